What follows belongs to an exercise in optimizing a design on an open flow for small area and a short achievable clock period; a production flow would make more cautious choices. Where RTL was checked, it was by simulation tests only, not by an equivalence proof against the original. The runs stand in the order in which they began. Some may have run side by side, so a run need not build on the results above it, and the first need not be the original design. Some runs may be left out. An edit can pass the tests and still lose a function that they never use. For runs 5 and 6, only the layout was checked, not whether the RTL still works.

**flow/design.v**
```verilog
module rs108_beat_dec (
    input  wire [39:0] cw,
    input  wire        mark_en,
    input  wire [3:0]  mark_dev,
    output reg  [31:0] data,
    output reg  [1:0]  cls,
    output reg  [3:0]  loc
);
    function [3:0] gf_exp;
        input [3:0] k;
        begin
            case (k)
                4'd0:  gf_exp = 4'h1;
                4'd1:  gf_exp = 4'h2;
                4'd2:  gf_exp = 4'h4;
                4'd3:  gf_exp = 4'h8;
                4'd4:  gf_exp = 4'h3;
                4'd5:  gf_exp = 4'h6;
                4'd6:  gf_exp = 4'hc;
                4'd7:  gf_exp = 4'hb;
                4'd8:  gf_exp = 4'h5;
                4'd9:  gf_exp = 4'ha;
                4'd10: gf_exp = 4'h7;
                4'd11: gf_exp = 4'he;
                4'd12: gf_exp = 4'hf;
                4'd13: gf_exp = 4'hd;
                4'd14: gf_exp = 4'h9;
                default: gf_exp = 4'h1;
            endcase
        end
    endfunction
    function [3:0] gf_log;
        input [3:0] x;
        begin
            case (x)
                4'h1: gf_log = 4'd0;
                4'h2: gf_log = 4'd1;
                4'h4: gf_log = 4'd2;
                4'h8: gf_log = 4'd3;
                4'h3: gf_log = 4'd4;
                4'h6: gf_log = 4'd5;
                4'hc: gf_log = 4'd6;
                4'hb: gf_log = 4'd7;
                4'h5: gf_log = 4'd8;
                4'ha: gf_log = 4'd9;
                4'h7: gf_log = 4'd10;
                4'he: gf_log = 4'd11;
                4'hf: gf_log = 4'd12;
                4'hd: gf_log = 4'd13;
                4'h9: gf_log = 4'd14;
                default: gf_log = 4'd0;
            endcase
        end
    endfunction
    function [3:0] gf_mul_a;
        input [3:0] x;
        begin
            gf_mul_a = {x[2:0], 1'b0} ^ (x[3] ? 4'h3 : 4'h0);
        end
    endfunction
    function [3:0] mod15_add;
        input [3:0] a;
        input [3:0] b;
        reg [4:0] s;
        begin
            s = {1'b0, a} + {1'b0, b};
            mod15_add = (s >= 5'd15) ? s - 5'd15 : s[3:0];
        end
    endfunction
    function [3:0] mod15_sub;
        input [3:0] a;
        input [3:0] b;
        begin
            mod15_sub = (a >= b) ? a - b : a + 4'd15 - b;
        end
    endfunction
    reg [3:0] s1, s2;
    integer i;
    always @* begin
        s1 = 4'h0;
        s2 = 4'h0;
        for (i = 9; i >= 0; i = i - 1) begin
            s1 = gf_mul_a(s1) ^ cw[4*i +: 4];
            s2 = gf_mul_a(gf_mul_a(s2)) ^ cw[4*i +: 4];
        end
    end
    wire [3:0] log_s1 = gf_log(s1);
    wire [3:0] log_s2 = gf_log(s2);
    wire       s1_nz  = (s1 != 4'h0);
    wire       s2_nz  = (s2 != 4'h0);
    wire [3:0] err_loc = mod15_sub(log_s2, log_s1);
    wire [3:0] err_val = gf_exp(mod15_sub(mod15_add(log_s1, log_s1), log_s2));
    wire [3:0] ers_s2  = s1_nz ? gf_exp(mod15_add(log_s1, mark_dev)) : 4'h0;
    wire [3:0] ers_val = s1_nz ? gf_exp(mod15_sub(log_s1, mark_dev)) : 4'h0;
    reg [3:0] fix_pos;
    reg [3:0] fix_val;
    integer j;
    always @* begin
        cls     = 2'd0;
        loc     = 4'd0;
        fix_pos = 4'd0;
        fix_val = 4'h0;
        if (mark_en) begin
            if (s2 == ers_s2) begin
                fix_pos = mark_dev;
                fix_val = ers_val;
            end else begin
                cls = 2'd2;
            end
        end else begin
            if (!s1_nz && !s2_nz) begin
                cls = 2'd0;
            end else if (s1_nz && s2_nz && err_loc <= 4'd9) begin
                cls     = 2'd1;
                loc     = err_loc;
                fix_pos = err_loc;
                fix_val = err_val;
            end else begin
                cls = 2'd2;
            end
        end
        for (j = 0; j < 8; j = j + 1)
            data[4*j +: 4] = cw[4*j +: 4] ^ ((fix_pos == j) ? fix_val : 4'h0);
    end
endmodule
module rs108_line_dec (
    input  wire         clk,
    input  wire         rst,
    input  wire         in_valid,
    input  wire [319:0] in_data,
    input  wire         in_mark_en,
    input  wire [3:0]   in_mark_dev,
    input  wire         in_retry_en,
    input  wire         in_reread,
    output reg          out_valid,
    output reg          out_last,
    output reg  [255:0] out_data,
    output reg  [2:0]   out_kind,
    output reg  [3:0]   out_dev,
    output reg  [3:0]   out_beat
);
    localparam KIND_CLEAN     = 3'd0;
    localparam KIND_CORRECTED = 3'd1;
    localparam KIND_ERASURE   = 3'd2;
    localparam KIND_RETRY_OK  = 3'd3;
    localparam KIND_RETRY     = 3'd4;
    localparam KIND_UNCORR    = 3'd5;
    reg       second_q;
    reg       mark_en_q;
    reg [3:0] mark_dev_q;
    reg       retry_en_q;
    reg       reread_q;
    reg [1:0] worst_cls_q;
    reg [2:0] worst_beat_q;
    reg [3:0] worst_loc_q;
    wire       mark_en  = second_q ? mark_en_q  : in_mark_en;
    wire [3:0] mark_dev = second_q ? mark_dev_q : in_mark_dev;
    wire       retry_en = second_q ? retry_en_q : in_retry_en;
    wire       reread   = second_q ? reread_q   : in_reread;
    wire [255:0] dec_data;
    wire [15:0]  dec_cls;
    wire [31:0]  dec_loc;
    genvar g;
    generate
        for (g = 0; g < 8; g = g + 1) begin : beat
            rs108_beat_dec u_dec (
                .cw       (in_data[40*g +: 40]),
                .mark_en  (mark_en),
                .mark_dev (mark_dev),
                .data     (dec_data[32*g +: 32]),
                .cls      (dec_cls[2*g +: 2]),
                .loc      (dec_loc[4*g +: 4])
            );
        end
    endgenerate
    reg [1:0] half_cls;
    reg [2:0] half_beat;
    reg [3:0] half_loc;
    integer k;
    always @* begin
        half_cls  = dec_cls[1:0];
        half_beat = 3'd0;
        half_loc  = dec_loc[3:0];
        for (k = 1; k < 8; k = k + 1) begin
            if (dec_cls[2*k +: 2] > half_cls) begin
                half_cls  = dec_cls[2*k +: 2];
                half_beat = k;
                half_loc  = dec_loc[4*k +: 4];
            end
        end
    end
    reg [1:0] line_cls;
    reg [3:0] line_beat;
    reg [3:0] line_loc;
    reg [2:0] line_kind;
    reg [3:0] line_dev;
    always @* begin
        if (half_cls > worst_cls_q) begin
            line_cls  = half_cls;
            line_beat = {1'b1, half_beat};
            line_loc  = half_loc;
        end else begin
            line_cls  = worst_cls_q;
            line_beat = {1'b0, worst_beat_q};
            line_loc  = worst_loc_q;
        end
        if (mark_en) begin
            line_dev = mark_dev;
            if (line_cls == 2'd2)
                line_kind = (retry_en && !reread) ? KIND_RETRY : KIND_UNCORR;
            else
                line_kind = reread ? KIND_RETRY_OK : KIND_ERASURE;
        end else begin
            case (line_cls)
                2'd0:    begin line_kind = KIND_CLEAN;     line_dev = 4'hf;     end
                2'd1:    begin line_kind = KIND_CORRECTED; line_dev = line_loc; end
                default: begin line_kind = KIND_UNCORR;    line_dev = 4'hf;     end
            endcase
        end
    end
    always @(posedge clk) begin
        if (rst) begin
            second_q     <= 1'b0;
            mark_en_q    <= 1'b0;
            mark_dev_q   <= 4'd0;
            retry_en_q   <= 1'b0;
            reread_q     <= 1'b0;
            worst_cls_q  <= 2'd0;
            worst_beat_q <= 3'd0;
            worst_loc_q  <= 4'd0;
            out_valid    <= 1'b0;
            out_last     <= 1'b0;
            out_data     <= 256'd0;
            out_kind     <= 3'd0;
            out_dev      <= 4'd0;
            out_beat     <= 4'd0;
        end else begin
            out_valid <= in_valid;
            if (in_valid) begin
                second_q <= ~second_q;
                out_last <= second_q;
                out_data <= dec_data;
                if (!second_q) begin
                    mark_en_q    <= in_mark_en;
                    mark_dev_q   <= in_mark_dev;
                    retry_en_q   <= in_retry_en;
                    reread_q     <= in_reread;
                    worst_cls_q  <= half_cls;
                    worst_beat_q <= half_beat;
                    worst_loc_q  <= half_loc;
                end else begin
                    out_kind <= line_kind;
                    out_dev  <= line_dev;
                    out_beat <= line_beat;
                end
            end
        end
    end
endmodule
```
**flow/run.sh**
```bash
#!/bin/bash
# synth_recipe.tcl (not shown) runs the flow's synth.tcl, then flattens the netlist and writes it again
# the make line also repeats each setting of config.mk as NAME=value (left out here)
make -C /OpenROAD-flow-scripts/flow DESIGN_CONFIG=/design/flow/config.mk WORK_HOME=/design/flow/orfs CLKGATE_MAP_FILE= SYNTH_SCRIPT=/design/flow/synth_recipe.tcl finish
```
**flow/config.mk**
```make
export PLATFORM = sky130hd
export DESIGN_NAME = rs108_line_dec
export DESIGN_NICKNAME = rs108_line_dec
export VERILOG_FILES = /design/flow/design.v
export SDC_FILE = /design/flow/constraint.sdc
export NUM_CORES = 4
export LEC_CHECK = 0
export CAP_MARGIN = 20
export CORE_MARGIN = 2
export CORE_UTILIZATION = 40
export SLEW_MARGIN = 20
```
**flow/constraint.sdc**
```tcl
create_clock -name core_clock -period 16.5 [get_ports {clk}]
set_input_delay 3.3000 -clock core_clock [delete_from_list [all_inputs] [get_ports {clk}]]
set_output_delay 3.3000 -clock core_clock [all_outputs]
set_load 0.01 [all_outputs]
```
==> summary.txt, run 1 <==
Area contributors post-synth = dfxtp_1, xnor2_1, ha_1
Cells after DPL = 7,187
routability cong. = 0.957
worst endpoint required time = 17.00 ns
# clock sinks = 286
Arr. time, crit path = 16.25 ns
final hold vios = 0
total wire length = 159 mm
Iteration-0 DRC Markers = 3,317
FP Rows = 118
dpl hpwl = 128 mm
fillers = 10,100
Most used DFF post-synth = dfxtp_1
core area = 104,000 sq um
CP max-delay cell = fa_1
post-route ant nets = 0
most frequent cells in the layout = xnor2_1, clkdlybuf4s50_1, nor2_1
max_slew headroom = 26.4%
crit path launch type = primary input
Post-synth ARST share = 0%
WL/cell = 21.9 um
H-tree depth = 2
clock-pin slew of the registers on the worst-case setup and hold paths = 0.06 ns
antenna violations before repair = 4
endpoints failing setup = 0
multi-input logic area = 34,500 sq um
slowest stage delay, CP = 0.51 ns
syn nets = 5,964
iteration count of the initial detailed-routing pass = 6
clock buffer depth = 3
Vias per Instance = 5.75
crit-path max FO = 5
syn_area_per_cell = 8.17 sq um
y dimension of the die = 328 um
Worst path most repeated cell = inv_1
CTS root buffer = clkbuf_16
Slew @ Worst Pin = 1.10 ns
register area share after synthesis = 13.6%
# DRC = 0
Synth cell types = 122
layout net count = 6,669
CTS Buf Count = 39
CTS tree = done
outcome = complete, no violations
via count = 41,800
# IOs = 599
largest net degree at the start of global routing = 94
GR Util All Layers = 28.2%
first-pass GRT wire length = 238 mm
layout cell share with drive strength beyond 1 = 10.4%
register area = 5730 sq um
commonest non-fill, non-tap cell in the layout = xnor2_1
vias in the first global route = 39,000
Final Non-Filler Cells = 7,267
CP Class = primary input to register
top-area cell type share of the netlist area = 13.6%
gr ovfl total = 0
cell taking the most area after synthesis = dfxtp_1
Worst Hold Class = register to register
maximum clock rate = 0.0635 GHz
final setup skew = 0.0322 ns
Clk Latency, worst-skew pair = 0.61 ns
die area = 108,000 sq um
Yosys warning count = 2
cell count after synthesis = 5,151
I/O Buffers = 598
Pins Over Slew Limit = 0
#FFs+latches synth = 286
Syn Std Cell Area = 42,100 sq um
Layout Utilization = 50.9%
initial core utilization = 40.5%
post-layout min period = 15.75 ns
Tcrit/Tclk final = 95.4%
Post-synth EDFFs = 0
CP Capture Type = register
max-cap violation count = 0
die width = 328 um
Area Overhead vs Synth = 25.7%
stage by stage:
stage	setup TNS (ns)	hold WS [ns]	worst slack [ns]	cell area [sq um]
finish	0	0.464	0.753	52900
floorplan	0	0.429	0.0354	42200
global placement	-1.16	0.442	-0.197	51100
CTS	0	0.462	0.269	52400
detailed placement	-2.62	0.452	-0.353	51200
global route	-0.0200	0.483	-0.0111	52900
worst max-delay path, delay by kind of cell:
| family | cells | cell delay, ns |
|---|---|---|
| muxes | 3 | 0.82 |
| adders and majority gates | 13 | 3.65 |
| and+or+nand+nor | 13 | 1.54 |
| AOI/OAI and AO/OA | 25 | 4.04 |
| xor gates and xnor gates | 5 | 0.87 |
| buffers and inverters | 18 | 1.98 |
repair_timing:
| action | 4_1_cts | 5_1_grt |
|---|---|---|
| setup buffers | 0 | 6 |
| resized for setup | 0 | 73 |
| hold buffers | 0 | 0 |
| endpoints found under the setup margin | 0 | 12 |
area by class of cell:
cell class              instances  share of cell area (%)
multi-input cells            4260                    65.3
repair buffers                891                    15.5
flip-flops and latches        286                    10.8
well taps                    1380                    3.27
inverters                     378                    2.69
clock buffers                  56                    2.12
clock inverters                13                   0.286
diodes                          3                  0.0142
sequential cells by signal (all words and copies together) (netlist names), 2 cells and up:
signal and count:
mark_dev_q 4, out_beat 4, out_data 256, out_dev 4
out_kind 3, worst_beat_q 3, worst_cls_q 2, worst_loc_q 4
synthesized netlist by cell type (18+ instances only):
master	number
fa_1	56
a21oi_1	209
ha_1	427
o22ai_1	28
xor2_1	179
nand4_1	31
a21boi_0	19
o21a_1	32
or4_1	73
mux2i_1	74
o31ai_1	83
a311oi_1	154
o21ai_0	217
xnor2_1	637
o211ai_1	40
and2_1	27
or3_1	96
dfxtp_1	286
a32oi_1	29
inv_1	370
a31oi_1	35
a21o_1	69
nor3_1	121
nor3b_1	18
nor2_1	505
mux4_2	43
mux2_2	35
nand3_1	66
nor4_1	45
nand2_1	255
o31a_1	28
xnor3_1	63
a211oi_1	150
nand2b_1	25
clkbuf_1	188
o21bai_1	19
and3_1	27
a211o_1	18
buf_2	23
layer usage:
layer / GRT usage (%) / routed length [um]
met1: 38.3 / 71300
met3: 2.80 / 8780
met5: 0 / 0
met2: 47.3 / 74600
met4: 7.94 / 4460
logic make-up (layout without fill, tap and decap cells):
group / count (synthesis) / count (layout) / synth area share [%]
fa+ha+maj: 483 / 483 / 15.4
xor+xnor: 899 / 899 / 21.3
other cells: 0 / 3 / 0
mux: 152 / 152 / 5.00
simple gates: 1370 / 1370 / 15.9
compound gates: 1356 / 1356 / 23.3
buf+inv: 605 / 1338 / 5.57
flops: 286 / 286 / 13.6
path summary, 6_finish.rpt:
| path | slack, ns | startpoint | to | depth (start not counted) |
|---|---|---|---|---|
| setup / recovery | 0.75 | in_data[47] | out_kind[1] | 77 |
| hold / removal | 0.46 | worst_loc_q[0] | worst_loc_q[0] | 2 |
| setup reg to reg | 4.33 | second_q | out_kind[1] | 66 |
| hold reg to reg | 0.46 | worst_loc_q[0] | worst_loc_q[0] | 2 |
Power of run 1 is left out: the tool's default activity adds up to more than one toggle a clock period on the data nets, which glitch-free logic cannot reach.
==> inputs of run 2 (changes only) <==
==> flow/design.v (replaced) <==
module rs108_beat_dec (
    input  wire [39:0] cw,
    input  wire        mark_en,
    input  wire [9:0]  msel,
    output wire [31:0] data,
    output wire        bad,
    output wire        c1,
    output wire [3:0]  loc
);
    wire [3:0] s1, s2;
    assign s1[0] = cw[0] ^ cw[7] ^ cw[10] ^ cw[13] ^ cw[16] ^ cw[19] ^ cw[22] ^ cw[23] ^ cw[25] ^ cw[26] ^ cw[28] ^ cw[29] ^ cw[31] ^ cw[32] ^ cw[34] ^ cw[37] ^ cw[39];
    assign s1[1] = cw[1] ^ cw[4] ^ cw[7] ^ cw[10] ^ cw[11] ^ cw[13] ^ cw[14] ^ cw[16] ^ cw[17] ^ cw[19] ^ cw[20] ^ cw[22] ^ cw[25] ^ cw[27] ^ cw[28] ^ cw[30] ^ cw[31] ^ cw[33] ^ cw[34] ^ cw[35] ^ cw[36] ^ cw[37] ^ cw[38] ^ cw[39];
    assign s1[2] = cw[2] ^ cw[5] ^ cw[8] ^ cw[11] ^ cw[14] ^ cw[15] ^ cw[17] ^ cw[18] ^ cw[20] ^ cw[21] ^ cw[23] ^ cw[24] ^ cw[26] ^ cw[29] ^ cw[31] ^ cw[32] ^ cw[34] ^ cw[35] ^ cw[37] ^ cw[38] ^ cw[39];
    assign s1[3] = cw[3] ^ cw[6] ^ cw[9] ^ cw[12] ^ cw[15] ^ cw[18] ^ cw[19] ^ cw[21] ^ cw[22] ^ cw[24] ^ cw[25] ^ cw[27] ^ cw[28] ^ cw[30] ^ cw[33] ^ cw[35] ^ cw[36] ^ cw[38] ^ cw[39];
    assign s2[0] = cw[0] ^ cw[6] ^ cw[8] ^ cw[11] ^ cw[13] ^ cw[14] ^ cw[16] ^ cw[18] ^ cw[20] ^ cw[22] ^ cw[23] ^ cw[24] ^ cw[25] ^ cw[26] ^ cw[27] ^ cw[28] ^ cw[29] ^ cw[35] ^ cw[37];
    assign s2[1] = cw[1] ^ cw[6] ^ cw[7] ^ cw[8] ^ cw[9] ^ cw[11] ^ cw[13] ^ cw[15] ^ cw[17] ^ cw[18] ^ cw[19] ^ cw[20] ^ cw[21] ^ cw[22] ^ cw[24] ^ cw[30] ^ cw[32] ^ cw[35] ^ cw[37] ^ cw[38];
    assign s2[2] = cw[2] ^ cw[4] ^ cw[7] ^ cw[9] ^ cw[10] ^ cw[12] ^ cw[14] ^ cw[16] ^ cw[18] ^ cw[19] ^ cw[20] ^ cw[21] ^ cw[22] ^ cw[23] ^ cw[24] ^ cw[25] ^ cw[31] ^ cw[33] ^ cw[38] ^ cw[39];
    assign s2[3] = cw[3] ^ cw[5] ^ cw[10] ^ cw[11] ^ cw[12] ^ cw[13] ^ cw[15] ^ cw[17] ^ cw[19] ^ cw[21] ^ cw[22] ^ cw[23] ^ cw[24] ^ cw[25] ^ cw[26] ^ cw[28] ^ cw[34] ^ cw[36] ^ cw[39];
    wire [9:0] eq;
    assign eq[0] = ~((s2[0] ^ s1[0]) | (s2[1] ^ s1[1]) | (s2[2] ^ s1[2]) | (s2[3] ^ s1[3]));
    assign eq[1] = ~((s2[0] ^ s1[3]) | (s2[1] ^ s1[0] ^ s1[3]) | (s2[2] ^ s1[1]) | (s2[3] ^ s1[2]));
    assign eq[2] = ~((s2[0] ^ s1[2]) | (s2[1] ^ s1[2] ^ s1[3]) | (s2[2] ^ s1[0] ^ s1[3]) | (s2[3] ^ s1[1]));
    assign eq[3] = ~((s2[0] ^ s1[1]) | (s2[1] ^ s1[1] ^ s1[2]) | (s2[2] ^ s1[2] ^ s1[3]) | (s2[3] ^ s1[0] ^ s1[3]));
    assign eq[4] = ~((s2[0] ^ s1[0] ^ s1[3]) | (s2[1] ^ s1[0] ^ s1[1] ^ s1[3]) | (s2[2] ^ s1[1] ^ s1[2]) | (s2[3] ^ s1[2] ^ s1[3]));
    assign eq[5] = ~((s2[0] ^ s1[2] ^ s1[3]) | (s2[1] ^ s1[0] ^ s1[2]) | (s2[2] ^ s1[0] ^ s1[1] ^ s1[3]) | (s2[3] ^ s1[1] ^ s1[2]));
    assign eq[6] = ~((s2[0] ^ s1[1] ^ s1[2]) | (s2[1] ^ s1[1] ^ s1[3]) | (s2[2] ^ s1[0] ^ s1[2]) | (s2[3] ^ s1[0] ^ s1[1] ^ s1[3]));
    assign eq[7] = ~((s2[0] ^ s1[0] ^ s1[1] ^ s1[3]) | (s2[1] ^ s1[0] ^ s1[2] ^ s1[3]) | (s2[2] ^ s1[1] ^ s1[3]) | (s2[3] ^ s1[0] ^ s1[2]));
    assign eq[8] = ~((s2[0] ^ s1[0] ^ s1[2]) | (s2[1] ^ s1[1] ^ s1[2] ^ s1[3]) | (s2[2] ^ s1[0] ^ s1[2] ^ s1[3]) | (s2[3] ^ s1[1] ^ s1[3]));
    assign eq[9] = ~((s2[0] ^ s1[1] ^ s1[3]) | (s2[1] ^ s1[0] ^ s1[1] ^ s1[2] ^ s1[3]) | (s2[2] ^ s1[1] ^ s1[2] ^ s1[3]) | (s2[3] ^ s1[0] ^ s1[2] ^ s1[3]));
    wire [9:0] hit = eq & msel;
    assign bad = ~|hit;
    assign c1  = ~mark_en & ~bad & (|s1);
    assign loc[0] = eq[1] | eq[3] | eq[5] | eq[7] | eq[9];
    assign loc[1] = eq[2] | eq[3] | eq[6] | eq[7];
    assign loc[2] = eq[4] | eq[5] | eq[6] | eq[7];
    assign loc[3] = eq[8] | eq[9];
    assign data[0] = cw[0] ^ (hit[0] & (s1[0]));
    assign data[1] = cw[1] ^ (hit[0] & (s1[1]));
    assign data[2] = cw[2] ^ (hit[0] & (s1[2]));
    assign data[3] = cw[3] ^ (hit[0] & (s1[3]));
    assign data[4] = cw[4] ^ (hit[1] & (s1[0] ^ s1[1]));
    assign data[5] = cw[5] ^ (hit[1] & (s1[2]));
    assign data[6] = cw[6] ^ (hit[1] & (s1[3]));
    assign data[7] = cw[7] ^ (hit[1] & (s1[0]));
    assign data[8] = cw[8] ^ (hit[2] & (s1[0] ^ s1[1] ^ s1[2]));
    assign data[9] = cw[9] ^ (hit[2] & (s1[3]));
    assign data[10] = cw[10] ^ (hit[2] & (s1[0]));
    assign data[11] = cw[11] ^ (hit[2] & (s1[0] ^ s1[1]));
    assign data[12] = cw[12] ^ (hit[3] & (s1[0] ^ s1[1] ^ s1[2] ^ s1[3]));
    assign data[13] = cw[13] ^ (hit[3] & (s1[0]));
    assign data[14] = cw[14] ^ (hit[3] & (s1[0] ^ s1[1]));
    assign data[15] = cw[15] ^ (hit[3] & (s1[0] ^ s1[1] ^ s1[2]));
    assign data[16] = cw[16] ^ (hit[4] & (s1[1] ^ s1[2] ^ s1[3]));
    assign data[17] = cw[17] ^ (hit[4] & (s1[0] ^ s1[1]));
    assign data[18] = cw[18] ^ (hit[4] & (s1[0] ^ s1[1] ^ s1[2]));
    assign data[19] = cw[19] ^ (hit[4] & (s1[0] ^ s1[1] ^ s1[2] ^ s1[3]));
    assign data[20] = cw[20] ^ (hit[5] & (s1[0] ^ s1[2] ^ s1[3]));
    assign data[21] = cw[21] ^ (hit[5] & (s1[0] ^ s1[1] ^ s1[2]));
    assign data[22] = cw[22] ^ (hit[5] & (s1[0] ^ s1[1] ^ s1[2] ^ s1[3]));
    assign data[23] = cw[23] ^ (hit[5] & (s1[1] ^ s1[2] ^ s1[3]));
    assign data[24] = cw[24] ^ (hit[6] & (s1[1] ^ s1[3]));
    assign data[25] = cw[25] ^ (hit[6] & (s1[0] ^ s1[1] ^ s1[2] ^ s1[3]));
    assign data[26] = cw[26] ^ (hit[6] & (s1[1] ^ s1[2] ^ s1[3]));
    assign data[27] = cw[27] ^ (hit[6] & (s1[0] ^ s1[2] ^ s1[3]));
    assign data[28] = cw[28] ^ (hit[7] & (s1[0] ^ s1[2]));
    assign data[29] = cw[29] ^ (hit[7] & (s1[1] ^ s1[2] ^ s1[3]));
    assign data[30] = cw[30] ^ (hit[7] & (s1[0] ^ s1[2] ^ s1[3]));
    assign data[31] = cw[31] ^ (hit[7] & (s1[1] ^ s1[3]));
endmodule
module rs108_line_dec (
    input  wire         clk,
    input  wire         rst,
    input  wire         in_valid,
    input  wire [319:0] in_data,
    input  wire         in_mark_en,
    input  wire [3:0]   in_mark_dev,
    input  wire         in_retry_en,
    input  wire         in_reread,
    output reg          out_valid,
    output reg          out_last,
    output reg  [255:0] out_data,
    output reg  [2:0]   out_kind,
    output reg  [3:0]   out_dev,
    output reg  [3:0]   out_beat
);
    reg       second_q;
    reg       mark_en_q;
    reg [3:0] mark_dev_q;
    reg       retry_en_q;
    reg       reread_q;
    reg       wbad_q;
    reg       wc1_q;
    reg [2:0] wbeat_q;
    reg [3:0] wloc_q;
    wire       mark_en  = second_q ? mark_en_q  : in_mark_en;
    wire [3:0] mark_dev = second_q ? mark_dev_q : in_mark_dev;
    wire       retry_en = second_q ? retry_en_q : in_retry_en;
    wire       reread   = second_q ? reread_q   : in_reread;
    wire [9:0] msel;
    genvar g;
    generate
        for (g = 0; g < 10; g = g + 1) begin : sel
            assign msel[g] = ~mark_en | (mark_dev == g);
        end
    endgenerate
    wire [255:0] dec_data;
    wire [7:0]   bad, c1;
    wire [31:0]  loc;
    generate
        for (g = 0; g < 8; g = g + 1) begin : beat
            rs108_beat_dec u_dec (
                .cw      (in_data[40*g +: 40]),
                .mark_en (mark_en),
                .msel    (msel),
                .data    (dec_data[32*g +: 32]),
                .bad     (bad[g]),
                .c1      (c1[g]),
                .loc     (loc[4*g +: 4])
            );
        end
    endgenerate
    function [2:0] first;
        input [7:0] v;
        integer n;
        begin
            first = 3'd0;
            for (n = 7; n >= 0; n = n - 1)
                if (v[n]) first = n;
        end
    endfunction
    reg [3:0] c1_loc;
    integer k;
    always @* begin
        c1_loc = 4'd0;
        for (k = 7; k >= 0; k = k - 1)
            if (c1[k]) c1_loc = loc[4*k +: 4];
    end
    wire       hbad  = |bad;
    wire       hc1   = |c1;
    wire [2:0] hbeat = hbad ? first(bad) : first(c1);
    wire       take2 = (hbad & ~wbad_q) | (hc1 & ~wbad_q & ~wc1_q);
    wire       lbad  = hbad | wbad_q;
    wire       lc1   = ~lbad & (hc1 | wc1_q);
    wire [3:0] lbeat = take2 ? {1'b1, hbeat} : {1'b0, wbeat_q};
    wire [3:0] lloc  = take2 ? c1_loc : wloc_q;
    reg [2:0] lkind;
    reg [3:0] ldev;
    always @* begin
        if (mark_en) begin
            ldev = mark_dev;
            if (lbad)
                lkind = (retry_en && !reread) ? 3'd4 : 3'd5;
            else
                lkind = reread ? 3'd3 : 3'd2;
        end else if (lbad) begin
            lkind = 3'd5;
            ldev  = 4'hf;
        end else if (lc1) begin
            lkind = 3'd1;
            ldev  = lloc;
        end else begin
            lkind = 3'd0;
            ldev  = 4'hf;
        end
    end
    always @(posedge clk) begin
        if (rst) begin
            second_q  <= 1'b0;
            out_valid <= 1'b0;
        end else begin
            out_valid <= in_valid;
            if (in_valid)
                second_q <= ~second_q;
        end
        if (in_valid && !second_q) begin
            mark_en_q  <= in_mark_en;
            mark_dev_q <= in_mark_dev;
            retry_en_q <= in_retry_en;
            reread_q   <= in_reread;
            wbad_q     <= hbad;
            wc1_q      <= hc1;
            wbeat_q    <= hbeat;
            wloc_q     <= c1_loc;
        end
        out_last <= second_q;
        out_data <= dec_data;
        out_kind <= lkind;
        out_dev  <= ldev;
        out_beat <= lbeat;
    end
endmodule
==> summary.txt, run 2 <==
outcome = complete, no violations (unchanged)
FP Rows = 92 (was 118)
CTS Buf Count = 37 (was 39)
layout cell share with drive strength beyond 1 = 6.63% (was 10.4%)
Area Overhead vs Synth = 32.6% (was 25.7%)
antenna violations before repair = 3 (was 4)
maximum clock rate = 0.114 GHz (was 0.0635 GHz)
most frequent cells in the layout = clkdlybuf4s50_1, xnor2_1, dfxtp_1 (was xnor2_1, clkdlybuf4s50_1, nor2_1)
post-route ant nets = 0 (unchanged)
vias in the first global route = 21,600 (was 39,000)
register area share after synthesis = 23.3% (was 13.6%)
GR Util All Layers = 27.1% (was 28.2%)
worst endpoint required time = 16.96 ns (was 17.00 ns)
initial core utilization = 40.3% (was 40.5%)
CTS resizes = 0 (unchanged)
Pins Over Slew Limit = 0 (unchanged)
die area = 65,300 sq um (was 108,000 sq um)
H-tree depth = 2 (unchanged)
most instantiated cells after synthesis = xnor2_1, dfxtp_1, xor2_1 (was xnor2_1, nor2_1, ha_1)
Slew @ Worst Pin = 1.12 ns (was 1.10 ns)
# DRC = 0 (unchanged)
post-layout min period = 8.76 ns (was 15.75 ns)
reg2reg path depth = 13 (was 66)
reg2reg setup slack = 11.16 ns (was 4.33 ns)
Post-synth ARST share = 0% (unchanged)
Vias per Instance = 5.31 (was 5.75)
Post-synth EDFFs = 16 (was 0)
via count = 21,200 (was 41,800)
clock buffer depth = 3 (unchanged)
CTS root buffer = clkbuf_16 (unchanged)
Arr. time, crit path = 9.22 ns (was 16.25 ns)
CTS tree = done (unchanged)
most frequent cell after synthesis = xnor2_1 (unchanged)
CP Class = primary input to register (unchanged)
layout net count = 3,458 (was 6,669)
Top reg by flops = out_data (unchanged)
Worst Hold Class = register to register (unchanged)
worst-case hold path end point = out_beat[0] (was worst_loc_q[0])
core area = 62,900 sq um (was 104,000 sq um)
Clk Latency, worst-skew pair = 0.57 ns (was 0.61 ns)
Post-CTS Setup Inserts = 0 (unchanged)
# hold bufs at CTS = 0 (unchanged)
max_slew headroom = 25.6% (was 26.4%)
top-area cell type share of the netlist area = 21.4% (was 13.6%)
die width = 256 um (was 328 um)
# clock sinks = 286 (unchanged)
routability cong. = 0.958 (was 0.957)
Most used DFF post-synth = dfxtp_1 (unchanged)
syn nets = 2,867 (was 5,964)
final setup skew = 0.0202 ns (was 0.0322 ns)
max-cap violation count = 0 (unchanged)
endpoints failing setup = 0 (unchanged)
Iteration-0 DRC Markers = 1,617 (was 3,317)
commonest non-fill, non-tap cell in the layout = clkdlybuf4s50_1 (was xnor2_1)
crit-path max FO = 13 (was 5)
dpl hpwl = 73.8 mm (was 128 mm)
# IOs = 599 (unchanged)
cell taking the most area after synthesis = dfxtp_1 (unchanged)
max reg flops = 256 (unchanged)
total wire length = 91.5 mm (was 159 mm)
Synth cell types = 110 (was 122)
Sum Neg Setup Slack = 0 ns (unchanged)
hold path start = wbeat_q[0] (was worst_loc_q[0])
hold depth = 1 (was 2)
first-pass GRT wire length = 136 mm (was 238 mm)
Tcrit/Tclk final = 53.1% (was 95.4%)
y dimension of the die = 256 um (was 328 um)
Area contributors post-synth = dfxtp_1, xnor2_1, xnor3_1 (was dfxtp_1, xnor2_1, ha_1)
Yosys warning count = 1 (was 2)
clock-pin slew of the registers on the worst-case setup and hold paths = 0.07 ns (was 0.06 ns)
syn_area_per_cell = 10.0 sq um (was 8.17 sq um)
largest net degree at the start of global routing = 32 (was 94)
final hold vios = 0 (unchanged)
Syn Std Cell Area = 25,300 sq um (was 42,100 sq um)
crit path launch type = primary input (unchanged)
FF-to-FF End = out_dev[3] (was out_kind[1])
iteration count of the initial detailed-routing pass = 6 (unchanged)
unrepaired setup endpoints after global routing = no
CP Capture Type = register (unchanged)
I/O Buffers = 598 (unchanged)
WL/cell = 22.9 um (was 21.9 um)
cell count after synthesis = 2,531 (was 5,151)
#FFs+latches synth = 286 (unchanged)
gr ovfl total = 0 (unchanged)
RR Startpoint = second_q (unchanged)
run 2: cell count changes in the layout (fill, tap and decap cells not counted), sizes merged, moves of 126 or more:
cell / previous run / this run
o21ai: 226 / 45
a21oi: 212 / 33
xnor3: 65 / 191
inv: 378 / 33
nor2: 507 / 200
buf: 294 / 19
a311oi: 155 / 7
ha: 427 / 6
a211oi: 153 / 19
run 2: final cells by class:
| type | count | area [sq um] |
|---|---|---|
| clock inverter | 26 | 324 |
| clock buffer | 41 | 951 |
| sequential | 286 | 5890 |
| timing repair buffer | 617 | 6130 |
| tap | 846 | 1060 |
| antenna | 2 | 5.00 |
| multi-input combinational | 2151 | 19100 |
| inverter | 29 | 114 |
| fill | 5697 | 29300 |
run 2: per-layer routing:
metal  vias up  track usage [%]  wire, um
met4         2             8.67      3030
li1       9910                -         -
met1     10300             34.6     37800
met5         -                0        15
met2       879             46.0     43900
met3       154             5.38      6690
run 2: worst max-delay path, cell delays in order:
cell and delay, ns:
clkdlybuf4s50_1 0.56, xnor3_1 0.49, xnor2_1 0.31, xnor3_1 0.51
xnor3_1 0.77, xor2_1 0.44, mux2i_1 0.32, o22ai_1 0.23
or4_1 0.60, nor3_1 0.37, a21boi_1 0.27, a211oi_1 0.43
o2111ai_1 0.20, o221a_2 0.20, o221a_1 0.21
run 2: how the worst max path moves through the flow:
stage / from / to
after floorplan: in_data[182] / out_dev[1]
after CTS: in_data[207] / out_dev[2]
final: in_data[207] / out_dev[2]
after global placement: in_data[141] / out_dev[1]
after global routing: in_data[207] / out_dev[2]
after detailed placement: in_data[207] / out_dev[2]
run 2: logic make-up (layout without fill, tap and decap cells):
group,count (synthesis),count (layout),share of synthesized area [%]
flip-flops,286,286,23.3
AND/OR/NAND/NOR,760,760,14.8
buffers and inverters,94,713,1.58
other,0,2,0
adder cells (fa/ha/maj),6,6,0.297
AO/OA/AOI/OAI,250,250,7.38
XOR/XNOR,1083,1083,50.5
multiplexers,52,52,2.20
run 2: per-stage QoR:
| stage | cells | area (sq um) | hold WS, ns | setup WS, ns | util [%] |
|---|---|---|---|---|---|
| floorplan | 2531 | 25300 | 0.387 | 8.69 | - |
| global placement | 3929 | 32300 | 0.438 | 7.05 | 51.3 |
| detailed placement | 3929 | 32300 | 0.444 | 7.21 | 51.4 |
| CTS | 3996 | 33600 | 0.461 | 7.79 | 53.4 |
| global route | 3998 | 33600 | 0.478 | 7.49 | 53.4 |
| finish | 3998 | 33600 | 0.463 | 7.74 | 53.4 |
Power of run 2 is not shown: the default activity estimate is doubtful for this run.
==> inputs of run 3 (changes only) <==
==> flow/design.v (replaced) <==
module rs108_beat_dec (
    input  wire [39:0] cw,
    input  wire [9:0]  msel,
    output wire [31:0] data,
    output wire        bad,
    output wire        nz,
    output wire [3:0]  loc
);
    wire t40 = cw[22] ^ cw[25];
    wire t41 = cw[21] ^ cw[24];
    wire t42 = cw[28] ^ t40;
    wire t43 = cw[19] ^ cw[39];
    wire t44 = cw[13] ^ cw[37];
    wire t45 = cw[23] ^ cw[26];
    wire t46 = cw[10] ^ t43;
    wire t47 = cw[18] ^ cw[38];
    wire t48 = cw[11] ^ cw[17];
    wire t49 = cw[14] ^ cw[20];
    wire t50 = cw[15] ^ t41;
    wire t51 = cw[7] ^ cw[31];
    wire t52 = cw[8] ^ cw[35];
    wire t53 = t46 ^ t51;
    wire t54 = cw[29] ^ t45;
    wire t55 = cw[9] ^ t47;
    wire t56 = cw[36] ^ t42;
    wire t57 = cw[16] ^ t49;
    wire t58 = cw[34] ^ t48;
    wire t59 = cw[32] ^ t52;
    wire t60 = cw[27] ^ cw[30];
    wire t61 = cw[3] ^ cw[12];
    wire t62 = cw[33] ^ cw[35];
    wire t63 = cw[0] ^ t44;
    wire t64 = t50 ^ t61;
    wire t65 = cw[1] ^ t44;
    wire t66 = cw[6] ^ t55;
    wire t67 = t60 ^ t62;
    wire t68 = cw[5] ^ t58;
    wire t69 = t42 ^ t63;
    wire t70 = cw[4] ^ t57;
    wire t71 = t53 ^ t70;
    wire t72 = t50 ^ t59;
    wire t73 = t54 ^ t69;
    wire t74 = t56 ^ t67;
    wire t75 = cw[19] ^ cw[30];
    wire t76 = cw[12] ^ t41;
    wire t77 = cw[6] ^ cw[27];
    wire t78 = cw[33] ^ t40;
    wire t79 = cw[31] ^ cw[37];
    wire t80 = cw[7] ^ cw[20];
    wire t81 = t75 ^ t80;
    wire t82 = cw[2] ^ cw[23];
    wire t83 = cw[22] ^ t48;
    wire t84 = cw[11] ^ cw[24];
    wire t85 = cw[2] ^ t47;
    wire t86 = cw[18] ^ t84;
    wire t87 = cw[39] ^ t49;
    wire t88 = cw[13] ^ t45;
    wire t89 = cw[32] ^ cw[34];
    wire t90 = cw[16] ^ t89;
    wire t91 = t54 ^ t79;
    wire t92 = t55 ^ t76;
    wire t93 = t58 ^ t65;
    wire t94 = t85 ^ t87;
    wire t95 = t65 ^ t81;
    wire t96 = t78 ^ t82;
    wire t97 = t52 ^ t77;
    wire t98 = t57 ^ t86;
    wire t99 = t46 ^ t56;
    wire t100 = t72 ^ t91;
    wire t101 = t43 ^ t64;
    wire t102 = cw[38] ^ t93;
    wire t103 = t64 ^ t68;
    wire t104 = t72 ^ t95;
    wire t105 = t73 ^ t90;
    wire t106 = t71 ^ t96;
    wire t107 = t74 ^ t102;
    wire t108 = t66 ^ t83;
    wire t109 = t68 ^ t94;
    wire t110 = t73 ^ t98;
    wire t111 = t66 ^ t101;
    wire t112 = t104 ^ t108;
    wire t113 = t88 ^ t103;
    wire t114 = t53 ^ t105;
    wire t115 = t74 ^ t111;
    wire t116 = t100 ^ t109;
    wire t117 = t99 ^ t113;
    wire t118 = t71 ^ t107;
    wire t119 = t97 ^ t110;
    wire t120 = t92 ^ t106;
    wire [3:0] s1, s2;
    assign s1[0] = t114;
    assign s1[1] = t118;
    assign s1[2] = t116;
    assign s1[3] = t115;
    assign s2[0] = t119;
    assign s2[1] = t112;
    assign s2[2] = t120;
    assign s2[3] = t117;
    wire [9:0] eq;
    assign eq[0] = ~((s2[0] ^ s1[0]) | (s2[1] ^ s1[1]) | (s2[2] ^ s1[2]) | (s2[3] ^ s1[3]));
    assign eq[1] = ~((s2[0] ^ s1[3]) | (s2[1] ^ s1[0] ^ s1[3]) | (s2[2] ^ s1[1]) | (s2[3] ^ s1[2]));
    assign eq[2] = ~((s2[0] ^ s1[2]) | (s2[1] ^ s1[2] ^ s1[3]) | (s2[2] ^ s1[0] ^ s1[3]) | (s2[3] ^ s1[1]));
    assign eq[3] = ~((s2[0] ^ s1[1]) | (s2[1] ^ s1[1] ^ s1[2]) | (s2[2] ^ s1[2] ^ s1[3]) | (s2[3] ^ s1[0] ^ s1[3]));
    assign eq[4] = ~((s2[0] ^ s1[0] ^ s1[3]) | (s2[1] ^ s1[0] ^ s1[1] ^ s1[3]) | (s2[2] ^ s1[1] ^ s1[2]) | (s2[3] ^ s1[2] ^ s1[3]));
    assign eq[5] = ~((s2[0] ^ s1[2] ^ s1[3]) | (s2[1] ^ s1[0] ^ s1[2]) | (s2[2] ^ s1[0] ^ s1[1] ^ s1[3]) | (s2[3] ^ s1[1] ^ s1[2]));
    assign eq[6] = ~((s2[0] ^ s1[1] ^ s1[2]) | (s2[1] ^ s1[1] ^ s1[3]) | (s2[2] ^ s1[0] ^ s1[2]) | (s2[3] ^ s1[0] ^ s1[1] ^ s1[3]));
    assign eq[7] = ~((s2[0] ^ s1[0] ^ s1[1] ^ s1[3]) | (s2[1] ^ s1[0] ^ s1[2] ^ s1[3]) | (s2[2] ^ s1[1] ^ s1[3]) | (s2[3] ^ s1[0] ^ s1[2]));
    assign eq[8] = ~((s2[0] ^ s1[0] ^ s1[2]) | (s2[1] ^ s1[1] ^ s1[2] ^ s1[3]) | (s2[2] ^ s1[0] ^ s1[2] ^ s1[3]) | (s2[3] ^ s1[1] ^ s1[3]));
    assign eq[9] = ~((s2[0] ^ s1[1] ^ s1[3]) | (s2[1] ^ s1[0] ^ s1[1] ^ s1[2] ^ s1[3]) | (s2[2] ^ s1[1] ^ s1[2] ^ s1[3]) | (s2[3] ^ s1[0] ^ s1[2] ^ s1[3]));
    assign loc[0] = eq[1] | eq[3] | eq[5] | eq[7] | eq[9];
    assign loc[1] = eq[2] | eq[3] | eq[6] | eq[7];
    assign loc[2] = eq[4] | eq[5] | eq[6] | eq[7];
    assign loc[3] = eq[8] | eq[9];
    wire [9:0] hit = eq & msel;
    assign bad = ~|hit;
    assign nz  = |s1;
    assign data[0] = cw[0] ^ (hit[0] & (s1[0]));
    assign data[1] = cw[1] ^ (hit[0] & (s1[1]));
    assign data[2] = cw[2] ^ (hit[0] & (s1[2]));
    assign data[3] = cw[3] ^ (hit[0] & (s1[3]));
    assign data[4] = cw[4] ^ (hit[1] & (s1[0] ^ s1[1]));
    assign data[5] = cw[5] ^ (hit[1] & (s1[2]));
    assign data[6] = cw[6] ^ (hit[1] & (s1[3]));
    assign data[7] = cw[7] ^ (hit[1] & (s1[0]));
    assign data[8] = cw[8] ^ (hit[2] & (s1[0] ^ s1[1] ^ s1[2]));
    assign data[9] = cw[9] ^ (hit[2] & (s1[3]));
    assign data[10] = cw[10] ^ (hit[2] & (s1[0]));
    assign data[11] = cw[11] ^ (hit[2] & (s1[0] ^ s1[1]));
    assign data[12] = cw[12] ^ (hit[3] & (s1[0] ^ s1[1] ^ s1[2] ^ s1[3]));
    assign data[13] = cw[13] ^ (hit[3] & (s1[0]));
    assign data[14] = cw[14] ^ (hit[3] & (s1[0] ^ s1[1]));
    assign data[15] = cw[15] ^ (hit[3] & (s1[0] ^ s1[1] ^ s1[2]));
    assign data[16] = cw[16] ^ (hit[4] & (s1[1] ^ s1[2] ^ s1[3]));
    assign data[17] = cw[17] ^ (hit[4] & (s1[0] ^ s1[1]));
    assign data[18] = cw[18] ^ (hit[4] & (s1[0] ^ s1[1] ^ s1[2]));
    assign data[19] = cw[19] ^ (hit[4] & (s1[0] ^ s1[1] ^ s1[2] ^ s1[3]));
    assign data[20] = cw[20] ^ (hit[5] & (s1[0] ^ s1[2] ^ s1[3]));
    assign data[21] = cw[21] ^ (hit[5] & (s1[0] ^ s1[1] ^ s1[2]));
    assign data[22] = cw[22] ^ (hit[5] & (s1[0] ^ s1[1] ^ s1[2] ^ s1[3]));
    assign data[23] = cw[23] ^ (hit[5] & (s1[1] ^ s1[2] ^ s1[3]));
    assign data[24] = cw[24] ^ (hit[6] & (s1[1] ^ s1[3]));
    assign data[25] = cw[25] ^ (hit[6] & (s1[0] ^ s1[1] ^ s1[2] ^ s1[3]));
    assign data[26] = cw[26] ^ (hit[6] & (s1[1] ^ s1[2] ^ s1[3]));
    assign data[27] = cw[27] ^ (hit[6] & (s1[0] ^ s1[2] ^ s1[3]));
    assign data[28] = cw[28] ^ (hit[7] & (s1[0] ^ s1[2]));
    assign data[29] = cw[29] ^ (hit[7] & (s1[1] ^ s1[2] ^ s1[3]));
    assign data[30] = cw[30] ^ (hit[7] & (s1[0] ^ s1[2] ^ s1[3]));
    assign data[31] = cw[31] ^ (hit[7] & (s1[1] ^ s1[3]));
endmodule
module rs108_line_dec (
    input  wire         clk,
    input  wire         rst,
    input  wire         in_valid,
    input  wire [319:0] in_data,
    input  wire         in_mark_en,
    input  wire [3:0]   in_mark_dev,
    input  wire         in_retry_en,
    input  wire         in_reread,
    output reg          out_valid,
    output reg          out_last,
    output reg  [255:0] out_data,
    output reg  [2:0]   out_kind,
    output reg  [3:0]   out_dev,
    output reg  [3:0]   out_beat
);
    reg       second_q;
    reg       mark_en_q;
    reg [3:0] mark_dev_q;
    reg       retry_en_q;
    reg       reread_q;
    reg [7:0] bad_q;
    reg [7:0] nz_q;
    reg [3:0] loc_q;
    reg       wbad_q;
    reg [2:0] wbadb_q;
    reg       wnz_q;
    reg [2:0] wnzb_q;
    reg [3:0] wloc_q;
    wire       mark_en  = second_q ? mark_en_q  : in_mark_en;
    wire [3:0] mark_dev = second_q ? mark_dev_q : in_mark_dev;
    wire [9:0] msel;
    genvar g;
    generate
        for (g = 0; g < 10; g = g + 1) begin : sel
            assign msel[g] = ~mark_en | (mark_dev == g);
        end
    endgenerate
    wire [255:0] dec_data;
    wire [7:0]   bad, nz;
    wire [31:0]  loc;
    generate
        for (g = 0; g < 8; g = g + 1) begin : beat
            rs108_beat_dec u_dec (
                .cw   (in_data[40*g +: 40]),
                .msel (msel),
                .data (dec_data[32*g +: 32]),
                .bad  (bad[g]),
                .nz   (nz[g]),
                .loc  (loc[4*g +: 4])
            );
        end
    endgenerate
    reg [3:0] floc;
    reg       seen;
    integer k;
    always @* begin
        floc = 4'd0;
        seen = 1'b0;
        for (k = 0; k < 8; k = k + 1) begin
            if (nz[k] && !seen) floc = floc | loc[4*k +: 4];
            seen = seen | nz[k];
        end
    end
    function [2:0] first;
        input [7:0] v;
        integer n;
        begin
            first = 3'd0;
            for (n = 7; n >= 0; n = n - 1)
                if (v[n]) first = n;
        end
    endfunction
    always @(posedge clk) begin
        if (rst) begin
            second_q  <= 1'b0;
            out_valid <= 1'b0;
        end else begin
            out_valid <= in_valid;
            if (in_valid)
                second_q <= ~second_q;
        end
        if (in_valid && !second_q) begin
            mark_en_q  <= in_mark_en;
            mark_dev_q <= in_mark_dev;
            retry_en_q <= in_retry_en;
            reread_q   <= in_reread;
        end
        if (out_valid && !out_last) begin
            wbad_q  <= |bad_q;
            wbadb_q <= first(bad_q);
            wnz_q   <= |nz_q;
            wnzb_q  <= first(nz_q);
            wloc_q  <= loc_q;
        end
        out_last <= second_q;
        out_data <= dec_data;
        bad_q    <= bad;
        nz_q     <= nz;
        loc_q    <= floc;
    end
    wire hbad = |bad_q;
    wire hnz  = |nz_q;
    wire lbad = wbad_q | hbad;
    always @* begin
        if (mark_en_q) begin
            if (lbad)
                out_kind = (retry_en_q && !reread_q) ? 3'd4 : 3'd5;
            else
                out_kind = reread_q ? 3'd3 : 3'd2;
            out_dev = mark_dev_q;
        end else begin
            if (lbad)
                out_kind = 3'd5;
            else if (wnz_q || hnz)
                out_kind = 3'd1;
            else
                out_kind = 3'd0;
            if (lbad)
                out_dev = 4'hf;
            else if (wnz_q)
                out_dev = wloc_q;
            else if (hnz)
                out_dev = loc_q;
            else
                out_dev = 4'hf;
        end
        if (wbad_q)
            out_beat = {1'b0, wbadb_q};
        else if (hbad)
            out_beat = {1'b1, first(bad_q)};
        else if (mark_en_q)
            out_beat = 4'd0;
        else if (wnz_q)
            out_beat = {1'b0, wnzb_q};
        else if (hnz)
            out_beat = {1'b1, first(nz_q)};
        else
            out_beat = 4'd0;
    end
endmodule
==> summary.txt, run 3 <==
outcome = complete, no violations (unchanged)
cell count after synthesis = 2,469 (was 2,531)
Post-synth EDFFs = 19 (was 16)
Iteration-0 DRC Markers = 1,148 (was 1,617)
antenna violations before repair = 5 (was 3)
Slew @ Worst Pin = 1.12 ns (about the same)
CP Class = primary input to register (unchanged)
die area = 61,500 sq um (was 65,300 sq um)
largest net degree at the start of global routing = 26 (was 32)
Area contributors post-synth = dfxtp_1, xnor2_1, xnor3_1 (unchanged)
worst setup margin = 8.91 ns (was 7.74 ns)
commonest non-fill, non-tap cell in the layout = xnor2_1 (was clkdlybuf4s50_1)
top-area cell type share of the netlist area = 23.4% (was 21.4%)
Sum Neg Setup Slack = 0 ns (unchanged)
initial core utilization = 40.4% (was 40.3%)
max_slew headroom = 25.5% (was 25.6%)
Clk Latency, worst-skew pair = 0.56 ns (was 0.57 ns)
Post-DP Area = 30,700 sq um (was 32,300 sq um)
Final Non-Filler Cells = 3,865 (was 3,998)
#FFs+latches synth = 298 (was 286)
register area share after synthesis = 25.8% (was 23.3%)
reg2reg setup slack = 12.94 ns (was 11.16 ns)
gr ovfl total = 0 (unchanged)
total wire length = 84.9 mm (was 91.5 mm)
vias in the first global route = 20,100 (was 21,600)
dpl ws = 8.39 ns (was 7.21 ns)
syn nets = 2,807 (was 2,867)
routability cong. = 0.937 (was 0.958)
cell taking the most area after synthesis = dfxtp_1 (unchanged)
clock buffer depth = 3 (unchanged)
most frequent cells in the layout = xnor2_1, clkdlybuf4s50_1, dfxtp_1 (was clkdlybuf4s50_1, xnor2_1, dfxtp_1)
via count = 19,800 (was 21,200)
Syn Std Cell Area = 23,800 sq um (was 25,300 sq um)
final hold vios = 0 (unchanged)
Tcrit/Tclk final = 46.0% (was 53.1%)
clock-pin slew of the registers on the worst-case setup and hold paths = 0.06 ns (was 0.07 ns)
Area Overhead vs Synth = 34.6% (was 32.6%)
WL/cell = 22.0 um (was 22.9 um)
Top Registers = out_data: 256 flops, bad_q: 8 flops, nz_q: 8 flops
crit-path max FO = 13 (unchanged)
endpoints failing setup = 0 (unchanged)
Arr. time, crit path = 8.08 ns (was 9.22 ns)
Top reg by flops = out_data (unchanged)
CTS resizes = 0 (unchanged)
GR Util All Layers = 26.6% (was 27.1%)
Post-CTS Setup Inserts = 0 (unchanged)
max reg flops = 256 (unchanged)
CP Capture Type = register (unchanged)
layout cell share with drive strength beyond 1 = 5.73% (was 6.63%)
final setup skew = 0.0116 ns (was 0.0202 ns)
most instantiated cells after synthesis = xnor2_1, dfxtp_1, nand2_1 (was xnor2_1, dfxtp_1, xor2_1)
Vias per Instance = 5.13 (was 5.31)
maximum clock rate = 0.132 GHz (was 0.114 GHz)
Synth cell types = 87 (was 110)
# IOs = 599 (unchanged)
H-tree depth = 2 (unchanged)
dpl hpwl = 68.7 mm (was 73.8 mm)
Post-synth ARST share = 0% (unchanged)
FP Rows = 89 (was 92)
Cells after DPL = 3,798 (was 3,929)
unrepaired setup endpoints after global routing = no (unchanged)
worst endpoint required time = 17.00 ns (was 16.96 ns)
first-pass GRT wire length = 124 mm (was 136 mm)
syn_area_per_cell = 9.65 sq um (was 10.0 sq um)
Worst Hold Class = register to register (unchanged)
core area = 58,900 sq um (was 62,900 sq um)
CTS tree = done (unchanged)
post-route ant nets = 0 (unchanged)
CTS Buf Count = 37 (unchanged)
iteration count of the initial detailed-routing pass = 8 (was 6)
layout net count = 3,403 (was 3,458)
Most used DFF post-synth = dfxtp_1 (unchanged)
# clock sinks = 298 (was 286)
post-layout min period = 7.59 ns (was 8.76 ns)
crit path launch type = primary input (unchanged)
die width = 248 um (was 256 um)
Pins Over Slew Limit = 0 (unchanged)
cell area after layout = 32,100 sq um (was 33,600 sq um)
I/O Buffers = 598 (unchanged)
CTS root buffer = clkbuf_16 (unchanged)
Yosys warning count = 1 (unchanged)
max-cap violation count = 0 (unchanged)
# DRC = 0 (unchanged)
# hold bufs at CTS = 0 (unchanged)
most frequent cell after synthesis = xnor2_1 (unchanged)
y dimension of the die = 248 um (was 256 um)
[run 3: cell count changes after synthesis, moves of 12 or more]
cell	previous run	this run
xnor3_1	177	125
nand2_1	189	233
xor2_1	253	217
or3_1	37	50
o21ai_0	34	18
o22ai_1	9	22
nor2_1	200	176
nor2b_1	8	25
xnor2_1	578	635
nor4_1	5	17
[run 3: logic make-up after synthesis]
logic type,share of synthesized area [%]
adder cells (fa/ha/maj),0.420
buffers and inverters,1.70
multiplexers,1.79
AO/OA/AOI/OAI,5.24
AND/OR/NAND/NOR,16.6
flip-flops,25.8
XOR/XNOR,48.4
[run 3: critical path: stages]
cell and delay, ns:
clkdlybuf4s50_1 0.56, xnor3_1 0.47, xnor3_1 0.49, xnor2_1 0.38
xor2_1 0.84, and3_1 0.43, inv_2 0.13, nor4_1 0.73
inv_1 0.14, a41oi_1 0.40, a221oi_1 0.11, nand4_1 0.11
[run 3: final cells by class]
cell class	instances	area (sq um)
clock inverter	8	124
timing repair buffer	625	6190
tap	773	967
fill	5325	26800
multi-input combinational	2075	17400
antenna	3	7.51
inverter	28	105
sequential	298	6160
clock buffer	55	1150
[run 3: path summary, 6_finish.rpt]
check	depth (start not counted)	end	start
max	12	loc_q[0]	in_data[24]
max reg2reg	6	out_data[226]	second_q
min reg2reg	0	wloc_q[1]	loc_q[1]
min	0	wloc_q[1]	loc_q[1]
[run 3: stage by stage]
stage | hold slack [ns] | util [%]
after floorplan | 0.371 | -
after global placement | 0.442 | 52.2
after detailed placement | 0.443 | 52.2
after CTS | 0.463 | 54.4
after global routing | 0.471 | 54.4
final | 0.457 | 54.4
[run 3: layer usage]
| metal | up-vias | wire (um) | GRT usage [%] |
|---|---|---|---|
| met5 | - | 34 | 0 |
| met3 | 121 | 5640 | 4.92 |
| met1 | 9540 | 35300 | 33.7 |
| met4 | 6 | 2120 | 7.33 |
| li1 | 9473 | - | - |
| met2 | 685 | 41800 | 46.0 |
Power of run 3 is not shown: the default activity estimate is doubtful for this run.
==> inputs of run 4 (changes only) <==
==> flow/flow/run.sh (new file) <==
#!/bin/bash
# Layout flow: the standard ORFS flow (standard.sh), with every input and
# output port buffered by a sky130_fd_sc_hd__buf_2 instead of the default
# port buffer cell. make's full output goes to make.log here; ORFS keeps each
# step's log under orfs/logs/.
set -euo pipefail
bash standard.sh "BUFFER_PORTS_ARGS=-buffer_cell sky130_fd_sc_hd__buf_2" finish > make.log 2>&1
==> flow/standard.sh (new file) <==
#!/bin/bash
# synth_recipe.tcl (not shown) runs the flow's synth.tcl, then flattens the netlist and writes it again
# the make line also repeats each setting of config.mk as NAME=value (left out here)
make -C /OpenROAD-flow-scripts/flow DESIGN_CONFIG=/design/flow/config.mk WORK_HOME=/design/flow/orfs CLKGATE_MAP_FILE= SYNTH_SCRIPT=/design/flow/synth_recipe.tcl "${@:-finish}"
--- a/flow/config.mk
+++ b/flow/config.mk
@@ -7,5 +7,5 @@
 export LEC_CHECK = 0
 export CAP_MARGIN = 20
 export CORE_MARGIN = 2
-export CORE_UTILIZATION = 40
+export CORE_UTILIZATION = 60
 export SLEW_MARGIN = 20
removed: flow/run.sh
==> summary.txt, run 4 <==
outcome = complete, no violations (unchanged)
fillers = 2,944 (was 5,325)
initial core utilization = 61.2% (was 40.4%)
clock-pin slew of the registers on the worst-case setup and hold paths = 0.06 ns (about the same)
top-area cell type share of the netlist area = 23.4% (unchanged)
Iteration-0 DRC Markers = 1,765 (was 1,148)
Synth cell types = 87 (unchanged)
I/O Buffers = 598 (unchanged)
max-cap violation count = 0 (unchanged)
slowest stage delay, CP = 0.76 ns (was 0.84 ns)
antenna violations before repair = 4 (was 5)
final setup skew = 0.0109 ns (was 0.0116 ns)
layout net count = 3,395 (was 3,403)
dpl ws = 9.05 ns (was 8.39 ns)
Worst Hold Class = register to register (unchanged)
vias in the first global route = 20,500 (was 20,100)
crit-path max FO = 15 (was 13)
reg2reg setup slack = 13.04 ns (was 12.94 ns)
CTS resizes = 0 (unchanged)
Vias per Instance = 5.64 (was 5.13)
hold depth = 0 (unchanged)
GR Util All Layers = 35.4% (was 26.6%)
first-pass GRT wire length = 115 mm (was 124 mm)
max_slew headroom = 16.8% (was 25.5%)
CTS root buffer = clkbuf_16 (unchanged)
FP Rows = 72 (was 89)
most instantiated cells after synthesis = xnor2_1, dfxtp_1, nand2_1 (unchanged)
worst-case hold path end point = wloc_q[2] (was wloc_q[1])
maximum clock rate = 0.144 GHz (was 0.132 GHz)
worst setup margin = 9.56 ns (was 8.91 ns)
# IOs = 599 (unchanged)
worst setup path start = in_data[91] (was in_data[24])
Yosys warning count = 1 (unchanged)
Post-CTS Setup Inserts = 0 (unchanged)
clock buffer depth = 3 (unchanged)
cell taking the most area after synthesis = dfxtp_1 (unchanged)
Area contributors post-synth = dfxtp_1, xnor2_1, xnor3_1 (unchanged)
Post-DP Area = 27,400 sq um (was 30,700 sq um)
syn nets = 2,807 (unchanged)
via count = 20,300 (was 19,800)
routability cong. = 0.991 (was 0.937)
FF-to-FF End = out_data[225] (was out_data[226])
Top reg by flops = out_data (unchanged)
register area share after synthesis = 25.8% (unchanged)
CP Capture Type = register (unchanged)
WL/cell = 20.9 um (was 22.0 um)
syn_area_per_cell = 9.65 sq um (unchanged)
CP max-delay cell = xnor2_2 (was xor2_1)
crit path launch type = primary input (unchanged)
total wire length = 75.3 mm (was 84.9 mm)
Pins Over Slew Limit = 0 (unchanged)
Sum Neg Setup Slack = 0 ns (unchanged)
y dimension of the die = 203 um (was 248 um)
Top Registers = out_data: 256 flops, bad_q: 8 flops, nz_q: 8 flops (unchanged)
register area = 6160 sq um (unchanged)
iteration count of the initial detailed-routing pass = 5 (was 8)
Clk Latency, worst-skew pair = 0.55 ns (was 0.56 ns)
CP cell instances = buf_2 -> xnor2_1 -> xnor3_1 -> xnor2_1 -> xnor2_2 -> xnor2_1 -> or3_1 -> a211oi_1 -> nor3_1 -> a31oi_1 -> a221oi_1 -> o211ai_1 (was clkdlybuf4s50_1 -> xnor3_1 -> xnor3_1 -> xnor2_1 -> xor2_1 -> and3_1 -> inv_2 -> nor4_1 -> inv_1 -> a41oi_1 -> a221oi_1 -> nand4_1)
unrepaired setup endpoints after global routing = no (unchanged)
worst endpoint required time = 16.96 ns (was 17.00 ns)
Area Overhead vs Synth = 20.3% (was 34.6%)
Arr. time, crit path = 7.39 ns (was 8.08 ns)
H-tree depth = 2 (unchanged)
post-route ant nets = 0 (unchanged)
commonest non-fill, non-tap cell in the layout = xnor2_1 (unchanged)
worst hold slack = 0.443 ns (was 0.457 ns)
cell area after layout = 28,700 sq um (was 32,100 sq um)
max reg flops = 256 (unchanged)
# DRC = 0 (unchanged)
CTS tree = done (unchanged)
#FFs+latches synth = 298 (unchanged)
multi-input logic area = 17,300 sq um (was 17,400 sq um)
die area = 41,300 sq um (was 61,500 sq um)
most frequent cells in the layout = xnor2_1, buf_2, dfxtp_1 (was xnor2_1, clkdlybuf4s50_1, dfxtp_1)
cell count after synthesis = 2,469 (unchanged)
# clock sinks = 298 (unchanged)
Post-synth EDFFs = 19 (unchanged)
CTS Buf Count = 34 (was 37)
Worst path most repeated cell = xnor2_1 (was xnor3_1)
final hold vios = 0 (unchanged)
hold path start = loc_q[2] (was loc_q[1])
Most used DFF post-synth = dfxtp_1 (unchanged)
RR Startpoint = second_q (unchanged)
most frequent cell after synthesis = xnor2_1 (unchanged)
die width = 203 um (was 248 um)
CP Class = primary input to register (unchanged)
gr ovfl total = 0 (unchanged)
Post-synth ARST share = 0% (unchanged)
dpl hpwl = 59.6 mm (was 68.7 mm)
largest net degree at the start of global routing = 26 (unchanged)
post-layout min period = 6.94 ns (was 7.59 ns)
core area = 38,900 sq um (was 58,900 sq um)
reg2reg path depth = 6 (unchanged)
layout cell share with drive strength beyond 1 = 25.0% (was 5.73%)
endpoints failing setup = 0 (unchanged)
# hold bufs at CTS = 0 (unchanged)
Slew @ Worst Pin = 1.25 ns (was 1.12 ns)
Tcrit/Tclk final = 42.0% (was 46.0%)
Syn Std Cell Area = 23,800 sq um (unchanged)
## run 4: cell counts after synthesis
No cell type changed its count.
## run 4: critical path: cells and delay by family
kind	cells	cell delay, ns
and+or+nand+nor	2	0.61
xor gates and xnor gates	5	2.28
AOI/OAI and AO/OA	4	1.06
buffers and inverters	1	0.13
## run 4: layout make-up
cell class / instances / area share, %
Timing Repair Buffer: 620 / 11.0
Clock inverter: 12 / 0.524
Antenna cell: 3 / 0.0262
Clock buffer: 49 / 3.82
Inverter: 28 / 0.367
Multi-Input combinational cell: 2075 / 60.5
Tap cell: 518 / 2.26
Sequential cell: 298 / 21.5
## run 4: kinds of logic after synthesis
logic type	after synthesis	share of synthesized area (%)
flops	298	25.8
simple gates	803	16.6
mux	42	1.79
xor+xnor	1038	48.4
compound gates	184	5.24
buf+inv	96	1.70
fa+ha+maj	8	0.420
## run 4: how the worst max path moves through the flow
stage          endpoint  depth (start not counted)
3_5_place_dp   loc_q[1]                         11
4_1_cts        loc_q[1]                         11
3_3_place_gp   loc_q[1]                         12
6_report       loc_q[1]                         12
5_1_grt        loc_q[1]                         12
2_1_floorplan  loc_q[3]                         15
## run 4: through the flow
step / util [%] / cells
after floorplan: - / 2469
after global placement: 70.3 / 3539
after detailed placement: 70.3 / 3539
after CTS: 73.5 / 3600
after global routing: 73.7 / 3603
final: 73.7 / 3603
## run 4: layer usage
layer	share of wire, %	vias to the layer above	track usage (%)
li1	-	9464	-
met5	0.017	-	0
met2	49	921	61.8
met4	4.0	2	14.7
met1	39	9757	43.6
met3	7.4	177	5.61
Power of run 4 is not shown: the default activity estimate is doubtful for this run.
==> inputs of run 5 (changes only) <==
--- a/flow/design.v
+++ b/flow/design.v
@@ -1,11 +1,10 @@
-module rs108_beat_dec (
+module rs108_beat_syn (
     input  wire [39:0] cw,
     input  wire [9:0]  msel,
-    output wire [31:0] data,
-    output wire        bad,
-    output wire        nz,
-    output wire [3:0]  loc
+    output wire [3:0]  s1,
+    output wire [9:0]  hit
 );
+    wire [3:0] s2;
     wire t40 = cw[22] ^ cw[25];
     wire t41 = cw[21] ^ cw[24];
     wire t42 = cw[28] ^ t40;
@@ -87,7 +86,6 @@
     wire t118 = t71 ^ t107;
     wire t119 = t97 ^ t110;
     wire t120 = t92 ^ t106;
-    wire [3:0] s1, s2;
     assign s1[0] = t114;
     assign s1[1] = t118;
     assign s1[2] = t116;
@@ -107,45 +105,55 @@
     assign eq[7] = ~((s2[0] ^ s1[0] ^ s1[1] ^ s1[3]) | (s2[1] ^ s1[0] ^ s1[2] ^ s1[3]) | (s2[2] ^ s1[1] ^ s1[3]) | (s2[3] ^ s1[0] ^ s1[2]));
     assign eq[8] = ~((s2[0] ^ s1[0] ^ s1[2]) | (s2[1] ^ s1[1] ^ s1[2] ^ s1[3]) | (s2[2] ^ s1[0] ^ s1[2] ^ s1[3]) | (s2[3] ^ s1[1] ^ s1[3]));
     assign eq[9] = ~((s2[0] ^ s1[1] ^ s1[3]) | (s2[1] ^ s1[0] ^ s1[1] ^ s1[2] ^ s1[3]) | (s2[2] ^ s1[1] ^ s1[2] ^ s1[3]) | (s2[3] ^ s1[0] ^ s1[2] ^ s1[3]));
-    assign loc[0] = eq[1] | eq[3] | eq[5] | eq[7] | eq[9];
-    assign loc[1] = eq[2] | eq[3] | eq[6] | eq[7];
-    assign loc[2] = eq[4] | eq[5] | eq[6] | eq[7];
-    assign loc[3] = eq[8] | eq[9];
-    wire [9:0] hit = eq & msel;
+    assign hit = eq & msel;
+endmodule
+module rs108_beat_dec (
+    input  wire [31:0] raw,
+    input  wire [3:0]  s1,
+    input  wire [9:0]  hit,
+    output wire [31:0] data,
+    output wire        bad,
+    output wire        nz,
+    output wire [3:0]  loc
+);
+    assign loc[0] = hit[1] | hit[3] | hit[5] | hit[7] | hit[9];
+    assign loc[1] = hit[2] | hit[3] | hit[6] | hit[7];
+    assign loc[2] = hit[4] | hit[5] | hit[6] | hit[7];
+    assign loc[3] = hit[8] | hit[9];
     assign bad = ~|hit;
     assign nz  = |s1;
-    assign data[0] = cw[0] ^ (hit[0] & (s1[0]));
-    assign data[1] = cw[1] ^ (hit[0] & (s1[1]));
-    assign data[2] = cw[2] ^ (hit[0] & (s1[2]));
-    assign data[3] = cw[3] ^ (hit[0] & (s1[3]));
-    assign data[4] = cw[4] ^ (hit[1] & (s1[0] ^ s1[1]));
-    assign data[5] = cw[5] ^ (hit[1] & (s1[2]));
-    assign data[6] = cw[6] ^ (hit[1] & (s1[3]));
-    assign data[7] = cw[7] ^ (hit[1] & (s1[0]));
-    assign data[8] = cw[8] ^ (hit[2] & (s1[0] ^ s1[1] ^ s1[2]));
-    assign data[9] = cw[9] ^ (hit[2] & (s1[3]));
-    assign data[10] = cw[10] ^ (hit[2] & (s1[0]));
-    assign data[11] = cw[11] ^ (hit[2] & (s1[0] ^ s1[1]));
-    assign data[12] = cw[12] ^ (hit[3] & (s1[0] ^ s1[1] ^ s1[2] ^ s1[3]));
-    assign data[13] = cw[13] ^ (hit[3] & (s1[0]));
-    assign data[14] = cw[14] ^ (hit[3] & (s1[0] ^ s1[1]));
-    assign data[15] = cw[15] ^ (hit[3] & (s1[0] ^ s1[1] ^ s1[2]));
-    assign data[16] = cw[16] ^ (hit[4] & (s1[1] ^ s1[2] ^ s1[3]));
-    assign data[17] = cw[17] ^ (hit[4] & (s1[0] ^ s1[1]));
-    assign data[18] = cw[18] ^ (hit[4] & (s1[0] ^ s1[1] ^ s1[2]));
-    assign data[19] = cw[19] ^ (hit[4] & (s1[0] ^ s1[1] ^ s1[2] ^ s1[3]));
-    assign data[20] = cw[20] ^ (hit[5] & (s1[0] ^ s1[2] ^ s1[3]));
-    assign data[21] = cw[21] ^ (hit[5] & (s1[0] ^ s1[1] ^ s1[2]));
-    assign data[22] = cw[22] ^ (hit[5] & (s1[0] ^ s1[1] ^ s1[2] ^ s1[3]));
-    assign data[23] = cw[23] ^ (hit[5] & (s1[1] ^ s1[2] ^ s1[3]));
-    assign data[24] = cw[24] ^ (hit[6] & (s1[1] ^ s1[3]));
-    assign data[25] = cw[25] ^ (hit[6] & (s1[0] ^ s1[1] ^ s1[2] ^ s1[3]));
-    assign data[26] = cw[26] ^ (hit[6] & (s1[1] ^ s1[2] ^ s1[3]));
-    assign data[27] = cw[27] ^ (hit[6] & (s1[0] ^ s1[2] ^ s1[3]));
-    assign data[28] = cw[28] ^ (hit[7] & (s1[0] ^ s1[2]));
-    assign data[29] = cw[29] ^ (hit[7] & (s1[1] ^ s1[2] ^ s1[3]));
-    assign data[30] = cw[30] ^ (hit[7] & (s1[0] ^ s1[2] ^ s1[3]));
-    assign data[31] = cw[31] ^ (hit[7] & (s1[1] ^ s1[3]));
+    assign data[0] = raw[0] ^ (hit[0] & (s1[0]));
+    assign data[1] = raw[1] ^ (hit[0] & (s1[1]));
+    assign data[2] = raw[2] ^ (hit[0] & (s1[2]));
+    assign data[3] = raw[3] ^ (hit[0] & (s1[3]));
+    assign data[4] = raw[4] ^ (hit[1] & (s1[0] ^ s1[1]));
+    assign data[5] = raw[5] ^ (hit[1] & (s1[2]));
+    assign data[6] = raw[6] ^ (hit[1] & (s1[3]));
+    assign data[7] = raw[7] ^ (hit[1] & (s1[0]));
+    assign data[8] = raw[8] ^ (hit[2] & (s1[0] ^ s1[1] ^ s1[2]));
+    assign data[9] = raw[9] ^ (hit[2] & (s1[3]));
+    assign data[10] = raw[10] ^ (hit[2] & (s1[0]));
+    assign data[11] = raw[11] ^ (hit[2] & (s1[0] ^ s1[1]));
+    assign data[12] = raw[12] ^ (hit[3] & (s1[0] ^ s1[1] ^ s1[2] ^ s1[3]));
+    assign data[13] = raw[13] ^ (hit[3] & (s1[0]));
+    assign data[14] = raw[14] ^ (hit[3] & (s1[0] ^ s1[1]));
+    assign data[15] = raw[15] ^ (hit[3] & (s1[0] ^ s1[1] ^ s1[2]));
+    assign data[16] = raw[16] ^ (hit[4] & (s1[1] ^ s1[2] ^ s1[3]));
+    assign data[17] = raw[17] ^ (hit[4] & (s1[0] ^ s1[1]));
+    assign data[18] = raw[18] ^ (hit[4] & (s1[0] ^ s1[1] ^ s1[2]));
+    assign data[19] = raw[19] ^ (hit[4] & (s1[0] ^ s1[1] ^ s1[2] ^ s1[3]));
+    assign data[20] = raw[20] ^ (hit[5] & (s1[0] ^ s1[2] ^ s1[3]));
+    assign data[21] = raw[21] ^ (hit[5] & (s1[0] ^ s1[1] ^ s1[2]));
+    assign data[22] = raw[22] ^ (hit[5] & (s1[0] ^ s1[1] ^ s1[2] ^ s1[3]));
+    assign data[23] = raw[23] ^ (hit[5] & (s1[1] ^ s1[2] ^ s1[3]));
+    assign data[24] = raw[24] ^ (hit[6] & (s1[1] ^ s1[3]));
+    assign data[25] = raw[25] ^ (hit[6] & (s1[0] ^ s1[1] ^ s1[2] ^ s1[3]));
+    assign data[26] = raw[26] ^ (hit[6] & (s1[1] ^ s1[2] ^ s1[3]));
+    assign data[27] = raw[27] ^ (hit[6] & (s1[0] ^ s1[2] ^ s1[3]));
+    assign data[28] = raw[28] ^ (hit[7] & (s1[0] ^ s1[2]));
+    assign data[29] = raw[29] ^ (hit[7] & (s1[1] ^ s1[2] ^ s1[3]));
+    assign data[30] = raw[30] ^ (hit[7] & (s1[0] ^ s1[2] ^ s1[3]));
+    assign data[31] = raw[31] ^ (hit[7] & (s1[1] ^ s1[3]));
 endmodule
 module rs108_line_dec (
     input  wire         clk,
@@ -168,14 +176,9 @@
     reg [3:0] mark_dev_q;
     reg       retry_en_q;
     reg       reread_q;
-    reg [7:0] bad_q;
-    reg [7:0] nz_q;
-    reg [3:0] loc_q;
-    reg       wbad_q;
-    reg [2:0] wbadb_q;
-    reg       wnz_q;
-    reg [2:0] wnzb_q;
-    reg [3:0] wloc_q;
+    reg [255:0] raw_q;
+    reg [31:0]  s1_q;
+    reg [79:0]  hit_q;
     wire       mark_en  = second_q ? mark_en_q  : in_mark_en;
     wire [3:0] mark_dev = second_q ? mark_dev_q : in_mark_dev;
     wire [9:0] msel;
@@ -185,14 +188,56 @@
             assign msel[g] = ~mark_en | (mark_dev == g);
         end
     endgenerate
+    reg       wbad_q;
+    reg [2:0] wbadb_q;
+    reg       wnz_q;
+    reg [2:0] wnzb_q;
+    reg [3:0] wloc_q;
+    wire [31:0] s1;
+    wire [79:0] hit;
+    generate
+        for (g = 0; g < 8; g = g + 1) begin : sy
+            rs108_beat_syn u_syn (
+                .cw   (in_data[40*g +: 40]),
+                .msel (msel),
+                .s1   (s1[4*g +: 4]),
+                .hit  (hit[10*g +: 10])
+            );
+        end
+    endgenerate
+    always @(posedge clk) begin
+        if (rst) begin
+            second_q  <= 1'b0;
+            out_valid <= 1'b0;
+        end else begin
+            out_valid <= in_valid;
+            if (in_valid)
+                second_q <= ~second_q;
+        end
+        if (in_valid && !second_q) begin
+            mark_en_q  <= in_mark_en;
+            mark_dev_q <= in_mark_dev;
+            retry_en_q <= in_retry_en;
+            reread_q   <= in_reread;
+        end
+        out_last <= second_q;
+        s1_q     <= s1;
+        hit_q    <= hit;
+    end
+    generate
+        for (g = 0; g < 8; g = g + 1) begin : rw
+            always @(posedge clk) raw_q[32*g +: 32] <= in_data[40*g +: 32];
+        end
+    endgenerate
     wire [255:0] dec_data;
     wire [7:0]   bad, nz;
     wire [31:0]  loc;
     generate
         for (g = 0; g < 8; g = g + 1) begin : beat
             rs108_beat_dec u_dec (
-                .cw   (in_data[40*g +: 40]),
-                .msel (msel),
+                .raw  (raw_q[32*g +: 32]),
+                .s1   (s1_q[4*g +: 4]),
+                .hit  (hit_q[10*g +: 10]),
                 .data (dec_data[32*g +: 32]),
                 .bad  (bad[g]),
                 .nz   (nz[g]),
@@ -221,37 +266,19 @@
         end
     endfunction
     always @(posedge clk) begin
-        if (rst) begin
-            second_q  <= 1'b0;
-            out_valid <= 1'b0;
-        end else begin
-            out_valid <= in_valid;
-            if (in_valid)
-                second_q <= ~second_q;
-        end
-        if (in_valid && !second_q) begin
-            mark_en_q  <= in_mark_en;
-            mark_dev_q <= in_mark_dev;
-            retry_en_q <= in_retry_en;
-            reread_q   <= in_reread;
-        end
         if (out_valid && !out_last) begin
-            wbad_q  <= |bad_q;
-            wbadb_q <= first(bad_q);
-            wnz_q   <= |nz_q;
-            wnzb_q  <= first(nz_q);
-            wloc_q  <= loc_q;
+            wbad_q  <= |bad;
+            wbadb_q <= first(bad);
+            wnz_q   <= |nz;
+            wnzb_q  <= first(nz);
+            wloc_q  <= floc;
         end
-        out_last <= second_q;
-        out_data <= dec_data;
-        bad_q    <= bad;
-        nz_q     <= nz;
-        loc_q    <= floc;
     end
-    wire hbad = |bad_q;
-    wire hnz  = |nz_q;
+    wire hbad = |bad;
+    wire hnz  = |nz;
     wire lbad = wbad_q | hbad;
     always @* begin
+        out_data = dec_data;
         if (mark_en_q) begin
             if (lbad)
                 out_kind = (retry_en_q && !reread_q) ? 3'd4 : 3'd5;
@@ -270,20 +297,20 @@
             else if (wnz_q)
                 out_dev = wloc_q;
             else if (hnz)
-                out_dev = loc_q;
+                out_dev = floc;
             else
                 out_dev = 4'hf;
         end
         if (wbad_q)
             out_beat = {1'b0, wbadb_q};
         else if (hbad)
-            out_beat = {1'b1, first(bad_q)};
+            out_beat = {1'b1, first(bad)};
         else if (mark_en_q)
             out_beat = 4'd0;
         else if (wnz_q)
             out_beat = {1'b0, wnzb_q};
         else if (hnz)
-            out_beat = {1'b1, first(nz_q)};
+            out_beat = {1'b1, first(nz)};
         else
             out_beat = 4'd0;
     end
--- a/flow/config.mk
+++ b/flow/config.mk
@@ -8,4 +8,5 @@
 export CAP_MARGIN = 20
 export CORE_MARGIN = 2
 export CORE_UTILIZATION = 60
+export CTS_BUF_LIST = sky130_fd_sc_hd__clkbuf_4
 export SLEW_MARGIN = 20
==> summary.txt, run 5 <==
y dimension of the die = 207 um (was 203 um)
# hold bufs at CTS = 0 (unchanged)
clock buffer depth = 3 (unchanged)
crit-path max FO = 11 (was 15)
max-cap violation count = 0 (unchanged)
Most used DFF post-synth = dfxtp_1 (unchanged)
max reg flops = 256 (unchanged)
CTS tree = done (unchanged)
# IOs = 599 (unchanged)
gr ovfl total = 0 (unchanged)
most frequent cell after synthesis = xnor2_1 (unchanged)
register area share after synthesis = 32.4% (was 25.8%)
initial core utilization = 60.6% (was 61.2%)
Vias per Instance = 5.45 (was 5.64)
CTS root buffer = clkbuf_4 (was clkbuf_16)
# DRC = 0 (unchanged)
Slew @ Worst Pin = 1.14 ns (was 1.25 ns)
reg2reg path depth = 8 (was 6)
Pins Over Slew Limit = 0 (unchanged)
Sum Neg Setup Slack = 0 ns (unchanged)
worst setup path start = s1_q[16] (was in_data[91])
# clock sinks = 390 (was 298)
outcome = complete, no violations (unchanged)
layout net count = 3,448 (was 3,395)
largest net degree at the start of global routing = 21 (was 26)
Top reg by flops = raw_q (was out_data)
CP Capture Type = output port (was register)
Arr. time, crit path = 3.89 ns (was 7.39 ns)
cell taking the most area after synthesis = dfxtp_1 (unchanged)
fillers = 3,188 (was 2,944)
Clk Latency, worst-skew pair = 0.85 ns (was 0.55 ns)
iteration count of the initial detailed-routing pass = 6 (was 5)
FF-to-FF End = wloc_q[3] (was out_data[225])
Top Registers = raw_q: 256 flops, hit_q: 80 flops, s1_q: 32 flops (was out_data: 256 flops, bad_q: 8 flops, nz_q: 8 flops)
die width = 207 um (was 203 um)
Area contributors post-synth = dfxtp_1, xnor2_1, xnor3_1 (unchanged)
Post-synth ARST share = 0% (unchanged)
Yosys warning count = 1 (unchanged)
Post-synth EDFFs = 19 (unchanged)
endpoints failing setup = 0 (unchanged)
layout cell share with drive strength beyond 1 = 26.0% (was 25.0%)
Worst Hold Class = register to register (unchanged)
CP Class = register to output port (was primary input to register)
Tcrit/Tclk final = 43.6% (was 42.0%)
final hold vios = 0 (unchanged)
dpl hpwl = 57.6 mm (was 59.6 mm)
most instantiated cells after synthesis = xnor2_1, dfxtp_1, nand2_1 (unchanged)
final setup skew = 0.0524 ns (was 0.0109 ns)
H-tree depth = 3 (was 2)
routability cong. = 0.922 (was 0.991)
Syn Std Cell Area = 24,700 sq um (was 23,800 sq um)
vias in the first global route = 20,100 (was 20,500)
multi-input logic area = 16,300 sq um (was 17,300 sq um)
Post-CTS Setup Inserts = 0 (unchanged)
RR Startpoint = s1_q[16] (was second_q)
FP Rows = 74 (was 72)
syn nets = 2,792 (was 2,807)
core area = 40,700 sq um (was 38,900 sq um)
max_slew headroom = 23.8% (was 16.8%)
unrepaired setup endpoints after global routing = no (unchanged)
top-area cell type share of the netlist area = 30.1% (was 23.4%)
cell count after synthesis = 2,454 (was 2,469)
post-route ant nets = 0 (unchanged)
antenna violations before repair = 11 (was 4)
die area = 42,800 sq um (was 41,300 sq um)
via count = 20,300 (about the same)
crit path to = out_dev[3] (was loc_q[1])
Iteration-0 DRC Markers = 1,749 (was 1,765)
post-layout min period = 7.19 ns (was 6.94 ns)
Synth cell types = 72 (was 87)
clock-pin slew of the registers on the worst-case setup and hold paths = 0.06 ns (about the same)
worst endpoint required time = 13.20 ns (was 16.96 ns)
reg2reg setup slack = 13.80 ns (was 13.04 ns)
WL/cell = 19.8 um (was 20.9 um)
register area = 8000 sq um (was 6160 sq um)
maximum clock rate = 0.139 GHz (was 0.144 GHz)
syn_area_per_cell = 10.1 sq um (was 9.65 sq um)
CTS Buf Count = 105 (was 34)
GR Util All Layers = 33.3% (was 35.4%)
crit path launch type = register (was primary input)
total wire length = 73.7 mm (was 75.3 mm)
I/O Buffers = 598 (unchanged)
commonest non-fill, non-tap cell in the layout = xnor2_1 (unchanged)
first-pass GRT wire length = 109 mm (was 115 mm)
CTS resizes = 0 (unchanged)
most frequent cells in the layout = xnor2_1, buf_2, dfxtp_1 (unchanged)
#FFs+latches synth = 390 (was 298)
Area Overhead vs Synth = 19.8% (was 20.3%)
==> run 5: logic make-up (layout without fill, tap and decap cells) <==
logic type	after synthesis	in the layout	share of synthesized area, %
AO/OA/AOI/OAI	189	189	5.40
XOR/XNOR	1032	1032	45.7
adder cells (fa/ha/maj)	8	8	0.405
buffers and inverters	108	840	1.71
flip-flops	390	390	32.4
multiplexers	24	24	1.04
other	0	8	0
AND/OR/NAND/NOR	703	703	13.4
==> run 5: per-layer routing <==
layer / up-vias / GRT usage [%] / part of all wire, %
met5: - / 0 / 0.039
met1: 9687 / 41.2 / 40
li1: 9589 / - / -
met2: 862 / 56.1 / 49
met3: 158 / 7.30 / 7.7
met4: 4 / 14.2 / 3.4
==> run 5: cell type report <==
cell class | count | share of cell area, %
antenna | 8 | 0.0677
clock buffer | 157 | 3.98
clock inverter | 26 | 0.440
inverter | 50 | 0.634
multi-input combinational | 1956 | 55.3
sequential | 390 | 27.0
tap | 532 | 2.25
timing repair buffer | 607 | 10.3
==> run 5: worst min path at each step <==
stage | startpoint | end | slack, ns | depth (start not counted)
4_1_cts | second_q | out_last | 0.66 | 0
6_report | out_last | wloc_q[1] | 0.63 | 1
5_1_grt | out_last | wloc_q[1] | 0.66 | 1
3_3_place_gp | second_q | out_last | 0.57 | 0
2_1_floorplan | second_q | out_last | 0.39 | 0
3_5_place_dp | second_q | out_last | 0.58 | 0
==> run 5: per-stage QoR <==
step           instances  utilization [%]  hold slack (ns)  setup slack [ns]  cell area (sq um)
6_report            3726             72.6            0.629              9.31              29600
3_5_place_dp        3535             69.3            0.583              9.54              28200
2_1_floorplan       2454                -            0.387             10.55              24700
5_1_grt             3723             72.6            0.656              9.09              29600
4_1_cts             3718             72.5            0.658              9.32              29600
3_3_place_gp        3535             69.3            0.570              9.64              28200
==> run 5: critical path: stages (launching register included) <==
cell	delay, ns
dfxtp_1	0.39
inv_1	0.09
ha_1	0.14
nor3b_1	0.91
nand2_1	0.25
nor2_1	0.23
nand2_1	0.12
o22ai_1	0.28
a211o_1	0.19
o22ai_1	0.09
a22oi_1	0.19
buf_2	0.20
Power of run 5 is not shown: the default activity estimate is doubtful for this run.
==> inputs of run 6 (changes only) <==
--- a/flow/config.mk
+++ b/flow/config.mk
@@ -8,5 +8,4 @@
 export CAP_MARGIN = 20
 export CORE_MARGIN = 2
 export CORE_UTILIZATION = 60
-export CTS_BUF_LIST = sky130_fd_sc_hd__clkbuf_4
 export SLEW_MARGIN = 20
==> summary.txt, run 6 <==
final setup skew = 0.0103 ns (was 0.0524 ns)
post-route ant nets = 0 (unchanged)
Top Registers = raw_q: 256 flops, hit_q: 80 flops, s1_q: 32 flops (unchanged)
most frequent cell after synthesis = xnor2_1 (unchanged)
# clock sinks = 390 (unchanged)
gr busiest metal = met2 (unchanged)
max-cap violation count = 0 (unchanged)
Vias per Instance = 5.50 (was 5.45)
fillers = 3,126 (was 3,188)
Area contributors post-synth = dfxtp_1, xnor2_1, xnor3_1 (unchanged)
crit path launch type = register (unchanged)
vias in the first global route = 19,600 (was 20,100)
WL/cell = 20.3 um (was 19.8 um)
max_slew headroom = 24.9% (was 23.8%)
Arr. time, crit path = 3.59 ns (was 3.89 ns)
largest net degree at the start of global routing = 21 (unchanged)
layout cell share with drive strength beyond 1 = 23.8% (was 26.0%)
final hold vios = 0 (unchanged)
antenna violations before repair = 11 (unchanged)
CP Class = register to output port (unchanged)
syn_area_per_cell = 10.1 sq um (unchanged)
reg2reg path depth = 7 (was 8)
I/O Buffers = 598 (unchanged)
core area = 40,700 sq um (unchanged)
first-pass GRT wire length = 108 mm (was 109 mm)
die width = 207 um (unchanged)
hold depth = 0 (was 1)
hold path start = second_q (was out_last)
reg2reg setup slack = 13.77 ns (was 13.80 ns)
Simple-Gate Fraction of Synth Area = 13.4% (unchanged)
layout net count = 3,387 (was 3,448)
clock buffer depth = 3 (unchanged)
Post-synth EDFFs = 19 (unchanged)
Post-synth ARST share = 0% (unchanged)
post-synthesis mux area share = 1.04% (unchanged)
Clk Latency, worst-skew pair = 0.59 ns (was 0.85 ns)
XOR/XNOR share of the synthesized area = 45.7% (unchanged)
via count = 19,900 (was 20,300)
Synth cell types = 72 (unchanged)
post-layout min period = 6.89 ns (was 7.19 ns)
FF-to-FF End = wloc_q[1] (was wloc_q[3])
# IOs = 599 (unchanged)
M2 GR Usage = 56.4% (was 56.1%)
Tcrit/Tclk final = 41.8% (was 43.6%)
clock-pin slew of the registers on the worst-case setup and hold paths = 0.06 ns (about the same)
# DRC = 0 (unchanged)
#FFs+latches synth = 390 (unchanged)
Post-CTS Setup Inserts = 0 (unchanged)
syn nets = 2,792 (unchanged)
crit-path max FO = 11 (unchanged)
top-area cell type share of the netlist area = 30.1% (unchanged)
total wire length = 73.6 mm (was 73.7 mm)
dpl hpwl = 57.6 mm (unchanged)
CTS Buf Count = 44 (was 105)
Pins Over Slew Limit = 0 (unchanged)
routability cong. = 0.922 (unchanged)
y dimension of the die = 207 um (unchanged)
CTS resizes = 0 (unchanged)
Most used DFF post-synth = dfxtp_1 (unchanged)
CTS root buffer = clkbuf_16 (was clkbuf_4)
routing usage on met3 = 6.33% (was 7.30%)
Iteration-0 DRC Markers = 1,656 (was 1,749)
Yosys warning count = 1 (unchanged)
FP Rows = 74 (unchanged)
cell count after synthesis = 2,454 (unchanged)
Sum Neg Setup Slack = 0 ns (unchanged)
cell taking the most area after synthesis = dfxtp_1 (unchanged)
Worst Hold Class = register to register (unchanged)
GR Util All Layers = 33.1% (was 33.3%)
# hold bufs at CTS = 0 (unchanged)
RR Startpoint = s1_q[16] (unchanged)
worst endpoint required time = 13.20 ns (about the same)
die area = 42,800 sq um (unchanged)
H-tree depth = 2 (was 3)
maximum clock rate = 0.145 GHz (was 0.139 GHz)
worst-case hold path end point = out_last (was wloc_q[1])
largest family of logic cells by synthesized area = XOR/XNOR gates (unchanged)
outcome = complete, no violations (unchanged)
max reg flops = 256 (unchanged)
initial core utilization = 60.6% (unchanged)
Syn Std Cell Area = 24,700 sq um (unchanged)
most instantiated cells after synthesis = xnor2_1, dfxtp_1, nand2_1 (unchanged)
commonest non-fill, non-tap cell in the layout = xnor2_1 (unchanged)
endpoints failing setup = 0 (unchanged)
unrepaired setup endpoints after global routing = no (unchanged)
iteration count of the initial detailed-routing pass = 6 (unchanged)
CP Capture Type = output port (unchanged)
register area share after synthesis = 32.4% (unchanged)
Slew @ Worst Pin = 1.12 ns (was 1.14 ns)
CTS tree = done (unchanged)
post-synthesis adder-cell area fraction = 0.405% (unchanged)
Compound-Gate Fraction of Synth Area = 5.40% (unchanged)
GRT met1 Usage = 41.4% (was 41.2%)
most frequent cells in the layout = xnor2_1, buf_2, dfxtp_1 (unchanged)
Area Overhead vs Synth = 20.4% (was 19.8%)
gr ovfl total = 0 (unchanged)
Top reg by flops = raw_q (unchanged)
-- run 6: cell types whose count changed in the layout (fill, tap and decap cells not counted) --
cell        delta
clkbuf_1       +6
clkbuf_8      +10
clkinvlp_4     +1
clkinv_2       +2
inv_6          +3
bufinv_16      +2
inv_2          -1
clkinv_1      -19
clkbuf_4     -157
clkbuf_16     +46
-- run 6: worst max path at each step --
stage                       from    endpoint  cells past startpoint
detailed placement   in_data[64]   hit_q[16]                     10
floorplan           in_data[146]   hit_q[39]                      8
global placement     in_data[64]   hit_q[16]                     10
finish                  s1_q[16]  out_dev[3]                     11
global route            s1_q[20]  out_dev[3]                     11
CTS                     s1_q[20]  out_dev[3]                     11
-- run 6: logic make-up (layout without fill, tap and decap cells) --
kind of cell    after synthesis  count (layout)
compound gates              189             189
xor+xnor                   1032            1032
fa+ha+maj                     8               8
buf+inv                     108             733
flops                       390             390
mux                          24              24
other cells                   0               8
simple gates                703             703
-- run 6: through the flow --
stage / hold WS [ns] / instance area, sq um / std cells / setup WS [ns] / util [%]
global route: 0.640 / 29700 / 3616 / 9.40 / 73.0
floorplan: 0.387 / 24700 / 2454 / 10.55 / -
detailed placement: 0.583 / 28200 / 3535 / 9.54 / 69.3
CTS: 0.587 / 29700 / 3611 / 9.66 / 72.9
global placement: 0.570 / 28200 / 3535 / 9.64 / 69.3
finish: 0.614 / 29700 / 3619 / 9.61 / 73.0
-- run 6: critical path, stage by stage (launching register included) --
cell and delay (ns):
dfxtp_1 0.38, inv_1 0.09, ha_1 0.13, nor3b_1 0.89, nand2_1 0.21, nor2_1 0.22
nand2_1 0.16, o22ai_1 0.24, a211o_1 0.19, o22ai_1 0.09, a22oi_1 0.18, buf_2 0.20
-- run 6: layer usage --
layer,vias up,wire (um)
met4,4,2530
met1,9587,30100
met2,746,35800
met3,162,5110
li1,9416,-
met5,-,25
-- run 6: final cells by class --
cell class	instances	area, sq um	share of cell area [%]
diodes	8	20.0	0.0673
clock buffers	62	1310	4.41
clock inverters	14	159	0.534
inverters	50	188	0.631
multi-input cells	1956	16300	55.0
flip-flops and latches	390	8000	26.9
well taps	532	666	2.24
repair buffers	607	3060	10.3
Power of run 6 is not shown: the default activity estimate is doubtful for this run.
==> inputs of run 7 (changes only) <==
--- a/flow/design.v
+++ b/flow/design.v
@@ -113,7 +113,6 @@
     input  wire [9:0]  hit,
     output wire [31:0] data,
     output wire        bad,
-    output wire        nz,
     output wire [3:0]  loc
 );
     assign loc[0] = hit[1] | hit[3] | hit[5] | hit[7] | hit[9];
@@ -121,7 +120,6 @@
     assign loc[2] = hit[4] | hit[5] | hit[6] | hit[7];
     assign loc[3] = hit[8] | hit[9];
     assign bad = ~|hit;
-    assign nz  = |s1;
     assign data[0] = raw[0] ^ (hit[0] & (s1[0]));
     assign data[1] = raw[1] ^ (hit[0] & (s1[1]));
     assign data[2] = raw[2] ^ (hit[0] & (s1[2]));
@@ -179,6 +177,7 @@
     reg [255:0] raw_q;
     reg [31:0]  s1_q;
     reg [79:0]  hit_q;
+    reg [7:0]   nz_q;
     wire       mark_en  = second_q ? mark_en_q  : in_mark_en;
     wire [3:0] mark_dev = second_q ? mark_dev_q : in_mark_dev;
     wire [9:0] msel;
@@ -195,6 +194,7 @@
     reg [3:0] wloc_q;
     wire [31:0] s1;
     wire [79:0] hit;
+    wire [7:0]  nz_in;
     generate
         for (g = 0; g < 8; g = g + 1) begin : sy
             rs108_beat_syn u_syn (
@@ -203,6 +203,7 @@
                 .s1   (s1[4*g +: 4]),
                 .hit  (hit[10*g +: 10])
             );
+            assign nz_in[g] = |s1[4*g +: 4];
         end
     endgenerate
     always @(posedge clk) begin
@@ -223,6 +224,7 @@
         out_last <= second_q;
         s1_q     <= s1;
         hit_q    <= hit;
+        nz_q     <= nz_in;
     end
     generate
         for (g = 0; g < 8; g = g + 1) begin : rw
@@ -230,7 +232,8 @@
         end
     endgenerate
     wire [255:0] dec_data;
-    wire [7:0]   bad, nz;
+    wire [7:0]   bad;
+    wire [7:0]   nz = nz_q;
     wire [31:0]  loc;
     generate
         for (g = 0; g < 8; g = g + 1) begin : beat
@@ -240,7 +243,6 @@
                 .hit  (hit_q[10*g +: 10]),
                 .data (dec_data[32*g +: 32]),
                 .bad  (bad[g]),
-                .nz   (nz[g]),
                 .loc  (loc[4*g +: 4])
             );
         end
==> summary.txt, run 7 <==
dpl hpwl = 56.5 mm (was 57.6 mm)
first-pass GRT wire length = 107 mm (was 108 mm)
Synth cell types = 71 (was 72)
final hold vios = 0 (unchanged)
gr ovfl total = 0 (unchanged)
syn nets = 2,808 (was 2,792)
max reg flops = 256 (unchanged)
outcome = complete, no violations (unchanged)
slowest stage delay, CP = 0.73 ns (was 0.89 ns)
FF-to-FF End = hit_q[2] (was wloc_q[1])
CP max-delay cell = nor4_1 (was nor3b_1)
vias in the first global route = 19,400 (was 19,600)
CTS tree = done (unchanged)
cell count after synthesis = 2,478 (was 2,454)
Syn Std Cell Area = 24,500 sq um (was 24,700 sq um)
Arr. time, crit path = 3.19 ns (was 3.59 ns)
most instantiated cells after synthesis = xnor2_1, dfxtp_1, nand2_1 (unchanged)
Area contributors post-synth = dfxtp_1, xnor2_1, xor2_1 (was dfxtp_1, xnor2_1, xnor3_1)
maximum clock rate = 0.154 GHz (was 0.145 GHz)
reg2reg setup slack = 13.85 ns (was 13.77 ns)
Post-synth ARST share = 0% (unchanged)
clock-pin slew of the registers on the worst-case setup and hold paths = 0.06 ns (about the same)
iteration count of the initial detailed-routing pass = 6 (unchanged)
XOR/XNOR share of the synthesized area = 45.8% (was 45.7%)
register area share after synthesis = 33.3% (was 32.4%)
Yosys warning count = 1 (unchanged)
Area Overhead vs Synth = 20.8% (was 20.4%)
endpoints failing setup = 0 (unchanged)
CTS root buffer = clkbuf_16 (unchanged)
CTS resizes = 0 (unchanged)
Clk Latency, worst-skew pair = 0.58 ns (was 0.59 ns)
largest family of logic cells by synthesized area = XOR/XNOR gates (unchanged)
#FFs+latches synth = 398 (was 390)
via count = 19,700 (was 19,900)
RR Startpoint = second_q (was s1_q[16])
Pins Over Slew Limit = 0 (unchanged)
core area = 40,600 sq um (was 40,700 sq um)
commonest non-fill, non-tap cell in the layout = xnor2_1 (unchanged)
layout cell share with drive strength beyond 1 = 24.7% (was 23.8%)
clock buffer depth = 3 (unchanged)
post-route ant nets = 0 (unchanged)
layout net count = 3,399 (was 3,387)
total wire length = 72.2 mm (was 73.6 mm)
# clock sinks = 398 (was 390)
antenna violations before repair = 9 (was 11)
CP cell instances = nor4_1 -> nand3_1 -> nand2_1 -> or2_2 -> nand2b_1 -> nor2_1 -> inv_1 -> nor2_1 -> a22oi_1 -> buf_2 (was inv_1 -> ha_1 -> nor3b_1 -> nand2_1 -> nor2_1 -> nand2_1 -> o22ai_1 -> a211o_1 -> o22ai_1 -> a22oi_1 -> buf_2)
# hold bufs at CTS = 0 (unchanged)
most frequent cell after synthesis = xnor2_1 (unchanged)
y dimension of the die = 206 um (was 207 um)
Simple-Gate Fraction of Synth Area = 13.2% (was 13.4%)
most frequent cells in the layout = xnor2_1, buf_2, dfxtp_1 (unchanged)
CP Class = register to output port (unchanged)
WL/cell = 19.8 um (was 20.3 um)
Vias per Instance = 5.42 (was 5.50)
Most used DFF post-synth = dfxtp_1 (unchanged)
Worst path most repeated cell = nor2_1
I/O Buffers = 598 (unchanged)
Top reg by flops = raw_q (unchanged)
top-area cell type share of the netlist area = 31.0% (was 30.1%)
syn_area_per_cell = 9.89 sq um (was 10.1 sq um)
CTS Buf Count = 44 (unchanged)
Tcrit/Tclk final = 39.4% (was 41.8%)
Iteration-0 DRC Markers = 1,519 (was 1,656)
FP Rows = 74 (unchanged)
max_slew headroom = 25.7% (was 24.9%)
worst setup path start = hit_q[15] (was s1_q[16])
unrepaired setup endpoints after global routing = no (unchanged)
max-cap violation count = 0 (unchanged)
Post-synth EDFFs = 19 (unchanged)
Compound-Gate Fraction of Synth Area = 5.29% (was 5.40%)
Top Registers = raw_q: 256 flops, hit_q: 80 flops, s1_q: 32 flops (unchanged)
post-synthesis adder-cell area fraction = 0% (was 0.405%)
die width = 206 um (was 207 um)
Worst Hold Class = register to register (unchanged)
final setup skew = 0.0173 ns (was 0.0103 ns)
die area = 42,500 sq um (was 42,800 sq um)
Sum Neg Setup Slack = 0 ns (unchanged)
reg2reg path depth = 5 (was 7)
largest net degree at the start of global routing = 22 (was 21)
Slew @ Worst Pin = 1.11 ns (was 1.12 ns)
CP Capture Type = output port (unchanged)
H-tree depth = 2 (unchanged)
initial core utilization = 60.4% (was 60.6%)
# IOs = 599 (unchanged)
routability cong. = 0.966 (was 0.922)
post-synthesis mux area share = 0.919% (was 1.04%)
# DRC = 0 (unchanged)
GR Util All Layers = 32.7% (was 33.1%)
cell taking the most area after synthesis = dfxtp_1 (unchanged)
Post-CTS Setup Inserts = 0 (unchanged)
post-layout min period = 6.49 ns (was 6.89 ns)
worst endpoint required time = 13.20 ns (about the same)
crit-path max FO = 6 (was 11)
crit path to = out_dev[2] (was out_dev[3])
crit path launch type = register (unchanged)
[run 7: worst max-delay path, delay by kind of cell (launching register included)]
family	cells	cell delay [ns]
DFF	1	0.40
and+or+nand+nor	7	1.72
buffers and inverters	2	0.32
AOI/OAI and AO/OA	1	0.16
[run 7: area by class of cell]
type / count / area, sq um
Tap cell: 532 / 666
Timing Repair Buffer: 606 / 3050
Sequential cell: 398 / 8160
Clock inverter: 17 / 203
Inverter: 33 / 126
Multi-Input combinational cell: 1986 / 16000
Antenna cell: 6 / 15.0
Clock buffer: 62 / 1330
Fill cell: 3183 / 11000
[run 7: logic make-up after synthesis]
family / after synthesis
buffers and inverters: 94
AND/OR/NAND/NOR: 677
multiplexers: 21
XOR/XNOR: 1096
flip-flops: 398
AO/OA/AOI/OAI: 192
[run 7: worst min-delay path by stage]
stage                          end  slack (ns)  cells after the start  startpoint
after global routing      out_last        0.64                      0    second_q
final                     out_last        0.61                      0    second_q
after CTS                 out_last        0.59                      0    second_q
after detailed placement  out_last        0.58                      0    second_q
after global placement    out_last        0.56                      0    second_q
after floorplan           out_last        0.41                      0    second_q
[run 7: layer usage]
metal  GRT usage [%]  up-vias  part of all wire (%)
li1                -     9399                     -
met2            57.3      761                    49
met5               0        -                 0.053
met3            6.58      145                   7.0
met1            40.2     9423                    40
met4            10.7        6                   3.2
[run 7: stage by stage]
stage | hold slack, ns | instance area, sq um | utilization [%] | setup slack, ns | std cells
after floorplan | 0.405 | 24500 | - | 10.53 | 2478
after global placement | 0.564 | 28000 | 69.1 | 9.69 | 3555
after detailed placement | 0.584 | 28000 | 69.1 | 9.52 | 3555
after CTS | 0.592 | 29500 | 72.8 | 10.05 | 3634
after global routing | 0.639 | 29600 | 73.0 | 9.89 | 3637
final | 0.615 | 29600 | 73.0 | 10.01 | 3640
Power of run 7 is not shown: the default activity estimate is doubtful for this run.
==> inputs of run 8 (changes only) <==
==> flow/flow/run.sh (replaced) <==
#!/bin/bash
set -euo pipefail
bash standard.sh "BUFFER_PORTS_ARGS=-buffer_cell sky130_fd_sc_hd__buf_2" \
  "SETUP_SLACK_MARGIN=10.5" finish > make.log 2>&1
==> summary.txt, run 8 <==
outcome = complete, no violations (unchanged)
Post-synth EDFFs = 19 (unchanged)
Critical path buffers and inverters = 2 (unchanged)
most frequent cells in the layout = xnor2_1, buf_2, dfxtp_1 (unchanged)
worst hold slack = 0.618 ns (was 0.615 ns)
FP Rows = 74 (unchanged)
Synth cell types = 71 (unchanged)
# hold bufs at CTS = 0 (unchanged)
# IOs = 599 (unchanged)
Clk Latency, worst-skew pair = 0.58 ns (about the same)
Syn Std Cell Area = 24,500 sq um (unchanged)
top-area cell type share of the netlist area = 31.0% (unchanged)
vias in the first global route = 19,500 (was 19,400)
final setup skew = 0.0191 ns (was 0.0173 ns)
CTS tree = done (unchanged)
cell count after synthesis = 2,478 (unchanged)
y dimension of the die = 206 um (unchanged)
# DRC = 0 (unchanged)
layout cell share with drive strength beyond 1 = 27.3% (was 24.7%)
dpl ws = 9.52 ns (unchanged)
Top Registers = raw_q: 256 flops, hit_q: 80 flops, s1_q: 32 flops (unchanged)
max-cap violation count = 0 (unchanged)
post-route ant nets = 0 (unchanged)
GR Util All Layers = 32.9% (was 32.7%)
core area = 40,600 sq um (unchanged)
worst endpoint required time = 13.20 ns (about the same)
Post-synth ARST share = 0% (unchanged)
Tcrit/Tclk final = 37.0% (was 39.4%)
Top reg by flops = raw_q (unchanged)
unrepaired setup endpoints after global routing = yes (was no)
iteration count of the initial detailed-routing pass = 5 (was 6)
maximum clock rate = 0.164 GHz (was 0.154 GHz)
Worst Hold Class = register to register (unchanged)
Largest delay share family, worst path = simple AND/OR/NAND/NOR gates (unchanged)
register area share after synthesis = 33.3% (unchanged)
endpoints failing setup = 0 (unchanged)
I/O Buffers = 598 (unchanged)
cell taking the most area after synthesis = dfxtp_1 (unchanged)
CP Capture Type = output port (unchanged)
Pins Over Slew Limit = 0 (unchanged)
layout net count = 3,409 (was 3,399)
commonest non-fill, non-tap cell in the layout = xnor2_1 (unchanged)
Yosys warning count = 1 (unchanged)
Post-DP Area = 28,000 sq um (unchanged)
die width = 206 um (unchanged)
Sum Neg Setup Slack = 0 ns (unchanged)
gr ovfl total = 0 (unchanged)
Area contributors post-synth = dfxtp_1, xnor2_1, xor2_1 (unchanged)
Slew @ Worst Pin = 1.02 ns (was 1.11 ns)
syn nets = 2,808 (unchanged)
via count = 19,700 (unchanged)
cell area after layout = 30,200 sq um (was 29,600 sq um)
Area Overhead vs Synth = 23.4% (was 20.8%)
final hold vios = 0 (unchanged)
CP Class = register to output port (unchanged)
initial core utilization = 60.4% (unchanged)
max_slew headroom = 32.2% (was 25.7%)
first-pass GRT wire length = 108 mm (was 107 mm)
post-layout min period = 6.11 ns (was 6.49 ns)
WL/cell = 20.0 um (was 19.8 um)
syn_area_per_cell = 9.89 sq um (unchanged)
H-tree depth = 2 (unchanged)
crit path launch type = register (unchanged)
most frequent cell after synthesis = xnor2_1 (unchanged)
worst setup margin = 10.39 ns (was 10.01 ns)
# clock sinks = 398 (unchanged)
crit-path max FO = 6 (unchanged)
Arr. time, crit path = 2.81 ns (was 3.19 ns)
largest net degree at the start of global routing = 22 (unchanged)
Most used DFF post-synth = dfxtp_1 (unchanged)
clock buffer depth = 3 (unchanged)
routability cong. = 0.966 (unchanged)
die area = 42,500 sq um (unchanged)
most instantiated cells after synthesis = xnor2_1, dfxtp_1, nand2_1 (unchanged)
#FFs+latches synth = 398 (unchanged)
CP max-delay cell = dfxtp_1 (was nor4_1)
antenna violations before repair = 10 (was 9)
Vias per Instance = 5.41 (was 5.42)
max reg flops = 256 (unchanged)
Iteration-0 DRC Markers = 1,524 (was 1,519)
CTS Buf Count = 44 (unchanged)
dpl hpwl = 56.5 mm (unchanged)
slowest stage delay, CP = 0.46 ns (was 0.73 ns)
total wire length = 72.9 mm (was 72.2 mm)
clock-pin slew of the registers on the worst-case setup and hold paths = 0.06 ns (about the same)
CTS root buffer = clkbuf_16 (unchanged)
CP cell instances = nor4_4 -> nand3_2 -> o31ai_4 -> nor2_1 -> nand2b_4 -> nor2_4 -> inv_1 -> nor2_2 -> a22oi_1 -> buf_2 (was nor4_1 -> nand3_1 -> nand2_1 -> or2_2 -> nand2b_1 -> nor2_1 -> inv_1 -> nor2_1 -> a22oi_1 -> buf_2)
## run 8: logic make-up after synthesis
group                     after synthesis  share of synthesized area, %
xor gates and xnor gates             1096                          45.8
and+or+nand+nor                       677                          13.2
DFF                                   398                          33.3
AOI/OAI and AO/OA                     192                          5.29
buffers and inverters                  94                          1.52
muxes                                  21                         0.919
## run 8: layer usage
layer	wire length, um	part of all wire [%]	GRT usage, %	vias to the layer above
met5	56	0.077	0	-
met4	2190	3.0	10.6	8
met3	5100	7.0	6.76	138
met2	36300	50	57.7	784
met1	29200	40	40.2	9410
li1	-	-	-	9394
## run 8: final timing paths
path                            startpoint          to  slack [ns]  depth (start not counted)
worst max register to register    second_q    hit_q[2]       13.91                          5
worst min-delay path              second_q    out_last        0.62                          0
worst max-delay path             hit_q[63]  out_dev[0]       10.39                         10
worst min register to register    second_q    out_last        0.62                          0
## run 8: stage by stage
step | std cells | utilization (%)
3_5_place_dp | 3555 | 69.1
3_3_place_gp | 3555 | 69.1
2_1_floorplan | 2478 | -
5_1_grt | 3648 | 74.5
4_1_cts | 3634 | 73.3
6_report | 3650 | 74.5
## run 8: final cells by class
cell class                      instances  area, sq um
Multi-Input combinational cell       1986        16600
Fill cell                            3106        10300
Sequential cell                       398         8190
Timing Repair Buffer                  616         3140
Clock buffer                           62         1330
Tap cell                              532          666
Clock inverter                         17          203
Inverter                               33          130
Antenna cell                            6         15.0
## run 8: worst register-to-register path, cell delays in order (launching register included)
cell     delay, ns
dfxtp_1       0.66
nor2_1        0.14
a32o_1        0.26
a21oi_1       0.74
inv_1         0.37
and4b_1       0.31
## run 8: timing repair
item | CTS | global route
gates cloned | 0 | 0
gates resized for setup | 36 | 68
endpoints found under the hold margin | 0 | 0
pin swaps | 1 | 4
endpoints found under the setup margin | 50 | 58
setup buffers | 0 | 10
Power of run 8 is not shown: the default activity estimate is doubtful for this run.
==> inputs of run 9 (changes only) <==
==> flow/flow/run.sh (replaced) <==
#!/bin/bash
set -euo pipefail
bash standard.sh "BUFFER_PORTS_ARGS=-buffer_cell sky130_fd_sc_hd__buf_2" \
  "SETUP_SLACK_MARGIN=11.5" finish > make.log 2>&1
==> summary.txt, run 9 <==
Post-synth EDFFs = 19 (unchanged)
I/O Buffers = 598 (unchanged)
Synth cell types = 71 (unchanged)
dpl hpwl = 57.6 mm (was 56.5 mm)
most instantiated cells after synthesis = xnor2_1, dfxtp_1, nand2_1 (unchanged)
worst endpoint type = top-level output
register area share after synthesis = 33.3% (unchanged)
# hold bufs at CTS = 0 (unchanged)
Exit stage = 5_1_grt
syn_area_per_cell = 9.89 sq um (unchanged)
# IOs = 599 (unchanged)
Err = [ERROR DPL-0038] Utilization greater than 100%, impossible to legalize
top-area cell type share of the netlist area = 31.0% (unchanged)
FP Rows = 74 (unchanged)
clock buffer depth = 3 (unchanged)
# clock sinks = 398 (unchanged)
dpl ws = 9.97 ns (was 9.52 ns)
most frequent cell after synthesis = xnor2_1 (unchanged)
H-tree depth = 2 (unchanged)
Yosys warning count = 1 (unchanged)
Post-synth ARST share = 0% (unchanged)
largest net degree at the start of global routing = 21
CTS root buffer = clkbuf_16 (unchanged)
Crit. endpoint post-GRT repair = out_dev[2]
y dimension of the die = 206 um (unchanged)
Syn Std Cell Area = 24,500 sq um (unchanged)
CTS Buf Count = 44 (unchanged)
#FFs+latches synth = 398 (unchanged)
Area contributors post-synth = dfxtp_1, xnor2_1, xor2_1 (unchanged)
routability cong. = 0.924 (was 0.966)
Most used DFF post-synth = dfxtp_1 (unchanged)
cell taking the most area after synthesis = dfxtp_1 (unchanged)
syn nets = 2,808 (unchanged)
initial core utilization = 60.4% (unchanged)
die width = 206 um (unchanged)
outcome = did not finish (was complete, no violations)
cell count after synthesis = 2,478 (unchanged)
[run 9: repair_timing]
action                                  4_1_cts
cloned                                        3
pin swaps                                   297
endpoints found under the setup margin      266
gates resized for setup                     757
setup buffers                               304
[run 9: worst max-delay path by stage]
stage                            end  slack (ns)  cells after the start
after detailed placement   hit_q[16]        9.97                     10
after floorplan             hit_q[9]       10.75                      9
after CTS                 out_dev[3]       10.46                     10
after global placement     hit_q[16]       10.04                     10
[run 9: logic make-up after synthesis]
group	share of synthesized area [%]
flip-flops	33.3
AND/OR/NAND/NOR	13.2
XOR/XNOR	45.8
AO/OA/AOI/OAI	5.29
buffers and inverters	1.52
multiplexers	0.919
[run 9: through the flow]
step / hold slack (ns) / instance area, sq um / instances
4_1_cts: 0.633 / 38200 / 3935
3_5_place_dp: 0.622 / 29800 / 3549
3_3_place_gp: 0.598 / 29800 / 3549
2_1_floorplan: 0.405 / 26500 / 2478
==> inputs of run 10 (changes only) <==
==> flow/flow/run.sh (replaced) <==
#!/bin/bash
set -euo pipefail
bash standard.sh "BUFFER_PORTS_ARGS=-buffer_cell sky130_fd_sc_hd__buf_2" \
  "SETUP_SLACK_MARGIN=10.5" finish > make.log 2>&1
--- a/flow/config.mk
+++ b/flow/config.mk
@@ -7,5 +7,5 @@
 export LEC_CHECK = 0
 export CAP_MARGIN = 20
 export CORE_MARGIN = 2
-export CORE_UTILIZATION = 60
+export CORE_UTILIZATION = 70
 export SLEW_MARGIN = 20
==> summary.txt, run 10 <==
unrepaired setup endpoints after global routing = yes
I/O Buffers = 598 (unchanged)
Post-synth EDFFs = 19 (unchanged)
CP max-delay cell = or4_1
dpl hpwl = 57.0 mm (was 57.6 mm)
Compound-Gate Fraction of Synth Area = 5.29% (unchanged)
most instantiated cells after synthesis = xnor2_1, dfxtp_1, nand2_1 (unchanged)
worst endpoint required time = 13.20 ns
fillers = 1,762
syn_area_per_cell = 9.89 sq um (unchanged)
layout net count = 3,423
H-tree depth = 2 (unchanged)
Most used DFF post-synth = dfxtp_1 (unchanged)
Top Registers = raw_q: 256 flops, hit_q: 80 flops, s1_q: 32 flops
cell area after layout = 30,300 sq um
final hold vios = 0
Critical path buffers and inverters = 1
routability cong. = 0.970 (was 0.924)
Synth cell types = 71 (unchanged)
maximum clock rate = 0.165 GHz
multi-input logic area = 16,700 sq um
most frequent cells in the layout = xnor2_1, buf_2, dfxtp_1
layout cell share with drive strength beyond 1 = 28.4%
initial core utilization = 70.9% (was 60.4%)
die width = 191 um (was 206 um)
Pins Over Slew Limit = 0
y dimension of the die = 191 um (was 206 um)
Largest delay share family, worst path = simple AND/OR/NAND/NOR gates
slowest stage delay, CP = 0.54 ns
Post-DP Area = 27,900 sq um (was 29,800 sq um)
Syn Std Cell Area = 24,500 sq um (unchanged)
via count = 21,600
Worst Hold Class = register to register
FP Rows = 68 (was 74)
largest family of logic cells by synthesized area = XOR/XNOR gates (unchanged)
reg2reg setup slack = 13.54 ns
top-area cell type share of the netlist area = 31.0% (unchanged)
Iteration-0 DRC Markers = 2,350
first-pass GRT wire length = 116 mm
post-route ant nets = 0
WL/cell = 22.7 um
Area contributors post-synth = dfxtp_1, xnor2_1, xor2_1 (unchanged)
Area Overhead vs Synth = 23.8%
#FFs+latches synth = 398 (unchanged)
cell taking the most area after synthesis = dfxtp_1 (unchanged)
gr ovfl total = 0
Vias per Instance = 6.01
antenna violations before repair = 13
CP Capture Type = output port
cell count after synthesis = 2,478 (unchanged)
Arr. time, crit path = 2.74 ns
max-cap violation count = 0
CTS Buf Count = 44 (unchanged)
# DRC = 0
commonest non-fill, non-tap cell in the layout = xnor2_1
final setup skew = 0.0196 ns
Layout Utilization = 87.8%
crit path launch type = register
Simple-Gate Fraction of Synth Area = 13.2% (unchanged)
outcome = complete, no violations (was did not finish)
register area share after synthesis = 33.3% (unchanged)
max reg flops = 256
XOR/XNOR share of the synthesized area = 45.8% (unchanged)
syn nets = 2,808 (unchanged)
Clk Latency, worst-skew pair = 0.58 ns
post-synthesis mux area share = 0.919% (unchanged)
crit-path max FO = 5
# IOs = 599 (unchanged)
post-synthesis adder-cell area fraction = 0% (unchanged)
CP Class = register to output port
post-layout min period = 6.04 ns
die area = 36,500 sq um
endpoints failing setup = 0
max_slew headroom = 25.3%
Top reg by flops = raw_q
GR Util All Layers = 41.3%
total wire length = 81.7 mm
CP cell instances = or4_1 -> and3b_2 -> or2_2 -> or2_4 -> nand2b_4 -> nor2_4 -> nor2_2 -> nor2_1 -> a21oi_1 -> buf_4
clock buffer depth = 3 (unchanged)
Tcrit/Tclk final = 36.6%
Post-synth ARST share = 0% (unchanged)
iteration count of the initial detailed-routing pass = 7
Sum Neg Setup Slack = 0 ns
# hold bufs at CTS = 0 (unchanged)
# clock sinks = 398 (unchanged)
clock-pin slew of the registers on the worst-case setup and hold paths = 0.06 ns
Slew @ Worst Pin = 1.09 ns
Yosys warning count = 1 (unchanged)
most frequent cell after synthesis = xnor2_1 (unchanged)
vias in the first global route = 21,300
core area = 34,500 sq um
CTS root buffer = clkbuf_16 (unchanged)
register area = 8210 sq um
CTS tree = done
largest net degree at the start of global routing = 22
==> run 10: final timing paths <==
path                            startpoint          end  cells past startpoint
worst max-delay path             hit_q[35]  out_kind[0]                     10
worst min-delay path              second_q     out_last                      0
worst max register to register    second_q    hit_q[71]                      3
worst min register to register    second_q     out_last                      0
==> run 10: logic make-up after synthesis <==
kind of cell,after synthesis
multiplexers,21
AO/OA/AOI/OAI,192
buffers and inverters,94
AND/OR/NAND/NOR,677
XOR/XNOR,1096
flip-flops,398
==> run 10: what timing repair did <==
item / in CTS / in global routing
gates resized for setup: 69 / 77
endpoints found under the hold margin: 0 / 0
setup endpoints to repair: 47 / 67
cloned: 0 / 0
setup buffers: 7 / 18
pin swaps: 4 / 11
==> run 10: stage by stage <==
| step | hold WS [ns] | instances | setup WS, ns |
|---|---|---|---|
| 3_3_place_gp | 0.566 | 3477 | 9.69 |
| 6_report | 0.621 | 3592 | 10.46 |
| 2_1_floorplan | 0.405 | 2478 | 10.53 |
| 5_1_grt | 0.639 | 3586 | 10.19 |
| 4_1_cts | 0.614 | 3560 | 10.48 |
| 3_5_place_dp | 0.601 | 3477 | 9.58 |
==> run 10: cell type report <==
type                       count  share of cell area (%)
antenna                       14                   0.116
multi-input combinational   1986                    55.0
tap                          455                    1.88
inverter                      33                   0.417
clock inverter                19                   0.602
clock buffer                  57                    4.16
sequential                   398                    27.1
timing repair buffer         630                    10.7
==> run 10: layer usage <==
| metal | vias up | GRT usage (%) | share of wire, % |
|---|---|---|---|
| met5 | - | 0 | 0.037 |
| met1 | 10300 | 48.0 | 35 |
| met4 | 4 | 22.8 | 6.1 |
| met2 | 1436 | 71.8 | 50 |
| met3 | 367 | 7.60 | 9.1 |
| li1 | 9442 | - | - |
==> run 10: worst reg2reg max path, cell delays in order, from the launching register on <==
cell,delay [ns]
dfxtp_1,0.66
mux2i_1,0.96
a21oi_2,0.39
a2111oi_0,0.77
Power of run 10 is not shown: the default activity estimate is doubtful for this run.
==> inputs of run 11 (changes only) <==
==> flow/flow/run.sh (replaced) <==
#!/bin/bash
set -euo pipefail
bash standard.sh "BUFFER_PORTS_ARGS=-buffer_cell sky130_fd_sc_hd__buf_1" \
  "SETUP_SLACK_MARGIN=10.5" finish > make.log 2>&1
--- a/flow/config.mk
+++ b/flow/config.mk
@@ -7,5 +7,5 @@
 export LEC_CHECK = 0
 export CAP_MARGIN = 20
 export CORE_MARGIN = 2
-export CORE_UTILIZATION = 70
+export CORE_UTILIZATION = 60
 export SLEW_MARGIN = 20
==> summary.txt, run 11 <==
crit path launch type = register (unchanged)
Clk Latency, worst-skew pair = 0.58 ns (about the same)
dpl hpwl = 56.0 mm (was 57.0 mm)
Most used DFF post-synth = dfxtp_1 (unchanged)
layout cell share with drive strength beyond 1 = 10.2% (was 28.4%)
clock buffer depth = 3 (unchanged)
CP Capture Type = output port (unchanged)
Worst Hold Class = register to register (unchanged)
cell taking the most area after synthesis = dfxtp_1 (unchanged)
Post-synth EDFFs = 19 (unchanged)
# DRC = 0 (unchanged)
layout net count = 3,431 (was 3,423)
Yosys warning count = 1 (unchanged)
routability cong. = 0.935 (was 0.970)
total wire length = 72.1 mm (was 81.7 mm)
Cells after DPL = 3,558 (was 3,477)
RR Startpoint = mark_en_q (was second_q)
max reg flops = 256 (unchanged)
commonest non-fill, non-tap cell in the layout = xnor2_1 (unchanged)
unrepaired setup endpoints after global routing = yes (unchanged)
H-tree depth = 2 (unchanged)
CTS Buf Count = 45 (was 44)
core area = 40,600 sq um (was 34,500 sq um)
Arr. time, crit path = 2.78 ns (was 2.74 ns)
FF-to-FF End = hit_q[2] (was hit_q[71])
die width = 206 um (was 191 um)
max_slew headroom = 27.8% (was 25.3%)
gr ovfl total = 0 (unchanged)
max-cap violation count = 0 (unchanged)
via count = 19,800 (was 21,600)
CTS root buffer = clkbuf_16 (unchanged)
crit-path max FO = 3 (was 5)
most frequent cells in the layout = xnor2_1, buf_1, dfxtp_1 (was xnor2_1, buf_2, dfxtp_1)
register area share after synthesis = 33.3% (unchanged)
largest net degree at the start of global routing = 21 (was 22)
Area Overhead vs Synth = 21.6% (was 23.8%)
top-area cell type share of the netlist area = 31.0% (unchanged)
hold path start = second_q (unchanged)
final hold vios = 0 (unchanged)
y dimension of the die = 206 um (was 191 um)
CP Class = register to output port (unchanged)
iteration count of the initial detailed-routing pass = 8 (was 7)
Syn Std Cell Area = 24,500 sq um (unchanged)
first-pass GRT wire length = 106 mm (was 116 mm)
syn nets = 2,808 (unchanged)
worst-case hold path end point = out_last (unchanged)
FP Rows = 74 (was 68)
Tcrit/Tclk final = 36.8% (was 36.6%)
initial core utilization = 60.4% (was 70.9%)
worst endpoint required time = 13.20 ns (about the same)
# clock sinks = 398 (unchanged)
cell count after synthesis = 2,478 (unchanged)
most frequent cell after synthesis = xnor2_1 (unchanged)
# IOs = 599 (unchanged)
maximum clock rate = 0.164 GHz (was 0.165 GHz)
Final Non-Filler Cells = 3,665 (was 3,592)
syn_area_per_cell = 9.89 sq um (unchanged)
Pins Over Slew Limit = 0 (unchanged)
Area contributors post-synth = dfxtp_1, xnor2_1, xor2_1 (unchanged)
#FFs+latches synth = 398 (unchanged)
# hold bufs at CTS = 0 (unchanged)
reg2reg path depth = 4 (was 3)
die area = 42,500 sq um (was 36,500 sq um)
post-layout min period = 6.08 ns (was 6.04 ns)
outcome = complete, no violations (unchanged)
reg2reg setup slack = 13.80 ns (was 13.54 ns)
post-route ant nets = 0 (unchanged)
antenna violations before repair = 6 (was 13)
clock-pin slew of the registers on the worst-case setup and hold paths = 0.06 ns (about the same)
final setup skew = 0.0201 ns (was 0.0196 ns)
vias in the first global route = 19,200 (was 21,300)
Slew @ Worst Pin = 1.08 ns (was 1.09 ns)
WL/cell = 19.7 um (was 22.7 um)
most instantiated cells after synthesis = xnor2_1, dfxtp_1, nand2_1 (unchanged)
endpoints failing setup = 0 (unchanged)
CTS tree = done (unchanged)
hold depth = 0 (unchanged)
Iteration-0 DRC Markers = 1,584 (was 2,350)
Top Registers = raw_q: 256 flops, hit_q: 80 flops, s1_q: 32 flops (unchanged)
Vias per Instance = 5.41 (was 6.01)
Top reg by flops = raw_q (unchanged)
Synth cell types = 71 (unchanged)
Post-synth ARST share = 0% (unchanged)
Sum Neg Setup Slack = 0 ns (unchanged)
GR Util All Layers = 32.4% (was 41.3%)
I/O Buffers = 598 (unchanged)
[run 11: cell counts after synthesis]
Identical to the previous run, type by type.
[run 11: what timing repair did]
item / in CTS / in global routing
cloned: 0 / 0
pin swaps: 6 / 17
setup buffers: 7 / 21
endpoints found under the setup margin: 49 / 63
resized for setup: 97 / 90
[run 11: worst max path at each step]
stage	to	start	depth (start not counted)
floorplan	hit_q[9]	in_data[35]	9
global placement	hit_q[36]	in_data[131]	9
detailed placement	hit_q[36]	in_data[131]	9
CTS	out_kind[0]	hit_q[35]	11
global route	out_kind[0]	hit_q[61]	11
finish	out_kind[0]	hit_q[35]	11
[run 11: logic make-up after synthesis]
logic type	Yosys count	synth area share, %
AOI/OAI and AO/OA	192	5.29
xor gates and xnor gates	1096	45.8
buffers and inverters	94	1.52
DFF	398	33.3
muxes	21	0.919
and+or+nand+nor	677	13.2
[run 11: cell type report]
class | instances | area, sq um
flip-flops and latches | 398 | 8240
fillers | 3150 | 10800
clock inverters | 8 | 68.8
well taps | 532 | 666
inverters | 33 | 136
clock buffers | 69 | 1330
multi-input cells | 1986 | 16800
repair buffers | 637 | 2570
diodes | 2 | 5.00
[run 11: per-stage QoR]
| stage | util, % | hold WS [ns] | setup slack (ns) | cell area, sq um |
|---|---|---|---|---|
| 2_1_floorplan | - | 0.405 | 10.53 | 24500 |
| 3_3_place_gp | 67.3 | 0.574 | 9.76 | 27300 |
| 3_5_place_dp | 67.3 | 0.594 | 9.66 | 27300 |
| 4_1_cts | 71.8 | 0.600 | 10.38 | 29100 |
| 5_1_grt | 73.5 | 0.641 | 10.33 | 29800 |
| 6_report | 73.5 | 0.627 | 10.42 | 29800 |
[run 11: routing by layer]
layer	global-route usage [%]	share of wire (%)	routed length [um]
met4	11.7	3.3	2350
met3	5.77	6.7	4820
met2	56.0	49	35400
met1	40.7	41	29500
met5	0	0.087	63
[run 11: worst max-delay path, stage by stage (launching register included)]
cell and delay (ns):
dfxtp_4 0.34, or4_4 0.53, and3b_2 0.27, or2_4 0.13, or2_4 0.11, nand2b_4 0.13, nor2_4 0.05, buf_4 0.16
nor2_1 0.09, nor2_1 0.06, a21oi_1 0.13, buf_1 0.22
Power of run 11 is not shown: the default activity estimate is doubtful for this run.
==> inputs of run 12 (changes only) <==
==> flow/flow/run.sh (replaced) <==
#!/bin/bash
set -euo pipefail
bash standard.sh "BUFFER_PORTS_ARGS=-buffer_cell sky130_fd_sc_hd__buf_1" \
  "SETUP_SLACK_MARGIN=10.8" finish > make.log 2>&1
==> summary.txt, run 12 <==
maximum clock rate = 0.168 GHz (was 0.164 GHz)
Arr. time, crit path = 2.65 ns (was 2.78 ns)
post-route ant nets = 0 (unchanged)
Post-synth EDFFs = 19 (unchanged)
clock-pin slew of the registers on the worst-case setup and hold paths = 0.06 ns (about the same)
total wire length = 74.6 mm (was 72.1 mm)
Vias per Instance = 5.47 (was 5.41)
clock buffer depth = 3 (unchanged)
worst setup margin = 10.55 ns (was 10.42 ns)
cell taking the most area after synthesis = dfxtp_1 (unchanged)
commonest non-fill, non-tap cell in the layout = xnor2_1 (unchanged)
syn_area_per_cell = 9.89 sq um (unchanged)
Most used DFF post-synth = dfxtp_1 (unchanged)
Area contributors post-synth = dfxtp_1, xnor2_1, xor2_1 (unchanged)
core area = 40,600 sq um (unchanged)
Largest delay share family, worst path = compound AO/OA/AOI/OAI gates (was simple AND/OR/NAND/NOR gates)
CTS tree = done (unchanged)
die width = 206 um (unchanged)
Critical path buffers and inverters = 1 (was 2)
Top Registers = raw_q: 256 flops, hit_q: 80 flops, s1_q: 32 flops (unchanged)
Synth cell types = 71 (unchanged)
crit-path max FO = 6 (was 3)
# DRC = 0 (unchanged)
cell count after synthesis = 2,478 (unchanged)
Area Overhead vs Synth = 28.4% (was 21.6%)
dpl ws = 9.65 ns (was 9.66 ns)
FP Rows = 74 (unchanged)
I/O Buffers = 598 (unchanged)
CP max-delay cell = or4_1 (was or4_4)
gr ovfl total = 0 (unchanged)
H-tree depth = 2 (unchanged)
# IOs = 599 (unchanged)
syn nets = 2,808 (unchanged)
WL/cell = 19.9 um (was 19.7 um)
final setup skew = 0.0206 ns (was 0.0201 ns)
most frequent cell after synthesis = xnor2_1 (unchanged)
die area = 42,500 sq um (unchanged)
initial core utilization = 60.4% (unchanged)
routability cong. = 0.939 (was 0.935)
Iteration-0 DRC Markers = 1,715 (was 1,584)
unrepaired setup endpoints after global routing = yes (unchanged)
Top reg by flops = raw_q (unchanged)
fillers = 2,831 (was 3,150)
layout net count = 3,509 (was 3,431)
via count = 20,500 (was 19,800)
Sum Neg Setup Slack = 0 ns (unchanged)
# clock sinks = 398 (unchanged)
CP Capture Type = output port (unchanged)
layout cell share with drive strength beyond 1 = 15.6% (was 10.2%)
y dimension of the die = 206 um (unchanged)
worst endpoint required time = 13.20 ns (about the same)
Yosys warning count = 1 (unchanged)
CP cell instances = or4_1 -> o21ai_1 -> o21ai_0 -> a211o_1 -> o22ai_1 -> a22oi_2 -> buf_6 (was or4_4 -> and3b_2 -> or2_4 -> or2_4 -> nand2b_4 -> nor2_4 -> buf_4 -> nor2_1 -> nor2_1 -> a21oi_1 -> buf_1)
max-cap violation count = 0 (unchanged)
max_slew headroom = 22.7% (was 27.8%)
crit path launch type = register (unchanged)
#FFs+latches synth = 398 (unchanged)
Syn Std Cell Area = 24,500 sq um (unchanged)
Tcrit/Tclk final = 36.0% (was 36.8%)
cell area after layout = 31,500 sq um (was 29,800 sq um)
Post-synth ARST share = 0% (unchanged)
Pins Over Slew Limit = 0 (unchanged)
Post-DP Area = 27,600 sq um (was 27,300 sq um)
register area share after synthesis = 33.3% (unchanged)
max reg flops = 256 (unchanged)
endpoints failing setup = 0 (unchanged)
vias in the first global route = 19,500 (was 19,200)
Worst Hold Class = register to register (unchanged)
CP Class = register to output port (unchanged)
final hold vios = 0 (unchanged)
iteration count of the initial detailed-routing pass = 7 (was 8)
Clk Latency, worst-skew pair = 0.58 ns (about the same)
first-pass GRT wire length = 107 mm (was 106 mm)
most frequent cells in the layout = xnor2_1, buf_1, dfxtp_1 (unchanged)
top-area cell type share of the netlist area = 31.0% (unchanged)
outcome = complete, no violations (unchanged)
# hold bufs at CTS = 0 (unchanged)
most instantiated cells after synthesis = xnor2_1, dfxtp_1, nand2_1 (unchanged)
antenna violations before repair = 7 (was 6)
dpl hpwl = 55.4 mm (was 56.0 mm)
largest net degree at the start of global routing = 21 (unchanged)
Slew @ Worst Pin = 1.13 ns (was 1.08 ns)
GR Util All Layers = 32.7% (was 32.4%)
post-layout min period = 5.95 ns (was 6.08 ns)
slowest stage delay, CP = 0.55 ns (was 0.53 ns)
CTS root buffer = clkbuf_16 (unchanged)
CTS Buf Count = 45 (unchanged)
run 12: cell counts after synthesis:
Identical to the previous run, type by type.
run 12: area by class of cell:
type	instances	area [sq um]	area share, %
multi-input combinational	1987	17700	56.3
sequential	398	8250	26.2
timing repair buffer	714	3210	10.2
clock buffer	69	1360	4.31
tap	532	666	2.12
inverter	33	143	0.453
clock inverter	9	124	0.394
antenna	4	10.0	0.0318
run 12: final timing paths:
| kind | slack, ns | to | start | depth (start not counted) |
|---|---|---|---|---|
| max | 10.55 | out_dev[0] | hit_q[55] | 7 |
| min | 0.61 | out_last | second_q | 0 |
| max reg2reg | 13.50 | hit_q[12] | second_q | 5 |
| min reg2reg | 0.61 | out_last | second_q | 0 |
run 12: kinds of logic (layout without fill, tap and decap cells):
logic type / after synthesis / after routing / synth area share [%]
flip-flops: 398 / 398 / 33.3
AO/OA/AOI/OAI: 192 / 192 / 5.29
buffers and inverters: 94 / 825 / 1.52
multiplexers: 21 / 21 / 0.919
XOR/XNOR: 1096 / 1097 / 45.8
AND/OR/NAND/NOR: 677 / 677 / 13.2
other: 0 / 4 / 0
run 12: what timing repair did:
item                       in CTS  in global routing
gates cloned                    0                  1
pin swaps                      18                 44
setup endpoints to repair      90                 86
setup buffers                  19                 87
gates resized for setup       165                120
run 12: layer usage:
metal / wire, um / global-route usage [%] / share of wire [%]
met1: 29800 / 41.1 / 40
met3: 5190 / 5.88 / 6.9
met2: 36700 / 56.3 / 49
met4: 2930 / 11.8 / 3.9
met5: 42 / 0 / 0.056
run 12: metrics by stage:
stage / utilization [%] / std cells / hold WS [ns]
floorplan: - / 2478 / 0.405
global placement: 68.0 / 3557 / 0.569
detailed placement: 68.0 / 3557 / 0.598
CTS: 73.8 / 3654 / 0.604
global route: 77.6 / 3744 / 0.657
finish: 77.6 / 3746 / 0.615
Power of run 12 is not shown: the default activity estimate is doubtful for this run.
==> inputs of run 13 (changes only) <==
==> flow/flow/run.sh (replaced) <==
#!/bin/bash
set -euo pipefail
bash standard.sh "BUFFER_PORTS_ARGS=-buffer_cell sky130_fd_sc_hd__buf_1" \
  "SETUP_SLACK_MARGIN=10.5" finish > make.log 2>&1
--- a/flow/config.mk
+++ b/flow/config.mk
@@ -7,5 +7,6 @@
 export LEC_CHECK = 0
 export CAP_MARGIN = 20
 export CORE_MARGIN = 2
-export CORE_UTILIZATION = 60
+export CORE_UTILIZATION = 70
+export CTS_CLUSTER_SIZE = 50
 export SLEW_MARGIN = 20
==> summary.txt, run 13 <==
post-route ant nets = 0 (unchanged)
FF-to-FF End = hit_q[0] (was hit_q[12])
fillers = 1,938 (was 2,831)
clock-pin slew of the registers on the worst-case setup and hold paths = 0.06 ns (about the same)
worst setup path start = hit_q[35] (was hit_q[55])
CTS Buf Count = 44 (was 45)
#FFs+latches synth = 398 (unchanged)
# clock sinks = 398 (unchanged)
register area share after synthesis = 33.3% (unchanged)
reg2reg path depth = 4 (was 5)
core area = 34,500 sq um (was 40,600 sq um)
syn_area_per_cell = 9.89 sq um (unchanged)
cell count after synthesis = 2,478 (unchanged)
layout net count = 3,423 (was 3,509)
outcome = complete, no violations (unchanged)
slowest stage delay, CP = 0.53 ns (was 0.55 ns)
unrepaired setup endpoints after global routing = yes (unchanged)
multi-input logic area = 16,700 sq um (was 17,700 sq um)
cell taking the most area after synthesis = dfxtp_1 (unchanged)
FP Rows = 68 (was 74)
routability cong. = 0.963 (was 0.939)
CTS root buffer = clkbuf_16 (unchanged)
Critical path buffers and inverters = 1 (unchanged)
most frequent cell after synthesis = xnor2_1 (unchanged)
CP max-delay cell = or4_4 (was or4_1)
Synth cell types = 71 (unchanged)
Most used DFF post-synth = dfxtp_1 (unchanged)
WL met3 = 6.28 mm (was 5.19 mm)
Area Overhead vs Synth = 20.7% (was 28.4%)
endpoints failing setup = 0 (unchanged)
Largest delay share family, worst path = simple AND/OR/NAND/NOR gates (was compound AO/OA/AOI/OAI gates)
CP Depth = 10 (was 7)
Top Registers = raw_q: 256 flops, hit_q: 80 flops, s1_q: 32 flops (unchanged)
Slew @ Worst Pin = 1.17 ns (was 1.13 ns)
CTS tree = done (unchanged)
reg2reg setup slack = 13.69 ns (was 13.50 ns)
antenna violations before repair = 6 (was 7)
post-layout min period = 6.05 ns (was 5.95 ns)
Sum Neg Setup Slack = 0 ns (unchanged)
Area contributors post-synth = dfxtp_1, xnor2_1, xor2_1 (unchanged)
vias in the first global route = 20,800 (was 19,500)
Arr. time, crit path = 2.75 ns (was 2.65 ns)
max-cap violation count = 0 (unchanged)
y dimension of the die = 191 um (was 206 um)
CP Capture Type = output port (unchanged)
dpl hpwl = 55.5 mm (was 55.4 mm)
worst endpoint required time = 13.20 ns (about the same)
die width = 191 um (was 206 um)
Pins Over Slew Limit = 0 (unchanged)
total wire length = 75.5 mm (was 74.6 mm)
met2 WL post-DR = 37.3 mm (was 36.7 mm)
commonest non-fill, non-tap cell in the layout = xnor2_1 (unchanged)
Post-synth ARST share = 0% (unchanged)
CP cell instances = or4_4 -> and3b_2 -> or2_4 -> or2_4 -> nand2b_4 -> nor2_4 -> nor2_1 -> nor2_1 -> a21oi_1 -> buf_4 (was or4_1 -> o21ai_1 -> o21ai_0 -> a211o_1 -> o22ai_1 -> a22oi_2 -> buf_6)
max reg flops = 256 (unchanged)
crit-path max FO = 5 (was 6)
crit path launch type = register (unchanged)
WL/cell = 21.0 um (was 19.9 um)
most frequent cells in the layout = xnor2_1, buf_1, dfxtp_1 (unchanged)
via count = 20,800 (was 20,500)
syn nets = 2,808 (unchanged)
top sig layer = met5 (unchanged)
Worst Hold Class = register to register (unchanged)
first-pass GRT wire length = 110 mm (was 107 mm)
Top reg by flops = raw_q (unchanged)
gr ovfl total = 0 (unchanged)
register area = 8230 sq um (was 8250 sq um)
Iteration-0 DRC Markers = 1,727 (was 1,715)
most instantiated cells after synthesis = xnor2_1, dfxtp_1, nand2_1 (unchanged)
RR Startpoint = second_q (unchanged)
maximum clock rate = 0.165 GHz (was 0.168 GHz)
I/O Buffers = 598 (unchanged)
initial core utilization = 70.9% (was 60.4%)
Post-synth EDFFs = 19 (unchanged)
crit path to = out_kind[0] (was out_dev[0])
# DRC = 0 (unchanged)
Syn Std Cell Area = 24,500 sq um (unchanged)
top-area cell type share of the netlist area = 31.0% (unchanged)
GR Util All Layers = 39.0% (was 32.7%)
clock buffer depth = 3 (unchanged)
Met1 Wirelength = 27.9 mm (was 29.8 mm)
Vias per Instance = 5.80 (was 5.47)
layout cell share with drive strength beyond 1 = 9.53% (was 15.6%)
final setup skew = 0.0257 ns (was 0.0206 ns)
# IOs = 599 (unchanged)
CP Class = register to output port (unchanged)
iteration count of the initial detailed-routing pass = 6 (was 7)
# hold bufs at CTS = 0 (unchanged)
max_slew headroom = 22.1% (was 22.7%)
final hold vios = 0 (unchanged)
Tcrit/Tclk final = 36.7% (was 36.0%)
die area = 36,500 sq um (was 42,500 sq um)
H-tree depth = 2 (unchanged)
Yosys warning count = 1 (unchanged)
largest net degree at the start of global routing = 22 (was 21)
Clk Latency, worst-skew pair = 0.59 ns (was 0.58 ns)
[run 13: cell counts after synthesis]
Identical to the previous run, type by type.
[run 13: cell families after synthesis]
group / Yosys count / synth area share [%]
AOI/OAI and AO/OA: 192 / 5.29
xor gates and xnor gates: 1096 / 45.8
buffers and inverters: 94 / 1.52
DFF: 398 / 33.3
muxes: 21 / 0.919
and+or+nand+nor: 677 / 13.2
[run 13: how the worst min path moves through the flow]
stage,startpoint,end,slack [ns],cells past startpoint
floorplan,second_q,out_last,0.41,0
global placement,second_q,out_last,0.57,0
detailed placement,second_q,out_last,0.59,0
CTS,second_q,out_last,0.59,0
global route,second_q,out_last,0.64,0
finish,second_q,out_last,0.60,0
[run 13: per-layer routing]
layer	vias up	global-route usage [%]
li1	9461	-
met4	2	20.9
met5	-	0
met1	9939	45.7
met2	1156	66.7
met3	261	8.41
[run 13: area by class of cell]
| cell class | count | area share (%) |
|---|---|---|
| clock buffer | 64 | 4.32 |
| clock inverter | 16 | 0.660 |
| antenna | 6 | 0.0508 |
| sequential | 398 | 27.8 |
| multi-input combinational | 1986 | 56.3 |
| tap | 455 | 1.92 |
| timing repair buffer | 630 | 8.50 |
| inverter | 33 | 0.440 |
[run 13: timing repair]
action | in CTS | in global routing
pin swaps | 4 | 7
resized for setup | 75 | 84
setup buffers | 6 | 15
setup endpoints to repair | 48 | 59
cloned | 0 | 0
[run 13: per-stage QoR]
stage	hold slack (ns)	utilization [%]	area [sq um]	std cells	setup WS, ns
after detailed placement	0.586	78.7	27200	3481	9.55
after CTS	0.591	84.0	29000	3567	10.41
after global placement	0.568	78.7	27200	3481	9.70
after global routing	0.638	85.6	29600	3587	10.28
final	0.604	85.6	29600	3588	10.45
after floorplan	0.405	-	24500	2478	10.53
Power of run 13 is not shown: the default activity estimate is doubtful for this run.
==> inputs of run 14 (changes only) <==
--- a/flow/config.mk
+++ b/flow/config.mk
@@ -8,5 +8,5 @@
 export CAP_MARGIN = 20
 export CORE_MARGIN = 2
 export CORE_UTILIZATION = 70
-export CTS_CLUSTER_SIZE = 50
+export CTS_CLUSTER_SIZE = 30
 export SLEW_MARGIN = 20
==> summary.txt, run 14 <==
FP Rows = 68 (unchanged)
y dimension of the die = 191 um (unchanged)
post-route ant nets = 0 (unchanged)
Sum Neg Setup Slack = 0 ns (unchanged)
Area contributors post-synth = dfxtp_1, xnor2_1, xor2_1 (unchanged)
crit path launch type = register (unchanged)
endpoints failing setup = 0 (unchanged)
reg2reg path depth = 5 (was 4)
vias in the first global route = 20,800 (about the same)
Most used DFF post-synth = dfxtp_1 (unchanged)
most frequent cells in the layout = xnor2_1, buf_1, dfxtp_1 (unchanged)
top-area cell type share of the netlist area = 31.0% (unchanged)
total wire length = 75.6 mm (was 75.5 mm)
Top Registers = raw_q: 256 flops, hit_q: 80 flops, s1_q: 32 flops (unchanged)
cell count after synthesis = 2,478 (unchanged)
max reg flops = 256 (unchanged)
final setup skew = 0.0232 ns (was 0.0257 ns)
Iteration-0 DRC Markers = 1,802 (was 1,727)
H-tree depth = 2 (unchanged)
CP Class = register to output port (unchanged)
die width = 191 um (unchanged)
CTS Buf Count = 44 (unchanged)
Synth cell types = 71 (unchanged)
Pins Over Slew Limit = 0 (unchanged)
initial core utilization = 70.9% (unchanged)
Slew @ Worst Pin = 1.17 ns (about the same)
I/O Buffers = 598 (unchanged)
clock buffer depth = 3 (unchanged)
WL/cell = 21.1 um (was 21.0 um)
fillers = 1,942 (was 1,938)
CP Capture Type = output port (unchanged)
first-pass GRT wire length = 111 mm (was 110 mm)
syn nets = 2,808 (unchanged)
Syn Std Cell Area = 24,500 sq um (unchanged)
Yosys warning count = 1 (unchanged)
Post-synth ARST share = 0% (unchanged)
Arr. time, crit path = 2.78 ns (was 2.75 ns)
iteration count of the initial detailed-routing pass = 7 (was 6)
# DRC = 0 (unchanged)
Tcrit/Tclk final = 36.9% (was 36.7%)
register area share after synthesis = 33.3% (unchanged)
cell taking the most area after synthesis = dfxtp_1 (unchanged)
syn_area_per_cell = 9.89 sq um (unchanged)
CTS tree = done (unchanged)
post-layout min period = 6.08 ns (was 6.05 ns)
via count = 20,800 (about the same)
max_slew headroom = 22.0% (was 22.1%)
max-cap violation count = 0 (unchanged)
crit-path max FO = 5 (unchanged)
GR Util All Layers = 39.2% (was 39.0%)
routability cong. = 0.963 (unchanged)
commonest non-fill, non-tap cell in the layout = xnor2_1 (unchanged)
dpl hpwl = 55.5 mm (unchanged)
layout net count = 3,420 (was 3,423)
Top reg by flops = raw_q (unchanged)
Vias per Instance = 5.81 (was 5.80)
core area = 34,500 sq um (unchanged)
Clk Latency, worst-skew pair = 0.58 ns (was 0.59 ns)
# IOs = 599 (unchanged)
most instantiated cells after synthesis = xnor2_1, dfxtp_1, nand2_1 (unchanged)
reg2reg setup slack = 13.73 ns (was 13.69 ns)
outcome = complete, no violations (unchanged)
layout cell share with drive strength beyond 1 = 9.61% (was 9.53%)
CTS root buffer = clkbuf_16 (unchanged)
Worst Hold Class = register to register (unchanged)
# hold bufs at CTS = 0 (unchanged)
hold depth = 0 (unchanged)
worst endpoint required time = 13.20 ns (about the same)
Area Overhead vs Synth = 20.8% (was 20.7%)
FF-to-FF End = hit_q[12] (was hit_q[0])
worst setup path start = hit_q[35] (unchanged)
Layout Utilization = 85.7% (was 85.6%)
worst-case hold path end point = out_last (unchanged)
#FFs+latches synth = 398 (unchanged)
clock-pin slew of the registers on the worst-case setup and hold paths = 0.06 ns (about the same)
most frequent cell after synthesis = xnor2_1 (unchanged)
antenna violations before repair = 4 (was 6)
gr ovfl total = 0 (unchanged)
die area = 36,500 sq um (unchanged)
final hold vios = 0 (unchanged)
Post-synth EDFFs = 19 (unchanged)
unrepaired setup endpoints after global routing = yes (unchanged)
maximum clock rate = 0.164 GHz (was 0.165 GHz)
RR Startpoint = second_q (unchanged)
largest net degree at the start of global routing = 22 (unchanged)
# clock sinks = 398 (unchanged)
hold path start = second_q (unchanged)
[run 14: layout make-up]
cell class	count	area (sq um)	share of cell area (%)
Multi-Input combinational cell	1986	16700	56.3
Sequential cell	398	8220	27.8
Clock inverter	16	188	0.634
Inverter	33	130	0.440
Clock buffer	63	1320	4.47
Tap cell	455	569	1.92
Antenna cell	4	10.0	0.0338
Timing Repair Buffer	627	2480	8.39
[run 14: stage by stage]
step,instance area [sq um],setup slack (ns),hold WS [ns],std cells
after floorplan,24500,10.53,0.405,2478
after global placement,27200,9.70,0.568,3481
after detailed placement,27200,9.55,0.586,3481
after CTS,29000,10.41,0.602,3566
after global routing,29600,10.40,0.646,3582
final,29600,10.42,0.620,3582
[run 14: how the worst max path moves through the flow]
stage	endpoint	slack (ns)	cells past startpoint
4_1_cts	out_dev[0]	10.41	8
2_1_floorplan	hit_q[9]	10.53	9
3_3_place_gp	hit_q[17]	9.70	9
6_report	out_kind[0]	10.42	10
3_5_place_dp	hit_q[17]	9.55	9
5_1_grt	out_dev[2]	10.40	10
[run 14: repair_timing]
item                                    4_1_cts  5_1_grt
pin swaps                                     5        8
setup buffers                                 6       12
gates resized for setup                      75       84
gates cloned                                  0        0
endpoints found under the setup margin       49       62
hold endpoints to repair                      0        0
[run 14: cell families (layout without fill, tap and decap cells)]
logic type | count (synthesis) | after routing | synth area share, %
multiplexers | 21 | 21 | 0.919
AND/OR/NAND/NOR | 677 | 677 | 13.2
buffers and inverters | 94 | 739 | 1.52
XOR/XNOR | 1096 | 1096 | 45.8
flip-flops | 398 | 398 | 33.3
other | 0 | 4 | 0
AO/OA/AOI/OAI | 192 | 192 | 5.29
[run 14: worst max-delay path: stages (launching register included)]
cell	delay (ns)
dfxtp_4	0.34
or4_4	0.53
and3b_2	0.27
or2_4	0.13
or2_4	0.12
nand2b_4	0.15
nor2_4	0.06
nor2_1	0.10
nor2_1	0.07
a21oi_1	0.24
buf_4	0.19
[run 14: routing by layer]
layer	up-vias	share of wire, %	global-route usage (%)	wire length [um]
met2	1141	49	67.6	37200
met4	0	5.4	21.2	4080
li1	9448	-	-	-
met3	266	8.3	7.10	6310
met1	9963	37	46.3	28100
met5	-	0	0	0
Power of run 14 is not shown: the default activity estimate is doubtful for this run.
==> inputs of run 15 (changes only) <==
--- a/flow/config.mk
+++ b/flow/config.mk
@@ -8,5 +8,4 @@
 export CAP_MARGIN = 20
 export CORE_MARGIN = 2
 export CORE_UTILIZATION = 70
-export CTS_CLUSTER_SIZE = 30
 export SLEW_MARGIN = 20
==> summary.txt, run 15 <==
routability cong. = 0.963 (unchanged)
y dimension of the die = 191 um (unchanged)
register area = 8220 sq um (unchanged)
slowest stage delay, CP = 0.53 ns (about the same)
Top Registers = raw_q: 256 flops, hit_q: 80 flops, s1_q: 32 flops (unchanged)
Worst Hold Class = register to register (unchanged)
worst endpoint required time = 13.20 ns (about the same)
outcome = complete, no violations (unchanged)
CP cell instances = or4_4 -> and3b_2 -> or2_4 -> or2_4 -> nand2b_4 -> nor2_4 -> nor2_1 -> nor2_1 -> a21oi_1 -> buf_4 (unchanged)
#FFs+latches synth = 398 (unchanged)
dpl hpwl = 55.5 mm (unchanged)
clock-pin slew of the registers on the worst-case setup and hold paths = 0.06 ns (about the same)
Critical path buffers and inverters = 1 (unchanged)
syn nets = 2,808 (unchanged)
top-area cell type share of the netlist area = 31.0% (unchanged)
reg2reg path depth = 5 (unchanged)
first-pass GRT wire length = 111 mm (unchanged)
worst-case hold path end point = out_last (unchanged)
antenna violations before repair = 4 (unchanged)
# DRC = 0 (unchanged)
Tcrit/Tclk final = 36.9% (unchanged)
maximum clock rate = 0.164 GHz (unchanged)
Largest delay share family, worst path = simple AND/OR/NAND/NOR gates (unchanged)
Iteration-0 DRC Markers = 1,802 (unchanged)
FF-to-FF End = hit_q[12] (unchanged)
H-tree depth = 2 (unchanged)
multi-input logic area = 16,700 sq um (unchanged)
gr ovfl total = 0 (unchanged)
core area = 34,500 sq um (unchanged)
unrepaired setup endpoints after global routing = yes (unchanged)
Post-synth ARST share = 0% (unchanged)
vias in the first global route = 20,800 (unchanged)
initial core utilization = 70.9% (unchanged)
crit-path max FO = 5 (unchanged)
CTS tree = done (unchanged)
via count = 20,800 (unchanged)
# hold bufs at CTS = 0 (unchanged)
iteration count of the initial detailed-routing pass = 7 (unchanged)
Sum Neg Setup Slack = 0 ns (unchanged)
Top reg by flops = raw_q (unchanged)
I/O Buffers = 598 (unchanged)
GR Util All Layers = 39.2% (unchanged)
endpoints failing setup = 0 (unchanged)
syn_area_per_cell = 9.89 sq um (unchanged)
final hold vios = 0 (unchanged)
register area share after synthesis = 33.3% (unchanged)
Area Overhead vs Synth = 20.8% (unchanged)
die area = 36,500 sq um (unchanged)
post-layout min period = 6.08 ns (unchanged)
Vias per Instance = 5.81 (unchanged)
Clk Latency, worst-skew pair = 0.58 ns (about the same)
most frequent cells in the layout = xnor2_1, buf_1, dfxtp_1 (unchanged)
max_slew headroom = 22.0% (unchanged)
Pins Over Slew Limit = 0 (unchanged)
FP Rows = 68 (unchanged)
layout net count = 3,420 (unchanged)
crit path launch type = register (unchanged)
post-route ant nets = 0 (unchanged)
Syn Std Cell Area = 24,500 sq um (unchanged)
layout cell share with drive strength beyond 1 = 9.61% (unchanged)
Arr. time, crit path = 2.78 ns (about the same)
WL/cell = 21.1 um (unchanged)
die width = 191 um (unchanged)
fillers = 1,942 (unchanged)
cell count after synthesis = 2,478 (unchanged)
CP Class = register to output port (unchanged)
reg2reg setup slack = 13.73 ns (about the same)
total wire length = 75.6 mm (unchanged)
CP Capture Type = output port (unchanged)
hold path start = second_q (unchanged)
CP max-delay cell = or4_4 (unchanged)
clock buffer depth = 3 (unchanged)
Synth cell types = 71 (unchanged)
final setup skew = 0.0232 ns (unchanged)
most frequent cell after synthesis = xnor2_1 (unchanged)
# IOs = 599 (unchanged)
commonest non-fill, non-tap cell in the layout = xnor2_1 (unchanged)
Area contributors post-synth = dfxtp_1, xnor2_1, xor2_1 (unchanged)
Slew @ Worst Pin = 1.17 ns (unchanged)
most instantiated cells after synthesis = xnor2_1, dfxtp_1, nand2_1 (unchanged)
# clock sinks = 398 (unchanged)
Most used DFF post-synth = dfxtp_1 (unchanged)
CTS root buffer = clkbuf_16 (unchanged)
max reg flops = 256 (unchanged)
largest net degree at the start of global routing = 22 (unchanged)
Yosys warning count = 1 (unchanged)
max-cap violation count = 0 (unchanged)
cell taking the most area after synthesis = dfxtp_1 (unchanged)
RR Startpoint = second_q (unchanged)
CTS Buf Count = 44 (unchanged)
hold depth = 0 (unchanged)
Post-synth EDFFs = 19 (unchanged)
[run 15: worst max path at each step]
| stage | from | endpoint | slack (ns) | cells after the start |
|---|---|---|---|---|
| finish | hit_q[35] | out_kind[0] | 10.42 | 10 |
| global placement | in_data[63] | hit_q[17] | 9.70 | 9 |
| global route | hit_q[35] | out_dev[2] | 10.40 | 10 |
| floorplan | in_data[35] | hit_q[9] | 10.53 | 9 |
| CTS | hit_q[71] | out_dev[0] | 10.41 | 8 |
| detailed placement | in_data[63] | hit_q[17] | 9.55 | 9 |
[run 15: layout make-up]
type,instances,share of cell area [%]
Clock inverter,16,0.634
Antenna cell,4,0.0338
Timing Repair Buffer,627,8.39
Tap cell,455,1.92
Multi-Input combinational cell,1986,56.3
Inverter,33,0.440
Sequential cell,398,27.8
Clock buffer,63,4.47
[run 15: timing repair]
item | in CTS | in global routing
pin swaps | 5 | 8
gates resized for setup | 75 | 84
setup buffers | 6 | 12
setup endpoints to repair | 49 | 62
[run 15: worst reg2reg max path, delay by kind of cell, from the launching register on]
kind	cells	cell delay, ns
compound gates	2	0.66
buf+inv	1	0.34
flops	1	0.65
mux	1	0.95
simple gates	1	0.08
[run 15: metal layers]
layer | global-route usage (%) | vias up | wire [um]
met5 | 0 | - | 0
met4 | 21.2 | 0 | 4080
met3 | 7.10 | 266 | 6310
met2 | 67.6 | 1141 | 37200
met1 | 46.3 | 9963 | 28100
li1 | - | 9448 | -
[run 15: stage by stage]
step	worst slack [ns]	cell area, sq um	std cells	hold slack, ns	utilization (%)
6_report	10.42	29600	3582	0.620	85.7
4_1_cts	10.41	29000	3566	0.602	84.1
3_5_place_dp	9.55	27200	3481	0.586	78.7
5_1_grt	10.40	29600	3582	0.646	85.7
2_1_floorplan	10.53	24500	2478	0.405	-
3_3_place_gp	9.70	27200	3481	0.568	78.7
[run 15: logic make-up after synthesis]
| group | synth area share, % |
|---|---|
| mux | 0.919 |
| simple gates | 13.2 |
| buf+inv | 1.52 |
| compound gates | 5.29 |
| flops | 33.3 |
| xor+xnor | 45.8 |
Power of run 15 is not shown: the default activity estimate is doubtful for this run.
==> inputs of run 16 (changes only) <==
--- a/flow/config.mk
+++ b/flow/config.mk
@@ -8,4 +8,5 @@
 export CAP_MARGIN = 20
 export CORE_MARGIN = 2
 export CORE_UTILIZATION = 70
+export CTS_BUF_LIST = sky130_fd_sc_hd__clkbuf_8
 export SLEW_MARGIN = 20
==> summary.txt, run 16 <==
gr ovfl total = 0 (unchanged)
die width = 191 um (unchanged)
dpl ws = 9.55 ns (unchanged)
routability cong. = 0.963 (unchanged)
Sum Neg Setup Slack = 0 ns (unchanged)
clock-pin slew of the registers on the worst-case setup and hold paths = 0.06 ns (about the same)
reg2reg path depth = 4 (was 5)
vias in the first global route = 20,800 (about the same)
cell taking the most area after synthesis = dfxtp_1 (unchanged)
clock buffer depth = 3 (unchanged)
most instantiated cells after synthesis = xnor2_1, dfxtp_1, nand2_1 (unchanged)
Vias per Instance = 5.74 (was 5.81)
FP Rows = 68 (unchanged)
Synth cell types = 71 (unchanged)
reg2reg setup slack = 13.73 ns (about the same)
most frequent cell after synthesis = xnor2_1 (unchanged)
first-pass GRT wire length = 109 mm (was 111 mm)
Worst path most repeated cell = xnor2_1
RR Startpoint = mark_en_q (was second_q)
register area share after synthesis = 33.3% (unchanged)
final setup skew = 0.0341 ns (was 0.0232 ns)
most frequent cells in the layout = xnor2_1, buf_1, dfxtp_1 (unchanged)
# IOs = 599 (unchanged)
CP Class = primary input to register (was register to output port)
total wire length = 74.4 mm (was 75.6 mm)
Syn Std Cell Area = 24,500 sq um (unchanged)
layout cell share with drive strength beyond 1 = 10.2% (was 9.61%)
CTS Buf Count = 70 (was 44)
dpl hpwl = 55.5 mm (unchanged)
Post-synth EDFFs = 19 (unchanged)
Area contributors post-synth = dfxtp_1, xnor2_1, xor2_1 (unchanged)
worst endpoint required time = 16.99 ns (was 13.20 ns)
Tcrit/Tclk final = 36.6% (was 36.9%)
Slew @ Worst Pin = 1.18 ns (was 1.17 ns)
I/O Buffers = 598 (unchanged)
post-route ant nets = 0 (unchanged)
# DRC = 0 (unchanged)
#FFs+latches synth = 398 (unchanged)
FF-to-FF End = hit_q[2] (was hit_q[12])
maximum clock rate = 0.165 GHz (was 0.164 GHz)
top-area cell type share of the netlist area = 31.0% (unchanged)
cell count after synthesis = 2,478 (unchanged)
CP max-delay cell = xnor2_1 (was or4_4)
max-cap violation count = 0 (unchanged)
Final Non-Filler Cells = 3,625 (was 3,582)
Most used DFF post-synth = dfxtp_1 (unchanged)
unrepaired setup endpoints after global routing = yes (unchanged)
Top Registers = raw_q: 256 flops, hit_q: 80 flops, s1_q: 32 flops (unchanged)
hold path start = second_q (unchanged)
endpoints failing setup = 0 (unchanged)
commonest non-fill, non-tap cell in the layout = xnor2_1 (unchanged)
syn nets = 2,808 (unchanged)
syn_area_per_cell = 9.89 sq um (unchanged)
Clk Latency, worst-skew pair = 0.64 ns (was 0.58 ns)
crit path launch type = primary input (was register)
Pins Over Slew Limit = 0 (unchanged)
iteration count of the initial detailed-routing pass = 9 (was 7)
Layout Utilization = 85.1% (was 85.7%)
post-layout min period = 6.04 ns (was 6.08 ns)
Area Overhead vs Synth = 20.0% (was 20.8%)
max reg flops = 256 (unchanged)
Top reg by flops = raw_q (unchanged)
Yosys warning count = 1 (unchanged)
WL/cell = 20.5 um (was 21.1 um)
CP cell instances = buf_1 -> xnor2_1 -> xnor3_1 -> xnor2_1 -> xnor2_1 -> nor2_1 -> or2_2 -> or3_1 -> a2111oi_0 (was or4_4 -> and3b_2 -> or2_4 -> or2_4 -> nand2b_4 -> nor2_4 -> nor2_1 -> nor2_1 -> a21oi_1 -> buf_4)
Cells after DPL = 3,481 (unchanged)
worst setup margin = 10.46 ns (was 10.42 ns)
H-tree depth = 3 (was 2)
initial core utilization = 70.9% (unchanged)
outcome = complete, no violations (unchanged)
max_slew headroom = 20.9% (was 22.0%)
largest net degree at the start of global routing = 22 (unchanged)
GR Util All Layers = 38.6% (was 39.2%)
final hold vios = 0 (unchanged)
slowest stage delay, CP = 0.67 ns (was 0.53 ns)
CTS root buffer = clkbuf_8 (was clkbuf_16)
# hold bufs at CTS = 0 (unchanged)
via count = 20,800 (about the same)
layout net count = 3,445 (was 3,420)
worst-case hold path end point = out_last (unchanged)
Iteration-0 DRC Markers = 1,614 (was 1,802)
y dimension of the die = 191 um (unchanged)
Post-synth ARST share = 0% (unchanged)
antenna violations before repair = 6 (was 4)
CP Capture Type = register (was output port)
crit-path max FO = 9 (was 5)
CTS tree = done (unchanged)
# clock sinks = 398 (unchanged)
hold depth = 0 (unchanged)
Worst Hold Class = register to register (unchanged)
Arr. time, crit path = 6.54 ns (was 2.78 ns)
die area = 36,500 sq um (unchanged)
core area = 34,500 sq um (unchanged)
-- run 16: cells by family after synthesis --
group           Yosys count  share of synthesized area (%)
compound gates          192                           5.29
xor+xnor               1096                           45.8
buf+inv                  94                           1.52
flops                   398                           33.3
mux                      21                          0.919
simple gates            677                           13.2
-- run 16: worst max path at each step --
stage / start / end / slack [ns] / cells after the start
5_1_grt: in_data[263] / hit_q[63] / 10.28 / 9
6_report: in_data[263] / hit_q[63] / 10.46 / 9
3_3_place_gp: in_data[63] / hit_q[17] / 9.70 / 9
3_5_place_dp: in_data[63] / hit_q[17] / 9.55 / 9
2_1_floorplan: in_data[35] / hit_q[9] / 10.53 / 9
4_1_cts: hit_q[71] / out_dev[0] / 10.40 / 8
-- run 16: critical path, delay by kind of cell --
| family | cells | cell delay, ns |
|---|---|---|
| AOI/OAI and AO/OA | 1 | 0.47 |
| xor gates and xnor gates | 4 | 1.83 |
| buffers and inverters | 1 | 0.14 |
| and+or+nand+nor | 3 | 0.78 |
-- run 16: metrics by stage --
stage | cell area, sq um | hold WS, ns
after floorplan | 24500 | 0.405
after global placement | 27200 | 0.568
after detailed placement | 27200 | 0.586
after CTS | 28900 | 0.589
after global routing | 29400 | 0.633
final | 29400 | 0.597
-- run 16: final cells by class --
type	count	area (sq um)
timing repair buffer	626	2490
antenna	6	15.0
fill	1989	5140
sequential	398	8230
clock inverter	35	151
inverter	33	133
clock buffer	86	1180
tap	455	569
multi-input combinational	1986	16600
-- run 16: metal layers --
| layer | track usage (%) | routed length [um] | vias up | share of wire (%) |
|---|---|---|---|---|
| li1 | - | - | 9499 | - |
| met4 | 21.2 | 3830 | 0 | 5.1 |
| met3 | 6.94 | 5950 | 252 | 8.0 |
| met1 | 46.0 | 28100 | 9928 | 38 |
| met2 | 66.1 | 36500 | 1111 | 49 |
| met5 | 0 | 0 | - | 0 |
-- run 16: repair_timing --
action,in CTS,in global routing
hold endpoints to repair,0,0
setup buffers,4,13
setup endpoints to repair,44,63
resized for setup,86,83
pin swaps,2,15
Power of run 16 is not shown: the default activity estimate is doubtful for this run.
==> inputs of run 17 (changes only) <==
==> flow/flow/run.sh (replaced) <==
#!/bin/bash
set -euo pipefail
bash standard.sh "BUFFER_PORTS_ARGS=-buffer_cell sky130_fd_sc_hd__buf_1" \
  "SETUP_SLACK_MARGIN=10.4" finish > make.log 2>&1
--- a/flow/config.mk
+++ b/flow/config.mk
@@ -8,5 +8,4 @@
 export CAP_MARGIN = 20
 export CORE_MARGIN = 2
 export CORE_UTILIZATION = 70
-export CTS_BUF_LIST = sky130_fd_sc_hd__clkbuf_8
 export SLEW_MARGIN = 20
==> summary.txt, run 17 <==
die width = 191 um (unchanged)
I/O Buffers = 598 (unchanged)
Sum Neg Setup Slack = 0 ns (unchanged)
# clock sinks = 398 (unchanged)
clock-pin slew of the registers on the worst-case setup and hold paths = 0.06 ns (about the same)
commonest non-fill, non-tap cell in the layout = xnor2_1 (unchanged)
CTS tree = done (unchanged)
RR Startpoint = second_q (was mark_en_q)
layout cell share with drive strength beyond 1 = 7.71% (was 10.2%)
# DRC = 0 (unchanged)
crit-path max FO = 10 (was 9)
Area Overhead vs Synth = 19.0% (was 20.0%)
GR Util All Layers = 38.8% (was 38.6%)
gr ovfl total = 0 (unchanged)
worst-case hold path end point = out_last (unchanged)
post-route ant nets = 0 (unchanged)
most frequent cells in the layout = xnor2_1, buf_1, dfxtp_1 (unchanged)
Yosys warning count = 1 (unchanged)
FP Rows = 68 (unchanged)
Area contributors post-synth = dfxtp_1, xnor2_1, xor2_1 (unchanged)
Syn Std Cell Area = 24,500 sq um (unchanged)
unrepaired setup endpoints after global routing = yes (unchanged)
core area = 34,500 sq um (unchanged)
initial core utilization = 70.9% (unchanged)
die area = 36,500 sq um (unchanged)
Top Registers = raw_q: 256 flops, hit_q: 80 flops, s1_q: 32 flops (unchanged)
Compound-Gate Fraction of Synth Area = 5.29% (unchanged)
post-layout min period = 6.17 ns (was 6.04 ns)
via count = 20,500 (was 20,800)
Post-synth ARST share = 0% (unchanged)
WL/cell = 20.8 um (was 20.5 um)
Arr. time, crit path = 2.87 ns (was 6.54 ns)
syn nets = 2,808 (unchanged)
CP cell instances = nand2b_1 -> nor4_1 -> o22ai_1 -> or3_1 -> o22ai_1 -> a21oi_1 -> buf_2 (was buf_1 -> xnor2_1 -> xnor3_1 -> xnor2_1 -> xnor2_1 -> nor2_1 -> or2_2 -> or3_1 -> a2111oi_0)
FF-to-FF End = hit_q[12] (was hit_q[2])
max_slew headroom = 22.4% (was 20.9%)
max reg flops = 256 (unchanged)
hold path start = second_q (unchanged)
final setup skew = 0.0256 ns (was 0.0341 ns)
layout net count = 3,408 (was 3,445)
post-synthesis mux area share = 0.919% (unchanged)
antenna violations before repair = 5 (was 6)
Post-synth EDFFs = 19 (unchanged)
routability cong. = 0.963 (unchanged)
Iteration-0 DRC Markers = 1,718 (was 1,614)
# IOs = 599 (unchanged)
first-pass GRT wire length = 110 mm (was 109 mm)
slowest stage delay, CP = 0.60 ns (was 0.67 ns)
Worst Hold Class = register to register (unchanged)
CP Class = register to output port (was primary input to register)
iteration count of the initial detailed-routing pass = 6 (was 9)
syn_area_per_cell = 9.89 sq um (unchanged)
reg2reg path depth = 5 (was 4)
clock buffer depth = 3 (unchanged)
max-cap violation count = 0 (unchanged)
CP Capture Type = output port (was register)
total wire length = 74.2 mm (was 74.4 mm)
CP max-delay cell = dfxtp_1 (was xnor2_1)
XOR/XNOR share of the synthesized area = 45.8% (unchanged)
#FFs+latches synth = 398 (unchanged)
vias in the first global route = 20,700 (was 20,800)
Worst path most repeated cell = o22ai_1 (was xnor2_1)
CTS Buf Count = 44 (was 70)
outcome = complete, no violations (unchanged)
worst endpoint required time = 13.20 ns (was 16.99 ns)
cell taking the most area after synthesis = dfxtp_1 (unchanged)
final hold vios = 0 (unchanged)
Most used DFF post-synth = dfxtp_1 (unchanged)
Top reg by flops = raw_q (unchanged)
Clk Latency, worst-skew pair = 0.58 ns (was 0.64 ns)
Synth cell types = 71 (unchanged)
cell count after synthesis = 2,478 (unchanged)
CTS root buffer = clkbuf_16 (was clkbuf_8)
hold depth = 0 (unchanged)
Critical path buffers and inverters = 1 (unchanged)
most instantiated cells after synthesis = xnor2_1, dfxtp_1, nand2_1 (unchanged)
Slew @ Worst Pin = 1.16 ns (was 1.18 ns)
top-area cell type share of the netlist area = 31.0% (unchanged)
H-tree depth = 2 (was 3)
largest net degree at the start of global routing = 22 (unchanged)
post-synthesis adder-cell area fraction = 0% (unchanged)
y dimension of the die = 191 um (unchanged)
Largest delay share family, worst path = simple AND/OR/NAND/NOR gates (was XOR/XNOR gates)
dpl hpwl = 55.5 mm (unchanged)
crit path launch type = register (was primary input)
Tcrit/Tclk final = 37.4% (was 36.6%)
endpoints failing setup = 0 (unchanged)
Pins Over Slew Limit = 0 (unchanged)
register area share after synthesis = 33.3% (unchanged)
Vias per Instance = 5.75 (was 5.74)
Simple-Gate Fraction of Synth Area = 13.2% (unchanged)
maximum clock rate = 0.162 GHz (was 0.165 GHz)
largest family of logic cells by synthesized area = XOR/XNOR gates (unchanged)
most frequent cell after synthesis = xnor2_1 (unchanged)
reg2reg setup slack = 13.70 ns (was 13.73 ns)
[run 17: changes by cell type in the layout (fill, tap and decap cells not counted), sizes merged]
cell and change:
clkinvlp -3, buf -11, clkinv +6, bufinv +4, inv -26, diode -1
clkbuf -23
[run 17: final cells by class]
type / instances / area [sq um]
diodes: 5 / 12.5
clock buffers: 63 / 1320
clock inverters: 16 / 188
fillers: 2036 / 5390
inverters: 33 / 130
multi-input cells: 1986 / 16400
flip-flops and latches: 398 / 8200
well taps: 455 / 569
repair buffers: 615 / 2380
[run 17: cells by family (layout without fill, tap and decap cells)]
family	Yosys count	in the layout
XOR/XNOR	1096	1096
AND/OR/NAND/NOR	677	677
flip-flops	398	398
AO/OA/AOI/OAI	192	192
buffers and inverters	94	727
multiplexers	21	21
other	0	5
[run 17: layer usage]
metal	wire, um	vias to the layer above	track usage [%]
met1	28100	9787	45.7
li1	-	9414	-
met2	36400	1071	67.0
met5	28	-	0
met4	3820	4	21.1
met3	5850	251	7.21
[run 17: per-stage QoR]
step	hold slack (ns)	cells	util, %	area (sq um)	setup WS (ns)
CTS	0.602	3561	83.5	28800	10.37
global placement	0.568	3481	78.7	27200	9.70
global route	0.646	3570	84.4	29200	10.21
floorplan	0.405	2478	-	24500	10.53
finish	0.620	3571	84.4	29200	10.33
detailed placement	0.586	3481	78.7	27200	9.55
[run 17: worst max-delay path by stage]
stage                            from     endpoint  cells after the start  slack, ns
after floorplan           in_data[35]     hit_q[9]                      9      10.53
after global placement    in_data[63]    hit_q[17]                      9       9.70
after detailed placement  in_data[63]    hit_q[17]                      9       9.55
after CTS                   hit_q[35]  out_kind[0]                     10      10.37
after global routing          nz_q[0]  out_beat[1]                      9      10.21
final                         nz_q[0]   out_dev[1]                      7      10.33
[run 17: repair_timing]
item                                   4_1_cts  5_1_grt
resized for setup                           44       42
setup buffers                                1        5
hold buffers                                 0        0
setup endpoints to repair                   20       51
endpoints found under the hold margin        0        0
pin swaps                                    2        0
Power of run 17 is not shown: the default activity estimate is doubtful for this run.
==> inputs of run 18 (changes only) <==
==> flow/flow/run.sh (replaced) <==
#!/bin/bash
set -euo pipefail
bash standard.sh "BUFFER_PORTS_ARGS=-buffer_cell sky130_fd_sc_hd__buf_1" \
  "SETUP_SLACK_MARGIN=10.6" finish > make.log 2>&1
==> summary.txt, run 18 <==
outcome = complete, no violations (unchanged)
register area = 8230 sq um (was 8200 sq um)
routability cong. = 0.970 (was 0.963)
# DRC = 0 (unchanged)
Sum Neg Setup Slack = 0 ns (unchanged)
CP cell instances = or4_4 -> and3b_2 -> or2_4 -> or2_4 -> nand2b_4 -> nor2_4 -> inv_4 -> nor2_4 -> a21oi_2 -> buf_4 (was nand2b_1 -> nor4_1 -> o22ai_1 -> or3_1 -> o22ai_1 -> a21oi_1 -> buf_2)
CTS Buf Count = 43 (was 44)
Compound-Gate Fraction of Synth Area = 5.29% (unchanged)
layout cell share with drive strength beyond 1 = 12.5% (was 7.71%)
H-tree depth = 2 (unchanged)
GRT met1 Usage = 46.4% (was 45.7%)
Most used DFF post-synth = dfxtp_1 (unchanged)
Tcrit/Tclk final = 36.3% (was 37.4%)
routing usage on met3 = 8.24% (was 7.21%)
fillers = 1,756 (was 2,036)
crit-path max FO = 5 (was 10)
Top Registers = raw_q: 256 flops, hit_q: 80 flops, s1_q: 32 flops (unchanged)
Vias per Instance = 5.91 (was 5.75)
maximum clock rate = 0.167 GHz (was 0.162 GHz)
commonest non-fill, non-tap cell in the layout = xnor2_1 (unchanged)
cell count after synthesis = 2,478 (unchanged)
post-layout min period = 5.98 ns (was 6.17 ns)
initial core utilization = 70.9% (unchanged)
top-area cell type share of the netlist area = 31.0% (unchanged)
Area contributors post-synth = dfxtp_1, xnor2_1, xor2_1 (unchanged)
core area = 34,500 sq um (unchanged)
Post-synth ARST share = 0% (unchanged)
vias in the first global route = 20,600 (was 20,700)
largest net degree at the start of global routing = 22 (unchanged)
multi-input logic area = 17,200 sq um (was 16,400 sq um)
worst hold slack = 0.631 ns (was 0.620 ns)
XOR/XNOR share of the synthesized area = 45.8% (unchanged)
Worst Hold Class = register to register (unchanged)
Largest delay share family, worst path = simple AND/OR/NAND/NOR gates (unchanged)
CTS tree = done (unchanged)
max-cap violation count = 0 (unchanged)
Critical path buffers and inverters = 2 (was 1)
Top reg by flops = raw_q (unchanged)
most frequent cell after synthesis = xnor2_1 (unchanged)
iteration count of the initial detailed-routing pass = 6 (unchanged)
y dimension of the die = 191 um (unchanged)
FP Rows = 68 (unchanged)
Post-synth EDFFs = 19 (unchanged)
max reg flops = 256 (unchanged)
cell taking the most area after synthesis = dfxtp_1 (unchanged)
# clock sinks = 398 (unchanged)
syn nets = 2,808 (unchanged)
CP Class = register to output port (unchanged)
dpl hpwl = 55.6 mm (was 55.5 mm)
antenna violations before repair = 10 (was 5)
die area = 36,500 sq um (unchanged)
Yosys warning count = 1 (unchanged)
die width = 191 um (unchanged)
post-route ant nets = 0 (unchanged)
# IOs = 599 (unchanged)
Arr. time, crit path = 2.68 ns (was 2.87 ns)
CP max-delay cell = or4_4 (was dfxtp_1)
I/O Buffers = 598 (unchanged)
gr ovfl total = 0 (unchanged)
via count = 21,400 (was 20,500)
clock-pin slew of the registers on the worst-case setup and hold paths = 0.06 ns (about the same)
final setup skew = 0.0123 ns (was 0.0256 ns)
Clk Latency, worst-skew pair = 0.58 ns (about the same)
GR Util All Layers = 39.4% (was 38.8%)
Area Overhead vs Synth = 24.4% (was 19.0%)
CTS root buffer = clkbuf_16 (unchanged)
clock buffer depth = 3 (unchanged)
max_slew headroom = 31.9% (was 22.4%)
post-synthesis adder-cell area fraction = 0% (unchanged)
#FFs+latches synth = 398 (unchanged)
worst endpoint required time = 13.20 ns (about the same)
endpoints failing setup = 0 (unchanged)
CP Capture Type = output port (unchanged)
most instantiated cells after synthesis = xnor2_1, dfxtp_1, nand2_1 (unchanged)
Slew @ Worst Pin = 1.02 ns (was 1.16 ns)
Pins Over Slew Limit = 0 (unchanged)
Iteration-0 DRC Markers = 2,119 (was 1,718)
Synth cell types = 71 (unchanged)
post-synthesis mux area share = 0.919% (unchanged)
register area share after synthesis = 33.3% (unchanged)
largest family of logic cells by synthesized area = XOR/XNOR gates (unchanged)
Syn Std Cell Area = 24,500 sq um (unchanged)
most frequent cells in the layout = xnor2_1, buf_1, dfxtp_1 (unchanged)
WL/cell = 22.2 um (was 20.8 um)
total wire length = 80.4 mm (was 74.2 mm)
M2 GR Usage = 68.2% (was 67.0%)
final hold vios = 0 (unchanged)
layout net count = 3,459 (was 3,408)
slowest stage delay, CP = 0.53 ns (was 0.60 ns)
unrepaired setup endpoints after global routing = yes (unchanged)
gr busiest metal = met2 (unchanged)
syn_area_per_cell = 9.89 sq um (unchanged)
crit path launch type = register (unchanged)
Simple-Gate Fraction of Synth Area = 13.2% (unchanged)
first-pass GRT wire length = 111 mm (was 110 mm)
-- run 18: timing repair --
action / 4_1_cts / 5_1_grt
setup endpoints to repair: 82 / 77
gates resized for setup: 123 / 115
pin swaps: 11 / 30
hold endpoints to repair: 0 / 0
setup buffers: 7 / 55
hold buffers: 0 / 0
-- run 18: cells by family (layout without fill, tap and decap cells) --
family,Yosys count,count (layout)
xor gates and xnor gates,1096,1096
buffers and inverters,94,778
DFF,398,398
muxes,21,21
other,0,8
AOI/OAI and AO/OA,192,192
and+or+nand+nor,677,677
-- run 18: worst paths after layout --
check / from / endpoint / slack, ns / depth (start not counted)
setup / recovery: hit_q[37] / out_dev[3] / 10.52 / 10
hold / removal: second_q / out_last / 0.63 / 0
hold reg to reg: second_q / out_last / 0.63 / 0
setup reg to reg: mark_en_q / hit_q[2] / 13.78 / 4
-- run 18: final cells by class --
type / count / share of cell area, %
Multi-Input combinational cell: 1986 / 56.3
Clock inverter: 9 / 0.653
Tap cell: 455 / 1.87
Timing Repair Buffer: 667 / 9.18
Antenna cell: 8 / 0.0657
Sequential cell: 398 / 27.0
Clock buffer: 69 / 4.53
Inverter: 33 / 0.460
-- run 18: worst reg2reg max path: stages, from the launching register on --
cell and delay [ns]:
edfxtp_1 0.72, mux2i_2 0.36, a21oi_1 0.86, inv_1 0.36
and4b_1 0.31
-- run 18: metrics by stage --
| stage | cells | setup WS [ns] | cell area [sq um] | util (%) |
|---|---|---|---|---|
| CTS | 3562 | 10.42 | 29400 | 85.0 |
| detailed placement | 3477 | 9.61 | 27200 | 78.7 |
| finish | 3625 | 10.52 | 30500 | 88.3 |
| global route | 3621 | 10.38 | 30500 | 88.2 |
| floorplan | 2478 | 10.60 | 24500 | - |
| global placement | 3477 | 9.67 | 27200 | 78.7 |
-- run 18: per-layer routing --
metal | vias up | routed length [um]
met3 | 375 | 7220
li1 | 9509 | -
met2 | 1332 | 39600
met1 | 10200 | 28700
met4 | 4 | 4870
met5 | - | 24
Power of run 18 is not shown: the default activity estimate is doubtful for this run.

[what the ideal ports hide]
In the flow no input, the clock included, has a driving cell. The finished layouts below were timed again as built, in two steps.
Step 1 assumes that a clkbuf_16 drives the clock port and a buf_2 every other input.
Step 2 times the ports against the registers' clock, not the clock port: input delays grow and output delays shrink by t, the midpoint of the rising clock arrivals with the driver on.
a / b / c = ideal / step 1 / step 2; a / b = the first two.
| run | shift t [ns] | slack for setup (ns) | worst slew at a driven data input, ns |
|---|---|---|---|
| run 1 | 0.659 | 0.753 / 0.786 / 0.127 | 0.09 |
| run 2 | 0.621 | 7.745 / 7.780 / 7.158 | 0.12 |
| run 3 | 0.613 | 8.915 / 8.933 / 8.319 | 0.12 |
| run 4 | 0.609 | 9.565 / 9.594 / 8.985 | 0.09 |
| run 5 | 0.881 | 9.308 / 9.250 / 9.459 | 0.11 |
| run 6 | 0.640 | 9.611 / 9.552 / 9.441 | 0.10 |
| run 7 | 0.629 | 10.007 / 9.949 / 9.630 | 0.11 |
| run 8 | 0.627 | 10.392 / 10.333 / 9.937 | 0.11 |
| run 10 | 0.625 | 10.455 / 10.396 / 9.920 | 0.16 |
| run 11 | 0.625 | 10.421 / 10.362 / 10.020 | 0.10 |
| run 12 | 0.627 | 10.554 / 10.496 / 10.243 | 0.11 |
| run 13 | 0.634 | 10.449 / 10.390 / 9.871 | 0.11 |
| run 14 | 0.626 | 10.416 / 10.357 / 9.958 | 0.11 |
| run 15 | 0.626 | 10.416 / 10.357 / 9.958 | 0.11 |
| run 16 | 0.678 | 10.456 / 10.413 / 9.811 | 0.13 |
| run 17 | 0.625 | 10.326 / 10.268 / 9.884 | 0.13 |
| run 18 | 0.630 | 10.517 / 10.463 / 9.965 | 0.15 |
After both steps every run listed still meets setup and hold. For run 16, which loses most, drivers alone change the setup slack by -0.043 ns; drivers and shift together by -0.645 ns.
